Background: an optimization exercise with open tools, aiming at small area, a short achievable clock period and few clock cycles. Do not read the settings as production practice. At most, simulation tests tie the RTL to the original design; equivalence was not proved. Runs are listed by start time; runs that overlapped did not see each other's results, and the first one shown may already differ from the original design. Not every run is shown, and edits may drop behaviour that the tests do not exercise. The RTL of runs 5 and 6 was laid out without a check of its function.

==> design/flow/design.v <==
module cvu (
    input  wire        clk,
    input  wire        rst,             
    input  wire        ctrl_bind,
    input  wire        ctrl_release,
    input  wire        ctrl_snap,
    input  wire [1:0]  cfg_mode,
    input  wire [5:0]  cfg_width_m1,
    input  wire        cfg_refin,
    input  wire        cfg_refout,
    input  wire [63:0] cfg_poly,
    input  wire [63:0] cfg_init,
    input  wire [63:0] cfg_xorout,
    input  wire        clr_res_valid,
    input  wire        clr_res_ovr,
    input  wire        in_valid,
    output wire        in_ready,
    input  wire [63:0] in_data,
    input  wire [2:0]  in_nbytes_m1,    
    input  wire        in_end,          
    input  wire        in_close,        
    input  wire        in_abort,        
    output reg         bound,
    output reg         pending,
    output reg         res_valid,
    output reg         res_ovr,
    output reg         res_invalid,
    output reg  [1:0]  status,
    output reg  [63:0] result,
    output reg  [63:0] res_bytes,
    output reg  [31:0] res_units
);
    localparam [1:0] ST_OK        = 2'd0;
    localparam [1:0] ST_BUSY      = 2'd1;
    localparam [1:0] ST_BAD_PARAM = 2'd2;
    reg  [63:0] poly_q;
    reg  [63:0] init_q;
    reg  [63:0] xorout_q;
    reg  [63:0] ci_q;         
    reg  [5:0]  wm1_q;
    reg         refin_q;
    reg         refout_q;
    reg  [31:0] g_q;          
    reg  [63:0] crc;          
    reg  [63:0] bak;          
    reg  [63:0] cnt_bytes;    
    reg  [31:0] cnt_units;    
    reg         inv_q;        
    reg         snap_def;     
    reg         in_unit;      
    reg  [63:0] d_q;
    reg  [2:0]  nb_q;
    reg         end_q;
    reg         close_q;
    reg         cap;          
    reg  [1:0]  ph;           
    reg         hi_pend;      
    reg         su_a;         
    reg         su_b;         
    reg  [4:0]  su_cnt;
    reg  [5:0]  b_wm1;
    reg  [63:0] b_poly, b_init, b_xorout;
    reg  [31:0] b_g;
    reg         b_refin, b_refout;
    always @(*) begin
        case (cfg_mode)
            2'd0: begin
                b_wm1 = 6'd31; b_poly = 64'h0000_0000_04C1_1DB7;
                b_init = 64'h0000_0000_FFFF_FFFF; b_xorout = 64'h0000_0000_FFFF_FFFF;
                b_refin = 1'b1; b_refout = 1'b1; b_g = 32'h826880EF;
            end
            2'd1: begin
                b_wm1 = 6'd31; b_poly = 64'h0000_0000_1EDC_6F41;
                b_init = 64'h0000_0000_FFFF_FFFF; b_xorout = 64'h0000_0000_FFFF_FFFF;
                b_refin = 1'b1; b_refout = 1'b1; b_g = 32'h8FC8E57B;
            end
            2'd2: begin
                b_wm1 = 6'd63; b_poly = 64'h42F0_E1EB_A9EA_3693;
                b_init = 64'h0; b_xorout = 64'h0;
                b_refin = 1'b0; b_refout = 1'b0; b_g = 32'hABC694E8;
            end
            default: begin
                b_wm1 = cfg_width_m1; b_poly = cfg_poly;
                b_init = cfg_init; b_xorout = cfg_xorout;
                b_refin = cfg_refin; b_refout = cfg_refout; b_g = 32'd0;
            end
        endcase
    end
    wire [63:0] legal_mask = {64{1'b1}} >> (6'd63 - cfg_width_m1);
    wire        bad_param  = (cfg_mode == 2'd3) &&
                             ((cfg_width_m1 < 6'd7) ||
                              |(cfg_poly   & ~legal_mask) ||
                              |(cfg_init   & ~legal_mask) ||
                              |(cfg_xorout & ~legal_mask));
    function [31:0] rev32(input [31:0] x);
        integer k;
        begin
            for (k = 0; k < 32; k = k + 1) rev32[k] = x[31 - k];
        end
    endfunction
    function [63:0] rev64(input [63:0] x);
        integer k;
        begin
            for (k = 0; k < 64; k = k + 1) rev64[k] = x[63 - k];
        end
    endfunction
    wire [63:0] crc_l = crc << (~wm1_q);
    reg  [63:0] wmask;
    integer     mi;
    always @(*) begin
        for (mi = 0; mi < 64; mi = mi + 1) wmask[mi] = (mi <= wm1_q);
    end
    wire [63:0] close_crc = (refout_q ? rev64(crc_l) : (crc & wmask)) ^ xorout_q;
    wire setup   = su_a | su_b;
    wire fed_st  = bound & (~pending | ~in_unit);      
    wire rdy_fed = cap & ~setup &
                   (~end_q | (nb_q[2] ? (ph == 2'd2) : (ph == 2'd1)));
    assign in_ready = ~fed_st | rdy_fed;
    wire beat = in_valid & in_ready;
    wire feed = beat & fed_st;
    wire eng_run  = cap & fed_st & ~setup;
    wire proc_lo  = eng_run & (ph == 2'd0);
    wire proc_hie = eng_run & end_q & (ph == 2'd1) & nb_q[2];
    wire proc     = proc_lo | proc_hie | hi_pend;
    wire [31:0] chunk = proc_lo ? d_q[31:0] : d_q[63:32];
    wire [1:0]  mm1   = (proc_lo & nb_q[2]) ? 2'd3 : nb_q[1:0];    
    wire [31:0] dsw   = refin_q ? rev32(chunk)
                                : {chunk[7:0], chunk[15:8], chunk[23:16], chunk[31:24]};
    wire [31:0] a0    = crc_l[63:32] ^ dsw;
    reg  [31:0] av;       
    reg  [31:0] tv;       
    reg  [63:0] shv;      
    reg  [63:0] eng;      
    reg         tb;
    integer     ek, ei, en;
    always @(*) begin
        case (mm1)
            2'd0: begin av = {24'd0, a0[31:24]}; shv = {crc[55:0], 8'd0};  end
            2'd1: begin av = {16'd0, a0[31:16]}; shv = {crc[47:0], 16'd0}; end
            2'd2: begin av = {8'd0,  a0[31:8]};  shv = {crc[39:0], 24'd0}; end
            default: begin av = a0;              shv = {crc[31:0], 32'd0}; end
        endcase
        for (ek = 0; ek < 32; ek = ek + 1) begin
            tb = av[31 - ek];
            for (ei = 0; ei < ek; ei = ei + 1)
                tb = tb ^ (g_q[31 - (ek - ei)] & av[31 - ei]);
            tv[31 - ek] = tb;
        end
        for (en = 0; en < 64; en = en + 1) begin
            tb = shv[en];
            for (ek = 0; ek < 32; ek = ek + 1)
                if (en - 31 + ek >= 0 && en - 31 + ek < 64)
                    tb = tb ^ (tv[31 - ek] & poly_q[en - 31 + ek]);
            eng[en] = tb;
        end
    end
    reg         g_new;
    integer     gi;
    always @(*) begin
        g_new = (su_cnt == 5'd0);
        for (gi = 1; gi < 32; gi = gi + 1)
            g_new = g_new ^ (crc_l[64 - gi] & g_q[gi - 1]);
    end
    reg  [63:0] s1_bytes;
    reg  [31:0] s1_units;
    reg         s1_pending, s1_in_unit, s1_snap_def, s1_inv;
    reg         close_now, close_init, aborted;
    reg  [63:0] close_bytes;
    reg  [31:0] close_units;
    reg         close_inv;
    always @(*) begin
        s1_bytes    = cnt_bytes;
        s1_units    = cnt_units;
        s1_pending  = pending;
        s1_snap_def = snap_def;
        s1_inv      = inv_q;
        s1_in_unit  = beat ? ~in_end : in_unit;
        close_now   = 1'b0;
        close_init  = 1'b0;
        aborted     = 1'b0;
        close_bytes = cnt_bytes;
        close_units = cnt_units;
        close_inv   = inv_q;
        if (feed) begin
            s1_pending = 1'b0;
            s1_bytes   = cnt_bytes + {61'd0, nb_q} + 64'd1;
            if (end_q) begin
                s1_units = cnt_units + 32'd1;
                if (close_q || snap_def) close_now = 1'b1;
            end
        end
        if (close_now) begin
            close_bytes = s1_bytes;
            close_units = s1_units;
            close_inv   = s1_inv;
            s1_bytes    = 64'd0;
            s1_units    = 32'd0;
            s1_inv      = 1'b0;
            s1_snap_def = 1'b0;
        end
        if (in_abort) begin
            s1_in_unit = 1'b0;
            if (bound) begin
                aborted = 1'b1;
                s1_inv  = 1'b1;
                if (s1_snap_def) begin
                    close_now   = 1'b1;
                    close_init  = 1'b1;
                    close_bytes = s1_bytes;
                    close_units = s1_units;
                    close_inv   = s1_inv;
                    s1_bytes    = 64'd0;
                    s1_units    = 32'd0;
                    s1_inv      = 1'b0;
                    s1_snap_def = 1'b0;
                end
            end
        end
        if (ctrl_snap && bound && !close_now) begin
            if (!s1_pending && s1_in_unit) begin
                s1_snap_def = 1'b1;
            end else begin
                close_now   = 1'b1;
                close_init  = aborted;
                close_bytes = s1_bytes;
                close_units = s1_units;
                close_inv   = s1_inv;
                s1_bytes    = 64'd0;
                s1_units    = 32'd0;
                s1_inv      = 1'b0;
            end
        end
    end
    wire        sel_ci   = (close_init & ~su_a) | su_b;
    wire        sel_bak  = (ph != 2'd0) & ~rdy_fed;
    wire [63:0] close_val = sel_ci ? ci_q : (sel_bak ? bak : close_crc);
    wire        restart  = close_now | aborted | (ctrl_release & bound);
    wire        bind_ok  = ctrl_bind & ~bound & ~bad_param;
    always @(posedge clk) begin
        d_q     <= in_data;
        nb_q    <= in_nbytes_m1;
        end_q   <= in_end;
        close_q <= in_close;
        if (rst) begin
            bound       <= 1'b0;
            pending     <= 1'b0;
            res_valid   <= 1'b0;
            res_ovr     <= 1'b0;
            res_invalid <= 1'b0;
            status      <= ST_OK;
            result      <= 64'd0;
            res_bytes   <= 64'd0;
            res_units   <= 32'd0;
            cnt_bytes   <= 64'd0;
            cnt_units   <= 32'd0;
            inv_q       <= 1'b0;
            snap_def    <= 1'b0;
            in_unit     <= 1'b0;
            cap         <= 1'b0;
            ph          <= 2'd0;
            hi_pend     <= 1'b0;
            su_a        <= 1'b0;
            su_b        <= 1'b0;
        end else begin
            cnt_bytes <= s1_bytes;
            cnt_units <= s1_units;
            pending   <= s1_pending;
            snap_def  <= s1_snap_def;
            inv_q     <= s1_inv;
            in_unit   <= s1_in_unit;
            cap     <= in_valid & ~in_ready;
            hi_pend <= feed & ~end_q & nb_q[2] & ~aborted & ~ctrl_release;
            if (beat | restart | ~cap)
                ph <= 2'd0;
            else if (proc & end_q)
                ph <= ph + 2'd1;
            if (ph == 2'd0) bak <= close_crc;
            if (su_a)
                crc <= poly_q;
            else if (su_b) begin
                if (su_cnt == 5'd31) crc <= init_q;
            end else if (close_now | aborted)
                crc <= init_q;
            else if (proc)
                crc <= eng;
            if (su_a) begin
                ci_q   <= close_crc;
                su_a   <= 1'b0;
                su_b   <= 1'b1;
                su_cnt <= 5'd0;
            end else if (su_b) begin
                g_q    <= {g_q[30:0], g_new};
                su_cnt <= su_cnt + 5'd1;
                if (su_cnt == 5'd31) su_b <= 1'b0;
            end
            if (clr_res_valid) res_valid <= 1'b0;
            if (clr_res_ovr)   res_ovr   <= 1'b0;
            if (close_now) begin
                result      <= close_val;
                res_bytes   <= close_bytes;
                res_units   <= close_units;
                res_invalid <= close_inv;
                res_valid   <= 1'b1;
                if (res_valid && !clr_res_valid) res_ovr <= 1'b1;
            end
            if (ctrl_bind) begin
                if (bound) begin
                    status <= ST_BUSY;
                end else if (bad_param) begin
                    status <= ST_BAD_PARAM;
                end else begin
                    status    <= ST_OK;
                    bound     <= 1'b1;
                    pending   <= 1'b1;
                    wm1_q     <= b_wm1;
                    refin_q   <= b_refin;
                    refout_q  <= b_refout;
                    xorout_q  <= b_xorout;
                    poly_q    <= b_poly;
                    init_q    <= b_init;
                    g_q       <= b_g;
                    ci_q      <= 64'd0;
                    crc       <= b_init;
                    su_a      <= (cfg_mode == 2'd3);
                    su_b      <= 1'b0;
                    cnt_bytes <= 64'd0;
                    cnt_units <= 32'd0;
                    inv_q     <= 1'b0;
                    snap_def  <= 1'b0;
                end
            end else if (ctrl_release) begin
                if (bound) begin
                    status   <= ST_OK;
                    bound    <= 1'b0;
                    pending  <= 1'b0;
                    snap_def <= 1'b0;
                    inv_q    <= 1'b0;
                    su_a     <= 1'b0;
                    su_b     <= 1'b0;
                end else begin
                    status <= ST_BAD_PARAM;
                end
            end
        end
    end
endmodule
==> design/flow/run.sh <==
#!/bin/bash
# synth_recipe.tcl (not shown) runs the flow's synth.tcl, then flattens the netlist and writes it again
# the make line also repeats each setting of config.mk as NAME=value (left out here)
make -C /OpenROAD-flow-scripts/flow DESIGN_CONFIG=/design/flow/config.mk WORK_HOME=/design/flow/orfs CLKGATE_MAP_FILE= SYNTH_SCRIPT=/design/flow/synth_recipe.tcl finish
==> design/flow/config.mk <==
export PLATFORM = sky130hd
export DESIGN_NAME = cvu
export DESIGN_NICKNAME = cvu
export VERILOG_FILES = /design/flow/design.v
export SDC_FILE = /design/flow/constraint.sdc
export NUM_CORES = 4
export LEC_CHECK = 0
export CAP_MARGIN = 20
export CORE_MARGIN = 2
export CORE_UTILIZATION = 40
export SLEW_MARGIN = 20
==> design/flow/constraint.sdc <==
create_clock -name core_clock -period 44.0 [get_ports {clk}]
set_input_delay 8.8000 -clock core_clock [delete_from_list [all_inputs] [get_ports {clk}]]
set_output_delay 8.8000 -clock core_clock [all_outputs]
set_load 0.01 [all_outputs]
==> impl_metrics.yaml, run 1 <==
detailed_routing:
  route.vias.total: 72900
  wl_per_cell_um: 32.32
  drt_pass1_iterations: 7
  postRouteWirelength_um: 380200
  remaining_drc_errors: 0
  drt_iter0_drcs: 10830
  viasPerCell: 6.197
  detail-route-antenna-nets: 0
sta:
  fmax_mhz: 74.31
  final_hold_viol_count: 0
  worst_clock_skew_ns: 0.05333
  setup_viol_count_final: 0
  min_period_over_period_pct: 30.58
  whs_ns: 0.4477
  worst_slew_margin_rel_pct: 16.76
  finalMaxSlewViolations: 0
  final_period_minus_worst_setup_slack_ns: 13.46
  setup_total_negative_slack_ns: 0
  grt_setup_unrepaired: "false"
  worst_pin_slew_ns: 1.235
grt:
  globalRouteTotalUtil_pct: 39.22
  overflow: 0
  grt_start_max_net_pins: 257
  first_pass_grt_wire_length_um: 528600
  grt_antenna_before_repair: 43
  first_global_vias: 67500
worst_setup_path:
  crit-reg2reg-capture: "crc[53]"
  crit_path_frequent_cell: "buf_4"
  r2r-start: "wm1_q[1]"
  max_stage_delay_ns: 0.74
  cp_data_required_time_ns: 44.55
  critical_path_maximum_fanout: 50
  regToRegSetupSlack_ns: 32.78
  path_class: "in2reg"
  worstSetupEndpointType: "flop"
  cp_slowest_cell: "nor2_1"
  arrival_ns: 14.01
  worst_setup_path_start_kind: "input port"
  ff_to_ff_path_depth: 25
  crit_chain: "clkdlybuf4s50_1 > buf_4 > nor2_1 > o21ai_0 > o21a_1 > a21oi_1 > nor3_1 > o2111ai_1 > nor3_1 > nand4_1 > nand2_1 > nand3b_1 > buf_4 > buf_4 > nand3_1 > nor2_2 > a221oi_1 > o21ai_1"
clock_network:
  cts_tree: "built"
  numClockSinks: 769
  clk_root_buffer_cell: "clkbuf_16"
  clk_pin_slew_ns: 0.07
  cts_hold_buffers: 0
  total_of_cells_resized_after_clock_tree_synthesis: 0
  clock_insertion_delay_worst_skew_ns: 0.73
  cts_post_setup_buffers_inserted: 0
  cts_made_buffers: 82
  clock_tree.buffer_depth: 3
  cts.htree.levels: 3
placed_design:
  gpl.final_weighted_congestion: 1.101
  place.detailed.instances: 11580
  buffer_ports.inserted: 447
  post_detail_place_hpwl_um: 260400
hold_path:
  worstHoldPathCells: 2
  min-delay-start: "result[40]"
  hold_wc_path_type: "reg2reg"
  holdPathEnd: "result[40]"
synth:
  synth_net_count: 9521
  synthesis.instances: 9226
  flip_flop_cell_with_the_highest_count_after_synthesis: "edfxtp_1"
  yosysTopAreaCellShare_pct: 17.44
  distinct_cells_synth: 97
  synthesis.area_um2: 73670
  synthesis.yosys.warnings: 1
  postSynth.asyncResetShare_pct: 0
  avg_cell_area_syn_um2: 7.986
  number_of_synthesized_flops_with_an_enable_pin: 428
  library_cell_with_the_largest_summed_area_after_synthesis: "edfxtp_1"
  ys_top_cells_by_area: "edfxtp_1 (17%), xnor2_1 (16%), nand2_1 (14%), dfxtp_1 (9.3%), xnor3_1 (6.6%)"
  yosysSeqAreaShare_pct: 26.71
  ys_seq_elements: 769
final_layout:
  filler_cell_count: 18050
  multi_input_area_um2: 50530
  final_common_cell: "nand2_1"
  area.sequential_um2: 19690
  drive_above_1_share_pct: 7.355
  final_cell_mix: "nand2_1 (2,680), xnor2_1 (1,318), nor2_1 (583)"
  finalNonFillerCells: 11760
  layout.core_utilization_pct: 45.36
  syn_to_final_growth_pct: 12.72
  design.final.nets: 9498
die:
  design.portCount: 448
  area_of_the_die_um2: 187600
  die-height_um: 433.2
  core-area_um2: 183100
  floorplan.die.width_um: 433.2
  initial_utilization_pct: 40.24
  std_cell_rows: 157
flow_run:
  max_cap_violations: 0
outcome:
  outcome: "no timing/DRC/antenna violations"
-- how the worst max path moves through the flow --
stage,to,cells after the start,start,slack (ns)
after floorplan,init_q[0],12,cfg_width_m1[2],23.83
after global placement,crc[45],19,cfg_width_m1[3],29.74
after detailed placement,crc[47],18,cfg_width_m1[4],29.65
after CTS,crc[47],18,cfg_width_m1[4],30.40
after global routing,poly_q[10],15,cfg_width_m1[3],30.27
final,crc[47],18,cfg_width_m1[5],30.54
-- layout make-up --
| cell class | instances | share of cell area (%) |
|---|---|---|
| inverter | 59 | 0.2727 |
| clock buffer | 110 | 2.729 |
| multi-input combinational | 7556 | 60.85 |
| clock inverter | 44 | 0.5801 |
| timing repair buffer | 735 | 8.074 |
| antenna | 27 | 0.08136 |
| tap | 2464 | 3.712 |
| sequential | 769 | 23.70 |
-- synth_stat cells, drive strengths merged (125+ instances only) --
cell type / instances
and2: 125
xor2: 414
nand2: 2682
buf: 322
mux2i: 252
o21ai: 229
xnor2: 1323
xnor3: 218
clkbuf: 520
a211oi: 135
a21oi: 277
edfxtp: 428
dfxtp: 341
nand3: 205
nor2: 590
-- per-layer routing --
metal  global-route usage, %  part of all wire, %  wire, µm
met1                   48.08                   36    136600
met3                   10.63                   12     45610
met4                   30.40                  9.7     36850
met2                   58.27                   42    160900
met5                       0                0.043       164
-- cells by family (layout without fill, tap and decap cells) --
| logic type | after synthesis | after routing | synth area share [%] |
|---|---|---|---|
| AO/OA/AOI/OAI | 1248 | 1248 | 11.37 |
| XOR/XNOR | 1962 | 1962 | 27.55 |
| adder cells (fa/ha/maj) | 18 | 18 | 0.3057 |
| buffers and inverters | 901 | 948 | 5.105 |
| flip-flops | 769 | 769 | 26.71 |
| multiplexers | 426 | 426 | 7.275 |
| other | 0 | 27 | 0 |
| AND/OR/NAND/NOR | 3902 | 3902 | 21.68 |
-- critical path: cells and delay by family --
kind            cells  cell delay [ns]
simple gates        8             2.25
buf+inv             4             1.68
compound gates      6             1.16
-- through the flow --
step / worst slack [ns] / instance area [µm²]
5_1_grt: 30.27 / 83010
4_1_cts: 30.40 / 82930
6_report: 30.54 / 83040
3_5_place_dp: 29.65 / 80180
2_1_floorplan: 23.83 / 73670
3_3_place_gp: 29.74 / 80160
Testbench counts, summed over its fixed seeds: cycles 141,870.
Power of run 1 is not shown: default switching activity piles up to over one toggle a cycle in this logic, so the estimate is an artifact.
==> run 2, diff against run 1 <==
--- a/design/flow/design.v
+++ b/design/flow/design.v
@@ -251,8 +251,6 @@
             result      <= 64'd0;
             res_bytes   <= 64'd0;
             res_units   <= 32'd0;
-            cnt_bytes   <= 64'd0;
-            cnt_units   <= 32'd0;
             inv_q       <= 1'b0;
             snap_def    <= 1'b0;
             in_unit     <= 1'b0;
@@ -293,6 +291,19 @@
                 su_cnt <= su_cnt + 5'd1;
                 if (su_cnt == 5'd31) su_b <= 1'b0;
             end
+            if (!bound) begin
+                wm1_q     <= b_wm1;
+                refin_q   <= b_refin;
+                refout_q  <= b_refout;
+                xorout_q  <= b_xorout;
+                poly_q    <= b_poly;
+                init_q    <= b_init;
+                g_q       <= b_g;
+                ci_q      <= 64'd0;
+                crc       <= b_init;
+                cnt_bytes <= 64'd0;
+                cnt_units <= 32'd0;
+            end
             if (clr_res_valid) res_valid <= 1'b0;
             if (clr_res_ovr)   res_ovr   <= 1'b0;
             if (close_now) begin
@@ -312,21 +323,8 @@
                     status    <= ST_OK;
                     bound     <= 1'b1;
                     pending   <= 1'b1;
-                    wm1_q     <= b_wm1;
-                    refin_q   <= b_refin;
-                    refout_q  <= b_refout;
-                    xorout_q  <= b_xorout;
-                    poly_q    <= b_poly;
-                    init_q    <= b_init;
-                    g_q       <= b_g;
-                    ci_q      <= 64'd0;
-                    crc       <= b_init;
                     su_a      <= (cfg_mode == 2'd3);
                     su_b      <= 1'b0;
-                    cnt_bytes <= 64'd0;
-                    cnt_units <= 32'd0;
-                    inv_q     <= 1'b0;
-                    snap_def  <= 1'b0;
                 end
             end else if (ctrl_release) begin
                 if (bound) begin
==> impl_metrics.yaml, run 2 <==
synth:
  synthesis.yosys.warnings: 1
  synthesis.area_um2: 70790
  synth_net_count: 8931
  postSynth.asyncResetShare_pct: 0
  yosysTopAreaCellShare_pct: 22.23
  number_of_synthesized_flops_with_an_enable_pin: 524
  ys_seq_elements: 769
  synthesis.instances: 8636
  flip_flop_cell_with_the_highest_count_after_synthesis: "edfxtp_1"
  yosysSeqAreaShare_pct: 29.16
  library_cell_with_the_largest_summed_area_after_synthesis: "edfxtp_1"
  ys_top_cells_by_area: "edfxtp_1 (22%), xnor2_1 (19%), nand2_1 (13%), dfxtp_1 (6.9%), xor2_1 (4.9%)"
  avg_cell_area_syn_um2: 8.197
  distinct_cells_synth: 110
  post-synth-top-count-cell: "nand2_1"
  ranking_of_synthesized_cells_by_instance_count: "nand2_1 (2,446), xnor2_1 (1,560), edfxtp_1 (524), nor2_1 (478), clkbuf_1 (459)"
detailed_routing:
  wl_per_cell_um: 30.39
  postRouteWirelength_um: 336300
  drt_iter0_drcs: 9582
  drt_pass1_iterations: 8
  viasPerCell: 6.010
  detail-route-antenna-nets: 0
  remaining_drc_errors: 0
  route.vias.total: 66500
worst_setup_path:
  path_class: "in2reg"
  crit_chain: "clkdlybuf4s50_1 > buf_4 > inv_1 > nor2_1 > nand2_1 > a21oi_1 > o41ai_1 > a221o_1 > or4_1 > nor4_1 > nand4_1 > o41ai_2 > nand2_1 > a21oi_1 > a31oi_1 > nor2_1"
  cp_num_buf_inv: 3
  worstSetupEndpointType: "flop"
  max_stage_delay_ns: 0.73
  cp_data_required_time_ns: 44.65
  cp_slowest_cell: "o41ai_2"
  critical_path.top_delay_family: "simple AND/OR/NAND/NOR gates"
  arrival_ns: 13.42
  critical_path_maximum_fanout: 17
  regToRegSetupSlack_ns: 34.00
  worst_setup_path_start_kind: "input port"
die:
  std_cell_rows: 154
  design.portCount: 448
  area_of_the_die_um2: 180400
  core-area_um2: 175900
  die-height_um: 424.7
  floorplan.die.width_um: 424.7
  initial_utilization_pct: 40.24
clock_network:
  cts_post_setup_buffers_inserted: 0
  numClockSinks: 769
  cts_tree: "built"
  cts.htree.levels: 3
  clk_pin_slew_ns: 0.06
  clock_insertion_delay_worst_skew_ns: 0.72
  clk_root_buffer_cell: "clkbuf_16"
  total_of_cells_resized_after_clock_tree_synthesis: 0
  clock_tree.buffer_depth: 3
  cts_hold_buffers: 0
  cts_made_buffers: 84
grt:
  first_global_vias: 62390
  grt_start_max_net_pins: 257
  globalRouteTotalUtil_pct: 36.12
  first_pass_grt_wire_length_um: 474700
  grt_antenna_before_repair: 19
  overflow: 0
placed_design:
  place.detailed.instances: 10900
  gpl.final_weighted_congestion: 1.003
  buffer_ports.inserted: 447
  placement.setup.worst_slack_ns: 30.65
  post_detail_place_hpwl_um: 234100
flow_run:
  max_cap_violations: 0
final_layout:
  final_common_cell: "nand2_1"
  finalNonFillerCells: 11070
  final_cell_mix: "nand2_1 (2,445), xnor2_1 (1,554), edfxtp_1 (524)"
  layout.core_utilization_pct: 45.36
  design.final.nets: 8942
  syn_to_final_growth_pct: 12.73
  drive_above_1_share_pct: 6.699
sta:
  final_period_minus_worst_setup_slack_ns: 12.76
  finalMaxSlewViolations: 0
  fmax_mhz: 78.35
  worst_slew_margin_rel_pct: 21.08
  setup_viol_count_final: 0
  worst_pin_slew_ns: 1.183
  final_hold_viol_count: 0
  worst_clock_skew_ns: 0.04669
  min_period_over_period_pct: 29.01
  final.setup.worst_slack_ns: 31.24
  grt_setup_unrepaired: "false"
  setup_total_negative_slack_ns: 0
hold_path:
  hold_wc_path_type: "reg2reg"
outcome:
  outcome: "no timing/DRC/antenna violations"
-- run 2: per-stage QoR --
| stage | instance area [µm²] | hold slack (ns) |
|---|---|---|
| floorplan | 70790 | 0.4762 |
| global placement | 77020 | 0.4391 |
| detailed placement | 77030 | 0.4461 |
| CTS | 79750 | 0.4545 |
| global route | 79790 | 0.4707 |
| finish | 79810 | 0.4523 |
-- run 2: kinds of logic after synthesis --
family / count (synthesis) / share of synthesized area (%)
compound gates: 1073 / 10.33
xor+xnor: 2079 / 28.11
fa+ha+maj: 18 / 0.3181
buf+inv: 799 / 4.733
flops: 769 / 29.16
mux: 339 / 6.462
simple gates: 3559 / 20.89
-- run 2: final timing paths --
check	startpoint	endpoint	cells past startpoint
max reg2reg	wm1_q[0]	crc[54]	20
min	result[52]	result[52]	2
min reg2reg	result[52]	result[52]	2
max	cfg_width_m1[2]	pending	16
-- run 2: cell type report --
class,instances,area (µm²)
multi-input combinational,7068,47100
timing repair buffer,667,6172
tap,2340,2928
antenna,8,20.02
sequential,769,20650
inverter,57,216.5
clock buffer,109,2282
fill,17140,96110
clock inverter,48,436.7
-- run 2: layer usage --
| layer | vias to the layer above | GRT usage, % | wire [µm] |
|---|---|---|---|
| li1 | 28880 | - | - |
| met1 | 32370 | 46.54 | 129100 |
| met2 | 4241 | 56.80 | 149800 |
| met3 | 994 | 7.536 | 35250 |
| met4 | 12 | 19.03 | 22110 |
| met5 | - | 0 | 87 |
-- run 2: worst register-to-register path: cells and delay by family (launching register included) --
family	cells	cell delay, ns
buf+inv	3	1.83
flops	1	0.94
simple gates	3	0.71
xor+xnor	8	3.14
mux	2	1.43
compound gates	4	1.70
Testbench counts for the RTL of run 2, summed over its fixed seeds: cycles 141,870.
Power of run 2 is left out for the same reason.
==> run 3, diff against run 2 <==
==> design/flow/flow/run.sh (new file) <==
#!/bin/bash
# Standard ORFS layout (standard.sh, standard synthesis), with the
# resizer's setup repair asked for extra slack so that it works on the paths
# that set the achieved period.  The SDC (clock period, I/O delays) is
# unchanged.  Each tool's output goes to a log file in this folder.
set -euo pipefail
MARGIN=$(cat flow/margin.txt)
bash standard.sh SETUP_SLACK_MARGIN=$MARGIN TNS_END_PERCENT=100 finish > flow_make.log 2>&1
==> design/flow/flow/margin.txt (new file) <==
33
==> design/flow/standard.sh (new file) <==
#!/bin/bash
# synth_recipe.tcl (not shown) runs the flow's synth.tcl, then flattens the netlist and writes it again
# the make line also repeats each setting of config.mk as NAME=value (left out here)
make -C /OpenROAD-flow-scripts/flow DESIGN_CONFIG=/design/flow/config.mk WORK_HOME=/design/flow/orfs CLKGATE_MAP_FILE= SYNTH_SCRIPT=/design/flow/synth_recipe.tcl "${@:-finish}"
removed: design/flow/run.sh
==> impl_metrics.yaml, run 3 <==
outcome:
  outcome: "no timing/DRC/antenna violations"
detailed_routing:
  postRouteWirelength_um: 339200
  remaining_drc_errors: 0
  drt_iter0_drcs: 9578
  detail-route-antenna-nets: 0
  wl_per_cell_um: 30.53
  route.vias.total: 66980
  drt_pass1_iterations: 9
  viasPerCell: 6.028
hold_path:
  min-delay-start: "result[9]"
  holdPathEnd: "result[9]"
  hold_wc_path_type: "reg2reg"
  worstHoldPathCells: 2
flow_run:
  max_cap_violations: 0
synth:
  yosysTopAreaCellShare_pct: 22.23
  synth_net_count: 8931
  ys_seq_elements: 769
  ranking_of_synthesized_cells_by_instance_count: "nand2_1 (2,446), xnor2_1 (1,560), edfxtp_1 (524), nor2_1 (478), clkbuf_1 (459)"
  avg_cell_area_syn_um2: 8.197
  distinct_cells_synth: 110
  synthesis.yosys.warnings: 1
  postSynth.asyncResetShare_pct: 0
  number_of_synthesized_flops_with_an_enable_pin: 524
  library_cell_with_the_largest_summed_area_after_synthesis: "edfxtp_1"
  post-synth-top-count-cell: "nand2_1"
  synthesis.area_um2: 70790
  ys_top_cells_by_area: "edfxtp_1 (22%), xnor2_1 (19%), nand2_1 (13%), dfxtp_1 (6.9%), xor2_1 (4.9%)"
  synthesis.instances: 8636
  yosysSeqAreaShare_pct: 29.16
  flip_flop_cell_with_the_highest_count_after_synthesis: "edfxtp_1"
grt:
  grt_start_max_net_pins: 225
  grt_antenna_before_repair: 13
  first_pass_grt_wire_length_um: 477700
  globalRouteTotalUtil_pct: 36.43
  first_global_vias: 62850
  overflow: 0
clock_network:
  cts_hold_buffers: 0
  clock_tree.buffer_depth: 3
  clock_insertion_delay_worst_skew_ns: 0.73
  clk_root_buffer_cell: "clkbuf_16"
  cts_made_buffers: 85
  clk_pin_slew_ns: 0.06
  numClockSinks: 769
  cts_tree: "built"
  cts.htree.levels: 3
worst_setup_path:
  worstSetupEndpointType: "flop"
  crit-reg2reg-capture: "crc[38]"
  arrival_ns: 11.44
  ff_to_ff_path_depth: 20
  critical_path_maximum_fanout: 34
  worst_setup_path_start_kind: "input port"
  regToRegSetupSlack_ns: 33.91
  r2r-start: "wm1_q[1]"
  cp_data_required_time_ns: 44.39
  path_class: "in2reg"
final_layout:
  syn_to_final_growth_pct: 14.51
  drive_above_1_share_pct: 8.323
  design.final.nets: 8989
  final_cell_mix: "nand2_1 (2,436), xnor2_1 (1,553), edfxtp_1 (524)"
  final_common_cell: "nand2_1"
sta:
  final_period_minus_worst_setup_slack_ns: 11.04
  worst_pin_slew_ns: 1.230
  setup_total_negative_slack_ns: 0
  fmax_mhz: 90.54
  worst_slew_margin_rel_pct: 17.63
  finalMaxSlewViolations: 0
  min_period_over_period_pct: 25.10
  final_hold_viol_count: 0
  setup_viol_count_final: 0
  grt_setup_unrepaired: "true"
  worst_clock_skew_ns: 0.04677
placed_design:
  post_detail_place_hpwl_um: 233800
  gpl.final_weighted_congestion: 1.017
  buffer_ports.inserted: 447
die:
  initial_utilization_pct: 40.24
  die-height_um: 424.7
  std_cell_rows: 154
  area_of_the_die_um2: 180400
  design.portCount: 448
  core-area_um2: 175900
  floorplan.die.width_um: 424.7
## run 3: cell families after synthesis
| group | count (synthesis) | synth area share (%) |
|---|---|---|
| AO/OA/AOI/OAI | 1073 | 10.33 |
| flip-flops | 769 | 29.16 |
| multiplexers | 339 | 6.462 |
| AND/OR/NAND/NOR | 3559 | 20.89 |
| buffers and inverters | 799 | 4.733 |
| adder cells (fa/ha/maj) | 18 | 0.3181 |
| XOR/XNOR | 2079 | 28.11 |
## run 3: final cells by class
type / count / area, µm²
multi-input combinational: 7071 / 47620
clock inverter: 39 / 452.9
inverter: 57 / 231.5
clock buffer: 113 / 2354
antenna: 12 / 30.03
sequential: 769 / 20650
fill: 17110 / 94860
timing repair buffer: 710 / 6788
tap: 2340 / 2928
## run 3: worst max path at each step
stage	from	end	slack, ns	depth (start not counted)
2_1_floorplan	rst	init_q[0]	31.67	2
3_3_place_gp	cfg_width_m1[1]	pending	30.60	15
3_5_place_dp	cfg_width_m1[1]	su_b	30.64	13
4_1_cts	in_valid	cnt_bytes[60]	33.01	15
5_1_grt	cfg_init[16]	pending	32.92	13
6_report	in_valid	crc[34]	32.96	14
## run 3: per-stage QoR
stage / instances / setup WS [ns] / instance area [µm²] / util (%) / hold slack, ns
2_1_floorplan: 8636 / 31.67 / 71190 / - / 0.4762
3_3_place_gp: 10900 / 30.60 / 77270 / 43.92 / 0.4412
3_5_place_dp: 10900 / 30.64 / 77270 / 43.92 / 0.4485
4_1_cts: 11090 / 33.01 / 80830 / 45.94 / 0.4577
5_1_grt: 11100 / 32.92 / 81030 / 46.06 / 0.4748
6_report: 11110 / 32.96 / 81060 / 46.08 / 0.4531
## run 3: critical path, stage by stage
cell	delay, ns
clkdlybuf4s15_2	0.20
nand4_1	0.09
buf_6	0.15
inv_2	0.04
and2_4	0.18
a21oi_4	0.19
o22ai_4	0.12
buf_12	0.15
nor3_4	0.11
buf_6	0.14
nor2_2	0.06
buf_12	0.17
a222oi_1	0.85
o21ai_1	0.13
## run 3: what timing repair did
item | 4_1_cts | 5_1_grt
resized for setup | 109 | 37
gates cloned | 6 | 1
pin swaps | 21 | 14
endpoints found under the setup margin | 459 | 152
setup buffers | 31 | 6
hold endpoints to repair | 0 | 0
## run 3: layer usage
layer	wire length (µm)	up-vias	global-route usage (%)	part of all wire, %
met5	31	-	0	0.0091
met4	22150	6	19.41	6.5
met3	35980	902	7.064	11
met2	150300	4470	56.98	44
met1	130700	32630	47.45	39
li1	-	28980	-	-
Power of run 3 is left out for the same reason.
==> run 4, diff against run 3 <==
==> design/flow/flow/run.sh (replaced) <==
#!/bin/bash
# Standard ORFS layout (standard.sh, standard synthesis), with the
# resizer's setup repair asked for extra slack so that it works on the paths
# that set the achieved period, and plain buffers on the ports.  The SDC
# (clock period, I/O delays) is unchanged.  Each tool's output goes to a log
# file in this folder.
set -euo pipefail
MARGIN=$(cat flow/margin.txt)
bash standard.sh SETUP_SLACK_MARGIN=$MARGIN TNS_END_PERCENT=100 MATCH_CELL_FOOTPRINT=0 \
  "BUFFER_PORTS_ARGS=-buffer_cell sky130_fd_sc_hd__buf_2" finish > flow_make.log 2>&1
==> design/flow/flow/margin.txt (replaced) <==
34
==> impl_metrics.yaml, run 4 <==
die:
  area_of_the_die_um2: 180400
  floorplan.die.width_um: 424.7
  initial_utilization_pct: 40.24
  core-area_um2: 175900
  design.portCount: 448
  die-height_um: 424.7
  std_cell_rows: 154
worst_setup_path:
  cp_slowest_cell: "or4_4"
  arrival_ns: 11.73
  worstSetupEndpointType: "flop"
  crit_chain: "buf_12 > buf_12 > clkinvlp_4 > a21oi_2 > a211o_1 > o41ai_4 > a221o_1 > or4_4 > nor4_4 > nand4_1 > o41ai_4 > buf_6 > a21oi_2 > o21ai_1 > a21oi_1"
  path_class: "in2reg"
  cp_num_buf_inv: 4
  critical_path_maximum_fanout: 4
  max_stage_delay_ns: 0.59
  cp_data_required_time_ns: 44.59
  worst_setup_path_start_kind: "input port"
  critical_path.top_delay_family: "compound AO/OA/AOI/OAI gates"
grt:
  overflow: 0
  first_pass_grt_wire_length_um: 483900
  globalRouteMet3Util_pct: 7.475
  first_global_vias: 63120
  grt_antenna_before_repair: 23
  gr-usage-met1_pct: 48.53
  grt_start_max_net_pins: 171
  top_usage_layer: "met2"
  globalRouteTotalUtil_pct: 36.78
  grt_util_met2_pct: 56.59
clock_network:
  cts_tree: "built"
  cts.htree.levels: 3
  clock_tree.buffer_depth: 3
  numClockSinks: 769
  clk_pin_slew_ns: 0.06
  clk_root_buffer_cell: "clkbuf_16"
  cts_hold_buffers: 0
  clock_insertion_delay_worst_skew_ns: 0.76
  cts_made_buffers: 87
sta:
  grt_setup_unrepaired: "true"
  min_period_over_period_pct: 25.32
  final_period_minus_worst_setup_slack_ns: 11.14
  worst_pin_slew_ns: 1.248
  final.setup.worst_slack_ns: 32.86
  worst_clock_skew_ns: 0.06881
  setup_total_negative_slack_ns: 0
  fmax_mhz: 89.76
  worst_slew_margin_rel_pct: 16.42
  final_hold_viol_count: 0
  setup_viol_count_final: 0
  finalMaxSlewViolations: 0
final_layout:
  final_common_cell: "nand2_1"
  drive_above_1_share_pct: 20.60
  design.final.nets: 9255
  finalNonFillerCells: 11380
  syn_to_final_growth_pct: 21.16
  final_cell_mix: "nand2_1 (2,404), xnor2_1 (1,534), edfxtp_1 (524)"
  layout.core_utilization_pct: 48.75
detailed_routing:
  route.vias.total: 69940
  wl_per_cell_um: 31.50
  drt_iter0_drcs: 10380
  drt_pass1_iterations: 9
  postRouteWirelength_um: 358600
  detail-route-antenna-nets: 0
  viasPerCell: 6.145
  remaining_drc_errors: 0
synth:
  yosysSeqAreaShare_pct: 29.16
  ys_top_cells_by_area: "edfxtp_1 (22%), xnor2_1 (19%), nand2_1 (13%), dfxtp_1 (6.9%), xor2_1 (4.9%)"
  synthesis.yosys.warnings: 1
  synthesis.area_um2: 70790
  synthesis.instances: 8636
  ys_seq_elements: 769
  avg_cell_area_syn_um2: 8.197
  flip_flop_cell_with_the_highest_count_after_synthesis: "edfxtp_1"
  library_cell_with_the_largest_summed_area_after_synthesis: "edfxtp_1"
  synth_net_count: 8931
  yosysTopAreaCellShare_pct: 22.23
  ranking_of_synthesized_cells_by_instance_count: "nand2_1 (2,446), xnor2_1 (1,560), edfxtp_1 (524), nor2_1 (478), clkbuf_1 (459)"
  number_of_synthesized_flops_with_an_enable_pin: 524
  post-synth-top-count-cell: "nand2_1"
  distinct_cells_synth: 110
  postSynth.asyncResetShare_pct: 0
placed_design:
  placement.setup.worst_slack_ns: 30.83
  place.detailed.instances: 10900
  post_detail_place_hpwl_um: 227600
  gpl.final_weighted_congestion: 1.046
  buffer_ports.inserted: 447
flow_run:
  max_cap_violations: 0
hold_path:
  hold_wc_path_type: "reg2reg"
outcome:
  outcome: "no timing/DRC/antenna violations"
[run 4: cell counts after synthesis]
No cell type changed its count.
[run 4: path summary, 6_finish.rpt]
check | startpoint | endpoint | slack (ns) | depth (start not counted)
min reg2reg | result[53] | result[53] | 0.46 | 2
min | result[53] | result[53] | 0.46 | 2
max | cfg_width_m1[5] | status[1] | 32.86 | 15
max reg2reg | bound | crc[28] | 34.19 | 23
[run 4: per-stage QoR]
stage	area [µm²]	hold WS [ns]
2_1_floorplan	71810	0.4805
3_3_place_gp	75210	0.4420
3_5_place_dp	75210	0.4461
4_1_cts	82840	0.4568
5_1_grt	85760	0.4676
6_report	85770	0.4554
[run 4: per-layer routing]
layer	share of wire, %	up-vias
li1	-	29500
met1	38	34250
met4	6.8	10
met5	0.020	-
met2	44	5133
met3	11	1051
[run 4: cell type report]
type                    instances  area (µm²)
diodes                          8       20.02
clock buffers                 127        2571
clock inverters                36       590.6
fillers                     16200       90150
inverters                      57       242.7
multi-input cells            7074       49380
flip-flops and latches        769       20930
well taps                    2340        2928
repair buffers                971        9110
[run 4: cell families after synthesis]
kind of cell               after synthesis  synth area share [%]
DFF                                    769                 29.16
buffers and inverters                  799                 4.733
and+or+nand+nor                       3559                 20.89
AOI/OAI and AO/OA                     1073                 10.33
adders and majority gates               18                0.3181
muxes                                  339                 6.462
xor gates and xnor gates              2079                 28.11
[run 4: worst reg2reg max path, stage by stage, from the launching register on]
cell and delay, ns:
dfxtp_4 0.46, buf_4 0.54, a21bo_1 0.47, nor2_4 0.16
buf_4 0.53, mux4_2 0.73, or4_1 0.50, o221ai_4 0.18
buf_4 0.43, buf_4 0.56, and2_1 0.77, nand2_1 0.15
xnor2_1 0.27, xnor3_1 0.35, xnor3_1 0.37, xor3_2 0.43
buf_4 0.41, buf_4 0.58, nand2_1 0.13, xor2_1 0.20
xnor2_1 0.18, xnor2_1 0.09, xnor2_1 0.88, a21oi_2 0.12
[run 4: repair_timing]
| item | in CTS | in global routing |
|---|---|---|
| gates resized for setup | 662 | 344 |
| endpoints found under the setup margin | 993 | 801 |
| setup buffers | 137 | 95 |
| gates cloned | 48 | 35 |
| pin swaps | 69 | 116 |
Power of run 4 is left out for the same reason.
==> run 5, diff against run 4 <==
--- a/design/flow/design.v
+++ b/design/flow/design.v
@@ -53,6 +53,12 @@
     reg         end_q;
     reg         close_q;
     reg         cap;          
+    reg         x_q;          
+    reg         unb;          
+    reg         npend;        
+    wire        bnd  = ~unb;
+    wire        pend = ~npend;
+    reg         ir_unb, ir_pu, ir_cx;
     reg  [1:0]  ph;           
     reg         hi_pend;      
     reg         su_a;         
@@ -86,12 +92,13 @@
             end
         endcase
     end
-    wire [63:0] legal_mask = {64{1'b1}} >> (6'd63 - cfg_width_m1);
-    wire        bad_param  = (cfg_mode == 2'd3) &&
-                             ((cfg_width_m1 < 6'd7) ||
-                              |(cfg_poly   & ~legal_mask) ||
-                              |(cfg_init   & ~legal_mask) ||
-                              |(cfg_xorout & ~legal_mask));
+    reg  [63:0] above_w;
+    integer     ai;
+    always @(*) begin
+        for (ai = 0; ai < 64; ai = ai + 1) above_w[ai] = (cfg_width_m1 < ai);
+    end
+    wire        hi_bits    = |((cfg_poly | cfg_init | cfg_xorout) & above_w);
+    wire        bad_param  = (cfg_mode == 2'd3) && ((cfg_width_m1 < 6'd7) || hi_bits);
     function [31:0] rev32(input [31:0] x);
         integer k;
         begin
@@ -112,14 +119,13 @@
     end
     wire [63:0] close_crc = (refout_q ? rev64(crc_l) : (crc & wmask)) ^ xorout_q;
     wire setup   = su_a | su_b;
-    wire fed_st  = bound & (~pending | ~in_unit);      
-    wire rdy_fed = cap & ~setup &
-                   (~end_q | (nb_q[2] ? (ph == 2'd2) : (ph == 2'd1)));
-    assign in_ready = ~fed_st | rdy_fed;
+    wire fed_st  = bnd & (~pend | ~in_unit);           
+    wire rdy_fed = cap & x_q;
+    assign in_ready = ir_unb | ir_pu | ir_cx;
     wire beat = in_valid & in_ready;
     wire feed = beat & fed_st;
     wire eng_run  = cap & fed_st & ~setup;
-    wire proc_lo  = eng_run & (ph == 2'd0);
+    wire proc_lo  = eng_run & (ph == 2'd0) & (end_q | x_q);    
     wire proc_hie = eng_run & end_q & (ph == 2'd1) & nb_q[2];
     wire proc     = proc_lo | proc_hie | hi_pend;
     wire [31:0] chunk = proc_lo ? d_q[31:0] : d_q[63:32];
@@ -171,7 +177,7 @@
     always @(*) begin
         s1_bytes    = cnt_bytes;
         s1_units    = cnt_units;
-        s1_pending  = pending;
+        s1_pending  = pend;
         s1_snap_def = snap_def;
         s1_inv      = inv_q;
         s1_in_unit  = beat ? ~in_end : in_unit;
@@ -200,7 +206,7 @@
         end
         if (in_abort) begin
             s1_in_unit = 1'b0;
-            if (bound) begin
+            if (bnd) begin
                 aborted = 1'b1;
                 s1_inv  = 1'b1;
                 if (s1_snap_def) begin
@@ -216,7 +222,7 @@
                 end
             end
         end
-        if (ctrl_snap && bound && !close_now) begin
+        if (ctrl_snap && bnd && !close_now) begin
             if (!s1_pending && s1_in_unit) begin
                 s1_snap_def = 1'b1;
             end else begin
@@ -234,8 +240,38 @@
     wire        sel_ci   = (close_init & ~su_a) | su_b;
     wire        sel_bak  = (ph != 2'd0) & ~rdy_fed;
     wire [63:0] close_val = sel_ci ? ci_q : (sel_bak ? bak : close_crc);
-    wire        restart  = close_now | aborted | (ctrl_release & bound);
-    wire        bind_ok  = ctrl_bind & ~bound & ~bad_param;
+    wire        restart  = close_now | aborted | (ctrl_release & bnd);
+    wire        bind_ok  = ctrl_bind & unb & ~bad_param;
+    reg         bound_n, pending_n;
+    reg  [1:0]  status_n;
+    always @(*) begin
+        bound_n   = bnd;
+        pending_n = s1_pending;
+        status_n  = status;
+        if (ctrl_bind) begin
+            if (bnd)            status_n = ST_BUSY;
+            else if (bad_param) status_n = ST_BAD_PARAM;
+            else begin
+                status_n  = ST_OK;
+                bound_n   = 1'b1;
+                pending_n = 1'b1;
+            end
+        end else if (ctrl_release) begin
+            if (bnd) begin
+                status_n  = ST_OK;
+                bound_n   = 1'b0;
+                pending_n = 1'b0;
+            end else begin
+                status_n  = ST_BAD_PARAM;
+            end
+        end
+    end
+    wire        setup_nc = (ctrl_bind & unb) | su_a | (su_b & (su_cnt != 5'd31));
+    wire [1:0]  ph_nx    = ph + {1'b0, proc & end_q};
+    wire        ph_ok    = nb_q[2] ? (ph_nx == 2'd2) : (ph_nx == 2'd1);
+    wire        x_n      = ~setup_nc & ~(in_abort | ctrl_snap | ctrl_release) &
+                           (cap ? (~end_q | ph_ok) : ~in_end);
+    wire        cap_n    = in_valid & ~in_ready;
     always @(posedge clk) begin
         d_q     <= in_data;
         nb_q    <= in_nbytes_m1;
@@ -244,6 +280,11 @@
         if (rst) begin
             bound       <= 1'b0;
             pending     <= 1'b0;
+            unb         <= 1'b1;
+            npend       <= 1'b1;
+            ir_unb      <= 1'b1;
+            ir_pu       <= 1'b0;
+            ir_cx       <= 1'b0;
             res_valid   <= 1'b0;
             res_ovr     <= 1'b0;
             res_invalid <= 1'b0;
@@ -255,18 +296,27 @@
             snap_def    <= 1'b0;
             in_unit     <= 1'b0;
             cap         <= 1'b0;
+            x_q         <= 1'b0;
             ph          <= 2'd0;
             hi_pend     <= 1'b0;
             su_a        <= 1'b0;
             su_b        <= 1'b0;
         end else begin
+            bound     <= bound_n;
+            unb       <= ~bound_n;
+            pending   <= pending_n;
+            npend     <= ~pending_n;
+            status    <= status_n;
+            ir_unb    <= ~bound_n;
+            ir_pu     <= pending_n & s1_in_unit;
+            ir_cx     <= cap_n & x_n;
             cnt_bytes <= s1_bytes;
             cnt_units <= s1_units;
-            pending   <= s1_pending;
             snap_def  <= s1_snap_def;
             inv_q     <= s1_inv;
             in_unit   <= s1_in_unit;
-            cap     <= in_valid & ~in_ready;
+            cap     <= cap_n;
+            x_q     <= x_n;
             hi_pend <= feed & ~end_q & nb_q[2] & ~aborted & ~ctrl_release;
             if (beat | restart | ~cap)
                 ph <= 2'd0;
@@ -281,17 +331,30 @@
                 crc <= init_q;
             else if (proc)
                 crc <= eng;
-            if (su_a) begin
-                ci_q   <= close_crc;
+            if (bind_ok) begin
+                su_a   <= (cfg_mode == 2'd3);
+                su_b   <= 1'b0;
+            end else if (ctrl_release) begin
+                su_a   <= 1'b0;
+                su_b   <= 1'b0;
+            end else if (su_a) begin
                 su_a   <= 1'b0;
                 su_b   <= 1'b1;
+            end else if (su_b) begin
+                if (su_cnt == 5'd31) su_b <= 1'b0;
+            end
+            if (su_a) begin
+                ci_q   <= close_crc;
                 su_cnt <= 5'd0;
             end else if (su_b) begin
                 g_q    <= {g_q[30:0], g_new};
                 su_cnt <= su_cnt + 5'd1;
-                if (su_cnt == 5'd31) su_b <= 1'b0;
             end
-            if (!bound) begin
+            if (ctrl_release & bnd) begin
+                snap_def <= 1'b0;
+                inv_q    <= 1'b0;
+            end
+            if (unb) begin
                 wm1_q     <= b_wm1;
                 refin_q   <= b_refin;
                 refout_q  <= b_refout;
@@ -314,31 +377,6 @@
                 res_valid   <= 1'b1;
                 if (res_valid && !clr_res_valid) res_ovr <= 1'b1;
             end
-            if (ctrl_bind) begin
-                if (bound) begin
-                    status <= ST_BUSY;
-                end else if (bad_param) begin
-                    status <= ST_BAD_PARAM;
-                end else begin
-                    status    <= ST_OK;
-                    bound     <= 1'b1;
-                    pending   <= 1'b1;
-                    su_a      <= (cfg_mode == 2'd3);
-                    su_b      <= 1'b0;
-                end
-            end else if (ctrl_release) begin
-                if (bound) begin
-                    status   <= ST_OK;
-                    bound    <= 1'b0;
-                    pending  <= 1'b0;
-                    snap_def <= 1'b0;
-                    inv_q    <= 1'b0;
-                    su_a     <= 1'b0;
-                    su_b     <= 1'b0;
-                end else begin
-                    status <= ST_BAD_PARAM;
-                end
-            end
         end
     end
 endmodule
==> impl_metrics.yaml, run 5 <==
clock_network:
  cts_tree: "built"
  clock_tree.buffer_depth: 3
  numClockSinks: 774
  cts_made_buffers: 86
  clk_root_buffer_cell: "clkbuf_16"
  clock_insertion_delay_worst_skew_ns: 0.75
  cts.htree.levels: 3
  cts_hold_buffers: 0
  clk_pin_slew_ns: 0.07
synth:
  distinct_cells_synth: 98
  synthesis.yosys.warnings: 1
  synth_net_count: 8734
  ranking_of_synthesized_cells_by_instance_count: "nand2_1 (2,372), xnor2_1 (1,516), edfxtp_1 (524), clkbuf_1 (502), nor2_1 (447)"
  avg_cell_area_syn_um2: 8.260
  synthesis.instances: 8439
  postSynth.asyncResetShare_pct: 0
  yosysTopAreaCellShare_pct: 22.57
  yosysSeqAreaShare_pct: 29.75
  number_of_synthesized_flops_with_an_enable_pin: 524
  ys_seq_elements: 774
  synthesis.area_um2: 69710
  flip_flop_cell_with_the_highest_count_after_synthesis: "edfxtp_1"
  library_cell_with_the_largest_summed_area_after_synthesis: "edfxtp_1"
  post-synth-top-count-cell: "nand2_1"
  ys_top_cells_by_area: "edfxtp_1 (23%), xnor2_1 (19%), nand2_1 (13%), dfxtp_1 (7.2%), xor2_1 (5.3%)"
die:
  initial_utilization_pct: 40.19
  area_of_the_die_um2: 177600
  core-area_um2: 173400
  floorplan.die.width_um: 421.5
  design.portCount: 448
  std_cell_rows: 153
  die-height_um: 421.5
final_layout:
  design.final.nets: 9060
  final_cell_mix: "nand2_1 (2,332), xnor2_1 (1,497), edfxtp_1 (524)"
  fin_area_um2: 85000
  finalNonFillerCells: 11170
  final_common_cell: "nand2_1"
  filler_cell_count: 16010
  syn_to_final_growth_pct: 21.94
  drive_above_1_share_pct: 21.82
worst_setup_path:
  critical_path_maximum_fanout: 5
  cp_data_required_time_ns: 44.64
  arrival_ns: 11.49
  path_class: "in2reg"
  worst_setup_path_start_kind: "input port"
  worstSetupEndpointType: "flop"
sta:
  min_period_over_period_pct: 24.66
  worst_slew_margin_rel_pct: 18.29
  fmax_mhz: 92.18
  finalMaxSlewViolations: 0
  grt_setup_unrepaired: "true"
  final_hold_viol_count: 0
  setup_viol_count_final: 0
  setup_total_negative_slack_ns: 0
  worst_pin_slew_ns: 1.213
  worst_clock_skew_ns: 0.05282
  final_period_minus_worst_setup_slack_ns: 10.85
detailed_routing:
  drt_pass1_iterations: 10
  remaining_drc_errors: 0
  route.vias.total: 68110
  detail-route-antenna-nets: 0
  wl_per_cell_um: 31.18
  viasPerCell: 6.098
  postRouteWirelength_um: 348200
  drt_iter0_drcs: 9559
grt:
  grt_antenna_before_repair: 19
  first_global_vias: 63510
  first_pass_grt_wire_length_um: 478300
  grt_start_max_net_pins: 94
  globalRouteTotalUtil_pct: 36.69
  overflow: 0
placed_design:
  post_detail_place_hpwl_um: 218300
  placement.cell_area_um2: 74380
  buffer_ports.inserted: 447
  gpl.final_weighted_congestion: 1.022
  place.detailed.instances: 10690
hold_path:
  hold_wc_path_type: "reg2reg"
outcome:
  outcome: "no timing/DRC/antenna violations"
flow_run:
  max_cap_violations: 0
run 5: area by class of cell:
cell class	count	area [µm²]	share of cell area, %
Multi-Input combinational cell	6841	48530	57.09
Sequential cell	774	21020	24.73
Timing Repair Buffer	953	9238	10.87
Tap cell	2325	2909	3.422
Clock buffer	107	2331	2.742
Clock inverter	53	541.8	0.6374
Inverter	108	409.1	0.4813
Antenna cell	8	20.02	0.02355
Timing Repair inverter	1	7.507	0.008832
run 5: cell families (layout without fill, tap and decap cells):
group | count (synthesis) | count (layout) | share of synthesized area, %
mux | 307 | 307 | 6.063
xor+xnor | 2075 | 2075 | 28.74
compound gates | 1051 | 1051 | 10.31
buf+inv | 836 | 1222 | 4.796
other cells | 0 | 8 | 0
simple gates | 3381 | 3393 | 20.06
flops | 774 | 774 | 29.75
fa+ha+maj | 15 | 15 | 0.2800
run 5: path summary, 6_finish.rpt:
check	from	to	slack, ns	depth (start not counted)
min reg2reg	result[16]	result[16]	0.46	2
max reg2reg	wm1_q[0]	crc[28]	33.92	21
max	in_valid	res_bytes[63]	33.15	19
min	result[16]	result[16]	0.46	2
run 5: per-stage QoR:
step                util [%]  setup slack, ns  hold slack, ns
finish                 49.01            33.15          0.4585
global route           49.00            33.01          0.4780
CTS                    47.60            33.31          0.4604
detailed placement     42.89            31.40          0.4440
global placement       42.88            31.46          0.4430
floorplan                  -            31.46          0.4805
run 5: worst max-delay path, cell delays in order:
cell and delay [ns]:
buf_6 0.07, nor4bb_4 0.18, buf_4 0.19, o21a_4 0.13
and2_4 0.14, inv_2 0.05, nor2_4 0.14, nand2_4 0.09
nor2_4 0.14, nand3_2 0.10, nor2_4 0.14, and4_4 0.22
and4_4 0.21, inv_2 0.05, nor2_4 0.14, nand2_4 0.12
nor3_4 0.20, xnor2_2 0.09, a211oi_1 0.29
run 5: per-layer routing:
layer	GRT usage (%)	wire length (µm)	up-vias
li1	-	-	28820
met4	21.31	24830	12
met3	6.328	36660	1073
met5	0	79	-
met2	57.29	156000	4660
met1	47.76	130700	33540
run 5: timing repair:
item | in CTS | in global routing
endpoints found under the setup margin | 1078 | 860
cloned | 82 | 17
resized for setup | 701 | 339
setup buffers | 140 | 72
pin swaps | 80 | 166
Power of run 5 is left out for the same reason.
==> run 6, diff against run 5 <==
--- a/design/flow/design.v
+++ b/design/flow/design.v
@@ -71,13 +71,13 @@
     always @(*) begin
         case (cfg_mode)
             2'd0: begin
-                b_wm1 = 6'd31; b_poly = 64'h0000_0000_04C1_1DB7;
-                b_init = 64'h0000_0000_FFFF_FFFF; b_xorout = 64'h0000_0000_FFFF_FFFF;
+                b_wm1 = 6'd31; b_poly = 64'h04C1_1DB7_0000_0000;
+                b_init = 64'hFFFF_FFFF_0000_0000; b_xorout = 64'h0000_0000_FFFF_FFFF;
                 b_refin = 1'b1; b_refout = 1'b1; b_g = 32'h826880EF;
             end
             2'd1: begin
-                b_wm1 = 6'd31; b_poly = 64'h0000_0000_1EDC_6F41;
-                b_init = 64'h0000_0000_FFFF_FFFF; b_xorout = 64'h0000_0000_FFFF_FFFF;
+                b_wm1 = 6'd31; b_poly = 64'h1EDC_6F41_0000_0000;
+                b_init = 64'hFFFF_FFFF_0000_0000; b_xorout = 64'h0000_0000_FFFF_FFFF;
                 b_refin = 1'b1; b_refout = 1'b1; b_g = 32'h8FC8E57B;
             end
             2'd2: begin
@@ -111,19 +111,14 @@
             for (k = 0; k < 64; k = k + 1) rev64[k] = x[63 - k];
         end
     endfunction
-    wire [63:0] crc_l = crc << (~wm1_q);
-    reg  [63:0] wmask;
-    integer     mi;
-    always @(*) begin
-        for (mi = 0; mi < 64; mi = mi + 1) wmask[mi] = (mi <= wm1_q);
-    end
-    wire [63:0] close_crc = (refout_q ? rev64(crc_l) : (crc & wmask)) ^ xorout_q;
+    wire [63:0] crc_r = crc >> (~wm1_q);
+    wire [63:0] close_crc = ((refout_q ^ su_a) ? rev64(crc) : crc_r) ^ xorout_q;
     wire setup   = su_a | su_b;
     wire fed_st  = bnd & (~pend | ~in_unit);           
     wire rdy_fed = cap & x_q;
     assign in_ready = ir_unb | ir_pu | ir_cx;
     wire beat = in_valid & in_ready;
-    wire feed = beat & fed_st;
+    wire feed = rdy_fed & fed_st;
     wire eng_run  = cap & fed_st & ~setup;
     wire proc_lo  = eng_run & (ph == 2'd0) & (end_q | x_q);    
     wire proc_hie = eng_run & end_q & (ph == 2'd1) & nb_q[2];
@@ -132,13 +127,55 @@
     wire [1:0]  mm1   = (proc_lo & nb_q[2]) ? 2'd3 : nb_q[1:0];    
     wire [31:0] dsw   = refin_q ? rev32(chunk)
                                 : {chunk[7:0], chunk[15:8], chunk[23:16], chunk[31:24]};
-    wire [31:0] a0    = crc_l[63:32] ^ dsw;
+    wire [31:0] a0    = crc[63:32] ^ dsw;
+    function [14:0] clm8(input [7:0] a, input [7:0] b);
+        integer i;
+        begin
+            clm8 = 15'd0;
+            for (i = 0; i < 8; i = i + 1)
+                clm8 = clm8 ^ ({7'd0, a & {8{b[i]}}} << i);
+        end
+    endfunction
+    function [30:0] clm16(input [15:0] a, input [15:0] b);
+        reg [14:0] c0, c1, c2;
+        begin
+            c0 = clm8(a[7:0], b[7:0]);
+            c2 = clm8(a[15:8], b[15:8]);
+            c1 = clm8(a[7:0] ^ a[15:8], b[7:0] ^ b[15:8]) ^ c0 ^ c2;
+            clm16 = {16'd0, c0} ^ ({16'd0, c1} << 8) ^ ({16'd0, c2} << 16);
+        end
+    endfunction
+    function [62:0] clm32(input [31:0] a, input [31:0] b);
+        reg [30:0] c0, c1, c2;
+        begin
+            c0 = clm16(a[15:0], b[15:0]);
+            c2 = clm16(a[31:16], b[31:16]);
+            c1 = clm16(a[15:0] ^ a[31:16], b[15:0] ^ b[31:16]) ^ c0 ^ c2;
+            clm32 = {32'd0, c0} ^ ({32'd0, c1} << 16) ^ ({32'd0, c2} << 32);
+        end
+    endfunction
+    function [7:0] sh8(input [7:0] a, input [7:0] b);
+        integer i;
+        begin
+            sh8 = 8'd0;
+            for (i = 0; i < 8; i = i + 1)
+                sh8 = sh8 ^ ((a & {8{b[i]}}) << i);
+        end
+    endfunction
+    function [15:0] sh16(input [15:0] a, input [15:0] b);
+        begin
+            sh16 = {1'b0, clm8(a[7:0], b[7:0])} ^
+                   {sh8(a[7:0], b[15:8]) ^ sh8(a[15:8], b[7:0]), 8'd0};
+        end
+    endfunction
+    function [31:0] sh32(input [31:0] a, input [31:0] b);
+        begin
+            sh32 = {1'b0, clm16(a[15:0], b[15:0])} ^
+                   {sh16(a[15:0], b[31:16]) ^ sh16(a[31:16], b[15:0]), 16'd0};
+        end
+    endfunction
     reg  [31:0] av;       
-    reg  [31:0] tv;       
     reg  [63:0] shv;      
-    reg  [63:0] eng;      
-    reg         tb;
-    integer     ek, ei, en;
     always @(*) begin
         case (mm1)
             2'd0: begin av = {24'd0, a0[31:24]}; shv = {crc[55:0], 8'd0};  end
@@ -146,26 +183,16 @@
             2'd2: begin av = {8'd0,  a0[31:8]};  shv = {crc[39:0], 24'd0}; end
             default: begin av = a0;              shv = {crc[31:0], 32'd0}; end
         endcase
-        for (ek = 0; ek < 32; ek = ek + 1) begin
-            tb = av[31 - ek];
-            for (ei = 0; ei < ek; ei = ei + 1)
-                tb = tb ^ (g_q[31 - (ek - ei)] & av[31 - ei]);
-            tv[31 - ek] = tb;
-        end
-        for (en = 0; en < 64; en = en + 1) begin
-            tb = shv[en];
-            for (ek = 0; ek < 32; ek = ek + 1)
-                if (en - 31 + ek >= 0 && en - 31 + ek < 64)
-                    tb = tb ^ (tv[31 - ek] & poly_q[en - 31 + ek]);
-            eng[en] = tb;
-        end
     end
+    wire [31:0] tv  = rev32(sh32(rev32(av), rev32(g_q)));
+    wire [63:0] eng = shv ^ {1'b0, clm32(tv, poly_q[31:0])}
+                          ^ {sh32(tv, poly_q[63:32]), 32'd0};
     reg         g_new;
     integer     gi;
     always @(*) begin
         g_new = (su_cnt == 5'd0);
         for (gi = 1; gi < 32; gi = gi + 1)
-            g_new = g_new ^ (crc_l[64 - gi] & g_q[gi - 1]);
+            g_new = g_new ^ (poly_q[64 - gi] & g_q[gi - 1]);
     end
     reg  [63:0] s1_bytes;
     reg  [31:0] s1_units;
@@ -324,9 +351,9 @@
                 ph <= ph + 2'd1;
             if (ph == 2'd0) bak <= close_crc;
             if (su_a)
-                crc <= poly_q;
+                crc <= rev64(poly_q);
             else if (su_b) begin
-                if (su_cnt == 5'd31) crc <= init_q;
+                if (su_cnt == 5'd0) crc <= init_q;
             end else if (close_now | aborted)
                 crc <= init_q;
             else if (proc)
@@ -345,8 +372,10 @@
             end
             if (su_a) begin
                 ci_q   <= close_crc;
+                init_q <= rev64(crc_r);
                 su_cnt <= 5'd0;
             end else if (su_b) begin
+                if (su_cnt == 5'd0) poly_q <= rev64(crc_r);
                 g_q    <= {g_q[30:0], g_new};
                 su_cnt <= su_cnt + 5'd1;
             end
@@ -363,7 +392,7 @@
                 init_q    <= b_init;
                 g_q       <= b_g;
                 ci_q      <= 64'd0;
-                crc       <= b_init;
+                crc       <= (cfg_mode == 2'd3) ? rev64(cfg_init) : b_init;
                 cnt_bytes <= 64'd0;
                 cnt_units <= 32'd0;
             end
==> impl_metrics.yaml, run 6 <==
sta:
  grt_setup_unrepaired: "true"
  fmax_mhz: 92.21
  worst_slew_margin_rel_pct: 4.543
  setup_viol_count_final: 0
  final_hold_viol_count: 0
  finalMaxSlewViolations: 0
  final_period_minus_worst_setup_slack_ns: 10.85
  whs_ns: 0.4590
  min_period_over_period_pct: 24.65
  worst_pin_slew_ns: 1.432
  setup_total_negative_slack_ns: 0
  worst_clock_skew_ns: 0.07627
worst_setup_path:
  crit-reg2reg-capture: "crc[29]"
  critical_path_maximum_fanout: 3
  worstSetupEndpointType: "flop"
  ff_to_ff_path_depth: 22
  r2r-start: "ph[0]"
  cp_slowest_cell: "or3_4"
  regToRegSetupSlack_ns: 34.16
  critical_path.top_delay_family: "simple AND/OR/NAND/NOR gates"
  worst_setup_path_start_kind: "input port"
  crit_chain: "buf_2 > or3_4 > nor4_4 > and3_1 > nand4_1 > o21ai_0 > o221ai_1 > a211oi_1 > o21ai_1 > a21oi_4 > o21ai_4 > inv_2 > nor2_4 > nor3_4 > inv_1"
  cp_num_buf_inv: 3
  max_stage_delay_ns: 0.44
  path_class: "in2reg"
  arrival_ns: 11.45
  cp_data_required_time_ns: 44.61
placed_design:
  buffer_ports.inserted: 447
  gpl.final_weighted_congestion: 1.057
  post_detail_place_hpwl_um: 233700
  placement.cell_area_um2: 71020
final_layout:
  drive_above_1_share_pct: 22.16
  final_common_cell: "nand2_1"
  layout.core_utilization_pct: 48.88
  syn_to_final_growth_pct: 21.26
  final_cell_mix: "nand2_1 (1,496), xnor2_1 (1,117), nor2_1 (692)"
  fin_area_um2: 79650
  design.final.nets: 8371
hold_path:
  min-delay-start: "result[42]"
  hold_wc_path_type: "reg2reg"
  holdPathEnd: "result[42]"
  worstHoldPathCells: 2
synth:
  number_of_synthesized_flops_with_an_enable_pin: 525
  flip_flop_cell_with_the_highest_count_after_synthesis: "edfxtp_1"
  yosysSeqAreaShare_pct: 31.62
  avg_cell_area_syn_um2: 8.556
  post_synthesis_simple_gate_area_fraction_pct: 18.25
  postSynth.asyncResetShare_pct: 0
  synthesis.yosys.warnings: 1
  distinct_cells_synth: 94
  synthesis.instances: 7677
  multiplexer_area_fraction_after_synthesis_pct: 4.781
  ranking_of_synthesized_cells_by_instance_count: "nand2_1 (1,516), xnor2_1 (1,120), nor2_1 (824), edfxtp_1 (525), xor2_1 (420)"
  ys_top_cells_by_area: "edfxtp_1 (24%), xnor2_1 (15%), nand2_1 (8.7%), dfxtp_1 (7.6%), xnor3_1 (5.7%)"
  synth_fa_ha_area_share_pct: 0.2972
  post-synth-top-count-cell: "nand2_1"
  yosysTopAreaCellShare_pct: 24.00
  ys_seq_elements: 775
  synthesis.area_um2: 65690
  main_combinational_cell_family_by_area_after_synthesis: "XOR/XNOR gates"
  synth_net_count: 7972
  library_cell_with_the_largest_summed_area_after_synthesis: "edfxtp_1"
  complex_gate_fraction_of_the_synthesized_area_pct: 12.96
  synthXorXnorAreaFrac_pct: 27.78
clock_network:
  clk_root_buffer_cell: "clkbuf_16"
  clock_tree.buffer_depth: 3
  clock_insertion_delay_worst_skew_ns: 0.76
  cts_made_buffers: 83
  numClockSinks: 775
  cts_tree: "built"
  cts_hold_buffers: 0
  cts.htree.levels: 3
  clk_pin_slew_ns: 0.06
die:
  floorplan.die.width_um: 409.2
  std_cell_rows: 148
  design.portCount: 448
  area_of_the_die_um2: 167500
  core-area_um2: 163000
  die-height_um: 409.2
  initial_utilization_pct: 40.31
detailed_routing:
  remaining_drc_errors: 0
  drt_pass1_iterations: 10
  detail-route-antenna-nets: 0
  drt_iter0_drcs: 11090
  route.vias.total: 65100
  viasPerCell: 6.294
  postRouteWirelength_um: 343800
  wl_per_cell_um: 33.24
flow_run:
  max_cap_violations: 0
grt:
  grt_antenna_before_repair: 28
  grt_start_max_net_pins: 87
  first_pass_grt_wire_length_um: 456600
  first_global_vias: 58680
  globalRouteTotalUtil_pct: 38.09
  overflow: 0
outcome:
  outcome: "no timing/DRC/antenna violations"
==> run 6: cell types whose count changed after synthesis, sizes merged, moves of 64 or more <==
cell / before / now
o21ai: 258 / 411
xnor2: 1517 / 1146
a21oi: 197 / 356
xnor3: 113 / 177
clkbuf: 509 / 382
nand2: 2372 / 1516
nor2: 448 / 826
==> run 6: metal layers <==
metal | global-route usage [%] | share of wire (%) | vias to the layer above
met5 | 1.006 | 0.18 | -
met1 | 47.86 | 36 | 31550
met3 | 14.61 | 14 | 1278
li1 | - | - | 26960
met4 | 23.68 | 8.0 | 42
met2 | 54.63 | 41 | 5278
==> run 6: area by class of cell <==
class                   instances  area (µm²)
diodes                         23       57.56
clock buffers                 123        2340
clock inverters                31       325.3
fillers                     15200       83310
inverters                     101       395.4
multi-input cells            6242       45030
flip-flops and latches        775       21020
well taps                    2175        2721
repair buffers                872        7752
repair inverters                1       7.507
==> run 6: worst max-delay path by stage <==
stage	from	to	slack, ns	depth (start not counted)
3_5_place_dp	cfg_width_m1[2]	unb	31.56	15
5_1_grt	cfg_width_m1[3]	unb	33.14	15
6_report	cfg_xorout[63]	unb	33.15	15
2_1_floorplan	rst	ci_q[0]	32.53	4
4_1_cts	cfg_width_m1[2]	unb	33.27	17
3_3_place_gp	cfg_width_m1[1]	unb	31.47	18
==> run 6: through the flow <==
step / cells / setup slack [ns]
after global placement: 9959 / 31.47
after CTS: 10200 / 33.27
after floorplan: 7677 / 32.53
final: 10340 / 33.15
after global routing: 10320 / 33.14
after detailed placement: 9960 / 31.56
==> run 6: cells by family after synthesis <==
family | Yosys count
simple gates | 2844
buf+inv | 683
compound gates | 1347
mux | 257
flops | 775
fa+ha+maj | 15
xor+xnor | 1756
==> run 6: repair_timing <==
item / CTS / global route
pin swaps: 39 / 70
endpoints found under the setup margin: 929 / 621
resized for setup: 510 / 424
setup buffers: 63 / 69
cloned: 26 / 46
==> run 6: worst register-to-register path, stage by stage, from the launching register on <==
cell and delay [ns]:
dfxtp_1 0.33, inv_1 0.09, ha_1 0.46, o21a_1 0.77, nand3_1 0.69, a211o_1 0.58, nand3_1 0.13, a31oi_1 0.09
a22oi_1 0.89, nand2_1 0.17, xnor3_1 0.40, xnor3_1 0.38, xnor3_2 0.41, buf_4 0.37, buf_4 0.48, xor2_2 0.90
nor2b_1 0.26, xnor2_1 0.14, xnor3_1 0.30, xnor2_1 0.88, xnor2_1 0.24, xnor2_1 0.52, o21ai_1 0.13
Power of run 6 is left out for the same reason.
==> run 7, diff against run 6 <==
--- a/design/flow/design.v
+++ b/design/flow/design.v
@@ -35,7 +35,6 @@
     localparam [1:0] ST_BAD_PARAM = 2'd2;
     reg  [63:0] poly_q;
     reg  [63:0] init_q;
-    reg  [63:0] xorout_q;
     reg  [63:0] ci_q;         
     reg  [5:0]  wm1_q;
     reg         refin_q;
@@ -65,40 +64,33 @@
     reg         su_b;         
     reg  [4:0]  su_cnt;
     reg  [5:0]  b_wm1;
-    reg  [63:0] b_poly, b_init, b_xorout;
+    reg  [63:0] b_poly, b_init;
     reg  [31:0] b_g;
     reg         b_refin, b_refout;
     always @(*) begin
         case (cfg_mode)
             2'd0: begin
                 b_wm1 = 6'd31; b_poly = 64'h04C1_1DB7_0000_0000;
-                b_init = 64'hFFFF_FFFF_0000_0000; b_xorout = 64'h0000_0000_FFFF_FFFF;
+                b_init = 64'hFFFF_FFFF_0000_0000;
                 b_refin = 1'b1; b_refout = 1'b1; b_g = 32'h826880EF;
             end
             2'd1: begin
                 b_wm1 = 6'd31; b_poly = 64'h1EDC_6F41_0000_0000;
-                b_init = 64'hFFFF_FFFF_0000_0000; b_xorout = 64'h0000_0000_FFFF_FFFF;
+                b_init = 64'hFFFF_FFFF_0000_0000;
                 b_refin = 1'b1; b_refout = 1'b1; b_g = 32'h8FC8E57B;
             end
             2'd2: begin
                 b_wm1 = 6'd63; b_poly = 64'h42F0_E1EB_A9EA_3693;
-                b_init = 64'h0; b_xorout = 64'h0;
+                b_init = 64'h0;
                 b_refin = 1'b0; b_refout = 1'b0; b_g = 32'hABC694E8;
             end
             default: begin
                 b_wm1 = cfg_width_m1; b_poly = cfg_poly;
-                b_init = cfg_init; b_xorout = cfg_xorout;
+                b_init = 64'h0;     
                 b_refin = cfg_refin; b_refout = cfg_refout; b_g = 32'd0;
             end
         endcase
     end
-    reg  [63:0] above_w;
-    integer     ai;
-    always @(*) begin
-        for (ai = 0; ai < 64; ai = ai + 1) above_w[ai] = (cfg_width_m1 < ai);
-    end
-    wire        hi_bits    = |((cfg_poly | cfg_init | cfg_xorout) & above_w);
-    wire        bad_param  = (cfg_mode == 2'd3) && ((cfg_width_m1 < 6'd7) || hi_bits);
     function [31:0] rev32(input [31:0] x);
         integer k;
         begin
@@ -111,8 +103,9 @@
             for (k = 0; k < 64; k = k + 1) rev64[k] = x[63 - k];
         end
     endfunction
-    wire [63:0] crc_r = crc >> (~wm1_q);
-    wire [63:0] close_crc = ((refout_q ^ su_a) ? rev64(crc) : crc_r) ^ xorout_q;
+    wire [63:0] crc_x = crc ^ init_q;
+    wire [63:0] crc_r = crc_x >> (~wm1_q);
+    wire [63:0] close_crc = ((refout_q ^ su_a) ? rev64(crc_x) : crc_r) ^ ci_q;
     wire setup   = su_a | su_b;
     wire fed_st  = bnd & (~pend | ~in_unit);           
     wire rdy_fed = cap & x_q;
@@ -268,31 +261,17 @@
     wire        sel_bak  = (ph != 2'd0) & ~rdy_fed;
     wire [63:0] close_val = sel_ci ? ci_q : (sel_bak ? bak : close_crc);
     wire        restart  = close_now | aborted | (ctrl_release & bnd);
-    wire        bind_ok  = ctrl_bind & unb & ~bad_param;
-    reg         bound_n, pending_n;
-    reg  [1:0]  status_n;
-    always @(*) begin
-        bound_n   = bnd;
-        pending_n = s1_pending;
-        status_n  = status;
-        if (ctrl_bind) begin
-            if (bnd)            status_n = ST_BUSY;
-            else if (bad_param) status_n = ST_BAD_PARAM;
-            else begin
-                status_n  = ST_OK;
-                bound_n   = 1'b1;
-                pending_n = 1'b1;
-            end
-        end else if (ctrl_release) begin
-            if (bnd) begin
-                status_n  = ST_OK;
-                bound_n   = 1'b0;
-                pending_n = 1'b0;
-            end else begin
-                status_n  = ST_BAD_PARAM;
-            end
-        end
-    end
+    wire        bound_n, pending_n, pu_n, su_a_n;
+    wire [1:0]  status_n;
+    cvu_cmd u_cmd (
+        .ctrl_bind(ctrl_bind), .ctrl_release(ctrl_release),
+        .cfg_mode(cfg_mode), .cfg_width_m1(cfg_width_m1),
+        .cfg_poly(cfg_poly), .cfg_init(cfg_init), .cfg_xorout(cfg_xorout),
+        .bnd(bnd), .s1_pending(s1_pending), .s1_in_unit(s1_in_unit),
+        .status(status),
+        .bound_n(bound_n), .pending_n(pending_n), .status_n(status_n),
+        .pu_n(pu_n), .su_a_n(su_a_n)
+    );
     wire        setup_nc = (ctrl_bind & unb) | su_a | (su_b & (su_cnt != 5'd31));
     wire [1:0]  ph_nx    = ph + {1'b0, proc & end_q};
     wire        ph_ok    = nb_q[2] ? (ph_nx == 2'd2) : (ph_nx == 2'd1);
@@ -335,7 +314,7 @@
             npend     <= ~pending_n;
             status    <= status_n;
             ir_unb    <= ~bound_n;
-            ir_pu     <= pending_n & s1_in_unit;
+            ir_pu     <= pu_n;
             ir_cx     <= cap_n & x_n;
             cnt_bytes <= s1_bytes;
             cnt_units <= s1_units;
@@ -353,29 +332,27 @@
             if (su_a)
                 crc <= rev64(poly_q);
             else if (su_b) begin
-                if (su_cnt == 5'd0) crc <= init_q;
+                if (su_cnt == 5'd1) crc <= init_q;
             end else if (close_now | aborted)
                 crc <= init_q;
             else if (proc)
                 crc <= eng;
-            if (bind_ok) begin
-                su_a   <= (cfg_mode == 2'd3);
-                su_b   <= 1'b0;
-            end else if (ctrl_release) begin
-                su_a   <= 1'b0;
-                su_b   <= 1'b0;
-            end else if (su_a) begin
-                su_a   <= 1'b0;
-                su_b   <= 1'b1;
-            end else if (su_b) begin
-                if (su_cnt == 5'd31) su_b <= 1'b0;
-            end
+            su_a <= su_a_n;
+            if (ctrl_release)
+                su_b <= 1'b0;
+            else if (su_a)
+                su_b <= 1'b1;
+            else if (su_b && su_cnt == 5'd31)
+                su_b <= 1'b0;
             if (su_a) begin
                 ci_q   <= close_crc;
-                init_q <= rev64(crc_r);
+                poly_q <= rev64(crc_r);
                 su_cnt <= 5'd0;
             end else if (su_b) begin
-                if (su_cnt == 5'd0) poly_q <= rev64(crc_r);
+                if (su_cnt == 5'd0) begin
+                    poly_q <= rev64(crc_r);
+                    init_q <= poly_q;
+                end
                 g_q    <= {g_q[30:0], g_new};
                 su_cnt <= su_cnt + 5'd1;
             end
@@ -387,11 +364,10 @@
                 wm1_q     <= b_wm1;
                 refin_q   <= b_refin;
                 refout_q  <= b_refout;
-                xorout_q  <= b_xorout;
                 poly_q    <= b_poly;
                 init_q    <= b_init;
                 g_q       <= b_g;
-                ci_q      <= 64'd0;
+                ci_q      <= (cfg_mode == 2'd3) ? cfg_xorout : 64'd0;
                 crc       <= (cfg_mode == 2'd3) ? rev64(cfg_init) : b_init;
                 cnt_bytes <= 64'd0;
                 cnt_units <= 32'd0;
@@ -409,3 +385,56 @@
         end
     end
 endmodule
+module cvu_cmd (
+    input  wire        ctrl_bind,
+    input  wire        ctrl_release,
+    input  wire [1:0]  cfg_mode,
+    input  wire [5:0]  cfg_width_m1,
+    input  wire [63:0] cfg_poly,
+    input  wire [63:0] cfg_init,
+    input  wire [63:0] cfg_xorout,
+    input  wire        bnd,           
+    input  wire        s1_pending,    
+    input  wire        s1_in_unit,    
+    input  wire [1:0]  status,
+    output reg         bound_n,
+    output reg         pending_n,
+    output reg  [1:0]  status_n,
+    output wire        pu_n,          
+    output wire        su_a_n         
+);
+    localparam [1:0] ST_OK        = 2'd0;
+    localparam [1:0] ST_BUSY      = 2'd1;
+    localparam [1:0] ST_BAD_PARAM = 2'd2;
+    reg  [63:0] above_w;
+    integer     ai;
+    always @(*) begin
+        for (ai = 0; ai < 64; ai = ai + 1) above_w[ai] = (cfg_width_m1 < ai);
+    end
+    wire hi_bits = |((cfg_poly | cfg_init | cfg_xorout) & above_w);
+    wire bad     = (cfg_mode == 2'd3) && ((cfg_width_m1 < 6'd7) || hi_bits);
+    always @(*) begin
+        bound_n   = bnd;
+        pending_n = s1_pending;
+        status_n  = status;
+        if (ctrl_bind) begin
+            if (bnd)      status_n = ST_BUSY;
+            else if (bad) status_n = ST_BAD_PARAM;
+            else begin
+                status_n  = ST_OK;
+                bound_n   = 1'b1;
+                pending_n = 1'b1;
+            end
+        end else if (ctrl_release) begin
+            if (bnd) begin
+                status_n  = ST_OK;
+                bound_n   = 1'b0;
+                pending_n = 1'b0;
+            end else begin
+                status_n  = ST_BAD_PARAM;
+            end
+        end
+    end
+    assign pu_n   = pending_n & s1_in_unit;
+    assign su_a_n = ctrl_bind & ~bnd & ~bad & (cfg_mode == 2'd3);
+endmodule
==> design/flow/flow/run.sh (replaced) <==
#!/bin/bash
# Standard ORFS layout (standard.sh, standard synthesis), with the
# resizer's setup repair asked for extra slack (SETUP_SLACK_MARGIN) so that
# it works on the paths that set the achieved period, and plain buffers on
# the ports.  flow/knobs.txt holds these make variables, one per line.  The
# SDC (clock period, I/O delays) is unchanged.  Each tool's output goes to a
# log file in this folder (make's to flow_make.log, ORFS's own logs under
# orfs/logs).
set -euo pipefail
mapfile -t KNOBS < <(grep -v '^#' flow/knobs.txt | grep -v '^$')
bash standard.sh "${KNOBS[@]}" finish > flow_make.log 2>&1
==> design/flow/flow/knobs.txt (new file) <==
SETUP_SLACK_MARGIN=33.3
TNS_END_PERCENT=100
MATCH_CELL_FOOTPRINT=0
BUFFER_PORTS_ARGS=-buffer_cell sky130_fd_sc_hd__buf_2
--- a/design/flow/config.mk
+++ b/design/flow/config.mk
@@ -9,3 +9,4 @@
 export CORE_MARGIN = 2
 export CORE_UTILIZATION = 40
 export SLEW_MARGIN = 20
+export SYNTH_HIERARCHICAL = 1
removed: design/flow/flow/margin.txt
==> impl_metrics.yaml, run 7 <==
synth:
  yosysSeqAreaShare_pct: 29.26
  synthesis.instances: 7674
  synthesis.yosys.warnings: 8
  library_cell_with_the_largest_summed_area_after_synthesis: "edfxtp_1"
  synth_net_count: 7971
  number_of_synthesized_flops_with_an_enable_pin: 461
  ys_top_cells_by_area: "edfxtp_1 (21%), xnor2_1 (16%), nand2_1 (8.1%), dfxtp_1 (7.8%), xnor3_1 (6.2%)"
  ys_seq_elements: 711
  synthesis.area_um2: 64420
  yosysTopAreaCellShare_pct: 21.49
  post-synth-top-count-cell: "nand2_1"
  distinct_cells_synth: 112
  avg_cell_area_syn_um2: 8.395
  ranking_of_synthesized_cells_by_instance_count: "nand2_1 (1,391), xnor2_1 (1,148), nor2_1 (794), edfxtp_1 (461), a21oi_1 (439)"
  postSynth.asyncResetShare_pct: 0
  flip_flop_cell_with_the_highest_count_after_synthesis: "edfxtp_1"
worst_setup_path:
  critical_path_maximum_fanout: 29
  cp_num_buf_inv: 3
  worst_setup_path_start_kind: "input port"
  cp_data_required_time_ns: 44.39
  crit_path_frequent_cell: "a21oi_1"
  path_class: "in2reg"
  arrival_ns: 11.11
  cp_slowest_cell: "a21oi_1"
  worstSetupEndpointType: "flop"
  max_stage_delay_ns: 0.52
  critical_path.top_delay_family: "compound AO/OA/AOI/OAI gates"
  crit_chain: "buf_2 > ha_4 > buf_6 > nor2b_2 > buf_4 > a21oi_1 > a21oi_1"
die:
  design.portCount: 448
  initial_utilization_pct: 40.21
  floorplan.die.width_um: 405.3
  die-height_um: 405.3
  core-area_um2: 160200
  std_cell_rows: 147
  area_of_the_die_um2: 164300
final_layout:
  final_common_cell: "nand2_1"
  final_cell_mix: "nand2_1 (1,390), xnor2_1 (1,132), nor2_1 (783)"
  area.sequential_um2: 18850
  filler_cell_count: 15750
  drive_above_1_share_pct: 14.40
  design.final.nets: 8232
  multi_input_area_um2: 43310
  syn_to_final_growth_pct: 13.30
grt:
  first_global_vias: 58320
  overflow: 0
  globalRouteTotalUtil_pct: 43.23
  grt_start_max_net_pins: 97
  grt_antenna_before_repair: 39
  first_pass_grt_wire_length_um: 492200
detailed_routing:
  drt_pass1_iterations: 10
  wl_per_cell_um: 36.11
  drt_iter0_drcs: 10190
  route.vias.total: 63510
  remaining_drc_errors: 0
  detail-route-antenna-nets: 0
  postRouteWirelength_um: 367700
  viasPerCell: 6.237
clock_network:
  clk_root_buffer_cell: "clkbuf_16"
  numClockSinks: 711
  cts_made_buffers: 85
  clock_tree.buffer_depth: 3
  cts_hold_buffers: 0
  cts_tree: "built"
  cts.htree.levels: 3
  clk_pin_slew_ns: 0.06
  clock_insertion_delay_worst_skew_ns: 0.75
placed_design:
  gpl.final_weighted_congestion: 1.052
  post_detail_place_hpwl_um: 276200
  buffer_ports.inserted: 447
  placement.setup.worst_slack_ns: 31.94
sta:
  worst_clock_skew_ns: 0.06526
  grt_setup_unrepaired: "true"
  worst_pin_slew_ns: 1.320
  final_period_minus_worst_setup_slack_ns: 10.72
  final.setup.worst_slack_ns: 33.28
  fmax_mhz: 93.25
  setup_total_negative_slack_ns: 0
  min_period_over_period_pct: 24.37
  worst_slew_margin_rel_pct: 11.72
  final_hold_viol_count: 0
  setup_viol_count_final: 0
  finalMaxSlewViolations: 0
hold_path:
  hold_wc_path_type: "reg2reg"
flow_run:
  max_cap_violations: 0
outcome:
  outcome: "no timing/DRC/antenna violations"
==> run 7: worst register-to-register path, delay by kind of cell (launching register included) <==
family          cells  cell delay (ns)
flops               1             0.94
compound gates      5             2.24
buf+inv             2             1.16
xor+xnor           11             4.92
simple gates        1             0.14
mux                 1             0.44
==> run 7: cells by family (layout without fill, tap and decap cells) <==
group                      after synthesis  count (layout)  synth area share [%]
and+or+nand+nor                       2649            2653                 17.26
xor gates and xnor gates              1813            1813                 29.65
AOI/OAI and AO/OA                     1504            1504                 14.67
buffers and inverters                  719            1047                 4.531
DFF                                    711             711                 29.26
muxes                                  260             260                 4.273
adders and majority gates               18              18                0.3574
other                                    0              16                     0
==> run 7: repair_timing <==
item | CTS | global route
pin swaps | 10 | 5
gates resized for setup | 44 | 27
setup buffers | 11 | 0
gates cloned | 5 | 0
setup endpoints to repair | 290 | 207
==> run 7: worst paths after layout <==
check,end,cells after the start,from,slack (ns)
setup reg to reg,crc[17],20,refin_q,33.86
setup / recovery,poly_q[17],7,cfg_mode[0],33.28
hold / removal,result[12],2,result[12],0.45
hold reg to reg,result[12],2,result[12],0.45
==> run 7: area by class of cell <==
class	count	area share, %
clock inverter	40	0.6891
antenna	16	0.05486
timing repair buffer	724	6.132
sequential	711	25.83
multi-input combinational	6248	59.34
tap	2160	3.703
clock buffer	118	3.399
inverter	165	0.8537
==> run 7: layer usage <==
layer / track usage [%] / part of all wire (%)
met1: 57.11 / 39
met2: 60.75 / 40
met5: 0 / 0.036
met3: 13.92 / 13
met4: 26.64 / 7.3
==> run 7: per-module statistics from Yosys (local to each module, per instance) <==
module	cells inside	cell area, µm²	flip-flops and latches
cvu_cmd	214	1295	0
cvu	7460	63130	711
==> run 7: stage by stage <==
step                      cell area (µm²)  utilization [%]  hold slack (ns)  std cells
after floorplan                     64590                -           0.4604       7674
after global placement              69380            43.31           0.4388       9988
after detailed placement            69480            43.37           0.4415       9992
after CTS                           72810            45.45           0.4494      10170
after global routing                72950            45.54           0.4753      10170
final                               72990            45.56           0.4494      10180
Testbench counts for the RTL of run 7, summed over its fixed seeds: cycles 141,870.
Power of run 7 is left out for the same reason.
==> run 8, diff against run 7 <==
==> design/flow/flow/knobs.txt (replaced) <==
SETUP_SLACK_MARGIN=33.3
TNS_END_PERCENT=100
MATCH_CELL_FOOTPRINT=0
BUFFER_PORTS_ARGS=-buffer_cell sky130_fd_sc_hd__buf_1
CTS_BUF_LIST=sky130_fd_sc_hd__clkbuf_8
==> impl_metrics.yaml, run 8 <==
outcome:
  outcome: "no timing/DRC/antenna violations"
clock_network:
  clock_insertion_delay_worst_skew_ns: 0.97
  clk_root_buffer_cell: "clkbuf_8"
  numClockSinks: 711
  cts_made_buffers: 131
  cts_hold_buffers: 0
  clk_pin_slew_ns: 0.06
  clock_tree.buffer_depth: 3
  cts_tree: "built"
  cts.htree.levels: 4
die:
  std_cell_rows: 147
  initial_utilization_pct: 40.21
  design.portCount: 448
  area_of_the_die_um2: 164300
  floorplan.die.width_um: 405.3
  core-area_um2: 160200
  die-height_um: 405.3
synth:
  flip_flop_cell_with_the_highest_count_after_synthesis: "edfxtp_1"
  library_cell_with_the_largest_summed_area_after_synthesis: "edfxtp_1"
  yosysTopAreaCellShare_pct: 21.49
  synth_net_count: 7971
  synthesis.area_um2: 64420
  postSynth.asyncResetShare_pct: 0
  ranking_of_synthesized_cells_by_instance_count: "nand2_1 (1,391), xnor2_1 (1,148), nor2_1 (794), edfxtp_1 (461), a21oi_1 (439)"
  yosysSeqAreaShare_pct: 29.26
  synthesis.yosys.warnings: 8
  ys_top_cells_by_area: "edfxtp_1 (21%), xnor2_1 (16%), nand2_1 (8.1%), dfxtp_1 (7.8%), xnor3_1 (6.2%)"
  distinct_cells_synth: 112
  synthesis.instances: 7674
  ys_seq_elements: 711
  number_of_synthesized_flops_with_an_enable_pin: 461
  avg_cell_area_syn_um2: 8.395
  post-synth-top-count-cell: "nand2_1"
final_layout:
  design.final.nets: 8261
  drive_above_1_share_pct: 9.155
  layout.core_utilization_pct: 45.01
  fin_area_um2: 72110
  multi_input_area_um2: 43200
  syn_to_final_growth_pct: 11.93
  final_cell_mix: "nand2_1 (1,390), xnor2_1 (1,136), nor2_1 (784)"
  area.sequential_um2: 18850
  filler_cell_count: 15900
  final_common_cell: "nand2_1"
placed_design:
  post_detail_place_hpwl_um: 266400
  buffer_ports.inserted: 447
  gpl.final_weighted_congestion: 1.102
  placement.cell_area_um2: 68750
detailed_routing:
  viasPerCell: 6.219
  detail-route-antenna-nets: 0
  wl_per_cell_um: 34.55
  postRouteWirelength_um: 354300
  route.vias.total: 63760
  drt_iter0_drcs: 10560
  remaining_drc_errors: 0
  drt_pass1_iterations: 10
grt:
  grt_antenna_before_repair: 36
  first_global_vias: 58380
  globalRouteTotalUtil_pct: 41.82
  first_pass_grt_wire_length_um: 479200
  grt_start_max_net_pins: 120
  overflow: 0
hold_path:
  worstHoldPathCells: 2
  min-delay-start: "result[3]"
  hold_wc_path_type: "reg2reg"
worst_setup_path:
  arrival_ns: 11.43
  worstSetupEndpointType: "flop"
  worst_setup_path_start_kind: "input port"
  regToRegSetupSlack_ns: 34.36
  ff_to_ff_path_depth: 22
  critical_path_maximum_fanout: 41
  cp_slowest_cell: "a21oi_1"
  startpoint: "cfg_mode[1]"
  setup.worst_path.end: "poly_q[62]"
  crit_chain: "buf_1 > ha_2 > buf_4 > nor2b_2 > buf_4 > a21oi_1 > a21oi_1"
  path_class: "in2reg"
  cp_data_required_time_ns: 44.60
  r2r-start: "unb"
  max_stage_delay_ns: 0.80
  crit-reg2reg-capture: "crc[31]"
sta:
  worst_slew_margin_rel_pct: 11.00
  final_hold_viol_count: 0
  fmax_mhz: 92.38
  worst_pin_slew_ns: 1.321
  setup_total_negative_slack_ns: 0
  worst_clock_skew_ns: 0.08882
  grt_setup_unrepaired: "true"
  final_period_minus_worst_setup_slack_ns: 10.82
  setup_viol_count_final: 0
  finalMaxSlewViolations: 0
  min_period_over_period_pct: 24.60
flow_run:
  max_cap_violations: 0
## run 8: logic make-up after synthesis
| kind of cell | after synthesis | share of synthesized area, % |
|---|---|---|
| AOI/OAI and AO/OA | 1504 | 14.67 |
| xor gates and xnor gates | 1813 | 29.65 |
| adders and majority gates | 18 | 0.3574 |
| buffers and inverters | 719 | 4.531 |
| DFF | 711 | 29.26 |
| muxes | 260 | 4.273 |
| and+or+nand+nor | 2649 | 17.26 |
## run 8: stage by stage
| step | setup slack, ns | instances | hold WS [ns] |
|---|---|---|---|
| after floorplan | 32.66 | 7674 | 0.4604 |
| after global placement | 31.11 | 9970 | 0.4404 |
| after detailed placement | 31.07 | 9975 | 0.4436 |
| after CTS | 33.30 | 10220 | 0.4534 |
| after global routing | 33.26 | 10240 | 0.4695 |
| final | 33.18 | 10250 | 0.4534 |
## run 8: worst min path at each step
stage	end	slack (ns)
floorplan	ph[1]	0.46
finish	result[3]	0.45
global route	result[57]	0.47
global placement	result[9]	0.44
detailed placement	result[42]	0.44
CTS	result[3]	0.45
## run 8: modules after synthesis, one instance, submodules excluded
module | cell area [µm²] | cells inside | flops+latches | times used
cvu_cmd | 1295 | 214 | 0 | 1
cvu | 63130 | 7460 | 711 | 1
## run 8: critical path, delay by kind of cell
family,cells,cell delay [ns]
adder cells (fa/ha/maj),1,0.38
AO/OA/AOI/OAI,2,1.01
buffers and inverters,3,1.12
AND/OR/NAND/NOR,1,0.08
## run 8: routing by layer
layer  routed length, µm  global-route usage [%]
met3               47060                   13.54
met2              142200                   58.32
met4               27010                   25.76
met1              137900                   55.58
met5                 136                       0
## run 8: repair_timing
item / CTS / global route
cloned: 2 / 2
pin swaps: 2 / 4
endpoints found under the setup margin: 233 / 131
setup buffers: 2 / 9
resized for setup: 42 / 19
## run 8: area by class of cell
class | count | share of cell area (%)
diodes | 21 | 0.07288
clock inverters | 87 | 1.017
inverters | 165 | 0.8641
flip-flops and latches | 711 | 26.15
repair buffers | 709 | 5.299
clock buffers | 154 | 2.939
well taps | 2160 | 3.748
multi-input cells | 6246 | 59.91
Power of run 8 is left out for the same reason.
==> run 9, diff against run 8 <==
--- a/design/flow/design.v
+++ b/design/flow/design.v
@@ -20,12 +20,12 @@
     input  wire        in_end,          
     input  wire        in_close,        
     input  wire        in_abort,        
-    output reg         bound,
-    output reg         pending,
+    output wire        bound,
+    output wire        pending,
     output reg         res_valid,
     output reg         res_ovr,
     output reg         res_invalid,
-    output reg  [1:0]  status,
+    output wire [1:0]  status,
     output reg  [63:0] result,
     output reg  [63:0] res_bytes,
     output reg  [31:0] res_units
@@ -53,14 +53,21 @@
     reg         close_q;
     reg         cap;          
     reg         x_q;          
+    reg         bf;
+    reg         bound_q, pending_q, su_aq;
+    reg  [1:0]  status_q;
+    assign bound   = bound_q & ~bf;
+    assign pending = pending_q & ~bf;
+    assign status  = bf ? ST_BAD_PARAM : status_q;
     reg         unb;          
     reg         npend;        
-    wire        bnd  = ~unb;
-    wire        pend = ~npend;
-    reg         ir_unb, ir_pu, ir_cx;
+    wire        ub   = unb | bf;               
+    wire        bnd  = ~ub;
+    wire        pend = ~npend & ~bf;
+    reg         ir_pu, ir_cx;
     reg  [1:0]  ph;           
     reg         hi_pend;      
-    reg         su_a;         
+    wire        su_a = su_aq & ~bf;    
     reg         su_b;         
     reg  [4:0]  su_cnt;
     reg  [5:0]  b_wm1;
@@ -109,7 +116,7 @@
     wire setup   = su_a | su_b;
     wire fed_st  = bnd & (~pend | ~in_unit);           
     wire rdy_fed = cap & x_q;
-    assign in_ready = ir_unb | ir_pu | ir_cx;
+    assign in_ready = ~bound_q | bf | ir_pu | ir_cx;
     wire beat = in_valid & in_ready;
     wire feed = rdy_fed & fed_st;
     wire eng_run  = cap & fed_st & ~setup;
@@ -261,18 +268,23 @@
     wire        sel_bak  = (ph != 2'd0) & ~rdy_fed;
     wire [63:0] close_val = sel_ci ? ci_q : (sel_bak ? bak : close_crc);
     wire        restart  = close_now | aborted | (ctrl_release & bnd);
-    wire        bound_n, pending_n, pu_n, su_a_n;
+    wire        bound_n, pending_n, pu_n, su_a_n, bf_n;
     wire [1:0]  status_n;
     cvu_cmd u_cmd (
         .ctrl_bind(ctrl_bind), .ctrl_release(ctrl_release),
-        .cfg_mode(cfg_mode), .cfg_width_m1(cfg_width_m1),
-        .cfg_poly(cfg_poly), .cfg_init(cfg_init), .cfg_xorout(cfg_xorout),
+        .cfg_mode(cfg_mode),
         .bnd(bnd), .s1_pending(s1_pending), .s1_in_unit(s1_in_unit),
         .status(status),
         .bound_n(bound_n), .pending_n(pending_n), .status_n(status_n),
         .pu_n(pu_n), .su_a_n(su_a_n)
     );
-    wire        setup_nc = (ctrl_bind & unb) | su_a | (su_b & (su_cnt != 5'd31));
+    cvu_chk u_chk (
+        .ctrl_bind(ctrl_bind), .ub(ub),
+        .cfg_mode(cfg_mode), .cfg_width_m1(cfg_width_m1),
+        .cfg_poly(cfg_poly), .cfg_init(cfg_init), .cfg_xorout(cfg_xorout),
+        .bf_n(bf_n)
+    );
+    wire        setup_nc = (ctrl_bind & ub) | su_a | (su_b & (su_cnt != 5'd31));
     wire [1:0]  ph_nx    = ph + {1'b0, proc & end_q};
     wire        ph_ok    = nb_q[2] ? (ph_nx == 2'd2) : (ph_nx == 2'd1);
     wire        x_n      = ~setup_nc & ~(in_abort | ctrl_snap | ctrl_release) &
@@ -284,17 +296,17 @@
         end_q   <= in_end;
         close_q <= in_close;
         if (rst) begin
-            bound       <= 1'b0;
-            pending     <= 1'b0;
+            bound_q     <= 1'b0;
+            pending_q   <= 1'b0;
+            bf          <= 1'b0;
             unb         <= 1'b1;
             npend       <= 1'b1;
-            ir_unb      <= 1'b1;
             ir_pu       <= 1'b0;
             ir_cx       <= 1'b0;
             res_valid   <= 1'b0;
             res_ovr     <= 1'b0;
             res_invalid <= 1'b0;
-            status      <= ST_OK;
+            status_q    <= ST_OK;
             result      <= 64'd0;
             res_bytes   <= 64'd0;
             res_units   <= 32'd0;
@@ -305,15 +317,15 @@
             x_q         <= 1'b0;
             ph          <= 2'd0;
             hi_pend     <= 1'b0;
-            su_a        <= 1'b0;
+            su_aq       <= 1'b0;
             su_b        <= 1'b0;
         end else begin
-            bound     <= bound_n;
+            bound_q   <= bound_n;
             unb       <= ~bound_n;
-            pending   <= pending_n;
+            pending_q <= pending_n;
             npend     <= ~pending_n;
-            status    <= status_n;
-            ir_unb    <= ~bound_n;
+            status_q  <= status_n;
+            bf        <= bf_n;
             ir_pu     <= pu_n;
             ir_cx     <= cap_n & x_n;
             cnt_bytes <= s1_bytes;
@@ -337,7 +349,7 @@
                 crc <= init_q;
             else if (proc)
                 crc <= eng;
-            su_a <= su_a_n;
+            su_aq <= su_a_n;
             if (ctrl_release)
                 su_b <= 1'b0;
             else if (su_a)
@@ -360,7 +372,7 @@
                 snap_def <= 1'b0;
                 inv_q    <= 1'b0;
             end
-            if (unb) begin
+            if (ub) begin
                 wm1_q     <= b_wm1;
                 refin_q   <= b_refin;
                 refout_q  <= b_refout;
@@ -389,10 +401,6 @@
     input  wire        ctrl_bind,
     input  wire        ctrl_release,
     input  wire [1:0]  cfg_mode,
-    input  wire [5:0]  cfg_width_m1,
-    input  wire [63:0] cfg_poly,
-    input  wire [63:0] cfg_init,
-    input  wire [63:0] cfg_xorout,
     input  wire        bnd,           
     input  wire        s1_pending,    
     input  wire        s1_in_unit,    
@@ -406,20 +414,12 @@
     localparam [1:0] ST_OK        = 2'd0;
     localparam [1:0] ST_BUSY      = 2'd1;
     localparam [1:0] ST_BAD_PARAM = 2'd2;
-    reg  [63:0] above_w;
-    integer     ai;
-    always @(*) begin
-        for (ai = 0; ai < 64; ai = ai + 1) above_w[ai] = (cfg_width_m1 < ai);
-    end
-    wire hi_bits = |((cfg_poly | cfg_init | cfg_xorout) & above_w);
-    wire bad     = (cfg_mode == 2'd3) && ((cfg_width_m1 < 6'd7) || hi_bits);
     always @(*) begin
         bound_n   = bnd;
         pending_n = s1_pending;
         status_n  = status;
         if (ctrl_bind) begin
-            if (bnd)      status_n = ST_BUSY;
-            else if (bad) status_n = ST_BAD_PARAM;
+            if (bnd) status_n = ST_BUSY;
             else begin
                 status_n  = ST_OK;
                 bound_n   = 1'b1;
@@ -436,5 +436,24 @@
         end
     end
     assign pu_n   = pending_n & s1_in_unit;
-    assign su_a_n = ctrl_bind & ~bnd & ~bad & (cfg_mode == 2'd3);
+    assign su_a_n = ctrl_bind & ~bnd & (cfg_mode == 2'd3);
+endmodule
+module cvu_chk (
+    input  wire        ctrl_bind,
+    input  wire        ub,            
+    input  wire [1:0]  cfg_mode,
+    input  wire [5:0]  cfg_width_m1,
+    input  wire [63:0] cfg_poly,
+    input  wire [63:0] cfg_init,
+    input  wire [63:0] cfg_xorout,
+    output wire        bf_n
+);
+    reg  [63:0] above_w;
+    integer     ai;
+    always @(*) begin
+        for (ai = 0; ai < 64; ai = ai + 1) above_w[ai] = (cfg_width_m1 < ai);
+    end
+    wire hi_bits = |((cfg_poly | cfg_init | cfg_xorout) & above_w);
+    wire bad     = (cfg_mode == 2'd3) && ((cfg_width_m1 < 6'd7) || hi_bits);
+    assign bf_n  = ctrl_bind & ub & bad;
 endmodule
==> design/flow/flow/knobs.txt (replaced) <==
SETUP_SLACK_MARGIN=33.6
TNS_END_PERCENT=100
MATCH_CELL_FOOTPRINT=0
BUFFER_PORTS_ARGS=-buffer_cell sky130_fd_sc_hd__buf_2
==> impl_metrics.yaml, run 9 <==
outcome:
  outcome: "no timing/DRC/antenna violations"
die:
  floorplan.die.width_um: 406.9
  initial_utilization_pct: 40.35
  std_cell_rows: 147
  area_of_the_die_um2: 165600
  die-height_um: 406.9
  design.portCount: 448
  core-area_um2: 160900
placed_design:
  placement.cell_area_um2: 69340
  placement.setup.worst_slack_ns: 31.84
  buffer_ports.inserted: 447
  gpl.final_weighted_congestion: 1.042
  post_detail_place_hpwl_um: 244500
sta:
  final_period_minus_worst_setup_slack_ns: 10.47
  whs_ns: 0.4541
  final_hold_viol_count: 0
  fmax_mhz: 95.52
  worst_clock_skew_ns: 0.06471
  setup_total_negative_slack_ns: 0
  worst_slew_margin_rel_pct: 9.240
  worst_pin_slew_ns: 1.361
  min_period_over_period_pct: 23.79
  final.setup.worst_slack_ns: 33.53
  setup_viol_count_final: 0
  finalMaxSlewViolations: 0
  grt_setup_unrepaired: "true"
clock_network:
  cts_made_buffers: 84
  clock_tree.buffer_depth: 3
  numClockSinks: 712
  clk_pin_slew_ns: 0.06
  cts_hold_buffers: 0
  clock_insertion_delay_worst_skew_ns: 0.74
  clk_root_buffer_cell: "clkbuf_16"
  cts_tree: "built"
  cts.htree.levels: 3
synth:
  flip_flop_cell_with_the_highest_count_after_synthesis: "edfxtp_1"
  synth_net_count: 8074
  number_of_synthesized_flops_with_an_enable_pin: 461
  avg_cell_area_syn_um2: 8.349
  ys_top_cells_by_area: "edfxtp_1 (21%), xnor2_1 (14%), nand2_1 (8.1%), xnor3_1 (7.9%), dfxtp_1 (7.7%)"
  ranking_of_synthesized_cells_by_instance_count: "nand2_1 (1,402), xnor2_1 (1,069), nor2_1 (873), o21ai_0 (538), edfxtp_1 (461)"
  yosysTopAreaCellShare_pct: 21.32
  synthesis.area_um2: 64930
  postSynth.asyncResetShare_pct: 0
  distinct_cells_synth: 108
  synthesis.yosys.warnings: 9
  post-synth-top-count-cell: "nand2_1"
  yosysSeqAreaShare_pct: 29.06
  library_cell_with_the_largest_summed_area_after_synthesis: "edfxtp_1"
  ys_seq_elements: 712
  synthesis.instances: 7777
detailed_routing:
  wl_per_cell_um: 32.38
  remaining_drc_errors: 0
  drt_iter0_drcs: 9345
  route.vias.total: 62690
  postRouteWirelength_um: 330800
  detail-route-antenna-nets: 0
  drt_pass1_iterations: 7
  viasPerCell: 6.136
final_layout:
  drive_above_1_share_pct: 12.95
  final_cell_mix: "nand2_1 (1,399), xnor2_1 (1,057), nor2_1 (868)"
  fin_area_um2: 72780
  design.final.nets: 8251
  syn_to_final_growth_pct: 12.09
  final_common_cell: "nand2_1"
worst_setup_path:
  path_class: "reg2out"
  critical_path_maximum_fanout: 6
  worstSetupEndpointType: "primary output"
  cp_data_required_time_ns: 35.20
  worst_setup_path_start_kind: "flop"
  arrival_ns: 1.67
grt:
  globalRouteTotalUtil_pct: 38.87
  overflow: 0
  first_global_vias: 58130
  first_pass_grt_wire_length_um: 453700
  grt_antenna_before_repair: 49
  grt_start_max_net_pins: 103
flow_run:
  max_cap_violations: 0
hold_path:
  hold_wc_path_type: "reg2reg"
run 9: path summary, 6_finish.rpt:
kind	startpoint	end	slack (ns)	cells after the start
max reg2reg	bf	crc[35]	34.01	22
max	bf	in_ready	33.53	4
min	result[61]	result[61]	0.45	2
min reg2reg	result[61]	result[61]	0.45	2
run 9: per-module statistics from Yosys (local to each module, per instance):
module | cell area (µm²) | copies in the design | cells inside
cvu_chk | 1180 | 1 | 192
cvu_cmd | 88.84 | 1 | 12
cvu | 63660 | 1 | 7573
run 9: area by class of cell:
type	instances	area (µm²)
Antenna cell	30	75.07
Clock buffer	123	2452
Clock inverter	35	364.1
Fill cell	15930	88160
Inverter	116	444.2
Multi-Input combinational cell	6356	43670
Sequential cell	712	18870
Tap cell	2160	2703
Timing Repair Buffer	683	4194
Timing Repair inverter	1	5.005
run 9: timing repair:
item | CTS | global route
pin swaps | 3 | 3
setup endpoints to repair | 478 | 312
cloned | 8 | 3
setup buffers | 8 | 10
gates resized for setup | 44 | 26
run 9: cell families after synthesis:
| group | after synthesis | synth area share, % |
|---|---|---|
| buffers and inverters | 714 | 4.511 |
| adder cells (fa/ha/maj) | 17 | 0.3391 |
| multiplexers | 228 | 3.759 |
| AND/OR/NAND/NOR | 2791 | 17.94 |
| XOR/XNOR | 1788 | 29.88 |
| flip-flops | 712 | 29.06 |
| AO/OA/AOI/OAI | 1527 | 14.51 |
run 9: worst max-delay path, cell delays in order (launching register included):
cell     delay (ns)
dfxtp_4        0.40
nor2b_4        0.13
nor3b_4        0.21
inv_2          0.07
buf_6          0.12
run 9: metrics by stage:
stage                     instances  utilization [%]
after floorplan                7777                -
after global placement         9999            43.08
after detailed placement       9999            43.08
after CTS                     10170            45.03
after global routing          10190            45.19
final                         10220            45.22
run 9: routing by layer:
metal  part of all wire, %  GRT usage, %  up-vias
met4                   9.0         28.90       32
li1                      -             -    26770
met5                 0.067             0        -
met3                    12         11.08     1021
met2                    42         56.59     4606
met1                    37         48.76    30260
Testbench counts for the RTL of run 9, summed over its fixed seeds: cycles 141,870.
Power of run 9 is left out for the same reason.
==> run 10, diff against run 9 <==
--- a/design/flow/design.v
+++ b/design/flow/design.v
@@ -64,7 +64,7 @@
     wire        ub   = unb | bf;               
     wire        bnd  = ~ub;
     wire        pend = ~npend & ~bf;
-    reg         ir_pu, ir_cx;
+    reg         ir_q;
     reg  [1:0]  ph;           
     reg         hi_pend;      
     wire        su_a = su_aq & ~bf;    
@@ -116,7 +116,7 @@
     wire setup   = su_a | su_b;
     wire fed_st  = bnd & (~pend | ~in_unit);           
     wire rdy_fed = cap & x_q;
-    assign in_ready = ~bound_q | bf | ir_pu | ir_cx;
+    assign in_ready = ir_q | bf;
     wire beat = in_valid & in_ready;
     wire feed = rdy_fed & fed_st;
     wire eng_run  = cap & fed_st & ~setup;
@@ -128,12 +128,21 @@
     wire [31:0] dsw   = refin_q ? rev32(chunk)
                                 : {chunk[7:0], chunk[15:8], chunk[23:16], chunk[31:24]};
     wire [31:0] a0    = crc[63:32] ^ dsw;
-    function [14:0] clm8(input [7:0] a, input [7:0] b);
+    function [6:0] clm4(input [3:0] a, input [3:0] b);
         integer i;
         begin
-            clm8 = 15'd0;
-            for (i = 0; i < 8; i = i + 1)
-                clm8 = clm8 ^ ({7'd0, a & {8{b[i]}}} << i);
+            clm4 = 7'd0;
+            for (i = 0; i < 4; i = i + 1)
+                clm4 = clm4 ^ ({3'd0, a & {4{b[i]}}} << i);
+        end
+    endfunction
+    function [14:0] clm8(input [7:0] a, input [7:0] b);
+        reg [6:0] c0, c1, c2;
+        begin
+            c0 = clm4(a[3:0], b[3:0]);
+            c2 = clm4(a[7:4], b[7:4]);
+            c1 = clm4(a[3:0] ^ a[7:4], b[3:0] ^ b[7:4]) ^ c0 ^ c2;
+            clm8 = {8'd0, c0} ^ ({8'd0, c1} << 4) ^ ({8'd0, c2} << 8);
         end
     endfunction
     function [30:0] clm16(input [15:0] a, input [15:0] b);
@@ -196,7 +205,7 @@
     end
     reg  [63:0] s1_bytes;
     reg  [31:0] s1_units;
-    reg         s1_pending, s1_in_unit, s1_snap_def, s1_inv;
+    reg         s1_pending, s1_in_unit, s1_iu_fed, s1_snap_def, s1_inv;
     reg         close_now, close_init, aborted;
     reg  [63:0] close_bytes;
     reg  [31:0] close_units;
@@ -208,6 +217,7 @@
         s1_snap_def = snap_def;
         s1_inv      = inv_q;
         s1_in_unit  = beat ? ~in_end : in_unit;
+        s1_iu_fed   = feed ? ~end_q : in_unit;
         close_now   = 1'b0;
         close_init  = 1'b0;
         aborted     = 1'b0;
@@ -233,6 +243,7 @@
         end
         if (in_abort) begin
             s1_in_unit = 1'b0;
+            s1_iu_fed  = 1'b0;
             if (bnd) begin
                 aborted = 1'b1;
                 s1_inv  = 1'b1;
@@ -250,7 +261,7 @@
             end
         end
         if (ctrl_snap && bnd && !close_now) begin
-            if (!s1_pending && s1_in_unit) begin
+            if (!s1_pending && s1_iu_fed) begin
                 s1_snap_def = 1'b1;
             end else begin
                 close_now   = 1'b1;
@@ -301,8 +312,7 @@
             bf          <= 1'b0;
             unb         <= 1'b1;
             npend       <= 1'b1;
-            ir_pu       <= 1'b0;
-            ir_cx       <= 1'b0;
+            ir_q        <= 1'b1;
             res_valid   <= 1'b0;
             res_ovr     <= 1'b0;
             res_invalid <= 1'b0;
@@ -326,8 +336,7 @@
             npend     <= ~pending_n;
             status_q  <= status_n;
             bf        <= bf_n;
-            ir_pu     <= pu_n;
-            ir_cx     <= cap_n & x_n;
+            ir_q      <= ~bound_n | pu_n | (cap_n & x_n);
             cnt_bytes <= s1_bytes;
             cnt_units <= s1_units;
             snap_def  <= s1_snap_def;
==> design/flow/flow/knobs.txt (replaced) <==
SETUP_SLACK_MARGIN=33.8
TNS_END_PERCENT=100
MATCH_CELL_FOOTPRINT=0
BUFFER_PORTS_ARGS=-buffer_cell sky130_fd_sc_hd__buf_1
CTS_BUF_LIST=sky130_fd_sc_hd__clkbuf_8
==> impl_metrics.yaml, run 10 <==
outcome:
  outcome: "no timing/DRC/antenna violations"
grt:
  gr-usage-met1_pct: 49.41
  globalRouteMet3Util_pct: 9.990
  grt_antenna_before_repair: 34
  grt_util_met2_pct: 55.48
  first_global_vias: 57670
  overflow: 0
  globalRouteTotalUtil_pct: 37.97
  top_usage_layer: "met2"
  grt_start_max_net_pins: 127
  first_pass_grt_wire_length_um: 442000
synth:
  postSynth.asyncResetShare_pct: 0
  distinct_cells_synth: 114
  synthesis.yosys.warnings: 9
  flip_flop_cell_with_the_highest_count_after_synthesis: "edfxtp_1"
  yosysTopAreaCellShare_pct: 21.72
  synthesis.instances: 7471
  library_cell_with_the_largest_summed_area_after_synthesis: "edfxtp_1"
  yosysSeqAreaShare_pct: 29.58
  synth_net_count: 7768
  ranking_of_synthesized_cells_by_instance_count: "nand2_1 (1,233), xnor2_1 (1,085), nor2_1 (944), edfxtp_1 (461), o21ai_0 (417)"
  avg_cell_area_syn_um2: 8.530
  post-synth-top-count-cell: "nand2_1"
  synthesis.area_um2: 63720
  number_of_synthesized_flops_with_an_enable_pin: 461
  ys_seq_elements: 711
  ys_top_cells_by_area: "edfxtp_1 (22%), xnor2_1 (15%), xnor3_1 (8.1%), dfxtp_1 (7.9%), nand2_1 (7.3%)"
die:
  area_of_the_die_um2: 162500
  die-height_um: 403.1
  std_cell_rows: 146
  core-area_um2: 158400
  design.portCount: 448
  initial_utilization_pct: 40.24
  floorplan.die.width_um: 403.1
sta:
  grt_setup_unrepaired: "true"
  worst_clock_skew_ns: 0.1010
  final_hold_viol_count: 0
  setup_viol_count_final: 0
  final_period_minus_worst_setup_slack_ns: 10.53
  fmax_mhz: 94.97
  setup_total_negative_slack_ns: 0
  worst_pin_slew_ns: 1.363
  worst_slew_margin_rel_pct: 8.807
  min_period_over_period_pct: 23.93
  final.setup.worst_slack_ns: 33.47
  finalMaxSlewViolations: 0
placed_design:
  post_detail_place_hpwl_um: 236600
  gpl.final_weighted_congestion: 1.050
  placement.setup.worst_slack_ns: 32.02
  place.detailed.instances: 9659
  buffer_ports.inserted: 447
  placement.cell_area_um2: 67660
final_layout:
  design.final.nets: 8023
  filler_cell_count: 15560
  finalNonFillerCells: 9910
  multi_input_area_um2: 42820
  area.sequential_um2: 18890
  drive_above_1_share_pct: 9.857
  final_cell_mix: "nand2_1 (1,230), xnor2_1 (1,076), nor2_1 (937)"
  fin_area_um2: 71070
  syn_to_final_growth_pct: 11.53
  final_common_cell: "nand2_1"
clock_network:
  cts_tree: "built"
  clk_pin_slew_ns: 0.07
  cts.htree.levels: 3
  clock_tree.buffer_depth: 3
  numClockSinks: 711
  clock_insertion_delay_worst_skew_ns: 0.87
  cts_made_buffers: 111
  clk_root_buffer_cell: "clkbuf_8"
detailed_routing:
  route.vias.total: 61330
  detail-route-antenna-nets: 0
  remaining_drc_errors: 0
  drt_pass1_iterations: 12
  postRouteWirelength_um: 319500
  viasPerCell: 6.189
  wl_per_cell_um: 32.24
  drt_iter0_drcs: 9696
hold_path:
  hold_wc_path_type: "reg2reg"
worst_setup_path:
  crit_chain: "buf_1 > nor3_1 > a31oi_1 > a211oi_2 > nand4_1 > a211oi_1 > o32ai_1 > or2_1 > nor2b_1"
  worstSetupEndpointType: "flop"
  arrival_ns: 11.24
  max_stage_delay_ns: 0.80
  path_class: "in2reg"
  cp_data_required_time_ns: 44.71
  worst_setup_path_start_kind: "input port"
  critical_path_maximum_fanout: 2
  cp_slowest_cell: "nor3_1"
flow_run:
  max_cap_violations: 0
-- run 10: through the flow --
step / hold slack, ns / util (%)
2_1_floorplan: 0.4608 / -
3_3_place_gp: 0.4411 / 42.71
3_5_place_dp: 0.4461 / 42.72
4_1_cts: 0.4557 / 44.72
5_1_grt: 0.4727 / 44.86
6_report: 0.4525 / 44.87
-- run 10: final cells by class --
type	count	area share, %
timing repair buffer	664	5.410
clock buffer	133	2.576
antenna	16	0.05634
sequential	711	26.58
tap	2072	3.648
inverter	131	0.7007
clock inverter	76	0.7711
multi-input combinational	6107	60.26
-- run 10: logic make-up (layout without fill, tap and decap cells) --
| kind of cell | Yosys count | in the layout | synth area share (%) |
|---|---|---|---|
| adder cells (fa/ha/maj) | 17 | 17 | 0.3456 |
| flip-flops | 711 | 711 | 29.58 |
| AND/OR/NAND/NOR | 2711 | 2717 | 17.95 |
| multiplexers | 217 | 217 | 3.760 |
| buffers and inverters | 660 | 1004 | 4.170 |
| XOR/XNOR | 1764 | 1764 | 30.31 |
| AO/OA/AOI/OAI | 1391 | 1392 | 13.89 |
| other | 0 | 16 | 0 |
-- run 10: final timing paths --
| kind | start | end | cells past startpoint | slack (ns) |
|---|---|---|---|---|
| min reg2reg | result[42] | result[42] | 2 | 0.45 |
| min | result[42] | result[42] | 2 | 0.45 |
| max | cfg_poly[19] | bf | 9 | 33.47 |
| max reg2reg | bf | crc[31] | 25 | 33.96 |
-- run 10: per-module statistics from Yosys, one instance, submodules excluded --
| module | area [µm²] | times used | flops+latches | cells inside |
|---|---|---|---|---|
| cvu_cmd | 88.84 | 1 | 0 | 12 |
| cvu_chk | 1180 | 1 | 0 | 192 |
| cvu | 62460 | 1 | 711 | 7267 |
-- run 10: worst max-delay path: cells and delay by family --
| family | cells | cell delay (ns) |
|---|---|---|
| compound gates | 4 | 0.81 |
| simple gates | 4 | 1.29 |
| buf+inv | 1 | 0.31 |
-- run 10: repair_timing --
action | 4_1_cts | 5_1_grt
setup endpoints to repair | 578 | 310
gates cloned | 8 | 4
hold buffers | 0 | 0
pin swaps | 9 | 5
resized for setup | 277 | 20
setup buffers | 9 | 5
-- run 10: layer usage --
metal  up-vias  wire length, µm
li1      26060                -
met1     29750           120400
met2      4551           133000
met3       940            40880
met4        28            24990
met5         -              170
Testbench counts for the RTL of run 10, summed over its fixed seeds: cycles 141,870.
Power of run 10 is left out for the same reason.
==> run 11, diff against run 10 <==
--- a/design/flow/config.mk
+++ b/design/flow/config.mk
@@ -7,6 +7,6 @@
 export LEC_CHECK = 0
 export CAP_MARGIN = 20
 export CORE_MARGIN = 2
-export CORE_UTILIZATION = 40
+export CORE_UTILIZATION = 55
 export SLEW_MARGIN = 20
 export SYNTH_HIERARCHICAL = 1
==> impl_metrics.yaml, run 11 <==
sta:
  grt_setup_unrepaired: "true"
  worst_pin_slew_ns: 1.162
  fmax_mhz: 96.44
  worst_clock_skew_ns: 0.05215
  worst_slew_margin_rel_pct: 22.24
  setup_viol_count_final: 0
  setup_total_negative_slack_ns: 0
  final_hold_viol_count: 0
  final_period_minus_worst_setup_slack_ns: 10.37
  finalMaxSlewViolations: 0
  min_period_over_period_pct: 23.57
synth:
  ys_top_cells_by_area: "edfxtp_1 (22%), xnor2_1 (15%), xnor3_1 (8.1%), dfxtp_1 (7.9%), nand2_1 (7.3%)"
  yosysSeqAreaShare_pct: 29.58
  ys_seq_elements: 711
  ranking_of_synthesized_cells_by_instance_count: "nand2_1 (1,233), xnor2_1 (1,085), nor2_1 (944), edfxtp_1 (461), o21ai_0 (417)"
  yosysTopAreaCellShare_pct: 21.72
  synthesis.instances: 7471
  synthesis.yosys.warnings: 9
  distinct_cells_synth: 114
  postSynth.asyncResetShare_pct: 0
  post-synth-top-count-cell: "nand2_1"
  library_cell_with_the_largest_summed_area_after_synthesis: "edfxtp_1"
  flip_flop_cell_with_the_highest_count_after_synthesis: "edfxtp_1"
  number_of_synthesized_flops_with_an_enable_pin: 461
  synth_net_count: 7768
  avg_cell_area_syn_um2: 8.530
  synthesis.area_um2: 63720
clock_network:
  cts.htree.levels: 3
  clk_root_buffer_cell: "clkbuf_8"
  clock_tree.buffer_depth: 3
  cts_tree: "built"
  clock_insertion_delay_worst_skew_ns: 0.79
  numClockSinks: 711
  cts_hold_buffers: 0
  clk_pin_slew_ns: 0.07
  cts_made_buffers: 115
final_layout:
  finalNonFillerCells: 9340
  syn_to_final_growth_pct: 9.823
  drive_above_1_share_pct: 8.191
  final_common_cell: "nand2_1"
  final_cell_mix: "nand2_1 (1,230), xnor2_1 (1,081), nor2_1 (937)"
  design.final.nets: 8008
die:
  die-height_um: 344.4
  core-area_um2: 114700
  std_cell_rows: 124
  initial_utilization_pct: 55.58
  floorplan.die.width_um: 344.4
  area_of_the_die_um2: 118600
  design.portCount: 448
grt:
  globalRouteTotalUtil_pct: 48.06
  first_pass_grt_wire_length_um: 409400
  grt_antenna_before_repair: 32
  grt_start_max_net_pins: 92
  overflow: 0
  first_global_vias: 57150
worst_setup_path:
  critical_path_maximum_fanout: 6
  crit_chain: "or2_4 > buf_6"
  worst_setup_path_start_kind: "flop"
  r2r-start: "bf"
  cp_data_required_time_ns: 35.20
  max_stage_delay_ns: 0.41
  arrival_ns: 1.57
  cp_slowest_cell: "dfxtp_4"
  worstSetupEndpointType: "primary output"
  startpoint: "bf"
  path_class: "reg2out"
detailed_routing:
  viasPerCell: 6.568
  wl_per_cell_um: 31.52
  drt_pass1_iterations: 10
  detail-route-antenna-nets: 0
  postRouteWirelength_um: 294400
  remaining_drc_errors: 0
  drt_iter0_drcs: 9575
  route.vias.total: 61350
placed_design:
  gpl.final_weighted_congestion: 1.085
  buffer_ports.inserted: 447
  place.detailed.instances: 9079
  post_detail_place_hpwl_um: 218100
outcome:
  outcome: "no timing/DRC/antenna violations"
flow_run:
  max_cap_violations: 0
hold_path:
  hold_wc_path_type: "reg2reg"
  min-delay-start: "result[46]"
## run 11: cell counts after synthesis
Identical to the previous run, type by type.
## run 11: logic make-up (layout without fill, tap and decap cells)
| group | count (synthesis) | after routing | share of synthesized area (%) |
|---|---|---|---|
| compound gates | 1391 | 1391 | 13.89 |
| xor+xnor | 1764 | 1764 | 30.31 |
| fa+ha+maj | 17 | 17 | 0.3456 |
| buf+inv | 660 | 999 | 4.170 |
| flops | 711 | 711 | 29.58 |
| mux | 217 | 217 | 3.760 |
| other cells | 0 | 15 | 0 |
| simple gates | 2711 | 2714 | 17.95 |
## run 11: cell type report
type / count / area (µm²)
Fill cell: 10210 / 44670
Multi-Input combinational cell: 6103 / 42690
Sequential cell: 711 / 18850
Timing Repair Buffer: 649 / 3511
Tap cell: 1512 / 1892
Clock buffer: 134 / 1844
Clock inverter: 85 / 653.1
Inverter: 131 / 498.0
Antenna cell: 15 / 37.54
## run 11: path summary, 6_finish.rpt
| path | end | cells after the start | slack, ns |
|---|---|---|---|
| worst max-delay path | status[1] | 2 | 33.63 |
| worst min-delay path | result[46] | 2 | 0.45 |
| worst max register to register | crc[32] | 23 | 33.71 |
| worst min register to register | result[46] | 2 | 0.45 |
## run 11: layer usage
metal / routed length [µm] / up-vias / GRT usage, %
met1: 104100 / 29120 / 60.56
met3: 41690 / 1201 / 14.59
met5: 155 / - / 0
met2: 121900 / 4977 / 69.81
met4: 26570 / 26 / 34.79
li1: - / 26030 / -
## run 11: what timing repair did
| item | in CTS | in global routing |
|---|---|---|
| endpoints found under the hold margin | 0 | 0 |
| resized for setup | 60 | 53 |
| setup endpoints to repair | 412 | 375 |
| pin swaps | 5 | 7 |
| gates cloned | 6 | 3 |
| setup buffers | 10 | 6 |
## run 11: per-module statistics from Yosys (local to each module, per instance)
module,cell area (µm²),copies in the design,flops+latches,cells inside
cvu_chk,1180,1,0,192
cvu,62460,1,711,7267
cvu_cmd,88.84,1,0,12
## run 11: critical path, delay by kind of cell, from the launching register on
family / cells / cell delay [ns]
buf+inv: 1 / 0.12
flops: 1 / 0.41
simple gates: 1 / 0.25
## run 11: per-stage QoR
stage	hold WS [ns]	util (%)	worst slack [ns]	instance area, µm²
2_1_floorplan	0.4608	-	32.83	63950
3_3_place_gp	0.4410	58.24	32.48	66770
3_5_place_dp	0.4474	58.24	32.45	66770
4_1_cts	0.4550	60.75	33.60	69650
5_1_grt	0.4781	61.01	33.62	69950
6_report	0.4525	61.04	33.63	69980
Power of run 11 is left out for the same reason.
==> run 12, diff against run 11 <==
==> design/flow/flow/knobs.txt (replaced) <==
SETUP_SLACK_MARGIN=33.8
TNS_END_PERCENT=100
MATCH_CELL_FOOTPRINT=0
BUFFER_PORTS_ARGS=-buffer_cell sky130_fd_sc_hd__buf_1
CTS_BUF_LIST=sky130_fd_sc_hd__clkbuf_8
DONT_USE_CELLS=sky130_fd_sc_hd__probe_p_8 sky130_fd_sc_hd__probec_p_8 sky130_fd_sc_hd__lpflow_bleeder_1 sky130_fd_sc_hd__lpflow_clkbufkapwr_1 sky130_fd_sc_hd__lpflow_clkbufkapwr_16 sky130_fd_sc_hd__lpflow_clkbufkapwr_2 sky130_fd_sc_hd__lpflow_clkbufkapwr_4 sky130_fd_sc_hd__lpflow_clkbufkapwr_8 sky130_fd_sc_hd__lpflow_clkinvkapwr_1 sky130_fd_sc_hd__lpflow_clkinvkapwr_16 sky130_fd_sc_hd__lpflow_clkinvkapwr_2 sky130_fd_sc_hd__lpflow_clkinvkapwr_4 sky130_fd_sc_hd__lpflow_clkinvkapwr_8 sky130_fd_sc_hd__lpflow_decapkapwr_12 sky130_fd_sc_hd__lpflow_decapkapwr_3 sky130_fd_sc_hd__lpflow_decapkapwr_4 sky130_fd_sc_hd__lpflow_decapkapwr_6 sky130_fd_sc_hd__lpflow_decapkapwr_8 sky130_fd_sc_hd__lpflow_inputiso0n_1 sky130_fd_sc_hd__lpflow_inputiso0p_1 sky130_fd_sc_hd__lpflow_inputiso1n_1 sky130_fd_sc_hd__lpflow_inputiso1p_1 sky130_fd_sc_hd__lpflow_inputisolatch_1 sky130_fd_sc_hd__lpflow_isobufsrc_1 sky130_fd_sc_hd__lpflow_isobufsrc_16 sky130_fd_sc_hd__lpflow_isobufsrc_2 sky130_fd_sc_hd__lpflow_isobufsrc_4 sky130_fd_sc_hd__lpflow_isobufsrc_8 sky130_fd_sc_hd__lpflow_isobufsrckapwr_16 sky130_fd_sc_hd__lpflow_lsbuf_lh_hl_isowell_tap_1 sky130_fd_sc_hd__lpflow_lsbuf_lh_hl_isowell_tap_2 sky130_fd_sc_hd__lpflow_lsbuf_lh_hl_isowell_tap_4 sky130_fd_sc_hd__lpflow_lsbuf_lh_isowell_4 sky130_fd_sc_hd__lpflow_lsbuf_lh_isowell_tap_1 sky130_fd_sc_hd__lpflow_lsbuf_lh_isowell_tap_2 sky130_fd_sc_hd__lpflow_lsbuf_lh_isowell_tap_4  sky130_fd_sc_hd__xnor3_1 sky130_fd_sc_hd__xnor3_2 sky130_fd_sc_hd__xnor3_4 sky130_fd_sc_hd__xor3_1 sky130_fd_sc_hd__xor3_2 sky130_fd_sc_hd__xor3_4
--- a/design/flow/config.mk
+++ b/design/flow/config.mk
@@ -7,6 +7,6 @@
 export LEC_CHECK = 0
 export CAP_MARGIN = 20
 export CORE_MARGIN = 2
-export CORE_UTILIZATION = 55
+export CORE_UTILIZATION = 40
 export SLEW_MARGIN = 20
 export SYNTH_HIERARCHICAL = 1
==> impl_metrics.yaml, run 12 <==
sta:
  final_period_minus_worst_setup_slack_ns: 10.48
  worst_clock_skew_ns: 0.07595
  fmax_mhz: 95.42
  grt_setup_unrepaired: "true"
  finalMaxSlewViolations: 0
  setup_total_negative_slack_ns: 0
  setup_viol_count_final: 0
  worst_pin_slew_ns: 1.305
  min_period_over_period_pct: 23.82
  worst_slew_margin_rel_pct: 12.85
  final_hold_viol_count: 0
die:
  area_of_the_die_um2: 159600
  floorplan.die.width_um: 399.5
  die-height_um: 399.5
  initial_utilization_pct: 40.16
  design.portCount: 448
  std_cell_rows: 145
  core-area_um2: 155800
grt:
  globalRouteTotalUtil_pct: 37.56
  grt_start_max_net_pins: 177
  grt_antenna_before_repair: 39
  first_pass_grt_wire_length_um: 429200
  overflow: 0
  first_global_vias: 56300
detailed_routing:
  drt_pass1_iterations: 13
  remaining_drc_errors: 0
  detail-route-antenna-nets: 0
  drt_iter0_drcs: 9221
  viasPerCell: 6.045
  postRouteWirelength_um: 312700
  route.vias.total: 61210
  wl_per_cell_um: 30.89
clock_network:
  cts_hold_buffers: 0
  clock_tree.buffer_depth: 3
  cts.htree.levels: 3
  clock_insertion_delay_worst_skew_ns: 0.86
  clk_root_buffer_cell: "clkbuf_8"
  clk_pin_slew_ns: 0.06
  cts_made_buffers: 114
  cts_tree: "built"
  numClockSinks: 711
synth:
  distinct_cells_synth: 110
  postSynth.asyncResetShare_pct: 0
  synth_net_count: 8012
  synthesis.yosys.warnings: 9
  number_of_synthesized_flops_with_an_enable_pin: 461
  yosysTopAreaCellShare_pct: 22.12
  synthesis.instances: 7715
  flip_flop_cell_with_the_highest_count_after_synthesis: "edfxtp_1"
  ys_top_cells_by_area: "edfxtp_1 (22%), xnor2_1 (21%), dfxtp_1 (8.0%), nand2_1 (7.5%), xor2_1 (5.9%)"
  ranking_of_synthesized_cells_by_instance_count: "xnor2_1 (1,492), nand2_1 (1,254), nor2_1 (962), edfxtp_1 (461), xor2_1 (421)"
  ys_seq_elements: 711
  synthesis.area_um2: 62580
  post-synth-top-count-cell: "xnor2_1"
  yosysSeqAreaShare_pct: 30.12
  avg_cell_area_syn_um2: 8.112
  library_cell_with_the_largest_summed_area_after_synthesis: "edfxtp_1"
worst_setup_path:
  worst_setup_path_start_kind: "flop"
  startpoint: "bf"
  cp_num_buf_inv: 1
  cp_slowest_cell: "dfxtp_4"
  ff_to_ff_path_depth: 26
  arrival_ns: 1.68
  regToRegSetupSlack_ns: 34.18
  r2r-start: "bf"
  crit-reg2reg-capture: "crc[32]"
  critical_path_maximum_fanout: 6
  path_class: "reg2out"
  crit_chain: "nor2b_1 > buf_1"
  critical_path.top_delay_family: "flip-flops"
  cp_data_required_time_ns: 35.20
  max_stage_delay_ns: 0.42
  worstSetupEndpointType: "primary output"
final_layout:
  drive_above_1_share_pct: 10.82
  design.final.nets: 8263
  syn_to_final_growth_pct: 11.60
  final_common_cell: "xnor2_1"
  filler_cell_count: 15430
  final_cell_mix: "xnor2_1 (1,484), nand2_1 (1,251), nor2_1 (956)"
outcome:
  outcome: "no timing/DRC/antenna violations"
hold_path:
  holdPathEnd: "result[53]"
  hold_wc_path_type: "reg2reg"
  min-delay-start: "result[53]"
  worstHoldPathCells: 2
placed_design:
  buffer_ports.inserted: 447
  gpl.final_weighted_congestion: 1.064
  post_detail_place_hpwl_um: 232100
flow_run:
  max_cap_violations: 0
[run 12: cell types whose count changed after synthesis, sizes merged, moves of 21 or more]
cell | before | now
nand2 | 1234 | 1255
xor3 | 33 | 0
xnor2 | 1103 | 1553
xnor3 | 231 | 0
xor2 | 397 | 428
o21ai | 489 | 449
[run 12: worst register-to-register path: stages, from the launching register on]
cell and delay, ns:
dfxtp_4 0.42, buf_4 0.22, nor2_8 0.31, inv_4 0.16, or4_4 0.80, o22a_2 0.53, buf_4 0.45, nor3_1 0.47
or2_1 0.47, nand2_1 0.13, xor2_1 0.19, xnor2_1 0.33, xnor2_1 0.17, xnor2_2 0.50, xnor2_1 0.20, xnor2_2 0.16
buf_4 0.25, xnor2_1 0.85, nor2b_1 0.14, xnor2_1 0.24, xnor2_1 0.10, xnor2_1 0.60, xor2_1 0.17, xnor2_1 0.61
xnor2_1 0.29, xnor2_1 0.69, o21ai_1 0.10
[run 12: cell type report]
cell class,instances,area [µm²],share of cell area [%]
multi-input combinational,6362,41670,59.66
sequential,711,18980,27.17
timing repair buffer,654,3787,5.423
tap,2058,2575,3.687
clock buffer,134,1844,2.641
clock inverter,72,489.2,0.7005
inverter,121,460.4,0.6593
antenna,11,27.53,0.03941
timing repair inverter,2,12.51,0.01792
[run 12: worst max-delay path by stage]
stage	endpoint	slack [ns]	depth (start not counted)
2_1_floorplan	crc[0]	32.82	8
3_3_place_gp	crc[62]	32.21	9
3_5_place_dp	crc[62]	32.25	9
4_1_cts	status[1]	33.51	2
5_1_grt	status[1]	33.51	2
6_report	bound	33.52	2
[run 12: through the flow]
step                utilization, %  setup slack (ns)  hold slack [ns]  instances  area [µm²]
finish                       44.81             33.52           0.4547      10130       69840
CTS                          44.58             33.51           0.4548      10100       69480
detailed placement           42.60             32.25           0.4452       9882       66390
global route                 44.80             33.51           0.4724      10120       69820
global placement             42.60             32.21           0.4388       9882       66390
floorplan                        -             32.82           0.4608       7715       62800
[run 12: modules after synthesis (local to each module, per instance)]
| module | cells | flip-flops and latches | times used | cell area (µm²) |
|---|---|---|---|---|
| cvu | 7511 | 711 | 1 | 61310 |
| cvu_cmd | 12 | 0 | 1 | 88.84 |
| cvu_chk | 192 | 0 | 1 | 1180 |
[run 12: cell families (layout without fill, tap and decap cells)]
group | count (synthesis) | count (layout) | synth area share [%]
muxes | 200 | 200 | 3.573
adders and majority gates | 17 | 17 | 0.3519
DFF | 711 | 711 | 30.12
and+or+nand+nor | 2771 | 2778 | 18.74
AOI/OAI and AO/OA | 1385 | 1386 | 14.20
buffers and inverters | 650 | 983 | 4.223
xor gates and xnor gates | 1981 | 1981 | 28.79
other | 0 | 11 | 0
[run 12: timing repair]
action / CTS / global route
endpoints found under the setup margin: 734 / 292
pin swaps: 2 / 6
cloned: 7 / 6
setup buffers: 6 / 7
gates resized for setup: 356 / 73
[run 12: routing by layer]
metal,share of wire [%],vias up,track usage [%]
li1,-,26550,-
met5,0.093,-,0
met1,39,29430,50.28
met3,13,924,11.02
met2,41,4263,54.01
met4,6.5,44,20.46
Power of run 12 is left out for the same reason.
==> run 13, diff against run 12 <==
--- a/design/flow/design.v
+++ b/design/flow/design.v
@@ -54,11 +54,12 @@
     reg         cap;          
     reg         x_q;          
     reg         bf;
+    reg         nbf_o;        
     reg         bound_q, pending_q, su_aq;
     reg  [1:0]  status_q;
-    assign bound   = bound_q & ~bf;
-    assign pending = pending_q & ~bf;
-    assign status  = bf ? ST_BAD_PARAM : status_q;
+    assign bound   = bound_q & nbf_o;
+    assign pending = pending_q & nbf_o;
+    assign status  = nbf_o ? status_q : ST_BAD_PARAM;
     reg         unb;          
     reg         npend;        
     wire        ub   = unb | bf;               
@@ -310,6 +311,7 @@
             bound_q     <= 1'b0;
             pending_q   <= 1'b0;
             bf          <= 1'b0;
+            nbf_o       <= 1'b1;
             unb         <= 1'b1;
             npend       <= 1'b1;
             ir_q        <= 1'b1;
@@ -336,6 +338,7 @@
             npend     <= ~pending_n;
             status_q  <= status_n;
             bf        <= bf_n;
+            nbf_o     <= ~bf_n;
             ir_q      <= ~bound_n | pu_n | (cap_n & x_n);
             cnt_bytes <= s1_bytes;
             cnt_units <= s1_units;
==> design/flow/flow/knobs.txt (replaced) <==
SETUP_SLACK_MARGIN=33.8
TNS_END_PERCENT=100
MATCH_CELL_FOOTPRINT=0
BUFFER_PORTS_ARGS=-buffer_cell sky130_fd_sc_hd__buf_2
DONT_USE_CELLS=sky130_fd_sc_hd__probe_p_8 sky130_fd_sc_hd__probec_p_8 sky130_fd_sc_hd__lpflow_bleeder_1 sky130_fd_sc_hd__lpflow_clkbufkapwr_1 sky130_fd_sc_hd__lpflow_clkbufkapwr_16 sky130_fd_sc_hd__lpflow_clkbufkapwr_2 sky130_fd_sc_hd__lpflow_clkbufkapwr_4 sky130_fd_sc_hd__lpflow_clkbufkapwr_8 sky130_fd_sc_hd__lpflow_clkinvkapwr_1 sky130_fd_sc_hd__lpflow_clkinvkapwr_16 sky130_fd_sc_hd__lpflow_clkinvkapwr_2 sky130_fd_sc_hd__lpflow_clkinvkapwr_4 sky130_fd_sc_hd__lpflow_clkinvkapwr_8 sky130_fd_sc_hd__lpflow_decapkapwr_12 sky130_fd_sc_hd__lpflow_decapkapwr_3 sky130_fd_sc_hd__lpflow_decapkapwr_4 sky130_fd_sc_hd__lpflow_decapkapwr_6 sky130_fd_sc_hd__lpflow_decapkapwr_8 sky130_fd_sc_hd__lpflow_inputiso0n_1 sky130_fd_sc_hd__lpflow_inputiso0p_1 sky130_fd_sc_hd__lpflow_inputiso1n_1 sky130_fd_sc_hd__lpflow_inputiso1p_1 sky130_fd_sc_hd__lpflow_inputisolatch_1 sky130_fd_sc_hd__lpflow_isobufsrc_1 sky130_fd_sc_hd__lpflow_isobufsrc_16 sky130_fd_sc_hd__lpflow_isobufsrc_2 sky130_fd_sc_hd__lpflow_isobufsrc_4 sky130_fd_sc_hd__lpflow_isobufsrc_8 sky130_fd_sc_hd__lpflow_isobufsrckapwr_16 sky130_fd_sc_hd__lpflow_lsbuf_lh_hl_isowell_tap_1 sky130_fd_sc_hd__lpflow_lsbuf_lh_hl_isowell_tap_2 sky130_fd_sc_hd__lpflow_lsbuf_lh_hl_isowell_tap_4 sky130_fd_sc_hd__lpflow_lsbuf_lh_isowell_4 sky130_fd_sc_hd__lpflow_lsbuf_lh_isowell_tap_1 sky130_fd_sc_hd__lpflow_lsbuf_lh_isowell_tap_2 sky130_fd_sc_hd__lpflow_lsbuf_lh_isowell_tap_4  sky130_fd_sc_hd__xnor3_1 sky130_fd_sc_hd__xnor3_2 sky130_fd_sc_hd__xnor3_4 sky130_fd_sc_hd__xor3_1 sky130_fd_sc_hd__xor3_2 sky130_fd_sc_hd__xor3_4
--- a/design/flow/config.mk
+++ b/design/flow/config.mk
@@ -7,6 +7,6 @@
 export LEC_CHECK = 0
 export CAP_MARGIN = 20
 export CORE_MARGIN = 2
-export CORE_UTILIZATION = 40
+export CORE_UTILIZATION = 60
 export SLEW_MARGIN = 20
 export SYNTH_HIERARCHICAL = 1
==> impl_metrics.yaml, run 13 <==
outcome:
  outcome: "no timing/DRC/antenna violations"
grt:
  overflow: 0
  top_usage_layer: "met2"
  globalRouteMet3Util_pct: 25.12
  first_pass_grt_wire_length_um: 421900
  first_global_vias: 59160
  grt_util_met2_pct: 72.98
  globalRouteTotalUtil_pct: 54.09
  gr-usage-met1_pct: 67.06
  grt_start_max_net_pins: 107
  grt_antenna_before_repair: 33
detailed_routing:
  drt_pass1_iterations: 10
  drt_iter0_drcs: 13040
  wl_per_cell_um: 31.99
  route.vias.total: 65790
  remaining_drc_errors: 0
  viasPerCell: 6.881
  detail-route-antenna-nets: 0
  postRouteWirelength_um: 305900
synth:
  number_of_synthesized_flops_with_an_enable_pin: 461
  synthesis.area_um2: 63030
  synthesis.yosys.warnings: 9
  ranking_of_synthesized_cells_by_instance_count: "xnor2_1 (1,486), nand2_1 (1,306), nor2_1 (927), edfxtp_1 (461), xor2_1 (430)"
  flip_flop_cell_with_the_highest_count_after_synthesis: "edfxtp_1"
  avg_cell_area_syn_um2: 8.006
  library_cell_with_the_largest_summed_area_after_synthesis: "edfxtp_1"
  synthesis.instances: 7873
  post-synth-top-count-cell: "xnor2_1"
  postSynth.asyncResetShare_pct: 0
  yosysSeqAreaShare_pct: 29.93
  distinct_cells_synth: 114
  synth_net_count: 8170
  ys_top_cells_by_area: "edfxtp_1 (22%), xnor2_1 (21%), dfxtp_1 (8.0%), nand2_1 (7.8%), xor2_1 (6.0%)"
  ys_seq_elements: 712
  yosysTopAreaCellShare_pct: 21.96
sta:
  worst_clock_skew_ns: 0.05379
  worst_slew_margin_rel_pct: 11.88
  final_period_minus_worst_setup_slack_ns: 10.34
  setup_viol_count_final: 0
  setup_total_negative_slack_ns: 0
  fmax_mhz: 96.74
  grt_setup_unrepaired: "true"
  finalMaxSlewViolations: 0
  min_period_over_period_pct: 23.49
  worst_pin_slew_ns: 1.312
  final_hold_viol_count: 0
die:
  design.portCount: 448
  die-height_um: 328.1
  floorplan.die.width_um: 328.1
  initial_utilization_pct: 60.73
  core-area_um2: 103800
  std_cell_rows: 118
  area_of_the_die_um2: 107700
worst_setup_path:
  ff_to_ff_path_depth: 25
  startpoint: "cfg_mode[0]"
  critical_path_maximum_fanout: 68
  worst_setup_path_start_kind: "input port"
  cp_num_buf_inv: 2
  cp_slowest_cell: "a21oi_1"
  critical_path.top_delay_family: "compound AO/OA/AOI/OAI gates"
  max_stage_delay_ns: 0.54
  arrival_ns: 10.64
  r2r-start: "su_b"
  crit_chain: "buf_2 > ha_2 > clkbuf_8 > nor2b_1 > a21oi_1 > o21ai_0"
  crit-reg2reg-capture: "crc[29]"
  path_class: "in2reg"
  regToRegSetupSlack_ns: 33.94
  worstSetupEndpointType: "flop"
  cp_data_required_time_ns: 44.30
clock_network:
  numClockSinks: 712
  clock_insertion_delay_worst_skew_ns: 0.68
  cts_made_buffers: 76
  clock_tree.buffer_depth: 3
  clk_root_buffer_cell: "clkbuf_16"
  cts_tree: "built"
  cts.htree.levels: 3
  clk_pin_slew_ns: 0.06
placed_design:
  gpl.final_weighted_congestion: 1.107
  buffer_ports.inserted: 447
  post_detail_place_hpwl_um: 221500
final_layout:
  design.final.nets: 8386
  syn_to_final_growth_pct: 12.03
  final_cell_mix: "xnor2_1 (1,477), nand2_1 (1,300), nor2_1 (900)"
  filler_cell_count: 8457
  final_common_cell: "xnor2_1"
  drive_above_1_share_pct: 13.80
hold_path:
  worstHoldPathCells: 2
  holdPathEnd: "result[52]"
  min-delay-start: "result[52]"
  hold_wc_path_type: "reg2reg"
flow_run:
  max_cap_violations: 0
[run 13: cell types whose count changed after synthesis, moves of 27 or more]
cell	before	now
o22ai_1	31	62
nor2_1	962	927
clkbuf_1	377	426
nand2_1	1254	1306
nand3_1	103	133
a21oi_1	295	322
[run 13: worst max path at each step]
stage	to	slack [ns]	depth (start not counted)
floorplan	init_q[0]	32.83	3
global placement	crc[1]	32.31	10
detailed placement	crc[1]	32.23	10
CTS	result[45]	33.73	12
global route	crc[33]	33.70	10
finish	poly_q[34]	33.66	6
[run 13: tightest hold or removal path, stage by stage, from the launching register on]
cell	delay, ns
dfxtp_1	0.31
nand2_1	0.05
a21oi_1	0.05
[run 13: stage by stage]
stage / utilization [%] / instance area, µm² / hold slack, ns / std cells / setup WS, ns
finish: 68.04 / 70620 / 0.4517 / 9561 / 33.66
global route: 67.97 / 70550 / 0.4724 / 9533 / 33.70
CTS: 67.44 / 70000 / 0.4522 / 9508 / 33.73
detailed placement: 64.39 / 66830 / 0.4436 / 9338 / 32.23
global placement: 64.39 / 66830 / 0.4378 / 9338 / 32.31
floorplan: - / 63640 / 0.4581 / 7873 / 32.83
[run 13: cells by family (layout without fill, tap and decap cells)]
family	after synthesis	after routing	share of synthesized area, %
buffers and inverters	672	940	4.212
muxes	191	191	3.410
xor gates and xnor gates	1951	1951	27.70
DFF	712	712	29.93
and+or+nand+nor	2860	2870	19.26
other	0	29	0
AOI/OAI and AO/OA	1470	1471	15.13
adders and majority gates	17	17	0.3494
[run 13: layout make-up]
class	count	area [µm²]	share of cell area, %
antenna	29	72.57	0.1028
clock buffer	105	2176	3.081
clock inverter	36	442.9	0.6272
inverter	116	441.7	0.6255
multi-input combinational	6500	42470	60.14
sequential	712	18880	26.73
tap	1380	1727	2.445
timing repair buffer	683	4408	6.242
[run 13: what timing repair did]
action | CTS | global route
setup buffers | 14 | 12
pin swaps | 8 | 25
endpoints found under the setup margin | 410 | 356
hold buffers | 0 | 0
gates resized for setup | 74 | 65
cloned | 15 | 11
endpoints found under the hold margin | 0 | 0
[run 13: per-layer routing]
layer  vias to the layer above  routed length (µm)
met5                         -                 293
met4                        40               29600
met3                      1706               56020
met2                      6378              116900
met1                     30520              103000
li1                      27150                   -
[run 13: modules after synthesis, one instance, submodules excluded]
module | copies in the design | flip-flops and latches | area (µm²) | cells
cvu_cmd | 1 | 0 | 88.84 | 12
cvu | 1 | 712 | 61760 | 7669
cvu_chk | 1 | 0 | 1180 | 192
Testbench counts for the RTL of run 13, summed over its fixed seeds: cycles 141,870.
Power of run 13 is left out for the same reason.
==> run 14, diff against run 13 <==
==> design/flow/flow/knobs.txt (replaced) <==
SETUP_SLACK_MARGIN=33.8
TNS_END_PERCENT=100
MATCH_CELL_FOOTPRINT=0
BUFFER_PORTS_ARGS=-buffer_cell sky130_fd_sc_hd__buf_1
CTS_BUF_LIST=sky130_fd_sc_hd__clkbuf_8
CTS_CLUSTER_SIZE=24
DONT_USE_CELLS=sky130_fd_sc_hd__probe_p_8 sky130_fd_sc_hd__probec_p_8 sky130_fd_sc_hd__lpflow_bleeder_1 sky130_fd_sc_hd__lpflow_clkbufkapwr_1 sky130_fd_sc_hd__lpflow_clkbufkapwr_16 sky130_fd_sc_hd__lpflow_clkbufkapwr_2 sky130_fd_sc_hd__lpflow_clkbufkapwr_4 sky130_fd_sc_hd__lpflow_clkbufkapwr_8 sky130_fd_sc_hd__lpflow_clkinvkapwr_1 sky130_fd_sc_hd__lpflow_clkinvkapwr_16 sky130_fd_sc_hd__lpflow_clkinvkapwr_2 sky130_fd_sc_hd__lpflow_clkinvkapwr_4 sky130_fd_sc_hd__lpflow_clkinvkapwr_8 sky130_fd_sc_hd__lpflow_decapkapwr_12 sky130_fd_sc_hd__lpflow_decapkapwr_3 sky130_fd_sc_hd__lpflow_decapkapwr_4 sky130_fd_sc_hd__lpflow_decapkapwr_6 sky130_fd_sc_hd__lpflow_decapkapwr_8 sky130_fd_sc_hd__lpflow_inputiso0n_1 sky130_fd_sc_hd__lpflow_inputiso0p_1 sky130_fd_sc_hd__lpflow_inputiso1n_1 sky130_fd_sc_hd__lpflow_inputiso1p_1 sky130_fd_sc_hd__lpflow_inputisolatch_1 sky130_fd_sc_hd__lpflow_isobufsrc_1 sky130_fd_sc_hd__lpflow_isobufsrc_16 sky130_fd_sc_hd__lpflow_isobufsrc_2 sky130_fd_sc_hd__lpflow_isobufsrc_4 sky130_fd_sc_hd__lpflow_isobufsrc_8 sky130_fd_sc_hd__lpflow_isobufsrckapwr_16 sky130_fd_sc_hd__lpflow_lsbuf_lh_hl_isowell_tap_1 sky130_fd_sc_hd__lpflow_lsbuf_lh_hl_isowell_tap_2 sky130_fd_sc_hd__lpflow_lsbuf_lh_hl_isowell_tap_4 sky130_fd_sc_hd__lpflow_lsbuf_lh_isowell_4 sky130_fd_sc_hd__lpflow_lsbuf_lh_isowell_tap_1 sky130_fd_sc_hd__lpflow_lsbuf_lh_isowell_tap_2 sky130_fd_sc_hd__lpflow_lsbuf_lh_isowell_tap_4  sky130_fd_sc_hd__xnor3_1 sky130_fd_sc_hd__xnor3_2 sky130_fd_sc_hd__xnor3_4 sky130_fd_sc_hd__xor3_1 sky130_fd_sc_hd__xor3_2 sky130_fd_sc_hd__xor3_4
==> impl_metrics.yaml, run 14 <==
grt:
  overflow: 0
  grt_start_max_net_pins: 104
  first_global_vias: 60990
  first_pass_grt_wire_length_um: 436800
  globalRouteTotalUtil_pct: 56.09
  grt_antenna_before_repair: 41
die:
  std_cell_rows: 118
  area_of_the_die_um2: 107700
  core-area_um2: 103800
  floorplan.die.width_um: 328.1
  die-height_um: 328.1
  design.portCount: 448
  initial_utilization_pct: 60.73
worst_setup_path:
  cp_slowest_cell: "dfxtp_4"
  cp_num_buf_inv: 1
  cp_data_required_time_ns: 35.20
  arrival_ns: 1.51
  worst_setup_path_start_kind: "flop"
  crit_chain: "and2_4 > buf_6"
  critical_path.top_delay_family: "flip-flops"
  max_stage_delay_ns: 0.43
  worstSetupEndpointType: "primary output"
  critical_path_maximum_fanout: 4
  path_class: "reg2out"
final_layout:
  drive_above_1_share_pct: 9.080
  design.final.nets: 8419
  final_cell_mix: "xnor2_1 (1,472), nand2_1 (1,300), nor2_1 (902)"
  fin_area_um2: 69630
  layout.core_utilization_pct: 67.09
  syn_to_final_growth_pct: 10.47
  final_common_cell: "xnor2_1"
synth:
  postSynth.asyncResetShare_pct: 0
  flip_flop_cell_with_the_highest_count_after_synthesis: "edfxtp_1"
  ys_top_cells_by_area: "edfxtp_1 (22%), xnor2_1 (21%), dfxtp_1 (8.0%), nand2_1 (7.8%), xor2_1 (6.0%)"
  synth_net_count: 8170
  yosysSeqAreaShare_pct: 29.93
  distinct_cells_synth: 114
  yosysTopAreaCellShare_pct: 21.96
  library_cell_with_the_largest_summed_area_after_synthesis: "edfxtp_1"
  post-synth-top-count-cell: "xnor2_1"
  synthesis.yosys.warnings: 9
  synthesis.instances: 7873
  avg_cell_area_syn_um2: 8.006
  ys_seq_elements: 712
  number_of_synthesized_flops_with_an_enable_pin: 461
  ranking_of_synthesized_cells_by_instance_count: "xnor2_1 (1,486), nand2_1 (1,306), nor2_1 (927), edfxtp_1 (461), xor2_1 (430)"
  synthesis.area_um2: 63030
sta:
  setup_viol_count_final: 0
  fmax_mhz: 96.96
  final_period_minus_worst_setup_slack_ns: 10.31
  worst_pin_slew_ns: 1.392
  whs_ns: 0.4560
  setup_total_negative_slack_ns: 0
  worst_slew_margin_rel_pct: 6.187
  min_period_over_period_pct: 23.44
  grt_setup_unrepaired: "true"
  final_hold_viol_count: 0
  worst_clock_skew_ns: 0.06564
  finalMaxSlewViolations: 0
detailed_routing:
  remaining_drc_errors: 0
  detail-route-antenna-nets: 0
  postRouteWirelength_um: 317100
  wl_per_cell_um: 32.97
  route.vias.total: 66950
  viasPerCell: 6.961
  drt_iter0_drcs: 13440
  drt_pass1_iterations: 14
clock_network:
  cts_tree: "built"
  clock_tree.buffer_depth: 3
  clk_root_buffer_cell: "clkbuf_8"
  clock_insertion_delay_worst_skew_ns: 0.81
  cts.htree.levels: 3
  cts_hold_buffers: 0
  clk_pin_slew_ns: 0.07
  cts_made_buffers: 108
  numClockSinks: 712
placed_design:
  post_detail_place_hpwl_um: 228100
  gpl.final_weighted_congestion: 1.118
  placement.cell_area_um2: 66350
  buffer_ports.inserted: 447
outcome:
  outcome: "no timing/DRC/antenna violations"
hold_path:
  hold_wc_path_type: "reg2reg"
flow_run:
  max_cap_violations: 0
run 14: cell count changes in the layout (fill, tap and decap cells not counted), sizes merged:
cell / delta
inv: +28
or3: +2
nor2: -1
diode: -7
clkinvlp: +3
clkinv: +12
clkbuf: +33
and2: +1
buf: -12
or2: -2
run 14: final timing paths:
kind / startpoint / slack (ns) / depth (start not counted) / to
worst max-delay path: nbf_o / 33.69 / 2 / status[0]
worst min-delay path: result[43] / 0.46 / 2 / result[43]
worst max register to register: bf / 33.87 / 28 / crc[28]
worst min register to register: result[43] / 0.46 / 2 / result[43]
run 14: final cells by class:
| cell class | instances | area, µm² |
|---|---|---|
| clock inverters | 79 | 533.0 |
| well taps | 1380 | 1727 |
| flip-flops and latches | 712 | 18900 |
| diodes | 22 | 55.05 |
| multi-input cells | 6500 | 42440 |
| fillers | 8433 | 34160 |
| clock buffers | 125 | 1720 |
| inverters | 116 | 441.7 |
| repair buffers | 684 | 3817 |
run 14: stage by stage:
stage / worst slack [ns] / std cells
floorplan: 32.83 / 7873
global placement: 32.21 / 9348
detailed placement: 31.96 / 9348
global route: 33.70 / 9599
finish: 33.69 / 9618
CTS: 33.73 / 9575
run 14: what timing repair did:
| action | CTS | global route |
|---|---|---|
| resized for setup | 92 | 58 |
| gates cloned | 10 | 7 |
| endpoints found under the setup margin | 410 | 243 |
| setup buffers | 13 | 13 |
| pin swaps | 7 | 21 |
run 14: Yosys stat by module (local to each module, per instance):
module | flops+latches | times used
cvu | 712 | 1
cvu_cmd | 0 | 1
cvu_chk | 0 | 1
run 14: layer usage:
metal | GRT usage [%] | vias to the layer above | part of all wire (%) | wire (µm)
li1 | - | 27190 | - | -
met2 | 76.27 | 6878 | 38 | 121500
met3 | 26.32 | 1977 | 18 | 57040
met4 | 41.34 | 37 | 10 | 31820
met1 | 68.67 | 30870 | 34 | 106300
met5 | 0.6211 | - | 0.13 | 410
run 14: logic make-up after synthesis:
kind of cell	count (synthesis)	synth area share, %
DFF	712	29.93
adders and majority gates	17	0.3494
muxes	191	3.410
xor gates and xnor gates	1951	27.70
and+or+nand+nor	2860	19.26
buffers and inverters	672	4.212
AOI/OAI and AO/OA	1470	15.13
run 14: worst register-to-register path, delay by kind of cell, from the launching register on:
kind	cells	cell delay [ns]
and+or+nand+nor	4	1.03
DFF	1	0.39
buffers and inverters	6	1.97
AOI/OAI and AO/OA	4	1.23
xor gates and xnor gates	14	5.25
Power of run 14 is left out for the same reason.
==> run 15, diff against run 14 <==
--- a/design/flow/design.v
+++ b/design/flow/design.v
@@ -117,7 +117,7 @@
     wire setup   = su_a | su_b;
     wire fed_st  = bnd & (~pend | ~in_unit);           
     wire rdy_fed = cap & x_q;
-    assign in_ready = ir_q | bf;
+    assign in_ready = ir_q | ~nbf_o;
     wire beat = in_valid & in_ready;
     wire feed = rdy_fed & fed_st;
     wire eng_run  = cap & fed_st & ~setup;
==> design/flow/flow/knobs.txt (replaced) <==
SETUP_SLACK_MARGIN=33.8
TNS_END_PERCENT=100
MATCH_CELL_FOOTPRINT=0
BUFFER_PORTS_ARGS=-buffer_cell sky130_fd_sc_hd__buf_1
CTS_BUF_LIST=sky130_fd_sc_hd__clkbuf_8
DONT_USE_CELLS=sky130_fd_sc_hd__probe_p_8 sky130_fd_sc_hd__probec_p_8 sky130_fd_sc_hd__lpflow_bleeder_1 sky130_fd_sc_hd__lpflow_clkbufkapwr_1 sky130_fd_sc_hd__lpflow_clkbufkapwr_16 sky130_fd_sc_hd__lpflow_clkbufkapwr_2 sky130_fd_sc_hd__lpflow_clkbufkapwr_4 sky130_fd_sc_hd__lpflow_clkbufkapwr_8 sky130_fd_sc_hd__lpflow_clkinvkapwr_1 sky130_fd_sc_hd__lpflow_clkinvkapwr_16 sky130_fd_sc_hd__lpflow_clkinvkapwr_2 sky130_fd_sc_hd__lpflow_clkinvkapwr_4 sky130_fd_sc_hd__lpflow_clkinvkapwr_8 sky130_fd_sc_hd__lpflow_decapkapwr_12 sky130_fd_sc_hd__lpflow_decapkapwr_3 sky130_fd_sc_hd__lpflow_decapkapwr_4 sky130_fd_sc_hd__lpflow_decapkapwr_6 sky130_fd_sc_hd__lpflow_decapkapwr_8 sky130_fd_sc_hd__lpflow_inputiso0n_1 sky130_fd_sc_hd__lpflow_inputiso0p_1 sky130_fd_sc_hd__lpflow_inputiso1n_1 sky130_fd_sc_hd__lpflow_inputiso1p_1 sky130_fd_sc_hd__lpflow_inputisolatch_1 sky130_fd_sc_hd__lpflow_isobufsrc_1 sky130_fd_sc_hd__lpflow_isobufsrc_16 sky130_fd_sc_hd__lpflow_isobufsrc_2 sky130_fd_sc_hd__lpflow_isobufsrc_4 sky130_fd_sc_hd__lpflow_isobufsrc_8 sky130_fd_sc_hd__lpflow_isobufsrckapwr_16 sky130_fd_sc_hd__lpflow_lsbuf_lh_hl_isowell_tap_1 sky130_fd_sc_hd__lpflow_lsbuf_lh_hl_isowell_tap_2 sky130_fd_sc_hd__lpflow_lsbuf_lh_hl_isowell_tap_4 sky130_fd_sc_hd__lpflow_lsbuf_lh_isowell_4 sky130_fd_sc_hd__lpflow_lsbuf_lh_isowell_tap_1 sky130_fd_sc_hd__lpflow_lsbuf_lh_isowell_tap_2 sky130_fd_sc_hd__lpflow_lsbuf_lh_isowell_tap_4  sky130_fd_sc_hd__xnor3_1 sky130_fd_sc_hd__xnor3_2 sky130_fd_sc_hd__xnor3_4 sky130_fd_sc_hd__xor3_1 sky130_fd_sc_hd__xor3_2 sky130_fd_sc_hd__xor3_4
--- a/design/flow/config.mk
+++ b/design/flow/config.mk
@@ -7,6 +7,6 @@
 export LEC_CHECK = 0
 export CAP_MARGIN = 20
 export CORE_MARGIN = 2
-export CORE_UTILIZATION = 60
+export CORE_UTILIZATION = 55
 export SLEW_MARGIN = 20
 export SYNTH_HIERARCHICAL = 1
==> impl_metrics.yaml, run 15 <==
hold_path:
  min-delay-start: "result[50]"
  hold_wc_path_type: "reg2reg"
final_layout:
  final_cell_mix: "xnor2_1 (1,456), nand2_1 (1,215), nor2_1 (929)"
  design.final.nets: 8430
  final_common_cell: "xnor2_1"
  drive_above_1_share_pct: 8.443
  syn_to_final_growth_pct: 10.82
synth:
  synthesis.area_um2: 63040
  avg_cell_area_syn_um2: 8.008
  ys_seq_elements: 712
  distinct_cells_synth: 103
  library_cell_with_the_largest_summed_area_after_synthesis: "edfxtp_1"
  synthesis.instances: 7872
  synthesis.yosys.warnings: 9
  ranking_of_synthesized_cells_by_instance_count: "xnor2_1 (1,473), nand2_1 (1,219), nor2_1 (946), edfxtp_1 (461), o21ai_0 (427)"
  flip_flop_cell_with_the_highest_count_after_synthesis: "edfxtp_1"
  ys_top_cells_by_area: "edfxtp_1 (22%), xnor2_1 (20%), dfxtp_1 (8.0%), nand2_1 (7.3%), xor2_1 (5.9%)"
  yosysSeqAreaShare_pct: 29.93
  synth_net_count: 8169
  number_of_synthesized_flops_with_an_enable_pin: 461
  postSynth.asyncResetShare_pct: 0
  yosysTopAreaCellShare_pct: 21.96
  post-synth-top-count-cell: "xnor2_1"
worst_setup_path:
  r2r-start: "su_aq"
  worst_setup_path_start_kind: "flop"
  startpoint: "nbf_o"
  path_class: "reg2out"
  critical_path_maximum_fanout: 6
  worstSetupEndpointType: "primary output"
  cp_data_required_time_ns: 35.20
  arrival_ns: 1.45
grt:
  grt_antenna_before_repair: 28
  first_global_vias: 58430
  globalRouteTotalUtil_pct: 49.13
  overflow: 0
  grt_start_max_net_pins: 163
  first_pass_grt_wire_length_um: 418300
placed_design:
  post_detail_place_hpwl_um: 222100
  buffer_ports.inserted: 447
  gpl.final_weighted_congestion: 1.093
clock_network:
  clock_insertion_delay_worst_skew_ns: 0.79
  numClockSinks: 712
  cts_tree: "built"
  clk_pin_slew_ns: 0.07
  cts.htree.levels: 3
  clk_root_buffer_cell: "clkbuf_8"
  clock_tree.buffer_depth: 3
  cts_made_buffers: 108
die:
  core-area_um2: 114000
  area_of_the_die_um2: 117300
  die-height_um: 342.5
  floorplan.die.width_um: 342.5
  design.portCount: 448
  std_cell_rows: 124
  initial_utilization_pct: 55.28
flow_run:
  max_cap_violations: 0
sta:
  min_period_over_period_pct: 23.30
  worst_pin_slew_ns: 1.290
  setup_total_negative_slack_ns: 0
  fmax_mhz: 97.55
  worst_clock_skew_ns: 0.03644
  finalMaxSlewViolations: 0
  setup_viol_count_final: 0
  final_hold_viol_count: 0
  worst_slew_margin_rel_pct: 13.10
  grt_setup_unrepaired: "true"
  final_period_minus_worst_setup_slack_ns: 10.25
detailed_routing:
  drt_pass1_iterations: 8
  route.vias.total: 64060
  postRouteWirelength_um: 301800
  detail-route-antenna-nets: 0
  wl_per_cell_um: 30.96
  remaining_drc_errors: 0
  viasPerCell: 6.571
  drt_iter0_drcs: 10460
outcome:
  outcome: "no timing/DRC/antenna violations"
run 15: changes by cell type in the layout (fill, tap and decap cells not counted), sizes merged, moves of 20 or more:
| cell | change |
|---|---|
| inv | +31 |
| a222oi | -24 |
| o21ai | +47 |
| xnor2 | -26 |
| o22ai | -31 |
| or2 | -20 |
| o211ai | +54 |
| nor2 | +21 |
| nand2 | -93 |
| a211oi | +51 |
| nor3 | -23 |
run 15: modules after synthesis (local to each module, per instance):
module,times used,flops+latches,cells,area [µm²]
cvu,1,712,7668,61770
cvu_cmd,1,0,12,88.84
cvu_chk,1,0,192,1180
run 15: final cells by class:
cell class,count,area [µm²]
antenna,16,40.04
clock buffer,125,1720
clock inverter,72,494.2
fill,10410,44180
inverter,142,539.3
multi-input combinational,6475,42430
sequential,712,18880
tap,1512,1892
timing repair buffer,693,3856
timing repair inverter,1,7.507
run 15: worst max-delay path, cell delays in order, from the launching register on:
cell and delay [ns]:
dfxtp_4 0.41, and2_4 0.16, buf_6 0.11
run 15: metrics by stage:
stage               std cells  util, %  setup WS [ns]  area [µm²]  hold WS (ns)
global placement         9485    58.41          32.08       66600        0.4444
finish                   9748    61.26          33.75       69860        0.4584
detailed placement       9485    58.41          32.04       66600        0.4493
CTS                      9706    60.85          33.70       69390        0.4585
floorplan                7872        -          32.78       63550        0.4602
global route             9740    61.24          33.70       69840        0.4777
run 15: logic make-up (layout without fill, tap and decap cells):
kind of cell             Yosys count  in the layout  share of synthesized area [%]
adder cells (fa/ha/maj)           17             17                         0.3493
XOR/XNOR                        1919           1919                          26.99
AND/OR/NAND/NOR                 2744           2748                          18.48
other                              0             16                              0
multiplexers                     203            203                          3.672
AO/OA/AOI/OAI                   1587           1588                          16.30
flip-flops                       712            712                          29.93
buffers and inverters            690           1033                          4.277
run 15: what timing repair did:
item / 4_1_cts / 5_1_grt
pin swaps: 7 / 26
hold buffers: 0 / 0
setup buffers: 14 / 20
gates cloned: 10 / 6
resized for setup: 105 / 66
endpoints found under the setup margin: 670 / 416
run 15: routing by layer:
layer / track usage (%) / vias up / wire [µm]
met5: 0.4808 / - / 196
met3: 16.99 / 1231 / 45360
met1: 63.12 / 30180 / 109100
met2: 68.69 / 5182 / 121300
met4: 34.37 / 20 / 25800
li1: - / 27440 / -
run 15: final timing paths:
path | slack, ns | cells past startpoint | endpoint
hold reg to reg | 0.46 | 2 | result[50]
setup / recovery | 33.75 | 2 | status[0]
hold / removal | 0.46 | 2 | result[50]
setup reg to reg | 34.15 | 27 | crc[31]
Testbench counts for the RTL of run 15, summed over its fixed seeds: cycles 141,870.
Power of run 15 is left out for the same reason.
==> run 16, diff against run 15 <==
--- a/design/flow/flow/knobs.txt
+++ b/design/flow/flow/knobs.txt
@@ -1,4 +1,4 @@
-SETUP_SLACK_MARGIN=33.8
+SETUP_SLACK_MARGIN=34.0
 TNS_END_PERCENT=100
 MATCH_CELL_FOOTPRINT=0
 BUFFER_PORTS_ARGS=-buffer_cell sky130_fd_sc_hd__buf_1
--- a/design/flow/config.mk
+++ b/design/flow/config.mk
@@ -7,6 +7,6 @@
 export LEC_CHECK = 0
 export CAP_MARGIN = 20
 export CORE_MARGIN = 2
-export CORE_UTILIZATION = 55
+export CORE_UTILIZATION = 50
 export SLEW_MARGIN = 20
 export SYNTH_HIERARCHICAL = 1
==> impl_metrics.yaml, run 16 <==
detailed_routing:
  wl_per_cell_um: 32.78
  postRouteWirelength_um: 327600
  drt_pass1_iterations: 9
  viasPerCell: 6.549
  detail-route-antenna-nets: 0
  route.vias.total: 65450
  remaining_drc_errors: 0
  drt_iter0_drcs: 11420
sta:
  worst_slew_margin_rel_pct: 9.043
  setup_total_negative_slack_ns: 0
  worst_clock_skew_ns: 0.05993
  final_period_minus_worst_setup_slack_ns: 10.36
  fmax_mhz: 96.53
  grt_setup_unrepaired: "true"
  finalMaxSlewViolations: 0
  worst_pin_slew_ns: 1.355
  final_hold_viol_count: 0
  min_period_over_period_pct: 23.54
  setup_viol_count_final: 0
clock_network:
  cts_tree: "built"
  clock_insertion_delay_worst_skew_ns: 0.89
  clk_pin_slew_ns: 0.06
  clock_tree.buffer_depth: 3
  cts_made_buffers: 131
  clk_root_buffer_cell: "clkbuf_8"
  cts.htree.levels: 4
  numClockSinks: 712
grt:
  first_global_vias: 59110
  globalRouteTotalUtil_pct: 48.33
  first_pass_grt_wire_length_um: 447800
  grt_start_max_net_pins: 167
  overflow: 0
  grt_antenna_before_repair: 28
outcome:
  outcome: "no timing/DRC/antenna violations"
worst_setup_path:
  path_class: "reg2out"
  critical_path_maximum_fanout: 6
  cp_slowest_cell: "dfxtp_4"
  crit_chain: "and2_4 > buf_6"
  arrival_ns: 1.56
  worst_setup_path_start_kind: "flop"
  max_stage_delay_ns: 0.42
  worstSetupEndpointType: "primary output"
  cp_data_required_time_ns: 35.20
final_layout:
  drive_above_1_share_pct: 13.68
  area.sequential_um2: 19130
  final_common_cell: "xnor2_1"
  syn_to_final_growth_pct: 15.32
  final_cell_mix: "xnor2_1 (1,450), nand2_1 (1,214), nor2_1 (930)"
  design.final.nets: 8519
  multi_input_area_um2: 42640
  filler_cell_count: 11550
synth:
  flip_flop_cell_with_the_highest_count_after_synthesis: "edfxtp_1"
  ranking_of_synthesized_cells_by_instance_count: "xnor2_1 (1,473), nand2_1 (1,219), nor2_1 (946), edfxtp_1 (461), o21ai_0 (427)"
  avg_cell_area_syn_um2: 8.008
  ys_seq_elements: 712
  synthesis.area_um2: 63040
  library_cell_with_the_largest_summed_area_after_synthesis: "edfxtp_1"
  yosysSeqAreaShare_pct: 29.93
  distinct_cells_synth: 103
  ys_top_cells_by_area: "edfxtp_1 (22%), xnor2_1 (20%), dfxtp_1 (8.0%), nand2_1 (7.3%), xor2_1 (5.9%)"
  synthesis.yosys.warnings: 9
  yosysTopAreaCellShare_pct: 21.96
  synth_net_count: 8169
  synthesis.instances: 7872
  post-synth-top-count-cell: "xnor2_1"
  number_of_synthesized_flops_with_an_enable_pin: 461
  postSynth.asyncResetShare_pct: 0
die:
  area_of_the_die_um2: 128900
  std_cell_rows: 130
  initial_utilization_pct: 50.26
  design.portCount: 448
  die-height_um: 359.1
  core-area_um2: 125400
  floorplan.die.width_um: 359.1
placed_design:
  post_detail_place_hpwl_um: 240300
  buffer_ports.inserted: 447
  gpl.final_weighted_congestion: 1.064
hold_path:
  hold_wc_path_type: "reg2reg"
flow_run:
  max_cap_violations: 0
-- run 16: cell counts after synthesis --
Identical to the previous run, type by type.
-- run 16: worst paths after layout --
path,end,cells past startpoint,startpoint,slack [ns]
worst max-delay path,pending,2,nbf_o,33.64
worst min-delay path,result[53],2,result[53],0.46
worst max register to register,crc[31],28,bf,34.05
worst min register to register,result[53],2,result[53],0.46
-- run 16: cells by family after synthesis --
group                    synth area share [%]
AO/OA/AOI/OAI                           16.30
XOR/XNOR                                26.99
adder cells (fa/ha/maj)                0.3493
buffers and inverters                   4.277
flip-flops                              29.93
multiplexers                            3.672
AND/OR/NAND/NOR                         18.48
-- run 16: what timing repair did --
action                                  in CTS  in global routing
endpoints found under the setup margin     819                576
gates cloned                                 7                 10
hold buffers                                 0                  0
pin swaps                                   10                 29
setup buffers                               36                 52
gates resized for setup                    808                124
-- run 16: final cells by class --
class / count / area share (%)
inverter: 142 / 0.7418
clock inverter: 88 / 0.7659
tap: 1650 / 2.840
clock buffer: 150 / 2.840
timing repair inverter: 1 / 0.01033
antenna: 17 / 0.05852
multi-input combinational: 6476 / 58.65
sequential: 712 / 26.31
timing repair buffer: 758 / 7.783
-- run 16: per-stage QoR --
stage | cell area, µm² | std cells | hold WS [ns] | setup WS [ns] | util [%]
2_1_floorplan | 63590 | 7872 | 0.4602 | 32.78 | -
3_3_place_gp | 66830 | 9633 | 0.4460 | 32.44 | 53.29
3_5_place_dp | 66840 | 9634 | 0.4486 | 32.37 | 53.30
4_1_cts | 71740 | 9915 | 0.4623 | 33.62 | 57.20
5_1_grt | 72660 | 9981 | 0.4829 | 33.61 | 57.94
6_report | 72690 | 9994 | 0.4612 | 33.64 | 57.97
-- run 16: routing by layer --
layer	global-route usage, %	up-vias	share of wire [%]
met1	61.86	31130	37
met4	32.51	18	8.1
met3	19.21	1239	16
met5	0.1480	-	0.038
li1	-	27620	-
met2	66.48	5445	39
-- run 16: Yosys stat by module (local to each module, per instance) --
module	times used	area (µm²)	flops+latches	cells
cvu	1	61770	712	7668
cvu_chk	1	1180	0	192
cvu_cmd	1	88.84	0	12
-- run 16: critical path, delay by kind of cell (launching register included) --
family	cells	cell delay, ns
buffers and inverters	1	0.10
and+or+nand+nor	1	0.18
DFF	1	0.42
Power of run 16 is left out for the same reason.
==> run 17, diff against run 16 <==
--- a/design/flow/design.v
+++ b/design/flow/design.v
@@ -68,6 +68,7 @@
     reg         ir_q;
     reg  [1:0]  ph;           
     reg         hi_pend;      
+    reg         clean;        
     wire        su_a = su_aq & ~bf;    
     reg         su_b;         
     reg  [4:0]  su_cnt;
@@ -279,7 +280,8 @@
     wire        sel_ci   = (close_init & ~su_a) | su_b;
     wire        sel_bak  = (ph != 2'd0) & ~rdy_fed;
     wire [63:0] close_val = sel_ci ? ci_q : (sel_bak ? bak : close_crc);
-    wire        restart  = close_now | aborted | (ctrl_release & bnd);
+    wire        reinit   = close_now | aborted;
+    wire        restart  = (reinit & ~clean) | (ctrl_release & bnd);
     wire        bound_n, pending_n, pu_n, su_a_n, bf_n;
     wire [1:0]  status_n;
     cvu_cmd u_cmd (
@@ -299,7 +301,7 @@
     wire        setup_nc = (ctrl_bind & ub) | su_a | (su_b & (su_cnt != 5'd31));
     wire [1:0]  ph_nx    = ph + {1'b0, proc & end_q};
     wire        ph_ok    = nb_q[2] ? (ph_nx == 2'd2) : (ph_nx == 2'd1);
-    wire        x_n      = ~setup_nc & ~(in_abort | ctrl_snap | ctrl_release) &
+    wire        x_n      = ~setup_nc & ~restart &
                            (cap ? (~end_q | ph_ok) : ~in_end);
     wire        cap_n    = in_valid & ~in_ready;
     always @(posedge clk) begin
@@ -348,16 +350,18 @@
             cap     <= cap_n;
             x_q     <= x_n;
             hi_pend <= feed & ~end_q & nb_q[2] & ~aborted & ~ctrl_release;
-            if (beat | restart | ~cap)
+            if (feed | restart | ~cap)
                 ph <= 2'd0;
             else if (proc & end_q)
                 ph <= ph + 2'd1;
             if (ph == 2'd0) bak <= close_crc;
+            if (reinit)    clean <= 1'b1;
+            else if (feed) clean <= 1'b0;
             if (su_a)
                 crc <= rev64(poly_q);
             else if (su_b) begin
                 if (su_cnt == 5'd1) crc <= init_q;
-            end else if (close_now | aborted)
+            end else if (reinit & (~clean | feed))
                 crc <= init_q;
             else if (proc)
                 crc <= eng;
@@ -395,6 +399,7 @@
                 crc       <= (cfg_mode == 2'd3) ? rev64(cfg_init) : b_init;
                 cnt_bytes <= 64'd0;
                 cnt_units <= 32'd0;
+                clean     <= 1'b1;
             end
             if (clr_res_valid) res_valid <= 1'b0;
             if (clr_res_ovr)   res_ovr   <= 1'b0;
--- a/design/flow/flow/knobs.txt
+++ b/design/flow/flow/knobs.txt
@@ -1,4 +1,4 @@
-SETUP_SLACK_MARGIN=34.0
+SETUP_SLACK_MARGIN=33.8
 TNS_END_PERCENT=100
 MATCH_CELL_FOOTPRINT=0
 BUFFER_PORTS_ARGS=-buffer_cell sky130_fd_sc_hd__buf_1
--- a/design/flow/config.mk
+++ b/design/flow/config.mk
@@ -7,6 +7,6 @@
 export LEC_CHECK = 0
 export CAP_MARGIN = 20
 export CORE_MARGIN = 2
-export CORE_UTILIZATION = 50
+export CORE_UTILIZATION = 55
 export SLEW_MARGIN = 20
 export SYNTH_HIERARCHICAL = 1
==> impl_metrics.yaml, run 17 <==
detailed_routing:
  drt_iter0_drcs: 11810
  route.vias.total: 66590
  postRouteWirelength_um: 319200
  detail-route-antenna-nets: 0
  viasPerCell: 6.726
  wl_per_cell_um: 32.24
  remaining_drc_errors: 0
  drt_pass1_iterations: 12
synth:
  post_synthesis_simple_gate_area_fraction_pct: 18.89
  yosysTopAreaCellShare_pct: 21.71
  distinct_cells_synth: 119
  synthesis.instances: 8013
  complex_gate_fraction_of_the_synthesized_area_pct: 16.90
  avg_cell_area_syn_um2: 7.975
  number_of_synthesized_flops_with_an_enable_pin: 462
  main_combinational_cell_family_by_area_after_synthesis: "XOR/XNOR gates"
  flip_flop_cell_with_the_highest_count_after_synthesis: "edfxtp_1"
  synth_fa_ha_area_share_pct: 0.3446
  ys_top_cells_by_area: "edfxtp_1 (22%), xnor2_1 (20%), dfxtp_1 (7.9%), nand2_1 (7.1%), xor2_1 (6.1%)"
  synthesis.yosys.warnings: 9
  postSynth.asyncResetShare_pct: 0
  library_cell_with_the_largest_summed_area_after_synthesis: "edfxtp_1"
  synthesis.area_um2: 63900
  yosysSeqAreaShare_pct: 29.57
  synthXorXnorAreaFrac_pct: 26.32
  post-synth-top-count-cell: "xnor2_1"
  ranking_of_synthesized_cells_by_instance_count: "xnor2_1 (1,453), nand2_1 (1,213), nor2_1 (936), o21ai_0 (518), edfxtp_1 (462)"
  synth_net_count: 8310
  multiplexer_area_fraction_after_synthesis_pct: 3.615
  ys_seq_elements: 713
final_layout:
  final_cell_mix: "xnor2_1 (1,438), nand2_1 (1,210), nor2_1 (928)"
  final_common_cell: "xnor2_1"
  fin_area_um2: 70520
  drive_above_1_share_pct: 9.704
  finalNonFillerCells: 9901
  syn_to_final_growth_pct: 10.36
  design.final.nets: 8550
worst_setup_path:
  crit-reg2reg-capture: "crc[31]"
  path_class: "reg2out"
  worst_setup_path_start_kind: "flop"
  regToRegSetupSlack_ns: 33.96
  r2r-start: "bf"
  ff_to_ff_path_depth: 23
  critical_path_maximum_fanout: 5
  worstSetupEndpointType: "primary output"
  cp_data_required_time_ns: 35.20
  arrival_ns: 1.54
placed_design:
  post_detail_place_hpwl_um: 236000
  place.detailed.instances: 9636
  placement.cell_area_um2: 67070
  buffer_ports.inserted: 447
  gpl.final_weighted_congestion: 1.103
clock_network:
  numClockSinks: 713
  cts_hold_buffers: 0
  cts_tree: "built"
  cts.htree.levels: 3
  clock_insertion_delay_worst_skew_ns: 0.91
  clk_root_buffer_cell: "clkbuf_8"
  clk_pin_slew_ns: 0.07
  cts_made_buffers: 119
  clock_tree.buffer_depth: 3
die:
  design.portCount: 448
  initial_utilization_pct: 55.21
  floorplan.die.width_um: 344.9
  core-area_um2: 115700
  die-height_um: 344.9
  area_of_the_die_um2: 118900
  std_cell_rows: 125
sta:
  final_hold_viol_count: 0
  setup_total_negative_slack_ns: 0
  min_period_over_period_pct: 23.50
  setup_viol_count_final: 0
  worst_clock_skew_ns: 0.08618
  final_period_minus_worst_setup_slack_ns: 10.34
  grt_setup_unrepaired: "true"
  worst_slew_margin_rel_pct: 12.14
  finalMaxSlewViolations: 0
  whs_ns: 0.4539
  fmax_mhz: 96.73
  worst_pin_slew_ns: 1.308
hold_path:
  worstHoldPathCells: 2
  holdPathEnd: "result[36]"
  min-delay-start: "result[36]"
  hold_wc_path_type: "reg2reg"
flow_run:
  max_cap_violations: 0
grt:
  first_global_vias: 60100
  globalRouteTotalUtil_pct: 51.36
  overflow: 0
  grt_antenna_before_repair: 21
  first_pass_grt_wire_length_um: 437700
  grt_start_max_net_pins: 97
outcome:
  outcome: "no timing/DRC/antenna violations"
## run 17: worst max-delay path by stage
| stage | cells after the start | from | to |
|---|---|---|---|
| finish | 2 | nbf_o | status[0] |
| CTS | 2 | nbf_o | status[0] |
| global route | 2 | nbf_o | status[0] |
| global placement | 10 | in_abort | crc[58] |
| detailed placement | 10 | in_abort | crc[59] |
| floorplan | 9 | in_abort | crc[0] |
## run 17: kinds of logic after synthesis
kind of cell             Yosys count
XOR/XNOR                        1911
adder cells (fa/ha/maj)           17
AND/OR/NAND/NOR                 2818
buffers and inverters            681
AO/OA/AOI/OAI                   1663
flip-flops                       713
multiplexers                     210
## run 17: cell type report
cell class	count	area, µm²
antenna	20	50.05
clock buffer	134	1844
clock inverter	91	591.8
fill	10570	45220
inverter	130	494.2
multi-input combinational	6622	42690
sequential	713	19010
tap	1524	1907
timing repair buffer	665	3921
timing repair inverter	2	12.51
## run 17: timing repair
item | 4_1_cts | 5_1_grt
pin swaps | 2 | 3
cloned | 7 | 2
endpoints found under the setup margin | 546 | 259
setup buffers | 5 | 6
resized for setup | 306 | 115
## run 17: per-layer routing
metal / vias to the layer above / track usage, % / wire, µm
li1: 27950 / - / -
met5: - / 1.042 / 478
met1: 31050 / 64.08 / 112000
met4: 28 / 37.18 / 30060
met2: 5991 / 68.43 / 121600
met3: 1569 / 24.33 / 55010
## run 17: modules after synthesis, one instance, submodules excluded
module	flip-flops and latches	cell area, µm²
cvu	713	62630
cvu_chk	0	1184
cvu_cmd	0	88.84
## run 17: stage by stage
step                      util [%]  setup slack (ns)
after floorplan                  -             32.82
after global routing         60.90             33.62
after CTS                    60.63             33.63
after detailed placement     57.95             31.53
after global placement       57.95             31.57
final                        60.93             33.66
## run 17: worst max-delay path, stage by stage (launching register included)
cell and delay [ns]:
dfxtp_4 0.40, and2_4 0.16, buf_6 0.10
Testbench counts for the RTL of run 17, summed over its fixed seeds: cycles 141,870.
Power of run 17 is left out for the same reason.
==> run 18, diff against run 17 <==
--- a/design/flow/design.v
+++ b/design/flow/design.v
@@ -47,7 +47,7 @@
     reg         inv_q;        
     reg         snap_def;     
     reg         in_unit;      
-    reg  [63:0] d_q;
+    reg  [31:0] d_q;          
     reg  [2:0]  nb_q;
     reg         end_q;
     reg         close_q;
@@ -125,7 +125,7 @@
     wire proc_lo  = eng_run & (ph == 2'd0) & (end_q | x_q);    
     wire proc_hie = eng_run & end_q & (ph == 2'd1) & nb_q[2];
     wire proc     = proc_lo | proc_hie | hi_pend;
-    wire [31:0] chunk = proc_lo ? d_q[31:0] : d_q[63:32];
+    wire [31:0] chunk = d_q;
     wire [1:0]  mm1   = (proc_lo & nb_q[2]) ? 2'd3 : nb_q[1:0];    
     wire [31:0] dsw   = refin_q ? rev32(chunk)
                                 : {chunk[7:0], chunk[15:8], chunk[23:16], chunk[31:24]};
@@ -304,8 +304,12 @@
     wire        x_n      = ~setup_nc & ~restart &
                            (cap ? (~end_q | ph_ok) : ~in_end);
     wire        cap_n    = in_valid & ~in_ready;
+    wire        hi_pend_n = feed & ~end_q & nb_q[2] & ~aborted & ~ctrl_release;
+    wire [1:0]  ph_n      = (feed | restart | ~cap) ? 2'd0 :
+                            (proc & end_q) ? ph + 2'd1 : ph;
+    wire        sel_hi    = hi_pend_n | ((ph_n == 2'd1) & end_q & nb_q[2]);
     always @(posedge clk) begin
-        d_q     <= in_data;
+        d_q     <= sel_hi ? in_data[63:32] : in_data[31:0];
         nb_q    <= in_nbytes_m1;
         end_q   <= in_end;
         close_q <= in_close;
@@ -349,11 +353,8 @@
             in_unit   <= s1_in_unit;
             cap     <= cap_n;
             x_q     <= x_n;
-            hi_pend <= feed & ~end_q & nb_q[2] & ~aborted & ~ctrl_release;
-            if (feed | restart | ~cap)
-                ph <= 2'd0;
-            else if (proc & end_q)
-                ph <= ph + 2'd1;
+            hi_pend <= hi_pend_n;
+            ph      <= ph_n;
             if (ph == 2'd0) bak <= close_crc;
             if (reinit)    clean <= 1'b1;
             else if (feed) clean <= 1'b0;
==> impl_metrics.yaml, run 18 <==
outcome:
  outcome: "no timing/DRC/antenna violations"
sta:
  worst_slew_margin_rel_pct: 8.445
  setup_total_negative_slack_ns: 0
  worst_pin_slew_ns: 1.364
  setup_viol_count_final: 0
  worst_clock_skew_ns: 0.06864
  finalMaxSlewViolations: 0
  final.setup.worst_slack_ns: 33.66
  final_period_minus_worst_setup_slack_ns: 10.34
  min_period_over_period_pct: 23.51
  fmax_mhz: 96.68
  grt_setup_unrepaired: "true"
  final_hold_viol_count: 0
worst_setup_path:
  cp_data_required_time_ns: 35.20
  worstSetupEndpointType: "primary output"
  worst_setup_path_start_kind: "flop"
  path_class: "reg2out"
  critical_path_maximum_fanout: 5
  ff_to_ff_path_depth: 23
  arrival_ns: 1.54
die:
  area_of_the_die_um2: 116700
  floorplan.die.width_um: 341.6
  design.portCount: 448
  core-area_um2: 112800
  std_cell_rows: 123
  initial_utilization_pct: 55.57
  die-height_um: 341.6
synth:
  ys_seq_elements: 681
  yosysSeqAreaShare_pct: 29.12
  synthesis.area_um2: 62690
  post-synth-top-count-cell: "xnor2_1"
  yosysTopAreaCellShare_pct: 22.13
  ranking_of_synthesized_cells_by_instance_count: "xnor2_1 (1,452), nand2_1 (1,307), nor2_1 (923), edfxtp_1 (462), xor2_1 (428)"
  library_cell_with_the_largest_summed_area_after_synthesis: "edfxtp_1"
  number_of_synthesized_flops_with_an_enable_pin: 462
  synth_net_count: 8158
  distinct_cells_synth: 113
  postSynth.asyncResetShare_pct: 0
  flip_flop_cell_with_the_highest_count_after_synthesis: "edfxtp_1"
  synthesis.instances: 7861
  synthesis.yosys.warnings: 9
  avg_cell_area_syn_um2: 7.975
  ys_top_cells_by_area: "edfxtp_1 (22%), xnor2_1 (20%), nand2_1 (7.8%), dfxtp_1 (7.0%), xor2_1 (6.0%)"
grt:
  first_global_vias: 58410
  overflow: 0
  grt_start_max_net_pins: 97
  first_pass_grt_wire_length_um: 428700
  grt_antenna_before_repair: 23
  globalRouteTotalUtil_pct: 51.09
placed_design:
  gpl.final_weighted_congestion: 1.127
  post_detail_place_hpwl_um: 228500
  placement.setup.worst_slack_ns: 32.04
  buffer_ports.inserted: 447
  place.detailed.instances: 9460
  placement.cell_area_um2: 66050
final_layout:
  final_common_cell: "xnor2_1"
  syn_to_final_growth_pct: 11.19
  finalNonFillerCells: 9726
  design.final.nets: 8407
  final_cell_mix: "xnor2_1 (1,442), nand2_1 (1,303), nor2_1 (913)"
  fin_area_um2: 69700
  drive_above_1_share_pct: 10.19
clock_network:
  numClockSinks: 681
  clk_pin_slew_ns: 0.07
  cts_made_buffers: 116
  clk_root_buffer_cell: "clkbuf_8"
  cts_hold_buffers: 0
  cts.htree.levels: 3
  clock_tree.buffer_depth: 3
  clock_insertion_delay_worst_skew_ns: 0.85
  cts_tree: "built"
detailed_routing:
  drt_iter0_drcs: 11520
  wl_per_cell_um: 31.87
  detail-route-antenna-nets: 0
  drt_pass1_iterations: 8
  postRouteWirelength_um: 310000
  route.vias.total: 64900
  viasPerCell: 6.673
  remaining_drc_errors: 0
hold_path:
  worstHoldPathCells: 2
  hold_wc_path_type: "reg2reg"
flow_run:
  max_cap_violations: 0
[run 18: cell count changes in the layout (fill, tap and decap cells not counted), moves of 31 or more]
cell and delta:
o21ai_0 -148, mux2_4 +31, o21ai_1 +33, nand2_1 +93
o221ai_1 +32, a21oi_1 -38, mux2i_1 -47, buf_1 +49
or3_1 -35
[run 18: Yosys stat by module (local to each module, per instance)]
module | copies in the design | cell area, µm² | flops+latches | cells
cvu | 1 | 61480 | 681 | 7660
cvu_cmd | 1 | 88.84 | 0 | 12
cvu_chk | 1 | 1117 | 0 | 189
[run 18: cell families (layout without fill, tap and decap cells)]
| kind of cell | Yosys count | in the layout | synth area share [%] |
|---|---|---|---|
| compound gates | 1524 | 1524 | 15.99 |
| flops | 681 | 681 | 29.12 |
| xor+xnor | 1918 | 1918 | 27.38 |
| other cells | 0 | 16 | 0 |
| simple gates | 2815 | 2819 | 18.84 |
| mux | 214 | 214 | 3.934 |
| buf+inv | 692 | 1037 | 4.381 |
| fa+ha+maj | 17 | 17 | 0.3513 |
[run 18: timing repair]
| action | CTS | global route |
|---|---|---|
| gates resized for setup | 151 | 136 |
| cloned | 13 | 0 |
| setup endpoints to repair | 557 | 124 |
| pin swaps | 8 | 9 |
| setup buffers | 16 | 2 |
[run 18: path summary, 6_finish.rpt]
| kind | startpoint | end | slack, ns |
|---|---|---|---|
| setup / recovery | nbf_o | in_ready | 33.66 |
| hold / removal | result[58] | result[58] | 0.45 |
| setup reg to reg | bf | crc[32] | 33.96 |
| hold reg to reg | result[58] | result[58] | 0.45 |
[run 18: per-stage QoR]
stage               utilization [%]  hold WS, ns
floorplan                         -       0.4747
global placement              58.55       0.4402
detailed placement            58.55       0.4479
CTS                           61.44       0.4554
global route                  61.76       0.4862
finish                        61.79       0.4546
[run 18: area by class of cell]
cell class | count | area, µm²
fillers | 10170 | 43110
multi-input cells | 6492 | 42510
flip-flops and latches | 681 | 18310
repair buffers | 669 | 3849
well taps | 1500 | 1877
clock buffers | 133 | 1831
clock inverters | 85 | 713.2
inverters | 150 | 569.3
diodes | 16 | 40.04
[run 18: worst max-delay path: stages, from the launching register on]
cell,delay (ns)
dfxtp_4,0.40
nand2b_1,0.12
buf_4,0.18
[run 18: layer usage]
layer	GRT usage, %	share of wire, %	wire (µm)
met2	69.11	39	119500
met4	33.58	8.6	26580
met3	22.84	18	54470
met1	65.08	35	109400
met5	0.8170	0.020	61
Testbench counts for the RTL of run 18, summed over its fixed seeds: cycles 141,870.
Power of run 18 is left out for the same reason.
==> run 19, diff against run 18 <==
--- a/design/flow/design.v
+++ b/design/flow/design.v
@@ -47,7 +47,7 @@
     reg         inv_q;        
     reg         snap_def;     
     reg         in_unit;      
-    reg  [31:0] d_q;          
+    reg  [63:0] d_q;
     reg  [2:0]  nb_q;
     reg         end_q;
     reg         close_q;
@@ -125,7 +125,7 @@
     wire proc_lo  = eng_run & (ph == 2'd0) & (end_q | x_q);    
     wire proc_hie = eng_run & end_q & (ph == 2'd1) & nb_q[2];
     wire proc     = proc_lo | proc_hie | hi_pend;
-    wire [31:0] chunk = d_q;
+    wire [31:0] chunk = proc_lo ? d_q[31:0] : d_q[63:32];
     wire [1:0]  mm1   = (proc_lo & nb_q[2]) ? 2'd3 : nb_q[1:0];    
     wire [31:0] dsw   = refin_q ? rev32(chunk)
                                 : {chunk[7:0], chunk[15:8], chunk[23:16], chunk[31:24]};
@@ -304,12 +304,8 @@
     wire        x_n      = ~setup_nc & ~restart &
                            (cap ? (~end_q | ph_ok) : ~in_end);
     wire        cap_n    = in_valid & ~in_ready;
-    wire        hi_pend_n = feed & ~end_q & nb_q[2] & ~aborted & ~ctrl_release;
-    wire [1:0]  ph_n      = (feed | restart | ~cap) ? 2'd0 :
-                            (proc & end_q) ? ph + 2'd1 : ph;
-    wire        sel_hi    = hi_pend_n | ((ph_n == 2'd1) & end_q & nb_q[2]);
     always @(posedge clk) begin
-        d_q     <= sel_hi ? in_data[63:32] : in_data[31:0];
+        d_q     <= in_data;
         nb_q    <= in_nbytes_m1;
         end_q   <= in_end;
         close_q <= in_close;
@@ -353,8 +349,11 @@
             in_unit   <= s1_in_unit;
             cap     <= cap_n;
             x_q     <= x_n;
-            hi_pend <= hi_pend_n;
-            ph      <= ph_n;
+            hi_pend <= feed & ~end_q & nb_q[2] & ~aborted & ~ctrl_release;
+            if (feed | restart | ~cap)
+                ph <= 2'd0;
+            else if (proc & end_q)
+                ph <= ph + 2'd1;
             if (ph == 2'd0) bak <= close_crc;
             if (reinit)    clean <= 1'b1;
             else if (feed) clean <= 1'b0;
--- a/design/flow/flow/knobs.txt
+++ b/design/flow/flow/knobs.txt
@@ -1,4 +1,4 @@
-SETUP_SLACK_MARGIN=33.8
+SETUP_SLACK_MARGIN=33.7
 TNS_END_PERCENT=100
 MATCH_CELL_FOOTPRINT=0
 BUFFER_PORTS_ARGS=-buffer_cell sky130_fd_sc_hd__buf_1
--- a/design/flow/config.mk
+++ b/design/flow/config.mk
@@ -7,6 +7,6 @@
 export LEC_CHECK = 0
 export CAP_MARGIN = 20
 export CORE_MARGIN = 2
-export CORE_UTILIZATION = 55
+export CORE_UTILIZATION = 45
 export SLEW_MARGIN = 20
 export SYNTH_HIERARCHICAL = 1
==> impl_metrics.yaml, run 19 <==
sta:
  grt_setup_unrepaired: "true"
  setup_viol_count_final: 0
  min_period_over_period_pct: 23.59
  worst_clock_skew_ns: 0.05939
  final_hold_viol_count: 0
  fmax_mhz: 96.35
  worst_slew_margin_rel_pct: 10.65
  worst_pin_slew_ns: 1.331
  setup_total_negative_slack_ns: 0
  final_period_minus_worst_setup_slack_ns: 10.38
  finalMaxSlewViolations: 0
synth:
  postSynth.asyncResetShare_pct: 0
  yosysTopAreaCellShare_pct: 21.71
  synth_net_count: 8310
  synthesis.area_um2: 63900
  avg_cell_area_syn_um2: 7.975
  ys_seq_elements: 713
  yosysSeqAreaShare_pct: 29.57
  distinct_cells_synth: 119
  ys_top_cells_by_area: "edfxtp_1 (22%), xnor2_1 (20%), dfxtp_1 (7.9%), nand2_1 (7.1%), xor2_1 (6.1%)"
  post-synth-top-count-cell: "xnor2_1"
  synthesis.yosys.warnings: 9
  flip_flop_cell_with_the_highest_count_after_synthesis: "edfxtp_1"
  library_cell_with_the_largest_summed_area_after_synthesis: "edfxtp_1"
  ranking_of_synthesized_cells_by_instance_count: "xnor2_1 (1,453), nand2_1 (1,213), nor2_1 (936), o21ai_0 (518), edfxtp_1 (462)"
  synthesis.instances: 8013
  number_of_synthesized_flops_with_an_enable_pin: 462
die:
  floorplan.die.width_um: 380.8
  core-area_um2: 141200
  area_of_the_die_um2: 145000
  std_cell_rows: 138
  die-height_um: 380.8
  initial_utilization_pct: 45.24
  design.portCount: 448
detailed_routing:
  route.vias.total: 64980
  postRouteWirelength_um: 326000
  drt_iter0_drcs: 10980
  detail-route-antenna-nets: 0
  drt_pass1_iterations: 10
  wl_per_cell_um: 31.67
  viasPerCell: 6.314
  remaining_drc_errors: 0
grt:
  grt_antenna_before_repair: 23
  overflow: 0
  grt_start_max_net_pins: 115
  globalRouteTotalUtil_pct: 42.81
  first_global_vias: 58260
  first_pass_grt_wire_length_um: 446600
placed_design:
  placement.cell_area_um2: 67850
  gpl.final_weighted_congestion: 1.078
  post_detail_place_hpwl_um: 244000
  buffer_ports.inserted: 447
flow_run:
  max_cap_violations: 0
worst_setup_path:
  cp_num_buf_inv: 2
  cp_data_required_time_ns: 44.79
  critical_path_maximum_fanout: 2
  worstSetupEndpointType: "flop"
  worst_setup_path_start_kind: "input port"
  cp_slowest_cell: "buf_1"
  crit_chain: "buf_1 > nor3_1 > a21oi_1 > a211oi_1 > o2111a_1 > a41o_1 > a41o_1 > a21oi_2 > nor2b_1 > inv_1"
  regToRegSetupSlack_ns: 33.75
  max_stage_delay_ns: 0.67
  arrival_ns: 11.17
  path_class: "in2reg"
  critical_path.top_delay_family: "compound AO/OA/AOI/OAI gates"
  crit_path_frequent_cell: "a41o_1"
clock_network:
  clk_root_buffer_cell: "clkbuf_8"
  clk_pin_slew_ns: 0.06
  cts_made_buffers: 120
  cts_tree: "built"
  cts.htree.levels: 3
  clock_tree.buffer_depth: 3
  clock_insertion_delay_worst_skew_ns: 0.89
  cts_hold_buffers: 0
  numClockSinks: 713
final_layout:
  final_cell_mix: "xnor2_1 (1,437), nand2_1 (1,209), nor2_1 (927)"
  final_common_cell: "xnor2_1"
  drive_above_1_share_pct: 8.173
  syn_to_final_growth_pct: 10.79
  fin_area_um2: 70800
  design.final.nets: 8583
outcome:
  outcome: "no timing/DRC/antenna violations"
hold_path:
  hold_wc_path_type: "reg2reg"
==> run 19: cell count changes in the layout (fill, tap and decap cells not counted), sizes merged, moves of 32 or more <==
| cell | change |
|---|---|
| o21ai | +116 |
| nand2 | -88 |
| buf | +88 |
| mux2i | +44 |
| or3 | +33 |
| mux2 | -46 |
| dfxtp | +32 |
| clkbuf | -52 |
==> run 19: path summary, 6_finish.rpt <==
path | to | startpoint | depth (start not counted)
max reg2reg | crc[34] | bf | 22
min | result[59] | result[59] | 2
max | nbf_o | cfg_init[3] | 10
min reg2reg | result[59] | result[59] | 2
==> run 19: cell families (layout without fill, tap and decap cells) <==
| group | count (synthesis) | count (layout) | share of synthesized area (%) |
|---|---|---|---|
| adder cells (fa/ha/maj) | 17 | 17 | 0.3446 |
| AO/OA/AOI/OAI | 1663 | 1666 | 16.90 |
| XOR/XNOR | 1911 | 1911 | 26.32 |
| buffers and inverters | 681 | 1055 | 4.364 |
| multiplexers | 210 | 210 | 3.614 |
| AND/OR/NAND/NOR | 2818 | 2821 | 18.89 |
| flip-flops | 713 | 713 | 29.57 |
| other | 0 | 8 | 0 |
==> run 19: metal layers <==
metal / up-vias / wire (µm) / GRT usage (%)
met5: - / 89 / 0
met4: 14 / 26560 / 27.83
met3: 1139 / 46710 / 14.85
met2: 4963 / 129700 / 59.59
met1: 30860 / 123000 / 55.84
li1: 28000 / - / -
==> run 19: what timing repair did <==
action,4_1_cts,5_1_grt
cloned,3,5
pin swaps,2,2
setup buffers,4,0
setup endpoints to repair,224,343
resized for setup,75,26
==> run 19: stage by stage <==
stage / instances / hold slack (ns) / utilization (%) / setup slack, ns
after global routing: 10290 / 0.4655 / 50.11 / 33.56
after global placement: 10040 / 0.4413 / 48.02 / 32.14
after detailed placement: 10040 / 0.4465 / 48.04 / 32.11
after CTS: 10280 / 0.4543 / 50.02 / 33.54
final: 10290 / 0.4532 / 50.12 / 33.62
after floorplan: 8013 / 0.4589 / - / 32.82
==> run 19: final cells by class <==
cell class / instances / area, µm²
antenna: 8 / 20.02
clock buffer: 142 / 1954
clock inverter: 87 / 643.1
fill: 13990 / 70440
inverter: 130 / 494.2
multi-input combinational: 6625 / 42700
sequential: 713 / 18930
tap: 1890 / 2365
timing repair buffer: 695 / 3690
timing repair inverter: 1 / 5.005
==> run 19: Yosys stat by module (local to each module, per instance) <==
module	cells inside	copies in the design	cell area, µm²	flip-flops and latches
cvu_cmd	12	1	88.84	0
cvu	7813	1	62630	713
cvu_chk	188	1	1184	0
==> run 19: worst register-to-register path: stages, from the launching register on <==
cell,delay (ns)
dfxtp_1,0.41
nor2_4,0.68
and4_4,0.62
buf_4,0.54
a21boi_0,0.38
nor3_1,0.84
o21ai_0,0.27
xor2_1,0.21
xor2_1,0.78
xnor2_1,0.25
nor3_1,0.33
a211oi_1,0.18
a211oi_2,0.85
o211ai_1,0.66
nand2_4,0.41
nor2_1,0.10
xor2_1,0.19
xnor2_1,0.52
xnor2_1,0.17
xnor2_1,0.56
xnor2_1,0.18
xnor2_1,0.68
o21ai_0,0.15
Testbench counts for the RTL of run 19, summed over its fixed seeds: cycles 141,870.
Power of run 19 is left out for the same reason.

-- separate check: timing with driven ports --
The flow's constraints put no driver on any port. The routed layouts listed below were extracted and timed again, unchanged, in two steps.
Step 1 assumes that a clkbuf_16 drives the clock port and a buf_2 every other input.
Step 2 moves the port delays by t, midway between the first and last clock arrival at a register: inputs arrive t later, outputs are due t later. That takes back most of the time a late clock gives input paths.
Slacks: no drivers / after step 1 / after step 2; pairs: no drivers / after step 1.
run | t (ns) | setup slack, ns | latest minus earliest clock arrival (ns) | worst register clock-pin slew, ns | cell pins on the clock port's net
run 1 | 0.793 | 30.543 / 30.607 / 29.814 | 0.056 / 0.056 | 0.09 / 0.09 | 1
run 2 | 0.782 | 31.236 / 31.292 / 30.510 | 0.047 / 0.047 | 0.07 / 0.07 | 1
run 3 | 0.789 | 32.956 / 32.977 / 32.187 | 0.047 / 0.047 | 0.08 / 0.08 | 1
run 4 | 0.811 | 32.860 / 32.864 / 32.053 | 0.076 / 0.076 | 0.08 / 0.08 | 1
run 5 | 0.795 | 33.151 / 33.143 / 32.347 | 0.062 / 0.061 | 0.07 / 0.07 | 1
run 6 | 0.800 | 33.155 / 33.170 / 32.370 | 0.076 / 0.076 | 0.08 / 0.08 | 1
run 7 | 0.818 | 33.277 / 33.271 / 32.530 | 0.067 / 0.068 | 0.07 / 0.07 | 1
run 8 | 1.026 | 33.175 / 33.213 / 32.187 | 0.090 / 0.090 | 0.08 / 0.08 | 1
run 9 | 0.804 | 33.531 / 33.434 / 32.848 | 0.066 / 0.066 | 0.09 / 0.09 | 1
run 10 | 0.900 | 33.470 / 33.411 / 32.632 | 0.101 / 0.102 | 0.08 / 0.08 | 1
run 11 | 0.841 | 33.631 / 33.553 / 32.988 | 0.053 / 0.053 | 0.09 / 0.09 | 1
run 12 | 0.898 | 33.520 / 33.443 / 32.840 | 0.076 / 0.076 | 0.08 / 0.08 | 1
run 13 | 0.730 | 33.663 / 33.686 / 32.958 | 0.054 / 0.053 | 0.07 / 0.07 | 1
run 14 | 0.851 | 33.687 / 33.609 / 32.936 | 0.069 / 0.069 | 0.08 / 0.08 | 1
run 15 | 0.833 | 33.748 / 33.682 / 32.925 | 0.040 / 0.040 | 0.08 / 0.08 | 1
run 16 | 0.936 | 33.640 / 33.557 / 32.994 | 0.067 / 0.067 | 0.07 / 0.07 | 1
run 17 | 0.945 | 33.662 / 33.584 / 32.813 | 0.090 / 0.090 | 0.08 / 0.08 | 1
run 18 | 0.896 | 33.657 / 33.579 / 32.857 | 0.070 / 0.070 | 0.08 / 0.08 | 1
run 19 | 0.942 | 33.621 / 33.567 / 32.722 | 0.063 / 0.062 | 0.09 / 0.09 | 1
After both steps setup and hold are still met in every run listed. The setup slack of run 8, which loses most, moves by +0.038 ns with the drivers and by -0.988 ns with both steps.
